Source: an optimization exercise on an open RTL-to-GDS flow (aim: small area and a short achievable clock period). Production flows keep margins and buffers that such runs may drop. RTL that was checked went through simulation tests only; none was proved equivalent to the original. Order is by start time. A run may have started before the one above it ended, and the first run may already hold edits. The series may have gaps, and a smaller design here may also do less where the tests do not look. No functional check of the RTL was part of runs 2 and 3. Power is estimated from default activity; no workload was simulated.

--- design/flow/config.mk ---
export PLATFORM = sky130hd
export DESIGN_NAME = ue_lane
export DESIGN_NICKNAME = ue_lane
export VERILOG_FILES = /design/flow/design.v
export SDC_FILE = /design/flow/constraint.sdc
export NUM_CORES = 8
export LEC_CHECK = 0
export ABC_CLOCK_PERIOD_IN_PS = 22000
export CAP_MARGIN = 30
export CORE_MARGIN = 2
export CORE_UTILIZATION = 40
export SETUP_SLACK_MARGIN = 1.5
export SLEW_MARGIN = 30
--- design/flow/constraint.sdc ---
create_clock -name core_clock -period 28.0 [get_ports {clk}]
set_input_delay 5.6000 -clock core_clock [delete_from_list [all_inputs] [get_ports {clk}]]
set_output_delay 5.6000 -clock core_clock [all_outputs]
set_load 0.01 [all_outputs]
--- design/flow/design.v ---
module ue_lane (
    input  wire         clk,
    input  wire         rst,         
    input  wire         ld_valid,
    input  wire [127:0] ld_v,        
    input  wire         ld_q,
    input  wire         ld_member,
    input  wire         ld_paired,
    input  wire [255:0] p_regs,
    input  wire         ins_valid,
    input  wire [31:0]  ins_word,
    output wire [127:0] v_out,
    output wire [255:0] t_out,
    output wire [3:0]   k_out,
    output wire         q_out,
    output wire         fault
);
    reg [127:0] v;           
    reg [255:0] t;           
    reg [3:0]   k;
    reg         q;
    reg         member;
    reg         paired;
    reg         fault_r;
    assign v_out = v;
    assign t_out = t;
    assign k_out = k;
    assign q_out = q;
    assign fault = fault_r;
    wire [5:0]  op    = ins_word[31:26];
    wire [4:0]  fd    = ins_word[25:21];
    wire [4:0]  fa    = ins_word[20:16];
    wire [4:0]  fb    = ins_word[15:11];
    wire        pen   = ins_word[10];
    wire        pneg  = ins_word[9];
    wire [1:0]  pk    = ins_word[8:7];
    wire [4:0]  sh    = ins_word[6:2];
    wire        rnd   = ins_word[1];
    wire [1:0]  comb  = ins_word[24:23];
    wire [1:0]  kidx  = ins_word[22:21];
    wire signed [15:0] imm = ins_word[15:0];
    localparam OP_NOP  = 6'h00, OP_MOV  = 6'h01, OP_ADD  = 6'h02, OP_SUB  = 6'h03,
               OP_MUL  = 6'h04, OP_MAC  = 6'h05, OP_MIN  = 6'h06, OP_MAX  = 6'h07,
               OP_ABS  = 6'h08, OP_AND  = 6'h09, OP_OR   = 6'h0A, OP_XOR  = 6'h0B,
               OP_SHL  = 6'h0C, OP_SHR  = 6'h0D,
               OP_CLT  = 6'h10, OP_CLE  = 6'h11, OP_CEQ  = 6'h12,
               OP_MOVI = 6'h18, OP_ADDI = 6'h19, OP_MULI = 6'h1A, OP_CLTI = 6'h1B,
               OP_CGEI = 6'h1C, OP_SETQ = 6'h25;
    reg is_alu, is_cmp, is_imm, is_cmpi, is_qset, is_ext, is_known;
    reg [31:0] zmask;        
    always @* begin
        is_alu  = 1'b0;
        is_cmp  = 1'b0;
        is_imm  = 1'b0;
        is_cmpi = 1'b0;
        is_qset = 1'b0;
        is_ext  = 1'b0;
        is_known = 1'b1;
        zmask   = 32'h0;
        case (op)
            OP_NOP:  zmask = 32'h03FF_FFFF;
            OP_MOV:  begin is_alu = 1'b1; zmask = 32'h0000_F87F; end
            OP_ADD, OP_SUB, OP_MIN, OP_MAX, OP_AND, OP_OR, OP_XOR:
                     begin is_alu = 1'b1; zmask = 32'h0000_007F; end
            OP_MUL, OP_MAC:
                     begin is_alu = 1'b1; zmask = 32'h0000_0001; end
            OP_ABS:  begin is_alu = 1'b1; zmask = 32'h0000_F87F; end
            OP_SHL:  begin is_alu = 1'b1; zmask = 32'h0000_F803; end
            OP_SHR:  begin is_alu = 1'b1; zmask = 32'h0000_F801; end
            OP_CLT, OP_CLE, OP_CEQ:
                     begin is_cmp = 1'b1; zmask = 32'h0200_007F; end
            OP_MOVI: begin is_imm = 1'b1; zmask = 32'h001F_0000; end
            OP_ADDI, OP_MULI:
                     begin is_imm = 1'b1; zmask = 32'h0000_0000; end
            OP_CLTI, OP_CGEI:
                     begin is_cmpi = 1'b1; zmask = 32'h0200_0000; end
            OP_SETQ: begin is_qset = 1'b1; zmask = 32'h03FF_F87E; end
            6'h20, 6'h21, 6'h22, 6'h23, 6'h24, 6'h28,
            6'h30, 6'h31, 6'h32, 6'h3F:
                     is_ext = 1'b1;
            default: is_known = 1'b0;
        endcase
    end
    wire has_pred = is_alu | is_cmp | is_qset;
    wire has_dest = is_alu | is_imm;
    wire illegal = !is_ext && (
                      !is_known
                   || ((ins_word & zmask) != 32'h0)
                   || (has_pred && !pen && pneg)
                   || (has_dest && fd[4])
                   || ((is_cmp || is_cmpi) && comb == 2'b11));
    wire pred_ok = !has_pred || !pen || (k[pk] ^ pneg);
    wire issue   = ins_valid && !ld_valid && !fault_r;
    wire execute = issue && !illegal && !is_ext && member && pred_ok;
    reg signed [31:0] a, b, dv;
    always @* begin
        if (fa < 5'd8)
            a = {{16{v[fa*16+15]}}, v[fa*16 +: 16]};
        else if (fa < 5'd16)
            a = t[(fa-8)*32 +: 32];
        else
            a = {{16{p_regs[(fa-16)*16+15]}}, p_regs[(fa-16)*16 +: 16]};
    end
    always @* begin
        if (fb < 5'd8)
            b = {{16{v[fb*16+15]}}, v[fb*16 +: 16]};
        else if (fb < 5'd16)
            b = t[(fb-8)*32 +: 32];
        else
            b = {{16{p_regs[(fb-16)*16+15]}}, p_regs[(fb-16)*16 +: 16]};
    end
    always @* begin
        if (fd < 5'd8)
            dv = {{16{v[fd*16+15]}}, v[fd*16 +: 16]};
        else
            dv = t[fd[2:0]*32 +: 32];
    end
    wire signed [63:0] prod = a * b;
    wire signed [64:0] prod_rnd = (rnd && sh != 5'd0)
                                  ? ($signed({prod[63], prod}) + $signed({1'b0, 64'd1 << (sh - 5'd1)}))
                                  : $signed({prod[63], prod});
    wire signed [64:0] prod_sh = prod_rnd >>> sh;
    wire signed [32:0] a_rnd = (rnd && sh != 5'd0)
                               ? ($signed({a[31], a}) + $signed({1'b0, 32'd1 << (sh - 5'd1)}))
                               : $signed({a[31], a});
    wire signed [32:0] a_shr = a_rnd >>> sh;
    wire signed [63:0] a_shl = $signed({{32{a[31]}}, a}) <<< sh;
    wire signed [47:0] prod_imm = a * imm;
    wire signed [48:0] muli_val = ($signed({prod_imm[47], prod_imm}) + 49'sd16384) >>> 15;
    reg signed [66:0] res;       
    reg               bitwise;   
    always @* begin
        res = 67'sd0;
        bitwise = 1'b0;
        case (op)
            OP_MOV:  res = a;
            OP_ADD:  res = a + b;
            OP_SUB:  res = a - b;
            OP_MUL:  res = prod_sh;
            OP_MAC:  res = dv + prod_sh;
            OP_MIN:  res = (a < b) ? a : b;
            OP_MAX:  res = (a > b) ? a : b;
            OP_ABS:  res = (a < 0) ? -$signed({a[31], a}) : a;
            OP_AND:  begin res = a & b; bitwise = 1'b1; end
            OP_OR:   begin res = a | b; bitwise = 1'b1; end
            OP_XOR:  begin res = a ^ b; bitwise = 1'b1; end
            OP_SHL:  res = a_shl;
            OP_SHR:  res = a_shr;
            OP_MOVI: res = imm;
            OP_ADDI: res = a + imm;
            OP_MULI: res = muli_val;
            default: res = 67'sd0;
        endcase
    end
    wire dest16 = (fd < 5'd8);
    reg [31:0] wval;
    always @* begin
        if (bitwise)
            wval = res[31:0];
        else if (dest16) begin
            if (res > 67'sd32767)
                wval = 32'h0000_7FFF;
            else if (res < -67'sd32768)
                wval = 32'hFFFF_8000;
            else
                wval = res[31:0];
        end else begin
            if (res > 67'sd2147483647)
                wval = 32'h7FFF_FFFF;
            else if (res < -67'sd2147483648)
                wval = 32'h8000_0000;
            else
                wval = res[31:0];
        end
    end
    reg cmp_c;
    always @* begin
        case (op)
            OP_CLT:  cmp_c = (a < b);
            OP_CLE:  cmp_c = (a <= b);
            OP_CEQ:  cmp_c = (a == b);
            OP_CLTI: cmp_c = (a < imm);
            OP_CGEI: cmp_c = (a >= imm);
            default: cmp_c = 1'b0;
        endcase
    end
    reg new_k;
    always @* begin
        case (comb)
            2'b00:   new_k = cmp_c;
            2'b01:   new_k = k[kidx] & cmp_c;
            default: new_k = k[kidx] | cmp_c;
        endcase
    end
    wire wr_ok = !(fd >= 5'd3 && fd <= 5'd7 && !paired);
    always @(posedge clk) begin
        if (rst) begin
            v       <= 128'd0;
            t       <= 256'd0;
            k       <= 4'd0;
            q       <= 1'b0;
            member  <= 1'b0;
            paired  <= 1'b0;
            fault_r <= 1'b0;
        end else if (ld_valid) begin
            v[47:0]   <= ld_v[47:0];
            v[127:48] <= ld_paired ? ld_v[127:48] : 80'd0;
            t         <= 256'd0;
            k         <= 4'd0;
            q         <= ld_q;
            member    <= ld_member;
            paired    <= ld_paired;
            fault_r   <= 1'b0;
        end else if (issue) begin
            if (illegal)
                fault_r <= 1'b1;
            if (execute) begin
                if ((is_alu || is_imm) && wr_ok) begin
                    if (dest16)
                        v[fd[2:0]*16 +: 16] <= wval[15:0];
                    else
                        t[fd[2:0]*32 +: 32] <= wval;
                end
                if (is_cmp || is_cmpi)
                    k[kidx] <= new_k;
                if (is_qset)
                    q <= ins_word[0];
            end
        end
    end
endmodule
--- design/flow/run.sh ---
#!/bin/bash
# synth_recipe.tcl (not shown) runs the flow's synth.tcl, then flattens the netlist and writes it again
# the make line also repeats each setting of config.mk as NAME=value (left out here)
make -C /OpenROAD-flow-scripts/flow DESIGN_CONFIG=/design/flow/config.mk WORK_HOME=/design/flow/orfs CLKGATE_MAP_FILE= SYNTH_SCRIPT=/design/flow/synth_recipe.tcl finish
==> summary.txt, run 1 <==
Synthesis
  – Area leader, netlist: fa_1
  – Number of flops mapped to enable cells by yosys: 0
  – Synth Register Bits: slightly below 400
  – Yosys Warn Count: 1
  – Largest cells by area after synthesis: fa_1, mux4_2, dfxtp_1, ha_1, nand2_1
  – Unique masters post-synth: ~110
  – Share of the synthesized area in the top cell type: 0.278
  – Sequential fraction of the synthesis area: 0.0691
  – Post-Syn Area: ~0.11 mm²
  – Post-Syn Instances: ~14,000
  – Asr flop ratio synth: 0
  – Top FF cell, synth: dfxtp_1
  – Avg Cell Area, Syn: ~8.3 µm²

Route
  – DR vias/cell: slightly above 7
  – WL/cell: between 40 and 50 µm
  – Final WL: a little over 800,000 µm
  – Drt first pass iters: 9
  – Routed Antenna Nets: 0
  – Vias after detailed routing: 128,000
  – DR iter-0 viols: roughly 19,000
  – Residual DRC: 0

Worst setup path
  – Slowest stage delay, CP: between 900 and 1000 ps
  – Most common cell on crit path: fa_1
  – Startpoint Class: input port
  – Setup Crit Path Kind: input port to flop
  – Max FO, Critical Path: 34
  – CP delay by family, top: simple AND/OR/NAND/NOR gates
  – CP max stage cell: and3_1
  – Worst path arrival time: between 20,000 and 30,000 ps
  – Crit. End Element: flop
  – Critical Path RT: ~28,000 ps
  – Buf/Inv on CP: 14

Global route
  – Vias in the first global route: between 100k and 150k
  – Initial antenna violation count: roughly 160
  – Largest net degree at the start of global routing: 78
  – Total GRT Usage: 0.555
  – Grt ovf: 0
  – First-pass GRT wire length: around 1,100,000 µm

Die
  – Core ar.: roughly 0.28 mm²
  – Die span in y: roughly 540 µm
  – I/O pin total: approximately 810
  – Die ar.: 0.288 mm²
  – # rows: slightly below 200
  – Initial Util: 0.402
  – Die W: between 500 and 600 µm

Clock tree
  – Hold buffer count at CTS: 0
  – Clock tree buffer depth: 3
  – CTS H-tree lvls: 2
  – Worst-path clk slew: ~80 ps
  – CTS tree: built
  – Root buf cell: clkbuf_16
  – Clk sink count: between 300 and 400
  – Worst skew pair latency: between 600 and 700 ps
  – Total CTS buffers: 39

Run
  – Maxcap violations: 0

STA
  – Least-Margin Pin Slew: 1170 ps
  – Setup WS post-layout: 1430 ps
  – Slew Viols, Final: 0
  – Min Tclk post-route: 26,570 ps
  – RSZ-0062 raised after global routing: no
  – Setup TNS: 0 ps
  – Slew headroom: 0.196
  – Period utilization: 0.949
  – Endpoints failing setup: 0
  – Fmax achieved: around 38 MHz
  – Clk_skew: ~47 ps
  – Fin. Hold Viols: 0

Final layout
  – Final nets: ~17,000
  – Area grow syn2layout: 16.1%
  – Share of cells above drive strength 1: 0.110
  – Utilization after layout: 0.467

Status
  – Status: complete, no violations

Placement
  – Buffers on Ports: about 800
  – Routability cong.: 1.13
  – Dpl ws: roughly 370 ps
  – Placed wire-length estimate: between 600,000 and 700,000 µm

Hold path
  – Worst Hold Class: flop to flop
-- per-stage QoR --
| stage | instance area, µm² | instances | hold WS [ps] |
|---|---|---|---|
| 6_report | 132000 | 18200 | 508 |
| 4_1_cts | 131000 | 18000 | 513 |
| 5_1_grt | 132000 | 18100 | 518 |
| 3_3_place_gp | 129000 | 17900 | 484 |
| 3_5_place_dp | 129000 | 17900 | 496 |
| 2_1_floorplan | 114000 | 13700 | 460 |
-- registers in the layout (all words and copies together) (netlist names) --
name     flops
t          256
v          128
k            4
fault_r      1
member       1
paired       1
q            1
-- path summary, 6_finish.rpt --
kind                                     startpoint  depth (start not counted)  slack [ps]             endpoint
worst min register to register  t[203]$_SDFFE_PP0P_                          2         510  t[203]$_SDFFE_PP0P_
worst min-delay path            t[203]$_SDFFE_PP0P_                          2         510  t[203]$_SDFFE_PP0P_
worst max register to register   v[47]$_SDFFE_PP0P_                         63        6890  v[104]$_SDFFE_PP0P_
worst max-delay path                   ins_word[17]                         63        1430  v[104]$_SDFFE_PP0P_
-- per-layer routing --
metal,GRT usage,share of wire,vias to the layer above
met3,0.230,0.13,3489
met5,0.00707,0.00076,-
met1,0.616,0.33,64100
met2,0.777,0.40,11000
li1,-,-,49300
met4,0.578,0.13,74
-- area by class of cell --
type,count,area [µm²]
inverters,1426,5380
clock buffers,50,1110
fillers,28100,150000
diodes,114,285
flip-flops and latches,392,7850
clock inverters,18,349
multi-input cells,10900,97700
repair buffers,1543,14500
well taps,3743,4680
-- kinds of logic (layout without fill, tap and decap cells) --
| family | count (synthesis) | count (layout) | share of synthesized area |
|---|---|---|---|
| adder cells (fa/ha/maj) | 2194 | 2194 | 0.346 |
| multiplexers | 794 | 794 | 0.111 |
| buffers and inverters | 2465 | 3037 | 0.0829 |
| AND/OR/NAND/NOR | 4341 | 4342 | 0.171 |
| AO/OA/AOI/OAI | 3303 | 3303 | 0.200 |
| XOR/XNOR | 256 | 256 | 0.0198 |
| flip-flops | 392 | 392 | 0.0691 |
| other | 0 | 114 | 0 |
-- placed cells by master (no fill, tap or decap), types with 153 or more instances in the layout --
cell,count
o211ai_1,237
nor2_1,1036
inv_1,1395
mux4_2,373
o21ai_0,514
nor3_1,215
a21o_1,153
a22oi_1,174
fa_1,1578
nand3_1,258
clkdlybuf4s50_1,783
ha_1,605
mux2i_1,384
a21oi_1,751
dfxtp_1,390
xnor2_1,174
buf_4,657
nand2_1,1964
-- synthesized netlist by cell type (37+ instances only) --
| cell type | n |
|---|---|
| clkbuf_1 | 749 |
| inv_1 | 1407 |
| nor2_1 | 1069 |
| ha_1 | 614 |
| a2111oi_0 | 37 |
| and3_1 | 82 |
| a221o_1 | 56 |
| nand3_1 | 272 |
| or3_1 | 76 |
| a22o_1 | 143 |
| nor3_1 | 226 |
| a31oi_1 | 134 |
| dfxtp_1 | 392 |
| and2_1 | 95 |
| nor2b_1 | 44 |
| nand2_1 | 1969 |
| buf_2 | 92 |
| buf_1 | 186 |
| or2_2 | 37 |
| mux2i_1 | 390 |
| o211ai_1 | 237 |
| o21ai_0 | 522 |
| a211oi_1 | 137 |
| o21bai_1 | 60 |
| nand4_1 | 149 |
| xnor2_1 | 183 |
| o31ai_1 | 53 |
| o22ai_1 | 81 |
| o21a_1 | 93 |
| a21oi_1 | 767 |
| xor2_1 | 72 |
| a22oi_1 | 178 |
| a21o_1 | 153 |
| fa_1 | 1580 |
| mux4_2 | 373 |
| a221oi_1 | 159 |
| nor4_1 | 77 |
| o221ai_1 | 51 |
| nand2b_1 | 71 |
-- worst reg2reg max path: cells and delay by family, from the launching register on --
family                     cells  cell delay [ps]
AOI/OAI and AO/OA             21             6700
adders and majority gates     11             5240
and+or+nand+nor               17             5190
buffers and inverters         11             2270
muxes                          2              950
DFF                            1              390
xor gates and xnor gates       1              200
-- timing repair --
item,4_1_cts,5_1_grt
endpoints found under the hold margin,0,0
setup buffers,23,24
pin swaps,6,14
endpoints found under the setup margin,374,376
resized for setup,7,67
gates cloned,0,1
Power of run 1 is left out: the tool's default activity adds up to more than one toggle a clock period on the data nets, which glitch-free logic cannot reach.
==> run 2: changes to the inputs <==
==> design/flow/design.v (replaced) <==
module ue_fa (input wire a, input wire b, input wire c, output wire s, output wire co);
    assign s  = a ^ b ^ c;
    assign co = (a & b) | (a & c) | (b & c);
endmodule
module ue_lane (
    input  wire         clk,
    input  wire         rst,         
    input  wire         ld_valid,
    input  wire [127:0] ld_v,        
    input  wire         ld_q,
    input  wire         ld_member,
    input  wire         ld_paired,
    input  wire [255:0] p_regs,
    input  wire         ins_valid,
    input  wire [31:0]  ins_word,
    output wire [127:0] v_out,
    output wire [255:0] t_out,
    output wire [3:0]   k_out,
    output wire         q_out,
    output wire         fault
);
    reg [127:0] v;           
    reg [255:0] t;           
    reg [3:0]   k;
    reg         q;
    reg         member;
    reg         paired;
    reg         fault_r;
    assign v_out = v;
    assign t_out = t;
    assign k_out = k;
    assign q_out = q;
    assign fault = fault_r;
    wire [5:0]  op    = ins_word[31:26];
    wire [4:0]  fd    = ins_word[25:21];
    wire [4:0]  fa    = ins_word[20:16];
    wire [4:0]  fb    = ins_word[15:11];
    wire        pen   = ins_word[10];
    wire        pneg  = ins_word[9];
    wire [1:0]  pk    = ins_word[8:7];
    wire [4:0]  sh    = ins_word[6:2];
    wire        rnd   = ins_word[1];
    wire [1:0]  comb  = ins_word[24:23];
    wire [1:0]  kidx  = ins_word[22:21];
    wire [31:0] imm32 = {{16{ins_word[15]}}, ins_word[15:0]};
    localparam OP_NOP  = 6'h00, OP_MOV  = 6'h01, OP_ADD  = 6'h02, OP_SUB  = 6'h03,
               OP_MUL  = 6'h04, OP_MAC  = 6'h05, OP_MIN  = 6'h06, OP_MAX  = 6'h07,
               OP_ABS  = 6'h08, OP_AND  = 6'h09, OP_OR   = 6'h0A, OP_XOR  = 6'h0B,
               OP_SHL  = 6'h0C, OP_SHR  = 6'h0D,
               OP_CLT  = 6'h10, OP_CLE  = 6'h11, OP_CEQ  = 6'h12,
               OP_MOVI = 6'h18, OP_ADDI = 6'h19, OP_MULI = 6'h1A, OP_CLTI = 6'h1B,
               OP_CGEI = 6'h1C, OP_SETQ = 6'h25;
    reg is_alu, is_cmp, is_imm, is_cmpi, is_qset, is_ext, is_known;
    reg [31:0] zmask;        
    always @* begin
        is_alu  = 1'b0;
        is_cmp  = 1'b0;
        is_imm  = 1'b0;
        is_cmpi = 1'b0;
        is_qset = 1'b0;
        is_ext  = 1'b0;
        is_known = 1'b1;
        zmask   = 32'h0;
        case (op)
            OP_NOP:  zmask = 32'h03FF_FFFF;
            OP_MOV:  begin is_alu = 1'b1; zmask = 32'h0000_F87F; end
            OP_ADD, OP_SUB, OP_MIN, OP_MAX, OP_AND, OP_OR, OP_XOR:
                     begin is_alu = 1'b1; zmask = 32'h0000_007F; end
            OP_MUL, OP_MAC:
                     begin is_alu = 1'b1; zmask = 32'h0000_0001; end
            OP_ABS:  begin is_alu = 1'b1; zmask = 32'h0000_F87F; end
            OP_SHL:  begin is_alu = 1'b1; zmask = 32'h0000_F803; end
            OP_SHR:  begin is_alu = 1'b1; zmask = 32'h0000_F801; end
            OP_CLT, OP_CLE, OP_CEQ:
                     begin is_cmp = 1'b1; zmask = 32'h0200_007F; end
            OP_MOVI: begin is_imm = 1'b1; zmask = 32'h001F_0000; end
            OP_ADDI, OP_MULI:
                     begin is_imm = 1'b1; zmask = 32'h0000_0000; end
            OP_CLTI, OP_CGEI:
                     begin is_cmpi = 1'b1; zmask = 32'h0200_0000; end
            OP_SETQ: begin is_qset = 1'b1; zmask = 32'h03FF_F87E; end
            6'h20, 6'h21, 6'h22, 6'h23, 6'h24, 6'h28,
            6'h30, 6'h31, 6'h32, 6'h3F:
                     is_ext = 1'b1;
            default: is_known = 1'b0;
        endcase
    end
    wire has_pred = is_alu | is_cmp | is_qset;
    wire has_dest = is_alu | is_imm;
    wire illegal = !is_ext && (
                      !is_known
                   || ((ins_word & zmask) != 32'h0)
                   || (has_pred && !pen && pneg)
                   || (has_dest && fd[4])
                   || ((is_cmp || is_cmpi) && comb == 2'b11));
    wire pred_ok = !has_pred || !pen || (k[pk] ^ pneg);
    wire issue   = ins_valid && !ld_valid && !fault_r;
    wire execute = issue && !illegal && !is_ext && member && pred_ok;
    wire op_mov  = (op == OP_MOV);
    wire op_add  = (op == OP_ADD);
    wire op_sub  = (op == OP_SUB);
    wire op_mul  = (op == OP_MUL);
    wire op_mac  = (op == OP_MAC);
    wire op_min  = (op == OP_MIN);
    wire op_max  = (op == OP_MAX);
    wire op_abs  = (op == OP_ABS);
    wire op_and  = (op == OP_AND);
    wire op_or   = (op == OP_OR);
    wire op_shl  = (op == OP_SHL);
    wire op_shr  = (op == OP_SHR);
    wire op_movi = (op == OP_MOVI);
    wire op_addi = (op == OP_ADDI);
    wire op_muli = (op == OP_MULI);
    wire op_clt  = (op == OP_CLT);
    wire op_cle  = (op == OP_CLE);
    wire op_ceq  = (op == OP_CEQ);
    wire op_clti = (op == OP_CLTI);
    wire op_logic = (op == OP_AND) | (op == OP_OR) | (op == OP_XOR);
    wire [15:0] vr [0:7];
    wire [31:0] tr [0:7];
    wire [15:0] pr [0:15];
    genvar gi;
    generate
        for (gi = 0; gi < 8; gi = gi + 1) begin : g_vt
            assign vr[gi] = v[gi*16 +: 16];
            assign tr[gi] = t[gi*32 +: 32];
        end
        for (gi = 0; gi < 16; gi = gi + 1) begin : g_p
            assign pr[gi] = p_regs[gi*16 +: 16];
        end
    endgenerate
    function [31:0] rd32;
        input [4:0] s;
        input [127:0] vv;
        input [255:0] tt;
        input [255:0] pp;
        reg [15:0] lo, hi;
        reg sg;
        integer n;
        begin
            lo = 16'd0;
            hi = 16'd0;
            sg = 1'b0;
            for (n = 0; n < 8; n = n + 1) begin
                lo = lo | ({16{s == n}} & vv[n*16 +: 16]);
                sg = sg | ((s == n) & vv[n*16 + 15]);
                lo = lo | ({16{s == n + 8}} & tt[n*32 +: 16]);
                hi = hi | ({16{s == n + 8}} & tt[n*32 + 16 +: 16]);
            end
            for (n = 0; n < 16; n = n + 1) begin
                lo = lo | ({16{s == n + 16}} & pp[n*16 +: 16]);
                sg = sg | ((s == n + 16) & pp[n*16 + 15]);
            end
            rd32 = {hi | {16{sg}}, lo};
        end
    endfunction
    wire [31:0] X = rd32(fa, v, t, p_regs);
    wire [31:0] Y = rd32(fb, v, t, p_regs);
    wire [31:0] Z = rd32({1'b0, fd[3:0]}, v, t, p_regs);
    wire cmpi   = op_clti | (op == OP_CGEI);
    wire [31:0] yc = cmpi ? imm32 : Y;
    wire lt = $signed(X) < $signed(yc);
    wire eq = (X == yc);
    reg cmp_c;
    always @* begin
        if (op_clt | op_clti) cmp_c = lt;
        else if (op_cle)      cmp_c = lt | eq;
        else if (op_ceq)      cmp_c = eq;
        else                  cmp_c = !lt;       
    end
    reg new_k;
    always @* begin
        case (comb)
            2'b00:   new_k = cmp_c;
            2'b01:   new_k = k[kidx] & cmp_c;
            default: new_k = k[kidx] | cmp_c;
        endcase
    end
    wire [31:0] bm = (op_mul | op_mac) ? Y :
                     op_muli ? imm32 :
                     {31'd0, op_add | op_sub | op_addi | op_shr};
    wire abs_neg = op_abs & X[31];
    wire [31:0] cs_in = op_mac ? Z :
                        (op_shl | op_mov | op_abs) ? (X ^ {32{abs_neg}}) : 32'd0;
    wire        rb    = ((op_mul | op_mac | op_shr) & rnd & (sh != 5'd0)) | op_muli;
    wire [4:0]  lsh   = (op_mul | op_mac | op_shr | op_shl) ? sh : (op_muli ? 5'd15 : 5'd0);
    wire [4:0]  rsh   = (op_mul | op_mac | op_shr) ? sh : (op_muli ? 5'd15 : 5'd0);
    wire [64:0] cs_sh = $signed({cs_in, rb}) <<< lsh;
    wire [31:0] u = op_add ? Y :
                    op_sub ? ~Y :
                    (op_addi | op_movi) ? imm32 : 32'd0;
    wire [63:0] c64  = cs_sh[64:1] | {{32{u[31]}}, u};
    wire        cin0 = op_sub | abs_neg;
    wire [32:0] bx = {bm, 1'b0};
    wire [15:0] bone, btwo, bneg, ps;
    wire [16*33-1:0] ppf;
    wire [33:0] xe = {X[31], X[31], X};
    generate
        for (gi = 0; gi < 16; gi = gi + 1) begin : g_booth
            wire b0 = bx[2*gi], b1 = bx[2*gi+1], b2 = bx[2*gi+2];
            assign bone[gi] = b1 ^ b0;
            assign btwo[gi] = (b2 & ~b1 & ~b0) | (~b2 & b1 & b0);
            assign bneg[gi] = b2;
            genvar gk;
            for (gk = 0; gk < 33; gk = gk + 1) begin : g_pp
                if (gk == 0) begin : g0
                    assign ppf[gi*33+gk] = (bone[gi] & xe[0]) ^ bneg[gi];
                end else begin : gn
                    assign ppf[gi*33+gk] = ((bone[gi] & xe[gk]) | (btwo[gi] & xe[gk-1])) ^ bneg[gi];
                end
            end
            assign ps[gi] = (X[31] & (bone[gi] | btwo[gi])) ^ bneg[gi];
        end
    endgenerate
    wire [63:0] sa, sb;
    wire hs0 = bneg[11] ^ ppf[22];
    wire hc0 = bneg[11] & ppf[22];
    wire hs1 = ppf[23] ^ ppf[54];
    wire hc1 = ppf[23] & ppf[54];
    wire fs0, fc0;
    ue_fa u_fa0 (.a(bneg[12]), .b(ppf[24]), .c(ppf[55]), .s(fs0), .co(fc0));
    wire hs2 = ppf[86] ^ ppf[117];
    wire hc2 = ppf[86] & ppf[117];
    wire fs1, fc1;
    ue_fa u_fa1 (.a(ppf[25]), .b(ppf[56]), .c(ppf[87]), .s(fs1), .co(fc1));
    wire hs3 = ppf[118] ^ ppf[149];
    wire hc3 = ppf[118] & ppf[149];
    wire fs2, fc2;
    ue_fa u_fa2 (.a(bneg[13]), .b(ppf[26]), .c(ppf[57]), .s(fs2), .co(fc2));
    wire fs3, fc3;
    ue_fa u_fa3 (.a(ppf[88]), .b(ppf[119]), .c(ppf[150]), .s(fs3), .co(fc3));
    wire hs4 = ppf[181] ^ ppf[212];
    wire hc4 = ppf[181] & ppf[212];
    wire fs4, fc4;
    ue_fa u_fa4 (.a(ppf[27]), .b(ppf[58]), .c(ppf[89]), .s(fs4), .co(fc4));
    wire fs5, fc5;
    ue_fa u_fa5 (.a(ppf[120]), .b(ppf[151]), .c(ppf[182]), .s(fs5), .co(fc5));
    wire hs5 = ppf[213] ^ ppf[244];
    wire hc5 = ppf[213] & ppf[244];
    wire fs6, fc6;
    ue_fa u_fa6 (.a(bneg[14]), .b(ppf[28]), .c(ppf[59]), .s(fs6), .co(fc6));
    wire fs7, fc7;
    ue_fa u_fa7 (.a(ppf[90]), .b(ppf[121]), .c(ppf[152]), .s(fs7), .co(fc7));
    wire fs8, fc8;
    ue_fa u_fa8 (.a(ppf[183]), .b(ppf[214]), .c(ppf[245]), .s(fs8), .co(fc8));
    wire hs6 = ppf[276] ^ ppf[307];
    wire hc6 = ppf[276] & ppf[307];
    wire fs9, fc9;
    ue_fa u_fa9 (.a(ppf[29]), .b(ppf[60]), .c(ppf[91]), .s(fs9), .co(fc9));
    wire fs10, fc10;
    ue_fa u_fa10 (.a(ppf[122]), .b(ppf[153]), .c(ppf[184]), .s(fs10), .co(fc10));
    wire fs11, fc11;
    ue_fa u_fa11 (.a(ppf[215]), .b(ppf[246]), .c(ppf[277]), .s(fs11), .co(fc11));
    wire hs7 = ppf[308] ^ ppf[339];
    wire hc7 = ppf[308] & ppf[339];
    wire fs12, fc12;
    ue_fa u_fa12 (.a(bneg[15]), .b(ppf[30]), .c(ppf[61]), .s(fs12), .co(fc12));
    wire fs13, fc13;
    ue_fa u_fa13 (.a(ppf[92]), .b(ppf[123]), .c(ppf[154]), .s(fs13), .co(fc13));
    wire fs14, fc14;
    ue_fa u_fa14 (.a(ppf[185]), .b(ppf[216]), .c(ppf[247]), .s(fs14), .co(fc14));
    wire fs15, fc15;
    ue_fa u_fa15 (.a(ppf[278]), .b(ppf[309]), .c(ppf[340]), .s(fs15), .co(fc15));
    wire hs8 = ppf[371] ^ ppf[402];
    wire hc8 = ppf[371] & ppf[402];
    wire fs16, fc16;
    ue_fa u_fa16 (.a(ppf[31]), .b(ppf[62]), .c(ppf[93]), .s(fs16), .co(fc16));
    wire fs17, fc17;
    ue_fa u_fa17 (.a(ppf[124]), .b(ppf[155]), .c(ppf[186]), .s(fs17), .co(fc17));
    wire fs18, fc18;
    ue_fa u_fa18 (.a(ppf[217]), .b(ppf[248]), .c(ppf[279]), .s(fs18), .co(fc18));
    wire fs19, fc19;
    ue_fa u_fa19 (.a(ppf[310]), .b(ppf[341]), .c(ppf[372]), .s(fs19), .co(fc19));
    wire hs9 = ppf[403] ^ ppf[434];
    wire hc9 = ppf[403] & ppf[434];
    wire fs20, fc20;
    ue_fa u_fa20 (.a(ppf[32]), .b(ppf[63]), .c(ppf[94]), .s(fs20), .co(fc20));
    wire fs21, fc21;
    ue_fa u_fa21 (.a(ppf[125]), .b(ppf[156]), .c(ppf[187]), .s(fs21), .co(fc21));
    wire fs22, fc22;
    ue_fa u_fa22 (.a(ppf[218]), .b(ppf[249]), .c(ppf[280]), .s(fs22), .co(fc22));
    wire fs23, fc23;
    ue_fa u_fa23 (.a(ppf[311]), .b(ppf[342]), .c(ppf[373]), .s(fs23), .co(fc23));
    wire hs10 = ppf[404] ^ ppf[435];
    wire hc10 = ppf[404] & ppf[435];
    wire fs24, fc24;
    ue_fa u_fa24 (.a(1'b1), .b(~ps[0]), .c(ppf[64]), .s(fs24), .co(fc24));
    wire fs25, fc25;
    ue_fa u_fa25 (.a(ppf[95]), .b(ppf[126]), .c(ppf[157]), .s(fs25), .co(fc25));
    wire fs26, fc26;
    ue_fa u_fa26 (.a(ppf[188]), .b(ppf[219]), .c(ppf[250]), .s(fs26), .co(fc26));
    wire fs27, fc27;
    ue_fa u_fa27 (.a(ppf[281]), .b(ppf[312]), .c(ppf[343]), .s(fs27), .co(fc27));
    wire fs28, fc28;
    ue_fa u_fa28 (.a(ppf[374]), .b(ppf[405]), .c(ppf[436]), .s(fs28), .co(fc28));
    wire fs29, fc29;
    ue_fa u_fa29 (.a(1'b1), .b(ppf[65]), .c(ppf[96]), .s(fs29), .co(fc29));
    wire fs30, fc30;
    ue_fa u_fa30 (.a(ppf[127]), .b(ppf[158]), .c(ppf[189]), .s(fs30), .co(fc30));
    wire fs31, fc31;
    ue_fa u_fa31 (.a(ppf[220]), .b(ppf[251]), .c(ppf[282]), .s(fs31), .co(fc31));
    wire fs32, fc32;
    ue_fa u_fa32 (.a(ppf[313]), .b(ppf[344]), .c(ppf[375]), .s(fs32), .co(fc32));
    wire hs11 = ppf[406] ^ ppf[437];
    wire hc11 = ppf[406] & ppf[437];
    wire fs33, fc33;
    ue_fa u_fa33 (.a(~ps[1]), .b(ppf[97]), .c(ppf[128]), .s(fs33), .co(fc33));
    wire fs34, fc34;
    ue_fa u_fa34 (.a(ppf[159]), .b(ppf[190]), .c(ppf[221]), .s(fs34), .co(fc34));
    wire fs35, fc35;
    ue_fa u_fa35 (.a(ppf[252]), .b(ppf[283]), .c(ppf[314]), .s(fs35), .co(fc35));
    wire fs36, fc36;
    ue_fa u_fa36 (.a(ppf[345]), .b(ppf[376]), .c(ppf[407]), .s(fs36), .co(fc36));
    wire fs37, fc37;
    ue_fa u_fa37 (.a(1'b1), .b(ppf[98]), .c(ppf[129]), .s(fs37), .co(fc37));
    wire fs38, fc38;
    ue_fa u_fa38 (.a(ppf[160]), .b(ppf[191]), .c(ppf[222]), .s(fs38), .co(fc38));
    wire fs39, fc39;
    ue_fa u_fa39 (.a(ppf[253]), .b(ppf[284]), .c(ppf[315]), .s(fs39), .co(fc39));
    wire hs12 = ppf[346] ^ ppf[377];
    wire hc12 = ppf[346] & ppf[377];
    wire fs40, fc40;
    ue_fa u_fa40 (.a(~ps[2]), .b(ppf[130]), .c(ppf[161]), .s(fs40), .co(fc40));
    wire fs41, fc41;
    ue_fa u_fa41 (.a(ppf[192]), .b(ppf[223]), .c(ppf[254]), .s(fs41), .co(fc41));
    wire fs42, fc42;
    ue_fa u_fa42 (.a(ppf[285]), .b(ppf[316]), .c(ppf[347]), .s(fs42), .co(fc42));
    wire fs43, fc43;
    ue_fa u_fa43 (.a(1'b1), .b(ppf[131]), .c(ppf[162]), .s(fs43), .co(fc43));
    wire fs44, fc44;
    ue_fa u_fa44 (.a(ppf[193]), .b(ppf[224]), .c(ppf[255]), .s(fs44), .co(fc44));
    wire hs13 = ppf[286] ^ ppf[317];
    wire hc13 = ppf[286] & ppf[317];
    wire fs45, fc45;
    ue_fa u_fa45 (.a(~ps[3]), .b(ppf[163]), .c(ppf[194]), .s(fs45), .co(fc45));
    wire fs46, fc46;
    ue_fa u_fa46 (.a(ppf[225]), .b(ppf[256]), .c(ppf[287]), .s(fs46), .co(fc46));
    wire fs47, fc47;
    ue_fa u_fa47 (.a(1'b1), .b(ppf[164]), .c(ppf[195]), .s(fs47), .co(fc47));
    wire hs14 = ppf[226] ^ ppf[257];
    wire hc14 = ppf[226] & ppf[257];
    wire fs48, fc48;
    ue_fa u_fa48 (.a(~ps[4]), .b(ppf[196]), .c(ppf[227]), .s(fs48), .co(fc48));
    wire hs15 = 1'b1 ^ ppf[197];
    wire hc15 = 1'b1 & ppf[197];
    wire hs16 = bneg[7] ^ ppf[14];
    wire hc16 = bneg[7] & ppf[14];
    wire hs17 = ppf[15] ^ ppf[46];
    wire hc17 = ppf[15] & ppf[46];
    wire fs49, fc49;
    ue_fa u_fa49 (.a(bneg[8]), .b(ppf[16]), .c(ppf[47]), .s(fs49), .co(fc49));
    wire hs18 = ppf[78] ^ ppf[109];
    wire hc18 = ppf[78] & ppf[109];
    wire fs50, fc50;
    ue_fa u_fa50 (.a(ppf[17]), .b(ppf[48]), .c(ppf[79]), .s(fs50), .co(fc50));
    wire hs19 = ppf[110] ^ ppf[141];
    wire hc19 = ppf[110] & ppf[141];
    wire fs51, fc51;
    ue_fa u_fa51 (.a(bneg[9]), .b(ppf[18]), .c(ppf[49]), .s(fs51), .co(fc51));
    wire fs52, fc52;
    ue_fa u_fa52 (.a(ppf[80]), .b(ppf[111]), .c(ppf[142]), .s(fs52), .co(fc52));
    wire hs20 = ppf[173] ^ ppf[204];
    wire hc20 = ppf[173] & ppf[204];
    wire fs53, fc53;
    ue_fa u_fa53 (.a(ppf[19]), .b(ppf[50]), .c(ppf[81]), .s(fs53), .co(fc53));
    wire fs54, fc54;
    ue_fa u_fa54 (.a(ppf[112]), .b(ppf[143]), .c(ppf[174]), .s(fs54), .co(fc54));
    wire hs21 = ppf[205] ^ ppf[236];
    wire hc21 = ppf[205] & ppf[236];
    wire fs55, fc55;
    ue_fa u_fa55 (.a(bneg[10]), .b(ppf[20]), .c(ppf[51]), .s(fs55), .co(fc55));
    wire fs56, fc56;
    ue_fa u_fa56 (.a(ppf[82]), .b(ppf[113]), .c(ppf[144]), .s(fs56), .co(fc56));
    wire fs57, fc57;
    ue_fa u_fa57 (.a(ppf[175]), .b(ppf[206]), .c(ppf[237]), .s(fs57), .co(fc57));
    wire hs22 = ppf[268] ^ ppf[299];
    wire hc22 = ppf[268] & ppf[299];
    wire fs58, fc58;
    ue_fa u_fa58 (.a(ppf[21]), .b(ppf[52]), .c(ppf[83]), .s(fs58), .co(fc58));
    wire fs59, fc59;
    ue_fa u_fa59 (.a(ppf[114]), .b(ppf[145]), .c(ppf[176]), .s(fs59), .co(fc59));
    wire fs60, fc60;
    ue_fa u_fa60 (.a(ppf[207]), .b(ppf[238]), .c(ppf[269]), .s(fs60), .co(fc60));
    wire hs23 = ppf[300] ^ ppf[331];
    wire hc23 = ppf[300] & ppf[331];
    wire fs61, fc61;
    ue_fa u_fa61 (.a(ppf[53]), .b(ppf[84]), .c(ppf[115]), .s(fs61), .co(fc61));
    wire fs62, fc62;
    ue_fa u_fa62 (.a(ppf[146]), .b(ppf[177]), .c(ppf[208]), .s(fs62), .co(fc62));
    wire fs63, fc63;
    ue_fa u_fa63 (.a(ppf[239]), .b(ppf[270]), .c(ppf[301]), .s(fs63), .co(fc63));
    wire fs64, fc64;
    ue_fa u_fa64 (.a(ppf[332]), .b(ppf[363]), .c(hs0), .s(fs64), .co(fc64));
    wire fs65, fc65;
    ue_fa u_fa65 (.a(ppf[85]), .b(ppf[116]), .c(ppf[147]), .s(fs65), .co(fc65));
    wire fs66, fc66;
    ue_fa u_fa66 (.a(ppf[178]), .b(ppf[209]), .c(ppf[240]), .s(fs66), .co(fc66));
    wire fs67, fc67;
    ue_fa u_fa67 (.a(ppf[271]), .b(ppf[302]), .c(ppf[333]), .s(fs67), .co(fc67));
    wire fs68, fc68;
    ue_fa u_fa68 (.a(ppf[364]), .b(hc0), .c(hs1), .s(fs68), .co(fc68));
    wire fs69, fc69;
    ue_fa u_fa69 (.a(ppf[148]), .b(ppf[179]), .c(ppf[210]), .s(fs69), .co(fc69));
    wire fs70, fc70;
    ue_fa u_fa70 (.a(ppf[241]), .b(ppf[272]), .c(ppf[303]), .s(fs70), .co(fc70));
    wire fs71, fc71;
    ue_fa u_fa71 (.a(ppf[334]), .b(ppf[365]), .c(ppf[396]), .s(fs71), .co(fc71));
    wire fs72, fc72;
    ue_fa u_fa72 (.a(hc1), .b(hs2), .c(fs0), .s(fs72), .co(fc72));
    wire fs73, fc73;
    ue_fa u_fa73 (.a(ppf[180]), .b(ppf[211]), .c(ppf[242]), .s(fs73), .co(fc73));
    wire fs74, fc74;
    ue_fa u_fa74 (.a(ppf[273]), .b(ppf[304]), .c(ppf[335]), .s(fs74), .co(fc74));
    wire fs75, fc75;
    ue_fa u_fa75 (.a(ppf[366]), .b(ppf[397]), .c(hc2), .s(fs75), .co(fc75));
    wire fs76, fc76;
    ue_fa u_fa76 (.a(hs3), .b(fc0), .c(fs1), .s(fs76), .co(fc76));
    wire fs77, fc77;
    ue_fa u_fa77 (.a(ppf[243]), .b(ppf[274]), .c(ppf[305]), .s(fs77), .co(fc77));
    wire fs78, fc78;
    ue_fa u_fa78 (.a(ppf[336]), .b(ppf[367]), .c(ppf[398]), .s(fs78), .co(fc78));
    wire fs79, fc79;
    ue_fa u_fa79 (.a(ppf[429]), .b(hc3), .c(hs4), .s(fs79), .co(fc79));
    wire fs80, fc80;
    ue_fa u_fa80 (.a(fc1), .b(fs2), .c(fs3), .s(fs80), .co(fc80));
    wire fs81, fc81;
    ue_fa u_fa81 (.a(ppf[275]), .b(ppf[306]), .c(ppf[337]), .s(fs81), .co(fc81));
    wire fs82, fc82;
    ue_fa u_fa82 (.a(ppf[368]), .b(ppf[399]), .c(ppf[430]), .s(fs82), .co(fc82));
    wire fs83, fc83;
    ue_fa u_fa83 (.a(hc4), .b(hs5), .c(fc2), .s(fs83), .co(fc83));
    wire fs84, fc84;
    ue_fa u_fa84 (.a(fc3), .b(fs4), .c(fs5), .s(fs84), .co(fc84));
    wire fs85, fc85;
    ue_fa u_fa85 (.a(ppf[338]), .b(ppf[369]), .c(ppf[400]), .s(fs85), .co(fc85));
    wire fs86, fc86;
    ue_fa u_fa86 (.a(ppf[431]), .b(ppf[462]), .c(hc5), .s(fs86), .co(fc86));
    wire fs87, fc87;
    ue_fa u_fa87 (.a(hs6), .b(fc4), .c(fc5), .s(fs87), .co(fc87));
    wire fs88, fc88;
    ue_fa u_fa88 (.a(fs6), .b(fs7), .c(fs8), .s(fs88), .co(fc88));
    wire fs89, fc89;
    ue_fa u_fa89 (.a(ppf[370]), .b(ppf[401]), .c(ppf[432]), .s(fs89), .co(fc89));
    wire fs90, fc90;
    ue_fa u_fa90 (.a(ppf[463]), .b(hc6), .c(hs7), .s(fs90), .co(fc90));
    wire fs91, fc91;
    ue_fa u_fa91 (.a(fc6), .b(fc7), .c(fc8), .s(fs91), .co(fc91));
    wire fs92, fc92;
    ue_fa u_fa92 (.a(fs9), .b(fs10), .c(fs11), .s(fs92), .co(fc92));
    wire fs93, fc93;
    ue_fa u_fa93 (.a(ppf[433]), .b(ppf[464]), .c(ppf[495]), .s(fs93), .co(fc93));
    wire fs94, fc94;
    ue_fa u_fa94 (.a(hc7), .b(hs8), .c(fc9), .s(fs94), .co(fc94));
    wire fs95, fc95;
    ue_fa u_fa95 (.a(fc10), .b(fc11), .c(fs12), .s(fs95), .co(fc95));
    wire fs96, fc96;
    ue_fa u_fa96 (.a(fs13), .b(fs14), .c(fs15), .s(fs96), .co(fc96));
    wire fs97, fc97;
    ue_fa u_fa97 (.a(ppf[465]), .b(ppf[496]), .c(hc8), .s(fs97), .co(fc97));
    wire fs98, fc98;
    ue_fa u_fa98 (.a(hs9), .b(fc12), .c(fc13), .s(fs98), .co(fc98));
    wire fs99, fc99;
    ue_fa u_fa99 (.a(fc14), .b(fc15), .c(fs16), .s(fs99), .co(fc99));
    wire fs100, fc100;
    ue_fa u_fa100 (.a(fs17), .b(fs18), .c(fs19), .s(fs100), .co(fc100));
    wire fs101, fc101;
    ue_fa u_fa101 (.a(ppf[466]), .b(ppf[497]), .c(hc9), .s(fs101), .co(fc101));
    wire fs102, fc102;
    ue_fa u_fa102 (.a(hs10), .b(fc16), .c(fc17), .s(fs102), .co(fc102));
    wire fs103, fc103;
    ue_fa u_fa103 (.a(fc18), .b(fc19), .c(fs20), .s(fs103), .co(fc103));
    wire fs104, fc104;
    ue_fa u_fa104 (.a(fs21), .b(fs22), .c(fs23), .s(fs104), .co(fc104));
    wire fs105, fc105;
    ue_fa u_fa105 (.a(ppf[467]), .b(ppf[498]), .c(hc10), .s(fs105), .co(fc105));
    wire fs106, fc106;
    ue_fa u_fa106 (.a(fc20), .b(fc21), .c(fc22), .s(fs106), .co(fc106));
    wire fs107, fc107;
    ue_fa u_fa107 (.a(fc23), .b(fs24), .c(fs25), .s(fs107), .co(fc107));
    wire fs108, fc108;
    ue_fa u_fa108 (.a(fs26), .b(fs27), .c(fs28), .s(fs108), .co(fc108));
    wire fs109, fc109;
    ue_fa u_fa109 (.a(ppf[468]), .b(ppf[499]), .c(hs11), .s(fs109), .co(fc109));
    wire fs110, fc110;
    ue_fa u_fa110 (.a(fc24), .b(fc25), .c(fc26), .s(fs110), .co(fc110));
    wire fs111, fc111;
    ue_fa u_fa111 (.a(fc27), .b(fc28), .c(fs29), .s(fs111), .co(fc111));
    wire fs112, fc112;
    ue_fa u_fa112 (.a(fs30), .b(fs31), .c(fs32), .s(fs112), .co(fc112));
    wire fs113, fc113;
    ue_fa u_fa113 (.a(ppf[438]), .b(ppf[469]), .c(ppf[500]), .s(fs113), .co(fc113));
    wire fs114, fc114;
    ue_fa u_fa114 (.a(hc11), .b(fc29), .c(fc30), .s(fs114), .co(fc114));
    wire fs115, fc115;
    ue_fa u_fa115 (.a(fc31), .b(fc32), .c(fs33), .s(fs115), .co(fc115));
    wire fs116, fc116;
    ue_fa u_fa116 (.a(fs34), .b(fs35), .c(fs36), .s(fs116), .co(fc116));
    wire fs117, fc117;
    ue_fa u_fa117 (.a(ppf[408]), .b(ppf[439]), .c(ppf[470]), .s(fs117), .co(fc117));
    wire fs118, fc118;
    ue_fa u_fa118 (.a(ppf[501]), .b(hs12), .c(fc33), .s(fs118), .co(fc118));
    wire fs119, fc119;
    ue_fa u_fa119 (.a(fc34), .b(fc35), .c(fc36), .s(fs119), .co(fc119));
    wire fs120, fc120;
    ue_fa u_fa120 (.a(fs37), .b(fs38), .c(fs39), .s(fs120), .co(fc120));
    wire fs121, fc121;
    ue_fa u_fa121 (.a(ppf[378]), .b(ppf[409]), .c(ppf[440]), .s(fs121), .co(fc121));
    wire fs122, fc122;
    ue_fa u_fa122 (.a(ppf[471]), .b(ppf[502]), .c(hc12), .s(fs122), .co(fc122));
    wire fs123, fc123;
    ue_fa u_fa123 (.a(fc37), .b(fc38), .c(fc39), .s(fs123), .co(fc123));
    wire fs124, fc124;
    ue_fa u_fa124 (.a(fs40), .b(fs41), .c(fs42), .s(fs124), .co(fc124));
    wire fs125, fc125;
    ue_fa u_fa125 (.a(ppf[348]), .b(ppf[379]), .c(ppf[410]), .s(fs125), .co(fc125));
    wire fs126, fc126;
    ue_fa u_fa126 (.a(ppf[441]), .b(ppf[472]), .c(ppf[503]), .s(fs126), .co(fc126));
    wire fs127, fc127;
    ue_fa u_fa127 (.a(hs13), .b(fc40), .c(fc41), .s(fs127), .co(fc127));
    wire fs128, fc128;
    ue_fa u_fa128 (.a(fc42), .b(fs43), .c(fs44), .s(fs128), .co(fc128));
    wire fs129, fc129;
    ue_fa u_fa129 (.a(ppf[318]), .b(ppf[349]), .c(ppf[380]), .s(fs129), .co(fc129));
    wire fs130, fc130;
    ue_fa u_fa130 (.a(ppf[411]), .b(ppf[442]), .c(ppf[473]), .s(fs130), .co(fc130));
    wire fs131, fc131;
    ue_fa u_fa131 (.a(ppf[504]), .b(hc13), .c(fc43), .s(fs131), .co(fc131));
    wire fs132, fc132;
    ue_fa u_fa132 (.a(fc44), .b(fs45), .c(fs46), .s(fs132), .co(fc132));
    wire fs133, fc133;
    ue_fa u_fa133 (.a(ppf[288]), .b(ppf[319]), .c(ppf[350]), .s(fs133), .co(fc133));
    wire fs134, fc134;
    ue_fa u_fa134 (.a(ppf[381]), .b(ppf[412]), .c(ppf[443]), .s(fs134), .co(fc134));
    wire fs135, fc135;
    ue_fa u_fa135 (.a(ppf[474]), .b(ppf[505]), .c(hs14), .s(fs135), .co(fc135));
    wire fs136, fc136;
    ue_fa u_fa136 (.a(fc45), .b(fc46), .c(fs47), .s(fs136), .co(fc136));
    wire fs137, fc137;
    ue_fa u_fa137 (.a(ppf[258]), .b(ppf[289]), .c(ppf[320]), .s(fs137), .co(fc137));
    wire fs138, fc138;
    ue_fa u_fa138 (.a(ppf[351]), .b(ppf[382]), .c(ppf[413]), .s(fs138), .co(fc138));
    wire fs139, fc139;
    ue_fa u_fa139 (.a(ppf[444]), .b(ppf[475]), .c(ppf[506]), .s(fs139), .co(fc139));
    wire fs140, fc140;
    ue_fa u_fa140 (.a(hc14), .b(fc47), .c(fs48), .s(fs140), .co(fc140));
    wire fs141, fc141;
    ue_fa u_fa141 (.a(ppf[228]), .b(ppf[259]), .c(ppf[290]), .s(fs141), .co(fc141));
    wire fs142, fc142;
    ue_fa u_fa142 (.a(ppf[321]), .b(ppf[352]), .c(ppf[383]), .s(fs142), .co(fc142));
    wire fs143, fc143;
    ue_fa u_fa143 (.a(ppf[414]), .b(ppf[445]), .c(ppf[476]), .s(fs143), .co(fc143));
    wire fs144, fc144;
    ue_fa u_fa144 (.a(ppf[507]), .b(hs15), .c(fc48), .s(fs144), .co(fc144));
    wire fs145, fc145;
    ue_fa u_fa145 (.a(~ps[5]), .b(ppf[229]), .c(ppf[260]), .s(fs145), .co(fc145));
    wire fs146, fc146;
    ue_fa u_fa146 (.a(ppf[291]), .b(ppf[322]), .c(ppf[353]), .s(fs146), .co(fc146));
    wire fs147, fc147;
    ue_fa u_fa147 (.a(ppf[384]), .b(ppf[415]), .c(ppf[446]), .s(fs147), .co(fc147));
    wire fs148, fc148;
    ue_fa u_fa148 (.a(ppf[477]), .b(ppf[508]), .c(hc15), .s(fs148), .co(fc148));
    wire fs149, fc149;
    ue_fa u_fa149 (.a(1'b1), .b(ppf[230]), .c(ppf[261]), .s(fs149), .co(fc149));
    wire fs150, fc150;
    ue_fa u_fa150 (.a(ppf[292]), .b(ppf[323]), .c(ppf[354]), .s(fs150), .co(fc150));
    wire fs151, fc151;
    ue_fa u_fa151 (.a(ppf[385]), .b(ppf[416]), .c(ppf[447]), .s(fs151), .co(fc151));
    wire hs24 = ppf[478] ^ ppf[509];
    wire hc24 = ppf[478] & ppf[509];
    wire fs152, fc152;
    ue_fa u_fa152 (.a(~ps[6]), .b(ppf[262]), .c(ppf[293]), .s(fs152), .co(fc152));
    wire fs153, fc153;
    ue_fa u_fa153 (.a(ppf[324]), .b(ppf[355]), .c(ppf[386]), .s(fs153), .co(fc153));
    wire fs154, fc154;
    ue_fa u_fa154 (.a(ppf[417]), .b(ppf[448]), .c(ppf[479]), .s(fs154), .co(fc154));
    wire fs155, fc155;
    ue_fa u_fa155 (.a(1'b1), .b(ppf[263]), .c(ppf[294]), .s(fs155), .co(fc155));
    wire fs156, fc156;
    ue_fa u_fa156 (.a(ppf[325]), .b(ppf[356]), .c(ppf[387]), .s(fs156), .co(fc156));
    wire hs25 = ppf[418] ^ ppf[449];
    wire hc25 = ppf[418] & ppf[449];
    wire fs157, fc157;
    ue_fa u_fa157 (.a(~ps[7]), .b(ppf[295]), .c(ppf[326]), .s(fs157), .co(fc157));
    wire fs158, fc158;
    ue_fa u_fa158 (.a(ppf[357]), .b(ppf[388]), .c(ppf[419]), .s(fs158), .co(fc158));
    wire fs159, fc159;
    ue_fa u_fa159 (.a(1'b1), .b(ppf[296]), .c(ppf[327]), .s(fs159), .co(fc159));
    wire hs26 = ppf[358] ^ ppf[389];
    wire hc26 = ppf[358] & ppf[389];
    wire fs160, fc160;
    ue_fa u_fa160 (.a(~ps[8]), .b(ppf[328]), .c(ppf[359]), .s(fs160), .co(fc160));
    wire hs27 = 1'b1 ^ ppf[329];
    wire hc27 = 1'b1 & ppf[329];
    wire hs28 = bneg[4] ^ ppf[8];
    wire hc28 = bneg[4] & ppf[8];
    wire hs29 = ppf[9] ^ ppf[40];
    wire hc29 = ppf[9] & ppf[40];
    wire fs161, fc161;
    ue_fa u_fa161 (.a(bneg[5]), .b(ppf[10]), .c(ppf[41]), .s(fs161), .co(fc161));
    wire hs30 = ppf[72] ^ ppf[103];
    wire hc30 = ppf[72] & ppf[103];
    wire fs162, fc162;
    ue_fa u_fa162 (.a(ppf[11]), .b(ppf[42]), .c(ppf[73]), .s(fs162), .co(fc162));
    wire hs31 = ppf[104] ^ ppf[135];
    wire hc31 = ppf[104] & ppf[135];
    wire fs163, fc163;
    ue_fa u_fa163 (.a(bneg[6]), .b(ppf[12]), .c(ppf[43]), .s(fs163), .co(fc163));
    wire fs164, fc164;
    ue_fa u_fa164 (.a(ppf[74]), .b(ppf[105]), .c(ppf[136]), .s(fs164), .co(fc164));
    wire hs32 = ppf[167] ^ ppf[198];
    wire hc32 = ppf[167] & ppf[198];
    wire fs165, fc165;
    ue_fa u_fa165 (.a(ppf[13]), .b(ppf[44]), .c(ppf[75]), .s(fs165), .co(fc165));
    wire fs166, fc166;
    ue_fa u_fa166 (.a(ppf[106]), .b(ppf[137]), .c(ppf[168]), .s(fs166), .co(fc166));
    wire hs33 = ppf[199] ^ c64[13];
    wire hc33 = ppf[199] & c64[13];
    wire fs167, fc167;
    ue_fa u_fa167 (.a(ppf[45]), .b(ppf[76]), .c(ppf[107]), .s(fs167), .co(fc167));
    wire fs168, fc168;
    ue_fa u_fa168 (.a(ppf[138]), .b(ppf[169]), .c(ppf[200]), .s(fs168), .co(fc168));
    wire fs169, fc169;
    ue_fa u_fa169 (.a(ppf[231]), .b(hs16), .c(c64[14]), .s(fs169), .co(fc169));
    wire fs170, fc170;
    ue_fa u_fa170 (.a(ppf[77]), .b(ppf[108]), .c(ppf[139]), .s(fs170), .co(fc170));
    wire fs171, fc171;
    ue_fa u_fa171 (.a(ppf[170]), .b(ppf[201]), .c(ppf[232]), .s(fs171), .co(fc171));
    wire fs172, fc172;
    ue_fa u_fa172 (.a(hc16), .b(hs17), .c(c64[15]), .s(fs172), .co(fc172));
    wire fs173, fc173;
    ue_fa u_fa173 (.a(ppf[140]), .b(ppf[171]), .c(ppf[202]), .s(fs173), .co(fc173));
    wire fs174, fc174;
    ue_fa u_fa174 (.a(ppf[233]), .b(ppf[264]), .c(hc17), .s(fs174), .co(fc174));
    wire fs175, fc175;
    ue_fa u_fa175 (.a(hs18), .b(fs49), .c(c64[16]), .s(fs175), .co(fc175));
    wire fs176, fc176;
    ue_fa u_fa176 (.a(ppf[172]), .b(ppf[203]), .c(ppf[234]), .s(fs176), .co(fc176));
    wire fs177, fc177;
    ue_fa u_fa177 (.a(ppf[265]), .b(hc18), .c(hs19), .s(fs177), .co(fc177));
    wire fs178, fc178;
    ue_fa u_fa178 (.a(fc49), .b(fs50), .c(c64[17]), .s(fs178), .co(fc178));
    wire fs179, fc179;
    ue_fa u_fa179 (.a(ppf[235]), .b(ppf[266]), .c(ppf[297]), .s(fs179), .co(fc179));
    wire fs180, fc180;
    ue_fa u_fa180 (.a(hc19), .b(hs20), .c(fc50), .s(fs180), .co(fc180));
    wire fs181, fc181;
    ue_fa u_fa181 (.a(fs51), .b(fs52), .c(c64[18]), .s(fs181), .co(fc181));
    wire fs182, fc182;
    ue_fa u_fa182 (.a(ppf[267]), .b(ppf[298]), .c(hc20), .s(fs182), .co(fc182));
    wire fs183, fc183;
    ue_fa u_fa183 (.a(hs21), .b(fc51), .c(fc52), .s(fs183), .co(fc183));
    wire fs184, fc184;
    ue_fa u_fa184 (.a(fs53), .b(fs54), .c(c64[19]), .s(fs184), .co(fc184));
    wire fs185, fc185;
    ue_fa u_fa185 (.a(ppf[330]), .b(hc21), .c(hs22), .s(fs185), .co(fc185));
    wire fs186, fc186;
    ue_fa u_fa186 (.a(fc53), .b(fc54), .c(fs55), .s(fs186), .co(fc186));
    wire fs187, fc187;
    ue_fa u_fa187 (.a(fs56), .b(fs57), .c(c64[20]), .s(fs187), .co(fc187));
    wire fs188, fc188;
    ue_fa u_fa188 (.a(hc22), .b(hs23), .c(fc55), .s(fs188), .co(fc188));
    wire fs189, fc189;
    ue_fa u_fa189 (.a(fc56), .b(fc57), .c(fs58), .s(fs189), .co(fc189));
    wire fs190, fc190;
    ue_fa u_fa190 (.a(fs59), .b(fs60), .c(c64[21]), .s(fs190), .co(fc190));
    wire fs191, fc191;
    ue_fa u_fa191 (.a(hc23), .b(fc58), .c(fc59), .s(fs191), .co(fc191));
    wire fs192, fc192;
    ue_fa u_fa192 (.a(fc60), .b(fs61), .c(fs62), .s(fs192), .co(fc192));
    wire fs193, fc193;
    ue_fa u_fa193 (.a(fs63), .b(c64[22]), .c(fs64), .s(fs193), .co(fc193));
    wire fs194, fc194;
    ue_fa u_fa194 (.a(fc61), .b(fc62), .c(fc63), .s(fs194), .co(fc194));
    wire fs195, fc195;
    ue_fa u_fa195 (.a(fs65), .b(fs66), .c(fs67), .s(fs195), .co(fc195));
    wire fs196, fc196;
    ue_fa u_fa196 (.a(fc64), .b(c64[23]), .c(fs68), .s(fs196), .co(fc196));
    wire fs197, fc197;
    ue_fa u_fa197 (.a(fc65), .b(fc66), .c(fc67), .s(fs197), .co(fc197));
    wire fs198, fc198;
    ue_fa u_fa198 (.a(fs69), .b(fs70), .c(fs71), .s(fs198), .co(fc198));
    wire fs199, fc199;
    ue_fa u_fa199 (.a(fc68), .b(c64[24]), .c(fs72), .s(fs199), .co(fc199));
    wire fs200, fc200;
    ue_fa u_fa200 (.a(fc69), .b(fc70), .c(fc71), .s(fs200), .co(fc200));
    wire fs201, fc201;
    ue_fa u_fa201 (.a(fs73), .b(fs74), .c(fs75), .s(fs201), .co(fc201));
    wire fs202, fc202;
    ue_fa u_fa202 (.a(c64[25]), .b(fc72), .c(fs76), .s(fs202), .co(fc202));
    wire fs203, fc203;
    ue_fa u_fa203 (.a(fc73), .b(fc74), .c(fs77), .s(fs203), .co(fc203));
    wire fs204, fc204;
    ue_fa u_fa204 (.a(fs78), .b(fc75), .c(c64[26]), .s(fs204), .co(fc204));
    wire fs205, fc205;
    ue_fa u_fa205 (.a(fs79), .b(fc76), .c(fs80), .s(fs205), .co(fc205));
    wire fs206, fc206;
    ue_fa u_fa206 (.a(fc77), .b(fc78), .c(fs81), .s(fs206), .co(fc206));
    wire fs207, fc207;
    ue_fa u_fa207 (.a(fs82), .b(fc79), .c(c64[27]), .s(fs207), .co(fc207));
    wire fs208, fc208;
    ue_fa u_fa208 (.a(fc80), .b(fs83), .c(fs84), .s(fs208), .co(fc208));
    wire fs209, fc209;
    ue_fa u_fa209 (.a(fc81), .b(fc82), .c(fs85), .s(fs209), .co(fc209));
    wire fs210, fc210;
    ue_fa u_fa210 (.a(fs86), .b(c64[28]), .c(fc83), .s(fs210), .co(fc210));
    wire fs211, fc211;
    ue_fa u_fa211 (.a(fc84), .b(fs87), .c(fs88), .s(fs211), .co(fc211));
    wire fs212, fc212;
    ue_fa u_fa212 (.a(fc85), .b(fs89), .c(fc86), .s(fs212), .co(fc212));
    wire fs213, fc213;
    ue_fa u_fa213 (.a(c64[29]), .b(fs90), .c(fc87), .s(fs213), .co(fc213));
    wire fs214, fc214;
    ue_fa u_fa214 (.a(fc88), .b(fs91), .c(fs92), .s(fs214), .co(fc214));
    wire fs215, fc215;
    ue_fa u_fa215 (.a(fc89), .b(fs93), .c(fc90), .s(fs215), .co(fc215));
    wire fs216, fc216;
    ue_fa u_fa216 (.a(c64[30]), .b(fc91), .c(fc92), .s(fs216), .co(fc216));
    wire fs217, fc217;
    ue_fa u_fa217 (.a(fs94), .b(fs95), .c(fs96), .s(fs217), .co(fc217));
    wire fs218, fc218;
    ue_fa u_fa218 (.a(fc93), .b(fs97), .c(c64[31]), .s(fs218), .co(fc218));
    wire fs219, fc219;
    ue_fa u_fa219 (.a(fc94), .b(fc95), .c(fc96), .s(fs219), .co(fc219));
    wire fs220, fc220;
    ue_fa u_fa220 (.a(fs98), .b(fs99), .c(fs100), .s(fs220), .co(fc220));
    wire fs221, fc221;
    ue_fa u_fa221 (.a(fc97), .b(fs101), .c(c64[32]), .s(fs221), .co(fc221));
    wire fs222, fc222;
    ue_fa u_fa222 (.a(fc98), .b(fc99), .c(fc100), .s(fs222), .co(fc222));
    wire fs223, fc223;
    ue_fa u_fa223 (.a(fs102), .b(fs103), .c(fs104), .s(fs223), .co(fc223));
    wire fs224, fc224;
    ue_fa u_fa224 (.a(fc101), .b(fs105), .c(c64[33]), .s(fs224), .co(fc224));
    wire fs225, fc225;
    ue_fa u_fa225 (.a(fc102), .b(fc103), .c(fc104), .s(fs225), .co(fc225));
    wire fs226, fc226;
    ue_fa u_fa226 (.a(fs106), .b(fs107), .c(fs108), .s(fs226), .co(fc226));
    wire fs227, fc227;
    ue_fa u_fa227 (.a(fc105), .b(c64[34]), .c(fs109), .s(fs227), .co(fc227));
    wire fs228, fc228;
    ue_fa u_fa228 (.a(fc106), .b(fc107), .c(fc108), .s(fs228), .co(fc228));
    wire fs229, fc229;
    ue_fa u_fa229 (.a(fs110), .b(fs111), .c(fs112), .s(fs229), .co(fc229));
    wire fs230, fc230;
    ue_fa u_fa230 (.a(fs113), .b(fc109), .c(c64[35]), .s(fs230), .co(fc230));
    wire fs231, fc231;
    ue_fa u_fa231 (.a(fc110), .b(fc111), .c(fc112), .s(fs231), .co(fc231));
    wire fs232, fc232;
    ue_fa u_fa232 (.a(fs114), .b(fs115), .c(fs116), .s(fs232), .co(fc232));
    wire fs233, fc233;
    ue_fa u_fa233 (.a(fc113), .b(fs117), .c(c64[36]), .s(fs233), .co(fc233));
    wire fs234, fc234;
    ue_fa u_fa234 (.a(fc114), .b(fc115), .c(fc116), .s(fs234), .co(fc234));
    wire fs235, fc235;
    ue_fa u_fa235 (.a(fs118), .b(fs119), .c(fs120), .s(fs235), .co(fc235));
    wire fs236, fc236;
    ue_fa u_fa236 (.a(fc117), .b(fs121), .c(fs122), .s(fs236), .co(fc236));
    wire fs237, fc237;
    ue_fa u_fa237 (.a(c64[37]), .b(fc118), .c(fc119), .s(fs237), .co(fc237));
    wire fs238, fc238;
    ue_fa u_fa238 (.a(fc120), .b(fs123), .c(fs124), .s(fs238), .co(fc238));
    wire fs239, fc239;
    ue_fa u_fa239 (.a(fc121), .b(fs125), .c(fs126), .s(fs239), .co(fc239));
    wire fs240, fc240;
    ue_fa u_fa240 (.a(fc122), .b(c64[38]), .c(fc123), .s(fs240), .co(fc240));
    wire fs241, fc241;
    ue_fa u_fa241 (.a(fc124), .b(fs127), .c(fs128), .s(fs241), .co(fc241));
    wire fs242, fc242;
    ue_fa u_fa242 (.a(fc125), .b(fc126), .c(fs129), .s(fs242), .co(fc242));
    wire fs243, fc243;
    ue_fa u_fa243 (.a(fs130), .b(c64[39]), .c(fc127), .s(fs243), .co(fc243));
    wire fs244, fc244;
    ue_fa u_fa244 (.a(fc128), .b(fs131), .c(fs132), .s(fs244), .co(fc244));
    wire fs245, fc245;
    ue_fa u_fa245 (.a(fc129), .b(fc130), .c(fs133), .s(fs245), .co(fc245));
    wire fs246, fc246;
    ue_fa u_fa246 (.a(fs134), .b(c64[40]), .c(fs135), .s(fs246), .co(fc246));
    wire fs247, fc247;
    ue_fa u_fa247 (.a(fc131), .b(fc132), .c(fs136), .s(fs247), .co(fc247));
    wire fs248, fc248;
    ue_fa u_fa248 (.a(fc133), .b(fc134), .c(fs137), .s(fs248), .co(fc248));
    wire fs249, fc249;
    ue_fa u_fa249 (.a(fs138), .b(fs139), .c(fc135), .s(fs249), .co(fc249));
    wire fs250, fc250;
    ue_fa u_fa250 (.a(c64[41]), .b(fc136), .c(fs140), .s(fs250), .co(fc250));
    wire fs251, fc251;
    ue_fa u_fa251 (.a(fc137), .b(fc138), .c(fc139), .s(fs251), .co(fc251));
    wire fs252, fc252;
    ue_fa u_fa252 (.a(fs141), .b(fs142), .c(fs143), .s(fs252), .co(fc252));
    wire fs253, fc253;
    ue_fa u_fa253 (.a(c64[42]), .b(fc140), .c(fs144), .s(fs253), .co(fc253));
    wire fs254, fc254;
    ue_fa u_fa254 (.a(fc141), .b(fc142), .c(fc143), .s(fs254), .co(fc254));
    wire fs255, fc255;
    ue_fa u_fa255 (.a(fs145), .b(fs146), .c(fs147), .s(fs255), .co(fc255));
    wire fs256, fc256;
    ue_fa u_fa256 (.a(fs148), .b(c64[43]), .c(fc144), .s(fs256), .co(fc256));
    wire fs257, fc257;
    ue_fa u_fa257 (.a(hs24), .b(fc145), .c(fc146), .s(fs257), .co(fc257));
    wire fs258, fc258;
    ue_fa u_fa258 (.a(fc147), .b(fs149), .c(fs150), .s(fs258), .co(fc258));
    wire fs259, fc259;
    ue_fa u_fa259 (.a(fs151), .b(fc148), .c(c64[44]), .s(fs259), .co(fc259));
    wire fs260, fc260;
    ue_fa u_fa260 (.a(ppf[510]), .b(hc24), .c(fc149), .s(fs260), .co(fc260));
    wire fs261, fc261;
    ue_fa u_fa261 (.a(fc150), .b(fc151), .c(fs152), .s(fs261), .co(fc261));
    wire fs262, fc262;
    ue_fa u_fa262 (.a(fs153), .b(fs154), .c(c64[45]), .s(fs262), .co(fc262));
    wire fs263, fc263;
    ue_fa u_fa263 (.a(ppf[480]), .b(ppf[511]), .c(hs25), .s(fs263), .co(fc263));
    wire fs264, fc264;
    ue_fa u_fa264 (.a(fc152), .b(fc153), .c(fc154), .s(fs264), .co(fc264));
    wire fs265, fc265;
    ue_fa u_fa265 (.a(fs155), .b(fs156), .c(c64[46]), .s(fs265), .co(fc265));
    wire fs266, fc266;
    ue_fa u_fa266 (.a(ppf[450]), .b(ppf[481]), .c(ppf[512]), .s(fs266), .co(fc266));
    wire fs267, fc267;
    ue_fa u_fa267 (.a(hc25), .b(fc155), .c(fc156), .s(fs267), .co(fc267));
    wire fs268, fc268;
    ue_fa u_fa268 (.a(fs157), .b(fs158), .c(c64[47]), .s(fs268), .co(fc268));
    wire fs269, fc269;
    ue_fa u_fa269 (.a(ppf[420]), .b(ppf[451]), .c(ppf[482]), .s(fs269), .co(fc269));
    wire fs270, fc270;
    ue_fa u_fa270 (.a(ppf[513]), .b(hs26), .c(fc157), .s(fs270), .co(fc270));
    wire fs271, fc271;
    ue_fa u_fa271 (.a(fc158), .b(fs159), .c(c64[48]), .s(fs271), .co(fc271));
    wire fs272, fc272;
    ue_fa u_fa272 (.a(ppf[390]), .b(ppf[421]), .c(ppf[452]), .s(fs272), .co(fc272));
    wire fs273, fc273;
    ue_fa u_fa273 (.a(ppf[483]), .b(ppf[514]), .c(hc26), .s(fs273), .co(fc273));
    wire fs274, fc274;
    ue_fa u_fa274 (.a(fc159), .b(fs160), .c(c64[49]), .s(fs274), .co(fc274));
    wire fs275, fc275;
    ue_fa u_fa275 (.a(ppf[360]), .b(ppf[391]), .c(ppf[422]), .s(fs275), .co(fc275));
    wire fs276, fc276;
    ue_fa u_fa276 (.a(ppf[453]), .b(ppf[484]), .c(ppf[515]), .s(fs276), .co(fc276));
    wire fs277, fc277;
    ue_fa u_fa277 (.a(hs27), .b(fc160), .c(c64[50]), .s(fs277), .co(fc277));
    wire fs278, fc278;
    ue_fa u_fa278 (.a(~ps[9]), .b(ppf[361]), .c(ppf[392]), .s(fs278), .co(fc278));
    wire fs279, fc279;
    ue_fa u_fa279 (.a(ppf[423]), .b(ppf[454]), .c(ppf[485]), .s(fs279), .co(fc279));
    wire fs280, fc280;
    ue_fa u_fa280 (.a(ppf[516]), .b(hc27), .c(c64[51]), .s(fs280), .co(fc280));
    wire fs281, fc281;
    ue_fa u_fa281 (.a(1'b1), .b(ppf[362]), .c(ppf[393]), .s(fs281), .co(fc281));
    wire fs282, fc282;
    ue_fa u_fa282 (.a(ppf[424]), .b(ppf[455]), .c(ppf[486]), .s(fs282), .co(fc282));
    wire hs34 = ppf[517] ^ c64[52];
    wire hc34 = ppf[517] & c64[52];
    wire fs283, fc283;
    ue_fa u_fa283 (.a(~ps[10]), .b(ppf[394]), .c(ppf[425]), .s(fs283), .co(fc283));
    wire fs284, fc284;
    ue_fa u_fa284 (.a(ppf[456]), .b(ppf[487]), .c(ppf[518]), .s(fs284), .co(fc284));
    wire fs285, fc285;
    ue_fa u_fa285 (.a(1'b1), .b(ppf[395]), .c(ppf[426]), .s(fs285), .co(fc285));
    wire hs35 = ppf[457] ^ ppf[488];
    wire hc35 = ppf[457] & ppf[488];
    wire fs286, fc286;
    ue_fa u_fa286 (.a(~ps[11]), .b(ppf[427]), .c(ppf[458]), .s(fs286), .co(fc286));
    wire hs36 = 1'b1 ^ ppf[428];
    wire hc36 = 1'b1 & ppf[428];
    wire hs37 = bneg[2] ^ ppf[4];
    wire hc37 = bneg[2] & ppf[4];
    wire hs38 = ppf[5] ^ ppf[36];
    wire hc38 = ppf[5] & ppf[36];
    wire fs287, fc287;
    ue_fa u_fa287 (.a(bneg[3]), .b(ppf[6]), .c(ppf[37]), .s(fs287), .co(fc287));
    wire hs39 = ppf[68] ^ ppf[99];
    wire hc39 = ppf[68] & ppf[99];
    wire fs288, fc288;
    ue_fa u_fa288 (.a(ppf[7]), .b(ppf[38]), .c(ppf[69]), .s(fs288), .co(fc288));
    wire hs40 = ppf[100] ^ c64[7];
    wire hc40 = ppf[100] & c64[7];
    wire fs289, fc289;
    ue_fa u_fa289 (.a(ppf[39]), .b(ppf[70]), .c(ppf[101]), .s(fs289), .co(fc289));
    wire fs290, fc290;
    ue_fa u_fa290 (.a(ppf[132]), .b(hs28), .c(c64[8]), .s(fs290), .co(fc290));
    wire fs291, fc291;
    ue_fa u_fa291 (.a(ppf[71]), .b(ppf[102]), .c(ppf[133]), .s(fs291), .co(fc291));
    wire fs292, fc292;
    ue_fa u_fa292 (.a(hc28), .b(hs29), .c(c64[9]), .s(fs292), .co(fc292));
    wire fs293, fc293;
    ue_fa u_fa293 (.a(ppf[134]), .b(ppf[165]), .c(hc29), .s(fs293), .co(fc293));
    wire fs294, fc294;
    ue_fa u_fa294 (.a(hs30), .b(fs161), .c(c64[10]), .s(fs294), .co(fc294));
    wire fs295, fc295;
    ue_fa u_fa295 (.a(ppf[166]), .b(hc30), .c(hs31), .s(fs295), .co(fc295));
    wire fs296, fc296;
    ue_fa u_fa296 (.a(fc161), .b(fs162), .c(c64[11]), .s(fs296), .co(fc296));
    wire fs297, fc297;
    ue_fa u_fa297 (.a(hc31), .b(hs32), .c(fc162), .s(fs297), .co(fc297));
    wire fs298, fc298;
    ue_fa u_fa298 (.a(fs163), .b(fs164), .c(c64[12]), .s(fs298), .co(fc298));
    wire fs299, fc299;
    ue_fa u_fa299 (.a(hc32), .b(fc163), .c(fc164), .s(fs299), .co(fc299));
    wire fs300, fc300;
    ue_fa u_fa300 (.a(fs165), .b(fs166), .c(hs33), .s(fs300), .co(fc300));
    wire fs301, fc301;
    ue_fa u_fa301 (.a(fc165), .b(fc166), .c(fs167), .s(fs301), .co(fc301));
    wire fs302, fc302;
    ue_fa u_fa302 (.a(fs168), .b(hc33), .c(fs169), .s(fs302), .co(fc302));
    wire fs303, fc303;
    ue_fa u_fa303 (.a(fc167), .b(fc168), .c(fs170), .s(fs303), .co(fc303));
    wire fs304, fc304;
    ue_fa u_fa304 (.a(fs171), .b(fc169), .c(fs172), .s(fs304), .co(fc304));
    wire fs305, fc305;
    ue_fa u_fa305 (.a(fc170), .b(fc171), .c(fs173), .s(fs305), .co(fc305));
    wire fs306, fc306;
    ue_fa u_fa306 (.a(fs174), .b(fc172), .c(fs175), .s(fs306), .co(fc306));
    wire fs307, fc307;
    ue_fa u_fa307 (.a(fc173), .b(fs176), .c(fc174), .s(fs307), .co(fc307));
    wire fs308, fc308;
    ue_fa u_fa308 (.a(fs177), .b(fc175), .c(fs178), .s(fs308), .co(fc308));
    wire fs309, fc309;
    ue_fa u_fa309 (.a(fc176), .b(fs179), .c(fc177), .s(fs309), .co(fc309));
    wire fs310, fc310;
    ue_fa u_fa310 (.a(fs180), .b(fc178), .c(fs181), .s(fs310), .co(fc310));
    wire fs311, fc311;
    ue_fa u_fa311 (.a(fc179), .b(fs182), .c(fc180), .s(fs311), .co(fc311));
    wire fs312, fc312;
    ue_fa u_fa312 (.a(fs183), .b(fc181), .c(fs184), .s(fs312), .co(fc312));
    wire fs313, fc313;
    ue_fa u_fa313 (.a(fc182), .b(fs185), .c(fc183), .s(fs313), .co(fc313));
    wire fs314, fc314;
    ue_fa u_fa314 (.a(fs186), .b(fc184), .c(fs187), .s(fs314), .co(fc314));
    wire fs315, fc315;
    ue_fa u_fa315 (.a(fc185), .b(fc186), .c(fs188), .s(fs315), .co(fc315));
    wire fs316, fc316;
    ue_fa u_fa316 (.a(fs189), .b(fc187), .c(fs190), .s(fs316), .co(fc316));
    wire fs317, fc317;
    ue_fa u_fa317 (.a(fc188), .b(fc189), .c(fs191), .s(fs317), .co(fc317));
    wire fs318, fc318;
    ue_fa u_fa318 (.a(fs192), .b(fc190), .c(fs193), .s(fs318), .co(fc318));
    wire fs319, fc319;
    ue_fa u_fa319 (.a(fc191), .b(fc192), .c(fs194), .s(fs319), .co(fc319));
    wire fs320, fc320;
    ue_fa u_fa320 (.a(fs195), .b(fc193), .c(fs196), .s(fs320), .co(fc320));
    wire fs321, fc321;
    ue_fa u_fa321 (.a(fc194), .b(fc195), .c(fs197), .s(fs321), .co(fc321));
    wire fs322, fc322;
    ue_fa u_fa322 (.a(fs198), .b(fc196), .c(fs199), .s(fs322), .co(fc322));
    wire fs323, fc323;
    ue_fa u_fa323 (.a(fc197), .b(fc198), .c(fs200), .s(fs323), .co(fc323));
    wire fs324, fc324;
    ue_fa u_fa324 (.a(fs201), .b(fc199), .c(fs202), .s(fs324), .co(fc324));
    wire fs325, fc325;
    ue_fa u_fa325 (.a(fc200), .b(fs203), .c(fc201), .s(fs325), .co(fc325));
    wire fs326, fc326;
    ue_fa u_fa326 (.a(fs204), .b(fc202), .c(fs205), .s(fs326), .co(fc326));
    wire fs327, fc327;
    ue_fa u_fa327 (.a(fc203), .b(fs206), .c(fc204), .s(fs327), .co(fc327));
    wire fs328, fc328;
    ue_fa u_fa328 (.a(fs207), .b(fc205), .c(fs208), .s(fs328), .co(fc328));
    wire fs329, fc329;
    ue_fa u_fa329 (.a(fc206), .b(fs209), .c(fc207), .s(fs329), .co(fc329));
    wire fs330, fc330;
    ue_fa u_fa330 (.a(fs210), .b(fc208), .c(fs211), .s(fs330), .co(fc330));
    wire fs331, fc331;
    ue_fa u_fa331 (.a(fc209), .b(fs212), .c(fc210), .s(fs331), .co(fc331));
    wire fs332, fc332;
    ue_fa u_fa332 (.a(fs213), .b(fc211), .c(fs214), .s(fs332), .co(fc332));
    wire fs333, fc333;
    ue_fa u_fa333 (.a(fc212), .b(fs215), .c(fc213), .s(fs333), .co(fc333));
    wire fs334, fc334;
    ue_fa u_fa334 (.a(fc214), .b(fs216), .c(fs217), .s(fs334), .co(fc334));
    wire fs335, fc335;
    ue_fa u_fa335 (.a(fc215), .b(fs218), .c(fc216), .s(fs335), .co(fc335));
    wire fs336, fc336;
    ue_fa u_fa336 (.a(fc217), .b(fs219), .c(fs220), .s(fs336), .co(fc336));
    wire fs337, fc337;
    ue_fa u_fa337 (.a(fc218), .b(fs221), .c(fc219), .s(fs337), .co(fc337));
    wire fs338, fc338;
    ue_fa u_fa338 (.a(fc220), .b(fs222), .c(fs223), .s(fs338), .co(fc338));
    wire fs339, fc339;
    ue_fa u_fa339 (.a(fc221), .b(fs224), .c(fc222), .s(fs339), .co(fc339));
    wire fs340, fc340;
    ue_fa u_fa340 (.a(fc223), .b(fs225), .c(fs226), .s(fs340), .co(fc340));
    wire fs341, fc341;
    ue_fa u_fa341 (.a(fc224), .b(fs227), .c(fc225), .s(fs341), .co(fc341));
    wire fs342, fc342;
    ue_fa u_fa342 (.a(fc226), .b(fs228), .c(fs229), .s(fs342), .co(fc342));
    wire fs343, fc343;
    ue_fa u_fa343 (.a(fc227), .b(fs230), .c(fc228), .s(fs343), .co(fc343));
    wire fs344, fc344;
    ue_fa u_fa344 (.a(fc229), .b(fs231), .c(fs232), .s(fs344), .co(fc344));
    wire fs345, fc345;
    ue_fa u_fa345 (.a(fc230), .b(fs233), .c(fc231), .s(fs345), .co(fc345));
    wire fs346, fc346;
    ue_fa u_fa346 (.a(fc232), .b(fs234), .c(fs235), .s(fs346), .co(fc346));
    wire fs347, fc347;
    ue_fa u_fa347 (.a(fc233), .b(fs236), .c(fc234), .s(fs347), .co(fc347));
    wire fs348, fc348;
    ue_fa u_fa348 (.a(fs237), .b(fc235), .c(fs238), .s(fs348), .co(fc348));
    wire fs349, fc349;
    ue_fa u_fa349 (.a(fs239), .b(fc236), .c(fc237), .s(fs349), .co(fc349));
    wire fs350, fc350;
    ue_fa u_fa350 (.a(fs240), .b(fc238), .c(fs241), .s(fs350), .co(fc350));
    wire fs351, fc351;
    ue_fa u_fa351 (.a(fc239), .b(fs242), .c(fc240), .s(fs351), .co(fc351));
    wire fs352, fc352;
    ue_fa u_fa352 (.a(fs243), .b(fc241), .c(fs244), .s(fs352), .co(fc352));
    wire fs353, fc353;
    ue_fa u_fa353 (.a(fc242), .b(fs245), .c(fs246), .s(fs353), .co(fc353));
    wire fs354, fc354;
    ue_fa u_fa354 (.a(fc243), .b(fc244), .c(fs247), .s(fs354), .co(fc354));
    wire fs355, fc355;
    ue_fa u_fa355 (.a(fc245), .b(fs248), .c(fc246), .s(fs355), .co(fc355));
    wire fs356, fc356;
    ue_fa u_fa356 (.a(fs249), .b(fc247), .c(fs250), .s(fs356), .co(fc356));
    wire fs357, fc357;
    ue_fa u_fa357 (.a(fc248), .b(fs251), .c(fs252), .s(fs357), .co(fc357));
    wire fs358, fc358;
    ue_fa u_fa358 (.a(fc249), .b(fc250), .c(fs253), .s(fs358), .co(fc358));
    wire fs359, fc359;
    ue_fa u_fa359 (.a(fc251), .b(fc252), .c(fs254), .s(fs359), .co(fc359));
    wire fs360, fc360;
    ue_fa u_fa360 (.a(fs255), .b(fc253), .c(fs256), .s(fs360), .co(fc360));
    wire fs361, fc361;
    ue_fa u_fa361 (.a(fc254), .b(fc255), .c(fs257), .s(fs361), .co(fc361));
    wire fs362, fc362;
    ue_fa u_fa362 (.a(fs258), .b(fs259), .c(fc256), .s(fs362), .co(fc362));
    wire fs363, fc363;
    ue_fa u_fa363 (.a(fc257), .b(fc258), .c(fs260), .s(fs363), .co(fc363));
    wire fs364, fc364;
    ue_fa u_fa364 (.a(fs261), .b(fc259), .c(fs262), .s(fs364), .co(fc364));
    wire fs365, fc365;
    ue_fa u_fa365 (.a(fs263), .b(fc260), .c(fc261), .s(fs365), .co(fc365));
    wire fs366, fc366;
    ue_fa u_fa366 (.a(fs264), .b(fc262), .c(fs265), .s(fs366), .co(fc366));
    wire fs367, fc367;
    ue_fa u_fa367 (.a(fs266), .b(fc263), .c(fc264), .s(fs367), .co(fc367));
    wire fs368, fc368;
    ue_fa u_fa368 (.a(fs267), .b(fc265), .c(fs268), .s(fs368), .co(fc368));
    wire fs369, fc369;
    ue_fa u_fa369 (.a(fc266), .b(fs269), .c(fc267), .s(fs369), .co(fc369));
    wire fs370, fc370;
    ue_fa u_fa370 (.a(fs270), .b(fc268), .c(fs271), .s(fs370), .co(fc370));
    wire fs371, fc371;
    ue_fa u_fa371 (.a(fc269), .b(fs272), .c(fs273), .s(fs371), .co(fc371));
    wire fs372, fc372;
    ue_fa u_fa372 (.a(fc270), .b(fc271), .c(fs274), .s(fs372), .co(fc372));
    wire fs373, fc373;
    ue_fa u_fa373 (.a(fc272), .b(fs275), .c(fs276), .s(fs373), .co(fc373));
    wire fs374, fc374;
    ue_fa u_fa374 (.a(fc273), .b(fc274), .c(fs277), .s(fs374), .co(fc374));
    wire fs375, fc375;
    ue_fa u_fa375 (.a(fc275), .b(fc276), .c(fs278), .s(fs375), .co(fc375));
    wire fs376, fc376;
    ue_fa u_fa376 (.a(fs279), .b(fc277), .c(fs280), .s(fs376), .co(fc376));
    wire fs377, fc377;
    ue_fa u_fa377 (.a(fc278), .b(fc279), .c(fs281), .s(fs377), .co(fc377));
    wire fs378, fc378;
    ue_fa u_fa378 (.a(fs282), .b(hs34), .c(fc280), .s(fs378), .co(fc378));
    wire fs379, fc379;
    ue_fa u_fa379 (.a(fc281), .b(fc282), .c(fs283), .s(fs379), .co(fc379));
    wire fs380, fc380;
    ue_fa u_fa380 (.a(fs284), .b(c64[53]), .c(hc34), .s(fs380), .co(fc380));
    wire fs381, fc381;
    ue_fa u_fa381 (.a(ppf[519]), .b(hs35), .c(fc283), .s(fs381), .co(fc381));
    wire fs382, fc382;
    ue_fa u_fa382 (.a(fc284), .b(fs285), .c(c64[54]), .s(fs382), .co(fc382));
    wire fs383, fc383;
    ue_fa u_fa383 (.a(ppf[489]), .b(ppf[520]), .c(hc35), .s(fs383), .co(fc383));
    wire fs384, fc384;
    ue_fa u_fa384 (.a(fc285), .b(fs286), .c(c64[55]), .s(fs384), .co(fc384));
    wire fs385, fc385;
    ue_fa u_fa385 (.a(ppf[459]), .b(ppf[490]), .c(ppf[521]), .s(fs385), .co(fc385));
    wire fs386, fc386;
    ue_fa u_fa386 (.a(hs36), .b(fc286), .c(c64[56]), .s(fs386), .co(fc386));
    wire fs387, fc387;
    ue_fa u_fa387 (.a(~ps[12]), .b(ppf[460]), .c(ppf[491]), .s(fs387), .co(fc387));
    wire fs388, fc388;
    ue_fa u_fa388 (.a(ppf[522]), .b(hc36), .c(c64[57]), .s(fs388), .co(fc388));
    wire fs389, fc389;
    ue_fa u_fa389 (.a(1'b1), .b(ppf[461]), .c(ppf[492]), .s(fs389), .co(fc389));
    wire hs41 = ppf[523] ^ c64[58];
    wire hc41 = ppf[523] & c64[58];
    wire fs390, fc390;
    ue_fa u_fa390 (.a(~ps[13]), .b(ppf[493]), .c(ppf[524]), .s(fs390), .co(fc390));
    wire hs42 = 1'b1 ^ ppf[494];
    wire hc42 = 1'b1 & ppf[494];
    wire hs43 = bneg[0] ^ ppf[0];
    wire hc43 = bneg[0] & ppf[0];
    wire hs44 = bneg[1] ^ ppf[2];
    wire hc44 = bneg[1] & ppf[2];
    wire hs45 = ppf[3] ^ ppf[34];
    wire hc45 = ppf[3] & ppf[34];
    wire fs391, fc391;
    ue_fa u_fa391 (.a(ppf[35]), .b(ppf[66]), .c(hs37), .s(fs391), .co(fc391));
    wire fs392, fc392;
    ue_fa u_fa392 (.a(ppf[67]), .b(hc37), .c(hs38), .s(fs392), .co(fc392));
    wire fs393, fc393;
    ue_fa u_fa393 (.a(hc38), .b(hs39), .c(fs287), .s(fs393), .co(fc393));
    wire fs394, fc394;
    ue_fa u_fa394 (.a(hc39), .b(fc287), .c(fs288), .s(fs394), .co(fc394));
    wire fs395, fc395;
    ue_fa u_fa395 (.a(fc288), .b(fs289), .c(hc40), .s(fs395), .co(fc395));
    wire fs396, fc396;
    ue_fa u_fa396 (.a(fc289), .b(fs291), .c(fc290), .s(fs396), .co(fc396));
    wire fs397, fc397;
    ue_fa u_fa397 (.a(fc291), .b(fs293), .c(fc292), .s(fs397), .co(fc397));
    wire fs398, fc398;
    ue_fa u_fa398 (.a(fc293), .b(fs295), .c(fc294), .s(fs398), .co(fc398));
    wire fs399, fc399;
    ue_fa u_fa399 (.a(fc295), .b(fs297), .c(fc296), .s(fs399), .co(fc399));
    wire fs400, fc400;
    ue_fa u_fa400 (.a(fc297), .b(fs299), .c(fc298), .s(fs400), .co(fc400));
    wire fs401, fc401;
    ue_fa u_fa401 (.a(fc299), .b(fs301), .c(fc300), .s(fs401), .co(fc401));
    wire fs402, fc402;
    ue_fa u_fa402 (.a(fc301), .b(fs303), .c(fc302), .s(fs402), .co(fc402));
    wire fs403, fc403;
    ue_fa u_fa403 (.a(fc303), .b(fs305), .c(fc304), .s(fs403), .co(fc403));
    wire fs404, fc404;
    ue_fa u_fa404 (.a(fc305), .b(fs307), .c(fc306), .s(fs404), .co(fc404));
    wire fs405, fc405;
    ue_fa u_fa405 (.a(fc307), .b(fs309), .c(fc308), .s(fs405), .co(fc405));
    wire fs406, fc406;
    ue_fa u_fa406 (.a(fc309), .b(fs311), .c(fc310), .s(fs406), .co(fc406));
    wire fs407, fc407;
    ue_fa u_fa407 (.a(fc311), .b(fs313), .c(fc312), .s(fs407), .co(fc407));
    wire fs408, fc408;
    ue_fa u_fa408 (.a(fc313), .b(fs315), .c(fc314), .s(fs408), .co(fc408));
    wire fs409, fc409;
    ue_fa u_fa409 (.a(fc315), .b(fs317), .c(fc316), .s(fs409), .co(fc409));
    wire fs410, fc410;
    ue_fa u_fa410 (.a(fc317), .b(fs319), .c(fc318), .s(fs410), .co(fc410));
    wire fs411, fc411;
    ue_fa u_fa411 (.a(fc319), .b(fs321), .c(fc320), .s(fs411), .co(fc411));
    wire fs412, fc412;
    ue_fa u_fa412 (.a(fc321), .b(fs323), .c(fc322), .s(fs412), .co(fc412));
    wire fs413, fc413;
    ue_fa u_fa413 (.a(fc323), .b(fs325), .c(fc324), .s(fs413), .co(fc413));
    wire fs414, fc414;
    ue_fa u_fa414 (.a(fc325), .b(fs327), .c(fc326), .s(fs414), .co(fc414));
    wire fs415, fc415;
    ue_fa u_fa415 (.a(fc327), .b(fs329), .c(fc328), .s(fs415), .co(fc415));
    wire fs416, fc416;
    ue_fa u_fa416 (.a(fc329), .b(fs331), .c(fc330), .s(fs416), .co(fc416));
    wire fs417, fc417;
    ue_fa u_fa417 (.a(fc331), .b(fs333), .c(fc332), .s(fs417), .co(fc417));
    wire fs418, fc418;
    ue_fa u_fa418 (.a(fc333), .b(fs335), .c(fc334), .s(fs418), .co(fc418));
    wire fs419, fc419;
    ue_fa u_fa419 (.a(fc335), .b(fs337), .c(fc336), .s(fs419), .co(fc419));
    wire fs420, fc420;
    ue_fa u_fa420 (.a(fc337), .b(fs339), .c(fc338), .s(fs420), .co(fc420));
    wire fs421, fc421;
    ue_fa u_fa421 (.a(fc339), .b(fs341), .c(fc340), .s(fs421), .co(fc421));
    wire fs422, fc422;
    ue_fa u_fa422 (.a(fc341), .b(fs343), .c(fc342), .s(fs422), .co(fc422));
    wire fs423, fc423;
    ue_fa u_fa423 (.a(fc343), .b(fs345), .c(fc344), .s(fs423), .co(fc423));
    wire fs424, fc424;
    ue_fa u_fa424 (.a(fc345), .b(fs347), .c(fc346), .s(fs424), .co(fc424));
    wire fs425, fc425;
    ue_fa u_fa425 (.a(fc347), .b(fs349), .c(fc348), .s(fs425), .co(fc425));
    wire fs426, fc426;
    ue_fa u_fa426 (.a(fc349), .b(fs351), .c(fc350), .s(fs426), .co(fc426));
    wire fs427, fc427;
    ue_fa u_fa427 (.a(fs353), .b(fc351), .c(fc352), .s(fs427), .co(fc427));
    wire fs428, fc428;
    ue_fa u_fa428 (.a(fc353), .b(fs355), .c(fc354), .s(fs428), .co(fc428));
    wire fs429, fc429;
    ue_fa u_fa429 (.a(fs357), .b(fc355), .c(fc356), .s(fs429), .co(fc429));
    wire fs430, fc430;
    ue_fa u_fa430 (.a(fc357), .b(fs359), .c(fs360), .s(fs430), .co(fc430));
    wire fs431, fc431;
    ue_fa u_fa431 (.a(fc359), .b(fs361), .c(fc360), .s(fs431), .co(fc431));
    wire fs432, fc432;
    ue_fa u_fa432 (.a(fc361), .b(fs363), .c(fs364), .s(fs432), .co(fc432));
    wire fs433, fc433;
    ue_fa u_fa433 (.a(fc363), .b(fs365), .c(fc364), .s(fs433), .co(fc433));
    wire fs434, fc434;
    ue_fa u_fa434 (.a(fc365), .b(fs367), .c(fc366), .s(fs434), .co(fc434));
    wire fs435, fc435;
    ue_fa u_fa435 (.a(fc367), .b(fs369), .c(fc368), .s(fs435), .co(fc435));
    wire fs436, fc436;
    ue_fa u_fa436 (.a(fs371), .b(fc369), .c(fc370), .s(fs436), .co(fc436));
    wire fs437, fc437;
    ue_fa u_fa437 (.a(fs373), .b(fc371), .c(fc372), .s(fs437), .co(fc437));
    wire fs438, fc438;
    ue_fa u_fa438 (.a(fc373), .b(fs375), .c(fc374), .s(fs438), .co(fc438));
    wire fs439, fc439;
    ue_fa u_fa439 (.a(fc375), .b(fs377), .c(fc376), .s(fs439), .co(fc439));
    wire fs440, fc440;
    ue_fa u_fa440 (.a(fc377), .b(fs379), .c(fs380), .s(fs440), .co(fc440));
    wire fs441, fc441;
    ue_fa u_fa441 (.a(fc379), .b(fs381), .c(fs382), .s(fs441), .co(fc441));
    wire fs442, fc442;
    ue_fa u_fa442 (.a(fs383), .b(fc381), .c(fc382), .s(fs442), .co(fc442));
    wire fs443, fc443;
    ue_fa u_fa443 (.a(fs385), .b(fc383), .c(fc384), .s(fs443), .co(fc443));
    wire fs444, fc444;
    ue_fa u_fa444 (.a(fc385), .b(fs387), .c(fc386), .s(fs444), .co(fc444));
    wire fs445, fc445;
    ue_fa u_fa445 (.a(fc387), .b(fs389), .c(hs41), .s(fs445), .co(fc445));
    wire fs446, fc446;
    ue_fa u_fa446 (.a(fc389), .b(fs390), .c(c64[59]), .s(fs446), .co(fc446));
    wire fs447, fc447;
    ue_fa u_fa447 (.a(ppf[525]), .b(hs42), .c(fc390), .s(fs447), .co(fc447));
    wire fs448, fc448;
    ue_fa u_fa448 (.a(~ps[14]), .b(ppf[526]), .c(hc42), .s(fs448), .co(fc448));
    wire hs46 = 1'b1 ^ ppf[527];
    wire hc46 = 1'b1 & ppf[527];
    wire hs47 = hs43 ^ c64[0];
    wire hc47 = hs43 & c64[0];
    wire fs449, fc449;
    ue_fa u_fa449 (.a(ppf[1]), .b(hc43), .c(c64[1]), .s(fs449), .co(fc449));
    wire fs450, fc450;
    ue_fa u_fa450 (.a(ppf[33]), .b(hs44), .c(c64[2]), .s(fs450), .co(fc450));
    wire fs451, fc451;
    ue_fa u_fa451 (.a(hc44), .b(hs45), .c(c64[3]), .s(fs451), .co(fc451));
    wire fs452, fc452;
    ue_fa u_fa452 (.a(hc45), .b(c64[4]), .c(fs391), .s(fs452), .co(fc452));
    wire fs453, fc453;
    ue_fa u_fa453 (.a(fc391), .b(c64[5]), .c(fs392), .s(fs453), .co(fc453));
    wire fs454, fc454;
    ue_fa u_fa454 (.a(fc392), .b(c64[6]), .c(fs393), .s(fs454), .co(fc454));
    wire fs455, fc455;
    ue_fa u_fa455 (.a(fc393), .b(fs394), .c(hs40), .s(fs455), .co(fc455));
    wire fs456, fc456;
    ue_fa u_fa456 (.a(fc394), .b(fs290), .c(fs395), .s(fs456), .co(fc456));
    wire fs457, fc457;
    ue_fa u_fa457 (.a(fs292), .b(fc395), .c(fs396), .s(fs457), .co(fc457));
    wire fs458, fc458;
    ue_fa u_fa458 (.a(fs294), .b(fc396), .c(fs397), .s(fs458), .co(fc458));
    wire fs459, fc459;
    ue_fa u_fa459 (.a(fs296), .b(fc397), .c(fs398), .s(fs459), .co(fc459));
    wire fs460, fc460;
    ue_fa u_fa460 (.a(fs298), .b(fc398), .c(fs399), .s(fs460), .co(fc460));
    wire fs461, fc461;
    ue_fa u_fa461 (.a(fs300), .b(fc399), .c(fs400), .s(fs461), .co(fc461));
    wire fs462, fc462;
    ue_fa u_fa462 (.a(fc400), .b(fs302), .c(fs401), .s(fs462), .co(fc462));
    wire fs463, fc463;
    ue_fa u_fa463 (.a(fs304), .b(fc401), .c(fs402), .s(fs463), .co(fc463));
    wire fs464, fc464;
    ue_fa u_fa464 (.a(fs306), .b(fc402), .c(fs403), .s(fs464), .co(fc464));
    wire fs465, fc465;
    ue_fa u_fa465 (.a(fs308), .b(fc403), .c(fs404), .s(fs465), .co(fc465));
    wire fs466, fc466;
    ue_fa u_fa466 (.a(fs310), .b(fc404), .c(fs405), .s(fs466), .co(fc466));
    wire fs467, fc467;
    ue_fa u_fa467 (.a(fs312), .b(fc405), .c(fs406), .s(fs467), .co(fc467));
    wire fs468, fc468;
    ue_fa u_fa468 (.a(fs314), .b(fc406), .c(fs407), .s(fs468), .co(fc468));
    wire fs469, fc469;
    ue_fa u_fa469 (.a(fs316), .b(fc407), .c(fs408), .s(fs469), .co(fc469));
    wire fs470, fc470;
    ue_fa u_fa470 (.a(fs318), .b(fc408), .c(fs409), .s(fs470), .co(fc470));
    wire fs471, fc471;
    ue_fa u_fa471 (.a(fs320), .b(fc409), .c(fs410), .s(fs471), .co(fc471));
    wire fs472, fc472;
    ue_fa u_fa472 (.a(fs322), .b(fc410), .c(fs411), .s(fs472), .co(fc472));
    wire fs473, fc473;
    ue_fa u_fa473 (.a(fs324), .b(fc411), .c(fs412), .s(fs473), .co(fc473));
    wire fs474, fc474;
    ue_fa u_fa474 (.a(fs326), .b(fc412), .c(fs413), .s(fs474), .co(fc474));
    wire fs475, fc475;
    ue_fa u_fa475 (.a(fs328), .b(fc413), .c(fs414), .s(fs475), .co(fc475));
    wire fs476, fc476;
    ue_fa u_fa476 (.a(fs330), .b(fc414), .c(fs415), .s(fs476), .co(fc476));
    wire fs477, fc477;
    ue_fa u_fa477 (.a(fs332), .b(fc415), .c(fs416), .s(fs477), .co(fc477));
    wire fs478, fc478;
    ue_fa u_fa478 (.a(fs334), .b(fc416), .c(fs417), .s(fs478), .co(fc478));
    wire fs479, fc479;
    ue_fa u_fa479 (.a(fs336), .b(fc417), .c(fs418), .s(fs479), .co(fc479));
    wire fs480, fc480;
    ue_fa u_fa480 (.a(fs338), .b(fc418), .c(fs419), .s(fs480), .co(fc480));
    wire fs481, fc481;
    ue_fa u_fa481 (.a(fs340), .b(fc419), .c(fs420), .s(fs481), .co(fc481));
    wire fs482, fc482;
    ue_fa u_fa482 (.a(fs342), .b(fc420), .c(fs421), .s(fs482), .co(fc482));
    wire fs483, fc483;
    ue_fa u_fa483 (.a(fs344), .b(fc421), .c(fs422), .s(fs483), .co(fc483));
    wire fs484, fc484;
    ue_fa u_fa484 (.a(fs346), .b(fc422), .c(fs423), .s(fs484), .co(fc484));
    wire fs485, fc485;
    ue_fa u_fa485 (.a(fs348), .b(fc423), .c(fs424), .s(fs485), .co(fc485));
    wire fs486, fc486;
    ue_fa u_fa486 (.a(fs350), .b(fc424), .c(fs425), .s(fs486), .co(fc486));
    wire fs487, fc487;
    ue_fa u_fa487 (.a(fs352), .b(fc425), .c(fs426), .s(fs487), .co(fc487));
    wire fs488, fc488;
    ue_fa u_fa488 (.a(fs354), .b(fc426), .c(fs427), .s(fs488), .co(fc488));
    wire fs489, fc489;
    ue_fa u_fa489 (.a(fs356), .b(fc427), .c(fs428), .s(fs489), .co(fc489));
    wire fs490, fc490;
    ue_fa u_fa490 (.a(fs358), .b(fc428), .c(fs429), .s(fs490), .co(fc490));
    wire fs491, fc491;
    ue_fa u_fa491 (.a(fc358), .b(fs430), .c(fc429), .s(fs491), .co(fc491));
    wire fs492, fc492;
    ue_fa u_fa492 (.a(fs362), .b(fc430), .c(fs431), .s(fs492), .co(fc492));
    wire fs493, fc493;
    ue_fa u_fa493 (.a(fc362), .b(fs432), .c(fc431), .s(fs493), .co(fc493));
    wire fs494, fc494;
    ue_fa u_fa494 (.a(fs366), .b(fc432), .c(fs433), .s(fs494), .co(fc494));
    wire fs495, fc495;
    ue_fa u_fa495 (.a(fs368), .b(fc433), .c(fs434), .s(fs495), .co(fc495));
    wire fs496, fc496;
    ue_fa u_fa496 (.a(fs370), .b(fc434), .c(fs435), .s(fs496), .co(fc496));
    wire fs497, fc497;
    ue_fa u_fa497 (.a(fs372), .b(fc435), .c(fs436), .s(fs497), .co(fc497));
    wire fs498, fc498;
    ue_fa u_fa498 (.a(fs374), .b(fc436), .c(fs437), .s(fs498), .co(fc498));
    wire fs499, fc499;
    ue_fa u_fa499 (.a(fs376), .b(fc437), .c(fs438), .s(fs499), .co(fc499));
    wire fs500, fc500;
    ue_fa u_fa500 (.a(fs378), .b(fc438), .c(fs439), .s(fs500), .co(fc500));
    wire fs501, fc501;
    ue_fa u_fa501 (.a(fc378), .b(fs440), .c(fc439), .s(fs501), .co(fc501));
    wire fs502, fc502;
    ue_fa u_fa502 (.a(fc380), .b(fs441), .c(fc440), .s(fs502), .co(fc502));
    wire fs503, fc503;
    ue_fa u_fa503 (.a(fs384), .b(fc441), .c(fs442), .s(fs503), .co(fc503));
    wire fs504, fc504;
    ue_fa u_fa504 (.a(fs386), .b(fc442), .c(fs443), .s(fs504), .co(fc504));
    wire fs505, fc505;
    ue_fa u_fa505 (.a(fs388), .b(fc443), .c(fs444), .s(fs505), .co(fc505));
    wire fs506, fc506;
    ue_fa u_fa506 (.a(fc388), .b(fs445), .c(fc444), .s(fs506), .co(fc506));
    wire fs507, fc507;
    ue_fa u_fa507 (.a(hc41), .b(fs446), .c(fc445), .s(fs507), .co(fc507));
    wire fs508, fc508;
    ue_fa u_fa508 (.a(c64[60]), .b(fs447), .c(fc446), .s(fs508), .co(fc508));
    wire fs509, fc509;
    ue_fa u_fa509 (.a(fs448), .b(c64[61]), .c(fc447), .s(fs509), .co(fc509));
    wire fs510, fc510;
    ue_fa u_fa510 (.a(hs46), .b(fc448), .c(c64[62]), .s(fs510), .co(fc510));
    wire fs511, fc511;
    ue_fa u_fa511 (.a(~ps[15]), .b(hc46), .c(c64[63]), .s(fs511), .co(fc511));
    assign sa[0] = hs47;
    assign sb[0] = cin0;
    assign sa[1] = hc47;
    assign sb[1] = fs449;
    assign sa[2] = fc449;
    assign sb[2] = fs450;
    assign sa[3] = fc450;
    assign sb[3] = fs451;
    assign sa[4] = fc451;
    assign sb[4] = fs452;
    assign sa[5] = fc452;
    assign sb[5] = fs453;
    assign sa[6] = fc453;
    assign sb[6] = fs454;
    assign sa[7] = fc454;
    assign sb[7] = fs455;
    assign sa[8] = fc455;
    assign sb[8] = fs456;
    assign sa[9] = fc456;
    assign sb[9] = fs457;
    assign sa[10] = fc457;
    assign sb[10] = fs458;
    assign sa[11] = fc458;
    assign sb[11] = fs459;
    assign sa[12] = fc459;
    assign sb[12] = fs460;
    assign sa[13] = fc460;
    assign sb[13] = fs461;
    assign sa[14] = fc461;
    assign sb[14] = fs462;
    assign sa[15] = fc462;
    assign sb[15] = fs463;
    assign sa[16] = fc463;
    assign sb[16] = fs464;
    assign sa[17] = fc464;
    assign sb[17] = fs465;
    assign sa[18] = fc465;
    assign sb[18] = fs466;
    assign sa[19] = fc466;
    assign sb[19] = fs467;
    assign sa[20] = fc467;
    assign sb[20] = fs468;
    assign sa[21] = fc468;
    assign sb[21] = fs469;
    assign sa[22] = fc469;
    assign sb[22] = fs470;
    assign sa[23] = fc470;
    assign sb[23] = fs471;
    assign sa[24] = fc471;
    assign sb[24] = fs472;
    assign sa[25] = fc472;
    assign sb[25] = fs473;
    assign sa[26] = fc473;
    assign sb[26] = fs474;
    assign sa[27] = fc474;
    assign sb[27] = fs475;
    assign sa[28] = fc475;
    assign sb[28] = fs476;
    assign sa[29] = fc476;
    assign sb[29] = fs477;
    assign sa[30] = fc477;
    assign sb[30] = fs478;
    assign sa[31] = fc478;
    assign sb[31] = fs479;
    assign sa[32] = fc479;
    assign sb[32] = fs480;
    assign sa[33] = fc480;
    assign sb[33] = fs481;
    assign sa[34] = fc481;
    assign sb[34] = fs482;
    assign sa[35] = fc482;
    assign sb[35] = fs483;
    assign sa[36] = fc483;
    assign sb[36] = fs484;
    assign sa[37] = fc484;
    assign sb[37] = fs485;
    assign sa[38] = fc485;
    assign sb[38] = fs486;
    assign sa[39] = fc486;
    assign sb[39] = fs487;
    assign sa[40] = fc487;
    assign sb[40] = fs488;
    assign sa[41] = fc488;
    assign sb[41] = fs489;
    assign sa[42] = fc489;
    assign sb[42] = fs490;
    assign sa[43] = fc490;
    assign sb[43] = fs491;
    assign sa[44] = fc491;
    assign sb[44] = fs492;
    assign sa[45] = fc492;
    assign sb[45] = fs493;
    assign sa[46] = fc493;
    assign sb[46] = fs494;
    assign sa[47] = fc494;
    assign sb[47] = fs495;
    assign sa[48] = fc495;
    assign sb[48] = fs496;
    assign sa[49] = fc496;
    assign sb[49] = fs497;
    assign sa[50] = fc497;
    assign sb[50] = fs498;
    assign sa[51] = fc498;
    assign sb[51] = fs499;
    assign sa[52] = fc499;
    assign sb[52] = fs500;
    assign sa[53] = fc500;
    assign sb[53] = fs501;
    assign sa[54] = fc501;
    assign sb[54] = fs502;
    assign sa[55] = fc502;
    assign sb[55] = fs503;
    assign sa[56] = fc503;
    assign sb[56] = fs504;
    assign sa[57] = fc504;
    assign sb[57] = fs505;
    assign sa[58] = fc505;
    assign sb[58] = fs506;
    assign sa[59] = fc506;
    assign sb[59] = fs507;
    assign sa[60] = fc507;
    assign sb[60] = fs508;
    assign sa[61] = fc508;
    assign sb[61] = fs509;
    assign sa[62] = fc509;
    assign sb[62] = fs510;
    assign sa[63] = fc510;
    assign sb[63] = fs511;
    wire [63:0] S = sa + sb;
    wire [46:0] r16 = rsh[4] ? S[62:16] : S[46:0];
    wire [38:0] r8  = rsh[3] ? r16[46:8] : r16[38:0];
    wire [34:0] r4  = rsh[2] ? r8[38:4]  : r8[34:0];
    wire [32:0] r2  = rsh[1] ? r4[34:2]  : r4[32:0];
    wire [31:0] R   = rsh[0] ? r2[32:1]  : r2[31:0];
    wire sgn = S[63];
    wire [5:0] th = {1'b0, rsh} + (fd[3] ? 6'd31 : 6'd15);
    reg ok;
    integer ii;
    always @* begin
        ok = 1'b1;
        for (ii = 15; ii < 63; ii = ii + 1)
            if (ii >= th && (S[ii] != sgn)) ok = 1'b0;
    end
    wire ok32 = ok, ok16 = ok;
    wire pick_x = op_min ? lt : !lt;
    wire [31:0] M = pick_x ? X : Y;
    wire fit_x = (&X[31:15]) | ~(|X[31:15]);
    wire fit_y = (&Y[31:15]) | ~(|Y[31:15]);
    wire fit_m = pick_x ? fit_x : fit_y;
    wire op_mm = op_min | op_max;
    wire [31:0] L = op_mm ? M : op_and ? (X & Y) : op_or ? (X | Y) : (X ^ Y);
    wire [15:0] L16 = (op_mm & !fit_m) ? (M[31] ? 16'h8000 : 16'h7FFF) : L[15:0];
    wire sel_l = op_logic | op_mm;
    wire [31:0] w32 = sel_l ? L :
                      !ok32 ? (sgn ? 32'h8000_0000 : 32'h7FFF_FFFF) : R;
    wire [15:0] w16 = sel_l ? L16 :
                      !ok16 ? (sgn ? 16'h8000 : 16'h7FFF) : R[15:0];
    wire wr_ok = !(fd >= 5'd3 && fd <= 5'd7 && !paired);
    wire        nrl    = !rst & !ld_valid;
    wire        do_wr  = issue & !illegal & !is_ext & member & pred_ok & (is_alu | is_imm) & wr_ok;
    wire [15:0] wsel   = {16{do_wr}} & (16'd1 << fd[3:0]);
    wire        do_k   = execute & (is_cmp | is_cmpi);
    wire [3:0]  ksel   = {4{do_k}} & (4'd1 << kidx);
    wire        ldg    = !rst & ld_valid;
    reg [127:0] v_n;
    reg [255:0] t_n;
    reg [3:0]   k_n;
    integer n;
    always @* begin
        for (n = 0; n < 8; n = n + 1) begin
            v_n[n*16 +: 16] = ({16{nrl & wsel[n]}} & w16)
                            | ({16{nrl & !wsel[n]}} & v[n*16 +: 16])
                            | ({16{ldg & (n < 3 || ld_paired)}} & ld_v[n*16 +: 16]);
            t_n[n*32 +: 32] = ({32{nrl & wsel[n+8]}} & w32)
                            | ({32{nrl & !wsel[n+8]}} & t[n*32 +: 32]);
        end
        for (n = 0; n < 4; n = n + 1)
            k_n[n] = (nrl & ksel[n] & new_k) | (nrl & !ksel[n] & k[n]);
    end
    always @(posedge clk) begin
        v <= v_n;
        t <= t_n;
        k <= k_n;
        if (rst) begin
            q       <= 1'b0;
            member  <= 1'b0;
            paired  <= 1'b0;
            fault_r <= 1'b0;
        end else if (ld_valid) begin
            q       <= ld_q;
            member  <= ld_member;
            paired  <= ld_paired;
            fault_r <= 1'b0;
        end else if (issue) begin
            if (illegal)
                fault_r <= 1'b1;
            if (execute && is_qset)
                q <= ins_word[0];
        end
    end
endmodule
==> design/flow/flow/run.sh (new file) <==
#!/bin/bash
# The standard layout, with plain buffers (instead of delay cells) on the ports
# and timing repair aimed well below the clock period.
set -euo pipefail
export BUFFER_PORTS_ARGS="-buffer_cell sky130_fd_sc_hd__buf_1"
export SETUP_SLACK_MARGIN=14
bash standard.sh > flow_make.log 2>&1
==> design/flow/standard.sh (new file) <==
#!/bin/bash
# synth_recipe.tcl (not shown) runs the flow's synth.tcl, then flattens the netlist and writes it again
# the make line also repeats each setting of config.mk as NAME=value (left out here)
make -C /OpenROAD-flow-scripts/flow DESIGN_CONFIG=/design/flow/config.mk WORK_HOME=/design/flow/orfs CLKGATE_MAP_FILE= SYNTH_SCRIPT=/design/flow/synth_recipe.tcl "${@:-finish}"
--- a/design/flow/config.mk
+++ b/design/flow/config.mk
@@ -6,8 +6,8 @@
 export NUM_CORES = 8
 export LEC_CHECK = 0
+export ABC_AREA = 1
 export ABC_CLOCK_PERIOD_IN_PS = 22000
 export CAP_MARGIN = 30
 export CORE_MARGIN = 2
-export CORE_UTILIZATION = 40
-export SETUP_SLACK_MARGIN = 1.5
+export CORE_UTILIZATION = 60
 export SLEW_MARGIN = 30
removed: design/flow/run.sh
==> run 2 against run 1 <==
  * The run now fails in global routing
  * Area after synthesis decreased by 43%
  * Synthesized cell count shrank 26%
==> summary.txt, run 2 <==
Clock tree
  – Clk sink count: 392 (unchanged)
  – Root buf cell: clkbuf_16
  – Clock tree buffer depth: 3 (unchanged)
  – Total CTS buffers: 43 (+10%)
  – CTS H-tree lvls: 2 (unchanged)

Status
  – Status: aborted with a tool error
  – Err: [ERROR GRT-0116] Global routing finished with congestion. Check the congestion regions in the DRC Viewer.
  – Halt Stage: global routing

Global route
  – Total GRT Usage: 0.993
  – Vias in the first global route: 109,000
  – First-pass GRT wire length: around 830,000 µm
  – Grt ovf: between 4,000 and 5,000
  – Largest net degree at the start of global routing: 92

Placement
  – Placed wire-length estimate: 358,000 µm (-45%)
  – Placed instance area: 0.0702 mm² (-46%)
  – Routability cong.: 1.39 (+24%)
  – Buffers on Ports: 812 (unchanged)

Synthesis
  – Area leader, netlist: fa_1
  – Share of the synthesized area in the top cell type: 0.154 (-0.125)
  – Post-Syn Instances: 10,200 (-26%)
  – Sequential fraction of the synthesis area: 0.121 (+0.0518)
  – Synth cell count leaders: nand2_1, inv_1, nand3_1, o22ai_1, o21ai_0
  – Top FF cell, synth: dfxtp_1
  – Avg Cell Area, Syn: 6.35 µm² (-23%)
  – Largest cells by area after synthesis: fa_1, nand2_1, dfxtp_1, inv_1, o22ai_1
  – Asr flop ratio synth: 0 (unchanged)
  – Yosys Warn Count: 1 (unchanged)
  – Post-Syn Area: 0.0649 mm² (-43%)
  – Unique masters post-synth: 67 (-40%)
  – Top-count cell post-synth: nand2_1
  – Number of flops mapped to enable cells by yosys: 0 (unchanged)
  – Synth Register Bits: 392 (unchanged)

Die
  – Die W: 333 µm (-38%)
  – Initial Util: 0.606 (+0.203)
  – I/O pin total: 813 (unchanged)
  – # rows: 120 (-38%)
  – Die span in y: 333 µm (-38%)
[run 2: cell types whose count changed after synthesis, sizes merged, moves of 387 or more]
cell	before	now
fa	1580	498
mux2i	390	3
nor2	1070	478
o22ai	81	772
xor2	72	478
ha	614	217
a21oi	769	192
nand2	1970	2678
nand3	273	858
[run 2: repair_timing]
| action | in CTS |
|---|---|
| hold buffers | 0 |
| setup buffers | 286 |
| pin swaps | 246 |
| cloned | 48 |
| gates resized for setup | 1180 |
| endpoints found under the setup margin | 384 |
[run 2: metrics by stage]
step	std cells	setup WS (ps)
global placement	12100	9210
CTS	12500	13250
detailed placement	12100	8850
floorplan	10200	14000
[run 2: cell families after synthesis]
| family | after synthesis | share of synthesized area |
|---|---|---|
| compound gates | 2076 | 0.200 |
| xor+xnor | 554 | 0.0747 |
| fa+ha+maj | 715 | 0.195 |
| buf+inv | 2186 | 0.128 |
| flops | 392 | 0.121 |
| mux | 4 | 0.000636 |
| simple gates | 4303 | 0.280 |
[run 2: how the worst max path moves through the flow]
stage                 start        endpoint  slack, ps  depth (start not counted)
4_1_cts        ins_word[11]   t[85]$_DFF_P_      13250                         50
3_5_place_dp   ins_word[15]  t[115]$_DFF_P_       8850                         45
3_3_place_gp   ins_word[15]  t[211]$_DFF_P_       9210                         48
2_1_floorplan  ins_word[15]  t[246]$_DFF_P_      14000                         52
[run 2: routing by layer]
metal,track usage,GRT overflow
met1,0.953,340
met2,1.09,2405
met3,0.916,369
met4,1.05,1329
met5,0.795,42
==> run 3: changes to the inputs <==
--- a/design/flow/design.v
+++ b/design/flow/design.v
@@ -3,4 +3,8 @@
     assign co = (a & b) | (a & c) | (b & c);
 endmodule
+module ue_ha (input wire a, input wire b, output wire s, output wire co);
+    assign s  = a ^ b;
+    assign co = a & b;
+endmodule
 module ue_lane (
     input  wire         clk,
@@ -181,14 +185,15 @@
                      {31'd0, op_add | op_sub | op_addi | op_shr};
     wire abs_neg = op_abs & X[31];
-    wire [31:0] cs_in = op_mac ? Z :
-                        (op_shl | op_mov | op_abs) ? (X ^ {32{abs_neg}}) : 32'd0;
+    wire [31:0] cs_in = op_mac ? Z : 32'd0;
     wire        rb    = ((op_mul | op_mac | op_shr) & rnd & (sh != 5'd0)) | op_muli;
-    wire [4:0]  lsh   = (op_mul | op_mac | op_shr | op_shl) ? sh : (op_muli ? 5'd15 : 5'd0);
-    wire [4:0]  rsh   = (op_mul | op_mac | op_shr) ? sh : (op_muli ? 5'd15 : 5'd0);
+    wire [4:0]  lsh   = (op_mul | op_mac | op_shr) ? sh : (op_muli ? 5'd15 : 5'd0);
+    wire [4:0]  rsh   = (op_mul | op_mac | op_shr) ? sh : op_muli ? 5'd15 : op_shl ? ~sh : 5'd0;
     wire [64:0] cs_sh = $signed({cs_in, rb}) <<< lsh;
     wire [31:0] u = op_add ? Y :
                     op_sub ? ~Y :
-                    (op_addi | op_movi) ? imm32 : 32'd0;
-    wire [63:0] c64  = cs_sh[64:1] | {{32{u[31]}}, u};
+                    (op_addi | op_movi) ? imm32 :
+                    (op_mov | op_abs) ? (X ^ {32{abs_neg}}) : 32'd0;
+    wire [32:0] xs = op_shl ? {X[31], X} : 33'd0;
+    wire [63:0] c64  = cs_sh[64:1] | {{32{u[31]}}, u} | {xs, 31'd0};
     wire        cin0 = op_sub | abs_neg;
     wire [32:0] bx = {bm, 1'b0};
@@ -214,28 +219,28 @@
     endgenerate
     wire [63:0] sa, sb;
-    wire hs0 = bneg[11] ^ ppf[22];
-    wire hc0 = bneg[11] & ppf[22];
-    wire hs1 = ppf[23] ^ ppf[54];
-    wire hc1 = ppf[23] & ppf[54];
+    wire hs0, hc0;
+    ue_ha u_ha0 (.a(bneg[11]), .b(ppf[22]), .s(hs0), .co(hc0));
+    wire hs1, hc1;
+    ue_ha u_ha1 (.a(ppf[23]), .b(ppf[54]), .s(hs1), .co(hc1));
     wire fs0, fc0;
     ue_fa u_fa0 (.a(bneg[12]), .b(ppf[24]), .c(ppf[55]), .s(fs0), .co(fc0));
-    wire hs2 = ppf[86] ^ ppf[117];
-    wire hc2 = ppf[86] & ppf[117];
+    wire hs2, hc2;
+    ue_ha u_ha2 (.a(ppf[86]), .b(ppf[117]), .s(hs2), .co(hc2));
     wire fs1, fc1;
     ue_fa u_fa1 (.a(ppf[25]), .b(ppf[56]), .c(ppf[87]), .s(fs1), .co(fc1));
-    wire hs3 = ppf[118] ^ ppf[149];
-    wire hc3 = ppf[118] & ppf[149];
+    wire hs3, hc3;
+    ue_ha u_ha3 (.a(ppf[118]), .b(ppf[149]), .s(hs3), .co(hc3));
     wire fs2, fc2;
     ue_fa u_fa2 (.a(bneg[13]), .b(ppf[26]), .c(ppf[57]), .s(fs2), .co(fc2));
     wire fs3, fc3;
     ue_fa u_fa3 (.a(ppf[88]), .b(ppf[119]), .c(ppf[150]), .s(fs3), .co(fc3));
-    wire hs4 = ppf[181] ^ ppf[212];
-    wire hc4 = ppf[181] & ppf[212];
+    wire hs4, hc4;
+    ue_ha u_ha4 (.a(ppf[181]), .b(ppf[212]), .s(hs4), .co(hc4));
     wire fs4, fc4;
     ue_fa u_fa4 (.a(ppf[27]), .b(ppf[58]), .c(ppf[89]), .s(fs4), .co(fc4));
     wire fs5, fc5;
     ue_fa u_fa5 (.a(ppf[120]), .b(ppf[151]), .c(ppf[182]), .s(fs5), .co(fc5));
-    wire hs5 = ppf[213] ^ ppf[244];
-    wire hc5 = ppf[213] & ppf[244];
+    wire hs5, hc5;
+    ue_ha u_ha5 (.a(ppf[213]), .b(ppf[244]), .s(hs5), .co(hc5));
     wire fs6, fc6;
     ue_fa u_fa6 (.a(bneg[14]), .b(ppf[28]), .c(ppf[59]), .s(fs6), .co(fc6));
@@ -244,6 +249,6 @@
     wire fs8, fc8;
     ue_fa u_fa8 (.a(ppf[183]), .b(ppf[214]), .c(ppf[245]), .s(fs8), .co(fc8));
-    wire hs6 = ppf[276] ^ ppf[307];
-    wire hc6 = ppf[276] & ppf[307];
+    wire hs6, hc6;
+    ue_ha u_ha6 (.a(ppf[276]), .b(ppf[307]), .s(hs6), .co(hc6));
     wire fs9, fc9;
     ue_fa u_fa9 (.a(ppf[29]), .b(ppf[60]), .c(ppf[91]), .s(fs9), .co(fc9));
@@ -252,6 +257,6 @@
     wire fs11, fc11;
     ue_fa u_fa11 (.a(ppf[215]), .b(ppf[246]), .c(ppf[277]), .s(fs11), .co(fc11));
-    wire hs7 = ppf[308] ^ ppf[339];
-    wire hc7 = ppf[308] & ppf[339];
+    wire hs7, hc7;
+    ue_ha u_ha7 (.a(ppf[308]), .b(ppf[339]), .s(hs7), .co(hc7));
     wire fs12, fc12;
     ue_fa u_fa12 (.a(bneg[15]), .b(ppf[30]), .c(ppf[61]), .s(fs12), .co(fc12));
@@ -262,6 +267,6 @@
     wire fs15, fc15;
     ue_fa u_fa15 (.a(ppf[278]), .b(ppf[309]), .c(ppf[340]), .s(fs15), .co(fc15));
-    wire hs8 = ppf[371] ^ ppf[402];
-    wire hc8 = ppf[371] & ppf[402];
+    wire hs8, hc8;
+    ue_ha u_ha8 (.a(ppf[371]), .b(ppf[402]), .s(hs8), .co(hc8));
     wire fs16, fc16;
     ue_fa u_fa16 (.a(ppf[31]), .b(ppf[62]), .c(ppf[93]), .s(fs16), .co(fc16));
@@ -272,6 +277,6 @@
     wire fs19, fc19;
     ue_fa u_fa19 (.a(ppf[310]), .b(ppf[341]), .c(ppf[372]), .s(fs19), .co(fc19));
-    wire hs9 = ppf[403] ^ ppf[434];
-    wire hc9 = ppf[403] & ppf[434];
+    wire hs9, hc9;
+    ue_ha u_ha9 (.a(ppf[403]), .b(ppf[434]), .s(hs9), .co(hc9));
     wire fs20, fc20;
     ue_fa u_fa20 (.a(ppf[32]), .b(ppf[63]), .c(ppf[94]), .s(fs20), .co(fc20));
@@ -282,6 +287,6 @@
     wire fs23, fc23;
     ue_fa u_fa23 (.a(ppf[311]), .b(ppf[342]), .c(ppf[373]), .s(fs23), .co(fc23));
-    wire hs10 = ppf[404] ^ ppf[435];
-    wire hc10 = ppf[404] & ppf[435];
+    wire hs10, hc10;
+    ue_ha u_ha10 (.a(ppf[404]), .b(ppf[435]), .s(hs10), .co(hc10));
     wire fs24, fc24;
     ue_fa u_fa24 (.a(1'b1), .b(~ps[0]), .c(ppf[64]), .s(fs24), .co(fc24));
@@ -302,6 +307,6 @@
     wire fs32, fc32;
     ue_fa u_fa32 (.a(ppf[313]), .b(ppf[344]), .c(ppf[375]), .s(fs32), .co(fc32));
-    wire hs11 = ppf[406] ^ ppf[437];
-    wire hc11 = ppf[406] & ppf[437];
+    wire hs11, hc11;
+    ue_ha u_ha11 (.a(ppf[406]), .b(ppf[437]), .s(hs11), .co(hc11));
     wire fs33, fc33;
     ue_fa u_fa33 (.a(~ps[1]), .b(ppf[97]), .c(ppf[128]), .s(fs33), .co(fc33));
@@ -318,6 +323,6 @@
     wire fs39, fc39;
     ue_fa u_fa39 (.a(ppf[253]), .b(ppf[284]), .c(ppf[315]), .s(fs39), .co(fc39));
-    wire hs12 = ppf[346] ^ ppf[377];
-    wire hc12 = ppf[346] & ppf[377];
+    wire hs12, hc12;
+    ue_ha u_ha12 (.a(ppf[346]), .b(ppf[377]), .s(hs12), .co(hc12));
     wire fs40, fc40;
     ue_fa u_fa40 (.a(~ps[2]), .b(ppf[130]), .c(ppf[161]), .s(fs40), .co(fc40));
@@ -330,6 +335,6 @@
     wire fs44, fc44;
     ue_fa u_fa44 (.a(ppf[193]), .b(ppf[224]), .c(ppf[255]), .s(fs44), .co(fc44));
-    wire hs13 = ppf[286] ^ ppf[317];
-    wire hc13 = ppf[286] & ppf[317];
+    wire hs13, hc13;
+    ue_ha u_ha13 (.a(ppf[286]), .b(ppf[317]), .s(hs13), .co(hc13));
     wire fs45, fc45;
     ue_fa u_fa45 (.a(~ps[3]), .b(ppf[163]), .c(ppf[194]), .s(fs45), .co(fc45));
@@ -338,34 +343,34 @@
     wire fs47, fc47;
     ue_fa u_fa47 (.a(1'b1), .b(ppf[164]), .c(ppf[195]), .s(fs47), .co(fc47));
-    wire hs14 = ppf[226] ^ ppf[257];
-    wire hc14 = ppf[226] & ppf[257];
+    wire hs14, hc14;
+    ue_ha u_ha14 (.a(ppf[226]), .b(ppf[257]), .s(hs14), .co(hc14));
     wire fs48, fc48;
     ue_fa u_fa48 (.a(~ps[4]), .b(ppf[196]), .c(ppf[227]), .s(fs48), .co(fc48));
-    wire hs15 = 1'b1 ^ ppf[197];
-    wire hc15 = 1'b1 & ppf[197];
-    wire hs16 = bneg[7] ^ ppf[14];
-    wire hc16 = bneg[7] & ppf[14];
-    wire hs17 = ppf[15] ^ ppf[46];
-    wire hc17 = ppf[15] & ppf[46];
+    wire hs15, hc15;
+    ue_ha u_ha15 (.a(1'b1), .b(ppf[197]), .s(hs15), .co(hc15));
+    wire hs16, hc16;
+    ue_ha u_ha16 (.a(bneg[7]), .b(ppf[14]), .s(hs16), .co(hc16));
+    wire hs17, hc17;
+    ue_ha u_ha17 (.a(ppf[15]), .b(ppf[46]), .s(hs17), .co(hc17));
     wire fs49, fc49;
     ue_fa u_fa49 (.a(bneg[8]), .b(ppf[16]), .c(ppf[47]), .s(fs49), .co(fc49));
-    wire hs18 = ppf[78] ^ ppf[109];
-    wire hc18 = ppf[78] & ppf[109];
+    wire hs18, hc18;
+    ue_ha u_ha18 (.a(ppf[78]), .b(ppf[109]), .s(hs18), .co(hc18));
     wire fs50, fc50;
     ue_fa u_fa50 (.a(ppf[17]), .b(ppf[48]), .c(ppf[79]), .s(fs50), .co(fc50));
-    wire hs19 = ppf[110] ^ ppf[141];
-    wire hc19 = ppf[110] & ppf[141];
+    wire hs19, hc19;
+    ue_ha u_ha19 (.a(ppf[110]), .b(ppf[141]), .s(hs19), .co(hc19));
     wire fs51, fc51;
     ue_fa u_fa51 (.a(bneg[9]), .b(ppf[18]), .c(ppf[49]), .s(fs51), .co(fc51));
     wire fs52, fc52;
     ue_fa u_fa52 (.a(ppf[80]), .b(ppf[111]), .c(ppf[142]), .s(fs52), .co(fc52));
-    wire hs20 = ppf[173] ^ ppf[204];
-    wire hc20 = ppf[173] & ppf[204];
+    wire hs20, hc20;
+    ue_ha u_ha20 (.a(ppf[173]), .b(ppf[204]), .s(hs20), .co(hc20));
     wire fs53, fc53;
     ue_fa u_fa53 (.a(ppf[19]), .b(ppf[50]), .c(ppf[81]), .s(fs53), .co(fc53));
     wire fs54, fc54;
     ue_fa u_fa54 (.a(ppf[112]), .b(ppf[143]), .c(ppf[174]), .s(fs54), .co(fc54));
-    wire hs21 = ppf[205] ^ ppf[236];
-    wire hc21 = ppf[205] & ppf[236];
+    wire hs21, hc21;
+    ue_ha u_ha21 (.a(ppf[205]), .b(ppf[236]), .s(hs21), .co(hc21));
     wire fs55, fc55;
     ue_fa u_fa55 (.a(bneg[10]), .b(ppf[20]), .c(ppf[51]), .s(fs55), .co(fc55));
@@ -374,6 +379,6 @@
     wire fs57, fc57;
     ue_fa u_fa57 (.a(ppf[175]), .b(ppf[206]), .c(ppf[237]), .s(fs57), .co(fc57));
-    wire hs22 = ppf[268] ^ ppf[299];
-    wire hc22 = ppf[268] & ppf[299];
+    wire hs22, hc22;
+    ue_ha u_ha22 (.a(ppf[268]), .b(ppf[299]), .s(hs22), .co(hc22));
     wire fs58, fc58;
     ue_fa u_fa58 (.a(ppf[21]), .b(ppf[52]), .c(ppf[83]), .s(fs58), .co(fc58));
@@ -382,6 +387,6 @@
     wire fs60, fc60;
     ue_fa u_fa60 (.a(ppf[207]), .b(ppf[238]), .c(ppf[269]), .s(fs60), .co(fc60));
-    wire hs23 = ppf[300] ^ ppf[331];
-    wire hc23 = ppf[300] & ppf[331];
+    wire hs23, hc23;
+    ue_ha u_ha23 (.a(ppf[300]), .b(ppf[331]), .s(hs23), .co(hc23));
     wire fs61, fc61;
     ue_fa u_fa61 (.a(ppf[53]), .b(ppf[84]), .c(ppf[115]), .s(fs61), .co(fc61));
@@ -566,6 +571,6 @@
     wire fs151, fc151;
     ue_fa u_fa151 (.a(ppf[385]), .b(ppf[416]), .c(ppf[447]), .s(fs151), .co(fc151));
-    wire hs24 = ppf[478] ^ ppf[509];
-    wire hc24 = ppf[478] & ppf[509];
+    wire hs24, hc24;
+    ue_ha u_ha24 (.a(ppf[478]), .b(ppf[509]), .s(hs24), .co(hc24));
     wire fs152, fc152;
     ue_fa u_fa152 (.a(~ps[6]), .b(ppf[262]), .c(ppf[293]), .s(fs152), .co(fc152));
@@ -578,6 +583,6 @@
     wire fs156, fc156;
     ue_fa u_fa156 (.a(ppf[325]), .b(ppf[356]), .c(ppf[387]), .s(fs156), .co(fc156));
-    wire hs25 = ppf[418] ^ ppf[449];
-    wire hc25 = ppf[418] & ppf[449];
+    wire hs25, hc25;
+    ue_ha u_ha25 (.a(ppf[418]), .b(ppf[449]), .s(hs25), .co(hc25));
     wire fs157, fc157;
     ue_fa u_fa157 (.a(~ps[7]), .b(ppf[295]), .c(ppf[326]), .s(fs157), .co(fc157));
@@ -586,34 +591,34 @@
     wire fs159, fc159;
     ue_fa u_fa159 (.a(1'b1), .b(ppf[296]), .c(ppf[327]), .s(fs159), .co(fc159));
-    wire hs26 = ppf[358] ^ ppf[389];
-    wire hc26 = ppf[358] & ppf[389];
+    wire hs26, hc26;
+    ue_ha u_ha26 (.a(ppf[358]), .b(ppf[389]), .s(hs26), .co(hc26));
     wire fs160, fc160;
     ue_fa u_fa160 (.a(~ps[8]), .b(ppf[328]), .c(ppf[359]), .s(fs160), .co(fc160));
-    wire hs27 = 1'b1 ^ ppf[329];
-    wire hc27 = 1'b1 & ppf[329];
-    wire hs28 = bneg[4] ^ ppf[8];
-    wire hc28 = bneg[4] & ppf[8];
-    wire hs29 = ppf[9] ^ ppf[40];
-    wire hc29 = ppf[9] & ppf[40];
+    wire hs27, hc27;
+    ue_ha u_ha27 (.a(1'b1), .b(ppf[329]), .s(hs27), .co(hc27));
+    wire hs28, hc28;
+    ue_ha u_ha28 (.a(bneg[4]), .b(ppf[8]), .s(hs28), .co(hc28));
+    wire hs29, hc29;
+    ue_ha u_ha29 (.a(ppf[9]), .b(ppf[40]), .s(hs29), .co(hc29));
     wire fs161, fc161;
     ue_fa u_fa161 (.a(bneg[5]), .b(ppf[10]), .c(ppf[41]), .s(fs161), .co(fc161));
-    wire hs30 = ppf[72] ^ ppf[103];
-    wire hc30 = ppf[72] & ppf[103];
+    wire hs30, hc30;
+    ue_ha u_ha30 (.a(ppf[72]), .b(ppf[103]), .s(hs30), .co(hc30));
     wire fs162, fc162;
     ue_fa u_fa162 (.a(ppf[11]), .b(ppf[42]), .c(ppf[73]), .s(fs162), .co(fc162));
-    wire hs31 = ppf[104] ^ ppf[135];
-    wire hc31 = ppf[104] & ppf[135];
+    wire hs31, hc31;
+    ue_ha u_ha31 (.a(ppf[104]), .b(ppf[135]), .s(hs31), .co(hc31));
     wire fs163, fc163;
     ue_fa u_fa163 (.a(bneg[6]), .b(ppf[12]), .c(ppf[43]), .s(fs163), .co(fc163));
     wire fs164, fc164;
     ue_fa u_fa164 (.a(ppf[74]), .b(ppf[105]), .c(ppf[136]), .s(fs164), .co(fc164));
-    wire hs32 = ppf[167] ^ ppf[198];
-    wire hc32 = ppf[167] & ppf[198];
+    wire hs32, hc32;
+    ue_ha u_ha32 (.a(ppf[167]), .b(ppf[198]), .s(hs32), .co(hc32));
     wire fs165, fc165;
     ue_fa u_fa165 (.a(ppf[13]), .b(ppf[44]), .c(ppf[75]), .s(fs165), .co(fc165));
     wire fs166, fc166;
     ue_fa u_fa166 (.a(ppf[106]), .b(ppf[137]), .c(ppf[168]), .s(fs166), .co(fc166));
-    wire hs33 = ppf[199] ^ c64[13];
-    wire hc33 = ppf[199] & c64[13];
+    wire hs33, hc33;
+    ue_ha u_ha33 (.a(ppf[199]), .b(c64[13]), .s(hs33), .co(hc33));
     wire fs167, fc167;
     ue_fa u_fa167 (.a(ppf[45]), .b(ppf[76]), .c(ppf[107]), .s(fs167), .co(fc167));
@@ -848,6 +853,6 @@
     wire fs282, fc282;
     ue_fa u_fa282 (.a(ppf[424]), .b(ppf[455]), .c(ppf[486]), .s(fs282), .co(fc282));
-    wire hs34 = ppf[517] ^ c64[52];
-    wire hc34 = ppf[517] & c64[52];
+    wire hs34, hc34;
+    ue_ha u_ha34 (.a(ppf[517]), .b(c64[52]), .s(hs34), .co(hc34));
     wire fs283, fc283;
     ue_fa u_fa283 (.a(~ps[10]), .b(ppf[394]), .c(ppf[425]), .s(fs283), .co(fc283));
@@ -856,22 +861,22 @@
     wire fs285, fc285;
     ue_fa u_fa285 (.a(1'b1), .b(ppf[395]), .c(ppf[426]), .s(fs285), .co(fc285));
-    wire hs35 = ppf[457] ^ ppf[488];
-    wire hc35 = ppf[457] & ppf[488];
+    wire hs35, hc35;
+    ue_ha u_ha35 (.a(ppf[457]), .b(ppf[488]), .s(hs35), .co(hc35));
     wire fs286, fc286;
     ue_fa u_fa286 (.a(~ps[11]), .b(ppf[427]), .c(ppf[458]), .s(fs286), .co(fc286));
-    wire hs36 = 1'b1 ^ ppf[428];
-    wire hc36 = 1'b1 & ppf[428];
-    wire hs37 = bneg[2] ^ ppf[4];
-    wire hc37 = bneg[2] & ppf[4];
-    wire hs38 = ppf[5] ^ ppf[36];
-    wire hc38 = ppf[5] & ppf[36];
+    wire hs36, hc36;
+    ue_ha u_ha36 (.a(1'b1), .b(ppf[428]), .s(hs36), .co(hc36));
+    wire hs37, hc37;
+    ue_ha u_ha37 (.a(bneg[2]), .b(ppf[4]), .s(hs37), .co(hc37));
+    wire hs38, hc38;
+    ue_ha u_ha38 (.a(ppf[5]), .b(ppf[36]), .s(hs38), .co(hc38));
     wire fs287, fc287;
     ue_fa u_fa287 (.a(bneg[3]), .b(ppf[6]), .c(ppf[37]), .s(fs287), .co(fc287));
-    wire hs39 = ppf[68] ^ ppf[99];
-    wire hc39 = ppf[68] & ppf[99];
+    wire hs39, hc39;
+    ue_ha u_ha39 (.a(ppf[68]), .b(ppf[99]), .s(hs39), .co(hc39));
     wire fs288, fc288;
     ue_fa u_fa288 (.a(ppf[7]), .b(ppf[38]), .c(ppf[69]), .s(fs288), .co(fc288));
-    wire hs40 = ppf[100] ^ c64[7];
-    wire hc40 = ppf[100] & c64[7];
+    wire hs40, hc40;
+    ue_ha u_ha40 (.a(ppf[100]), .b(c64[7]), .s(hs40), .co(hc40));
     wire fs289, fc289;
     ue_fa u_fa289 (.a(ppf[39]), .b(ppf[70]), .c(ppf[101]), .s(fs289), .co(fc289));
@@ -1076,16 +1081,16 @@
     wire fs389, fc389;
     ue_fa u_fa389 (.a(1'b1), .b(ppf[461]), .c(ppf[492]), .s(fs389), .co(fc389));
-    wire hs41 = ppf[523] ^ c64[58];
-    wire hc41 = ppf[523] & c64[58];
+    wire hs41, hc41;
+    ue_ha u_ha41 (.a(ppf[523]), .b(c64[58]), .s(hs41), .co(hc41));
     wire fs390, fc390;
     ue_fa u_fa390 (.a(~ps[13]), .b(ppf[493]), .c(ppf[524]), .s(fs390), .co(fc390));
-    wire hs42 = 1'b1 ^ ppf[494];
-    wire hc42 = 1'b1 & ppf[494];
-    wire hs43 = bneg[0] ^ ppf[0];
-    wire hc43 = bneg[0] & ppf[0];
-    wire hs44 = bneg[1] ^ ppf[2];
-    wire hc44 = bneg[1] & ppf[2];
-    wire hs45 = ppf[3] ^ ppf[34];
-    wire hc45 = ppf[3] & ppf[34];
+    wire hs42, hc42;
+    ue_ha u_ha42 (.a(1'b1), .b(ppf[494]), .s(hs42), .co(hc42));
+    wire hs43, hc43;
+    ue_ha u_ha43 (.a(bneg[0]), .b(ppf[0]), .s(hs43), .co(hc43));
+    wire hs44, hc44;
+    ue_ha u_ha44 (.a(bneg[1]), .b(ppf[2]), .s(hs44), .co(hc44));
+    wire hs45, hc45;
+    ue_ha u_ha45 (.a(ppf[3]), .b(ppf[34]), .s(hs45), .co(hc45));
     wire fs391, fc391;
     ue_fa u_fa391 (.a(ppf[35]), .b(ppf[66]), .c(hs37), .s(fs391), .co(fc391));
@@ -1204,8 +1209,8 @@
     wire fs448, fc448;
     ue_fa u_fa448 (.a(~ps[14]), .b(ppf[526]), .c(hc42), .s(fs448), .co(fc448));
-    wire hs46 = 1'b1 ^ ppf[527];
-    wire hc46 = 1'b1 & ppf[527];
-    wire hs47 = hs43 ^ c64[0];
-    wire hc47 = hs43 & c64[0];
+    wire hs46, hc46;
+    ue_ha u_ha46 (.a(1'b1), .b(ppf[527]), .s(hs46), .co(hc46));
+    wire hs47, hc47;
+    ue_ha u_ha47 (.a(hs43), .b(c64[0]), .s(hs47), .co(hc47));
     wire fs449, fc449;
     ue_fa u_fa449 (.a(ppf[1]), .b(hc43), .c(c64[1]), .s(fs449), .co(fc449));
--- a/design/flow/flow/run.sh
+++ b/design/flow/flow/run.sh
@@ -4,4 +4,4 @@
 set -euo pipefail
 export BUFFER_PORTS_ARGS="-buffer_cell sky130_fd_sc_hd__buf_1"
-export SETUP_SLACK_MARGIN=14
+export SETUP_SLACK_MARGIN=13
 bash standard.sh > flow_make.log 2>&1
==> design/flow/config.mk (replaced) <==
export PLATFORM = sky130hd
export DESIGN_NAME = ue_lane
export DESIGN_NICKNAME = ue_lane
export VERILOG_FILES = /design/flow/design.v
export SDC_FILE = /design/flow/constraint.sdc
export NUM_CORES = 8
export LEC_CHECK = 0
export ABC_AREA = 1
export CAP_MARGIN = 20
export CELL_PAD_IN_SITES_DETAIL_PLACEMENT = 1
export CORE_MARGIN = 2
export CORE_UTILIZATION = 45
export PLACE_DENSITY = 0.5
export SLEW_MARGIN = 20
export SYNTH_HIERARCHICAL = 1
export TNS_END_PERCENT = 5
==> run 3 against run 2 <==
  * The flow again stops in global routing
  * Synthesized cell count decreased by 3.5%
  * Area after synthesis decreased by 1.7%
==> summary.txt, run 3 <==
Synthesis
  – Number of flops mapped to enable cells by yosys: 0 (unchanged)
  – Unique masters post-synth: 62 (-7.5%)
  – Avg Cell Area, Syn: 6.46 µm² (+1.8%)
  – Share of the synthesized area in the top cell type: 0.173 (+0.0194)
  – Post-Syn Instances: 9,874 (-3.5%)
  – Sequential fraction of the synthesis area: 0.123 (+0.00210)
  – Largest cells by area after synthesis: nand2_1, fa_1, dfxtp_1, xor2_1, o22ai_1
  – Post-Syn Area: 0.0638 mm² (-1.7%)
  – Area leader, netlist: nand2_1
  – Top-count cell post-synth: nand2_1
  – Top FF cell, synth: dfxtp_1
  – Yosys Warn Count: 7 (+6)
  – Synth cell count leaders: nand2_1, inv_1, o22ai_1, nand3_1
  – Synth Register Bits: 392 (unchanged)
  – Asr flop ratio synth: 0 (unchanged)

Placement
  – Buffers on Ports: 812 (unchanged)
  – Placed wire-length estimate: 502,000 µm (+40%)
  – Routability cong.: 1.28 (-7.9%)
  – DP Cell Count: 12,300 (+1.8%)
  – Dpl ws: 6750 ps (-2100 ps)
  – Placed instance area: 0.0697 mm² (-0.72%)

Die
  – # rows: 138 (+15%)
  – Initial Util: 0.452 (-0.154)
  – Die span in y: 381 µm (+14%)
  – I/O pin total: 813 (unchanged)
  – Die W: 381 µm (+14%)

Status
  – Status: aborted with a tool error
  – Err: [ERROR GRT-0116] Global routing finished with congestion. Check the congestion regions in the DRC Viewer.
  – Halt Stage: global routing

Global route
  – First-pass GRT wire length: around 1,200,000 µm
  – Total GRT Usage: 1.12
  – Largest net degree at the start of global routing: 82
  – Grt ovf: between 15,000 and 20,000
  – Vias in the first global route: approximately 130k

Clock tree
  – Root buf cell: clkbuf_16
  – Total CTS buffers: 49 (+14%)
  – Clk sink count: 392 (unchanged)
  – Clock tree buffer depth: 3 (unchanged)
  – CTS H-tree lvls: 2 (unchanged)
[run 3: cells by family after synthesis]
kind of cell / synth area share
AO/OA/AOI/OAI: 0.205
XOR/XNOR: 0.0774
adder cells (fa/ha/maj): 0.202
buffers and inverters: 0.105
flip-flops: 0.123
multiplexers: 0.000157
other: 0.0000588
AND/OR/NAND/NOR: 0.287
[run 3: metal layers]
layer / GRT overflow / track usage
met1: 1516 / 1.00
met2: 11500 / 1.38
met3: 1299 / 0.971
met4: 3278 / 1.19
met5: 168 / 0.858
[run 3: worst min path at each step]
stage	end	slack (ps)	cells past startpoint
2_1_floorplan	paired$_SDFFE_PP0P_	450	2
4_1_cts	t[8]$_DFF_P_	480	2
3_5_place_dp	t[23]$_DFF_P_	470	2
3_3_place_gp	t[136]$_DFF_P_	460	2
[run 3: stage by stage]
| step | utilization | hold slack, ps |
|---|---|---|
| after CTS | 0.576 | 482 |
| after detailed placement | 0.494 | 471 |
| after global placement | 0.493 | 460 |
| after floorplan | - | 451 |
[run 3: per-module statistics from Yosys, one instance, submodules excluded]
module	area (µm²)	flip-flops and latches	times used
ue_fa	20.0	0	512
ue_ha	12.5	0	48
ue_lane	53000	392	1
[run 3: what timing repair did]
item	4_1_cts
cloned	51
hold endpoints to repair	0
pin swaps	223
setup buffers	281
endpoints found under the setup margin	384
gates resized for setup	1368
hold buffers	0
==> run 4: changes to the inputs <==
--- a/design/flow/design.v
+++ b/design/flow/design.v
@@ -7,4 +7,7 @@
     assign co = a & b;
 endmodule
+module ue_pp (input wire one, input wire two, input wire xn1, input wire xn0, output wire p);
+    assign p = (one & xn1) | (two & xn0);
+endmodule
 module ue_lane (
     input  wire         clk,
@@ -206,14 +209,11 @@
             assign bone[gi] = b1 ^ b0;
             assign btwo[gi] = (b2 & ~b1 & ~b0) | (~b2 & b1 & b0);
-            assign bneg[gi] = b2;
+            assign bneg[gi] = b2 & ~(b1 & b0);
+            wire [34:0] xn = {xe ^ {34{bneg[gi]}}, bneg[gi]};    
             genvar gk;
             for (gk = 0; gk < 33; gk = gk + 1) begin : g_pp
-                if (gk == 0) begin : g0
-                    assign ppf[gi*33+gk] = (bone[gi] & xe[0]) ^ bneg[gi];
-                end else begin : gn
-                    assign ppf[gi*33+gk] = ((bone[gi] & xe[gk]) | (btwo[gi] & xe[gk-1])) ^ bneg[gi];
-                end
+                ue_pp u_pp (.one(bone[gi]), .two(btwo[gi]), .xn1(xn[gk+1]), .xn0(xn[gk]), .p(ppf[gi*33+gk]));
             end
-            assign ps[gi] = (X[31] & (bone[gi] | btwo[gi])) ^ bneg[gi];
+            assign ps[gi] = (bone[gi] & xn[34]) | (btwo[gi] & xn[33]);
         end
     endgenerate
--- a/design/flow/flow/run.sh
+++ b/design/flow/flow/run.sh
@@ -4,4 +4,4 @@
 set -euo pipefail
 export BUFFER_PORTS_ARGS="-buffer_cell sky130_fd_sc_hd__buf_1"
-export SETUP_SLACK_MARGIN=13
+export SETUP_SLACK_MARGIN=11.5
 bash standard.sh > flow_make.log 2>&1
--- a/design/flow/config.mk
+++ b/design/flow/config.mk
@@ -6,10 +6,7 @@
 export NUM_CORES = 8
 export LEC_CHECK = 0
-export ABC_AREA = 1
 export CAP_MARGIN = 20
-export CELL_PAD_IN_SITES_DETAIL_PLACEMENT = 1
 export CORE_MARGIN = 2
-export CORE_UTILIZATION = 45
-export PLACE_DENSITY = 0.5
+export CORE_UTILIZATION = 40
 export SLEW_MARGIN = 20
 export SYNTH_HIERARCHICAL = 1
==> run 4 against run 3 <==
  * Now clean on timing, DRC and antenna
  * Area after synthesis decreased by 2.6%
  * Synthesized cell count decreased by 25%
==> summary.txt, run 4 <==
Synthesis
  – Unique masters post-synth: 102 (+65%)
  – Post-Syn Instances: 7,453 (-25%)
  – Yosys Warn Count: 7 (unchanged)
  – Synth Register Bits: 392 (unchanged)
  – Post-Syn Area: 0.0622 mm² (-2.6%)
  – Top FF cell, synth: dfxtp_1
  – Avg Cell Area, Syn: 8.34 µm² (+29%)
  – Asr flop ratio synth: 0 (unchanged)
  – Synth cell count leaders: a22o_1, a22oi_1, nand2_1, xnor2_1, clkbuf_1
  – Top-count cell post-synth: a22o_1
  – Largest cells by area after synthesis: fa_1, dfxtp_1, a22o_1, xnor2_1, a22oi_1
  – Area leader, netlist: fa_1
  – Sequential fraction of the synthesis area: 0.126 (+0.00325)
  – Number of flops mapped to enable cells by yosys: 0 (unchanged)
  – Share of the synthesized area in the top cell type: 0.165 (-0.00775)

STA
  – Slew headroom: 0.0610
  – Min Tclk post-route: 17,130 ps
  – Slew Viols, Final: 0
  – Endpoints failing setup: 0
  – Setup TNS: 0 ps
  – RSZ-0062 raised after global routing: yes
  – Least-Margin Pin Slew: approximately 1400 ps
  – Setup WS post-layout: about 11,000 ps
  – Clk_skew: roughly 42 ps
  – Fin Hold WS: roughly 500 ps
  – Fmax achieved: around 58 MHz
  – Fin. Hold Viols: 0
  – Period utilization: 0.612

Global route
  – Total GRT Usage: 0.661
  – Largest net degree at the start of global routing: 80
  – Vias in the first global route: 77,400
  – First-pass GRT wire length: just over 700,000 µm
  – Grt ovf: 0
  – Initial antenna violation count: 100

Route
  – Vias after detailed routing: between 80,000 and 90,000
  – Residual DRC: 0
  – DR vias/cell: about 8
  – WL/cell: between 50 and 60 µm
  – Routed Antenna Nets: 0
  – DR iter-0 viols: roughly 17,000
  – Final WL: around 550,000 µm
  – Drt first pass iters: 15

Final layout
  – Commonest non-fill, non-tap cells in the layout: buf_1, a22o_1, a22oi_1
  – Share of cells above drive strength 1: 0.149
  – Area grow syn2layout: 21.6%
  – Biggest register: t
  – Biggest regs: t: 256 flops, v: 128 flops, k: 4 flops
  – Final nets: 9,431
  – Leading cell type in the layout, fill and taps excluded: buf_1
  – Max reg flops: about 260

Worst setup path
  – CP delay by family, top: compound AO/OA/AOI/OAI gates
  – Buf/Inv on CP: 3
  – Critical Path RT: ~29,000 ps
  – Most common cell on crit path: fa_1
  – Worst path arrival time: ~18,000 ps
  – Crit. End Element: flop
  – Startpoint Class: input port
  – Setup Crit Path Kind: input port to flop
  – Slowest stage delay, CP: 620 ps
  – CP max stage cell: nand3_4
  – Max FO, Critical Path: 26

Clock tree
  – CTS tree: built
  – Worst-path clk slew: 70 ps
  – Clk sink count: 392 (unchanged)
  – Hold buffer count at CTS: 0 (unchanged)
  – Clock tree buffer depth: 3 (unchanged)
  – Total CTS buffers: 42 (-14%)
  – CTS H-tree lvls: 2 (unchanged)
  – Worst skew pair latency: about 660 ps
  – Root buf cell: clkbuf_16

Placement
  – Dpl ws: 6860 ps (+110 ps)
  – Routability cong.: 1.17 (-8.7%)
  – Placed wire-length estimate: 399,000 µm (-20%)
  – Buffers on Ports: 812 (unchanged)

Die
  – # rows: 144 (+4.3%)
  – Core ar.: between 0.15 and 0.2 mm²
  – I/O pin total: 813 (unchanged)
  – Die W: 398 µm (+4.6%)
  – Die ar.: around 0.16 mm²
  – Initial Util: 0.403 (-0.0487)
  – Die span in y: 398 µm (+4.6%)

Power
  – Power per Cell Area: about 47 mW/mm²
  – VDD IR max: roughly 44 µV
  – Leakage dissipation: roughly 30 nW

Hold path
  – Worst Hold Class: flop to flop

Status
  – Status: complete, no violations

Run
  – Maxcap violations: 0
run 4: per-module statistics from Yosys, one instance, submodules excluded:
module / flops+latches / times used
ue_lane: 392 / 1
ue_pp: 0 / 528
ue_fa: 0 / 512
ue_ha: 0 / 48
run 4: layout make-up:
type,count,area (µm²)
flip-flops and latches,392,7850
clock inverters,22,332
well taps,2044,2560
clock buffers,52,1130
inverters,132,522
multi-input cells,6318,54500
diodes,141,353
repair buffers,1383,8370
fillers,15200,78600
run 4: logic make-up after synthesis:
family,after synthesis,synth area share
xor gates and xnor gates,602,0.0851
other,1,0.0000603
adders and majority gates,739,0.211
DFF,392,0.126
buffers and inverters,766,0.0473
and+or+nand+nor,1685,0.130
AOI/OAI and AO/OA,3077,0.369
muxes,191,0.0321
run 4: timing repair:
action,CTS,global route
setup endpoints to repair,384,384
pin swaps,39,79
hold endpoints to repair,0,0
gates resized for setup,301,372
setup buffers,54,99
cloned,7,15
run 4: routing by layer:
layer,GRT usage,part of all wire
met1,0.664,0.31
met2,0.859,0.37
met3,0.449,0.17
met4,0.683,0.14
met5,0.164,0.0064
run 4: final timing paths:
| check | cells past startpoint | startpoint | slack (ps) | to |
|---|---|---|---|---|
| min reg2reg | 1 | paired$_SDFFE_PP0P_ | 490 | paired$_SDFFE_PP0P_ |
| min | 1 | paired$_SDFFE_PP0P_ | 490 | paired$_SDFFE_PP0P_ |
| max | 33 | ins_word[23] | 10870 | t[166]$_DFF_P_ |
| max reg2reg | 31 | v[95]$_DFF_P_ | 16210 | t[166]$_DFF_P_ |
run 4: power breakdown:
part	switching (W)	internal, W
Sequential	0.0000366	0.000566
Combinational	0.00158	0.000759
Clock	0.000285	0.000339
run 4: per-stage QoR:
step	utilization	power [W]	instance area (µm²)	std cells
global placement	0.448	0.00250	69100	10100
CTS	0.470	0.00321	72500	10200
finish	0.490	0.00356	75600	10500
detailed placement	0.448	0.00251	69100	10100
global route	0.489	0.00358	75400	10400
floorplan	-	0.00169	62300	7468

## afterwards: timing with drivers on the ports
The results above use ideal ports. As a check the final layouts listed here were re-extracted and re-timed, cells and wires unchanged.
Step 1 sets driving cells, clkbuf_16 on the clock port and buf_2 on the other inputs (assumed; they add their load-dependent delay and slew).
Step 2 times the ports against the registers' clock, not the clock port: input delays grow and output delays shrink by t, the midpoint of the rising clock arrivals with the driver on.
Slacks: ideal ports / drivers / drivers and shift; pairs: ideal ports / drivers.
| run | shift t [ns] | setup slack, ns | worst setup path after step 2 | clock arrival spread, ns |
|---|---|---|---|---|
| run 1 | 0.708 | 1.427 / 1.486 / 0.778 | input to register | 0.047 / 0.046 |
| run 4 | 0.719 | 10.870 / 10.885 / 10.166 | input to register | 0.042 / 0.042 |
After both steps every run listed still meets setup and hold. The setup slack of run 4, which loses most, moves by +0.015 ns with the drivers and by -0.704 ns with both steps.
